This design comes from an exercise in tuning for small area, a short achievable clock period and few clock cycles on the open sky130 flow, not from production work. Where RTL was checked, it was by simulation tests only, not by an equivalence proof against the original. Order is by start time. A run may have started before the one above it ended, and the first run may already hold edits. Not every run is shown, and edits may drop behaviour that the tests do not exercise. Only the layout flow was run in runs 2, 7, 8, 11, 17 and 23; the RTL was not checked for function there. Power figures rest on the tool's default switching activity, not on a simulated workload.

==> design.v <==
module sha256_raw (
    input  wire         clk,
    input  wire         rst,           
    input  wire         start,         
    input  wire         init,          
    input  wire [255:0] state_in,      
    input  wire [7:0]   nblk,          
    output wire         idle,
    output reg          done,          
    output wire [255:0] state_out,
    input  wire         msg_valid,
    input  wire [31:0]  msg_data,
    output wire         msg_ready
);
    localparam [1:0] S_IDLE  = 2'd0,
                     S_LOAD  = 2'd1,    
                     S_ROUND = 2'd2,    
                     S_ADD   = 2'd3;    
    reg [1:0]  state;
    reg [31:0] h [0:7];         
    reg [31:0] a, b, c, d, e, f, g, hh;
    reg [31:0] w [0:15];        
    reg [5:0]  t;               
    reg [3:0]  wcnt;            
    reg [7:0]  left;            
    reg [31:0] kt;
    always @(*) begin
        case (t)
            6'd0:  kt = 32'h428a2f98; 6'd1:  kt = 32'h71374491;
            6'd2:  kt = 32'hb5c0fbcf; 6'd3:  kt = 32'he9b5dba5;
            6'd4:  kt = 32'h3956c25b; 6'd5:  kt = 32'h59f111f1;
            6'd6:  kt = 32'h923f82a4; 6'd7:  kt = 32'hab1c5ed5;
            6'd8:  kt = 32'hd807aa98; 6'd9:  kt = 32'h12835b01;
            6'd10: kt = 32'h243185be; 6'd11: kt = 32'h550c7dc3;
            6'd12: kt = 32'h72be5d74; 6'd13: kt = 32'h80deb1fe;
            6'd14: kt = 32'h9bdc06a7; 6'd15: kt = 32'hc19bf174;
            6'd16: kt = 32'he49b69c1; 6'd17: kt = 32'hefbe4786;
            6'd18: kt = 32'h0fc19dc6; 6'd19: kt = 32'h240ca1cc;
            6'd20: kt = 32'h2de92c6f; 6'd21: kt = 32'h4a7484aa;
            6'd22: kt = 32'h5cb0a9dc; 6'd23: kt = 32'h76f988da;
            6'd24: kt = 32'h983e5152; 6'd25: kt = 32'ha831c66d;
            6'd26: kt = 32'hb00327c8; 6'd27: kt = 32'hbf597fc7;
            6'd28: kt = 32'hc6e00bf3; 6'd29: kt = 32'hd5a79147;
            6'd30: kt = 32'h06ca6351; 6'd31: kt = 32'h14292967;
            6'd32: kt = 32'h27b70a85; 6'd33: kt = 32'h2e1b2138;
            6'd34: kt = 32'h4d2c6dfc; 6'd35: kt = 32'h53380d13;
            6'd36: kt = 32'h650a7354; 6'd37: kt = 32'h766a0abb;
            6'd38: kt = 32'h81c2c92e; 6'd39: kt = 32'h92722c85;
            6'd40: kt = 32'ha2bfe8a1; 6'd41: kt = 32'ha81a664b;
            6'd42: kt = 32'hc24b8b70; 6'd43: kt = 32'hc76c51a3;
            6'd44: kt = 32'hd192e819; 6'd45: kt = 32'hd6990624;
            6'd46: kt = 32'hf40e3585; 6'd47: kt = 32'h106aa070;
            6'd48: kt = 32'h19a4c116; 6'd49: kt = 32'h1e376c08;
            6'd50: kt = 32'h2748774c; 6'd51: kt = 32'h34b0bcb5;
            6'd52: kt = 32'h391c0cb3; 6'd53: kt = 32'h4ed8aa4a;
            6'd54: kt = 32'h5b9cca4f; 6'd55: kt = 32'h682e6ff3;
            6'd56: kt = 32'h748f82ee; 6'd57: kt = 32'h78a5636f;
            6'd58: kt = 32'h84c87814; 6'd59: kt = 32'h8cc70208;
            6'd60: kt = 32'h90befffa; 6'd61: kt = 32'ha4506ceb;
            6'd62: kt = 32'hbef9a3f7; default: kt = 32'hc67178f2;
        endcase
    end
    wire [31:0] s1    = {e[5:0], e[31:6]} ^ {e[10:0], e[31:11]} ^ {e[24:0], e[31:25]};
    wire [31:0] ch    = (e & f) ^ (~e & g);
    wire [31:0] temp1 = hh + s1 + ch + kt + w[0];
    wire [31:0] s0    = {a[1:0], a[31:2]} ^ {a[12:0], a[31:13]} ^ {a[21:0], a[31:22]};
    wire [31:0] maj   = (a & b) ^ (a & c) ^ (b & c);
    wire [31:0] temp2 = s0 + maj;
    wire [31:0] ws0   = {w[1][6:0], w[1][31:7]} ^ {w[1][17:0], w[1][31:18]} ^ (w[1] >> 3);
    wire [31:0] ws1   = {w[14][16:0], w[14][31:17]} ^ {w[14][18:0], w[14][31:19]} ^ (w[14] >> 10);
    wire [31:0] wnext = w[0] + ws0 + w[9] + ws1;
    assign idle      = (state == S_IDLE);
    assign msg_ready = (state == S_LOAD);
    assign state_out = {h[0], h[1], h[2], h[3], h[4], h[5], h[6], h[7]};
    integer i;
    always @(posedge clk) begin
        if (rst) begin
            state <= S_IDLE;
            done  <= 1'b0;
            t     <= 6'd0;
            wcnt  <= 4'd0;
            left  <= 8'd0;
            a <= 32'd0; b <= 32'd0; c <= 32'd0; d <= 32'd0;
            e <= 32'd0; f <= 32'd0; g <= 32'd0; hh <= 32'd0;
            for (i = 0; i < 8; i = i + 1)  h[i] <= 32'd0;
            for (i = 0; i < 16; i = i + 1) w[i] <= 32'd0;
        end else begin
            done <= 1'b0;
            case (state)
                S_IDLE: begin
                    if (start) begin
                        if (init) begin
                            h[0] <= 32'h6a09e667; h[1] <= 32'hbb67ae85;
                            h[2] <= 32'h3c6ef372; h[3] <= 32'ha54ff53a;
                            h[4] <= 32'h510e527f; h[5] <= 32'h9b05688c;
                            h[6] <= 32'h1f83d9ab; h[7] <= 32'h5be0cd19;
                        end else begin
                            for (i = 0; i < 8; i = i + 1)
                                h[i] <= state_in[255 - 32*i -: 32];
                        end
                        left  <= nblk;
                        wcnt  <= 4'd0;
                        state <= S_LOAD;
                    end
                end
                S_LOAD: begin
                    if (msg_valid) begin
                        for (i = 0; i < 15; i = i + 1) w[i] <= w[i+1];
                        w[15] <= msg_data;
                        wcnt  <= wcnt + 4'd1;
                        if (wcnt == 4'd15) begin
                            a <= h[0]; b <= h[1]; c <= h[2]; d <= h[3];
                            e <= h[4]; f <= h[5]; g <= h[6]; hh <= h[7];
                            t     <= 6'd0;
                            state <= S_ROUND;
                        end
                    end
                end
                S_ROUND: begin
                    hh <= g;
                    g  <= f;
                    f  <= e;
                    e  <= d + temp1;
                    d  <= c;
                    c  <= b;
                    b  <= a;
                    a  <= temp1 + temp2;
                    for (i = 0; i < 15; i = i + 1) w[i] <= w[i+1];
                    w[15] <= wnext;
                    t <= t + 6'd1;
                    if (t == 6'd63)
                        state <= S_ADD;
                end
                S_ADD: begin
                    h[0] <= h[0] + a; h[1] <= h[1] + b;
                    h[2] <= h[2] + c; h[3] <= h[3] + d;
                    h[4] <= h[4] + e; h[5] <= h[5] + f;
                    h[6] <= h[6] + g; h[7] <= h[7] + hh;
                    left <= left - 8'd1;
                    wcnt <= 4'd0;
                    if (left == 8'd1) begin
                        done  <= 1'b1;
                        state <= S_IDLE;
                    end else begin
                        state <= S_LOAD;
                    end
                end
            endcase
        end
    end
endmodule
==> run.sh <==
#!/bin/bash
# synth_recipe.tcl (not shown) runs the flow's synth.tcl, then flattens the netlist and writes it again
# the make line also repeats each setting of config.mk as NAME=value (left out here)
make -C /OpenROAD-flow-scripts/flow DESIGN_CONFIG=/design/flow/config.mk WORK_HOME=/design/flow/orfs CLKGATE_MAP_FILE= SYNTH_SCRIPT=/design/flow/synth_recipe.tcl finish
==> config.mk <==
export PLATFORM = sky130hd
export DESIGN_NAME = sha256_raw
export DESIGN_NICKNAME = sha256_raw
export VERILOG_FILES = /design/flow/design.v
export SDC_FILE = /design/flow/constraint.sdc
export NUM_CORES = 4
export LEC_CHECK = 0
export CAP_MARGIN = 20
export CORE_MARGIN = 2
export CORE_UTILIZATION = 40
export SLEW_MARGIN = 20
==> constraint.sdc <==
create_clock -name core_clock -period 10.0 [get_ports {clk}]
set_input_delay 2.0000 -clock core_clock [delete_from_list [all_inputs] [get_ports {clk}]]
set_output_delay 2.0000 -clock core_clock [all_outputs]
set_load 0.01 [all_outputs]
==> out/qor.yml, run 1 <==
clock_tree:
  clock-sinks: 1077
  clk_pin_slew_ns: 0.06
  post_cts_buffers: 0
  holdBufCountCts: 0
  cts_root_buf: "clkbuf_16"
  cts_tree: "done"
  numCtsBuffers: 132
  cts_resized: 0
  clk_latency_ns: 0.83
  htreeDepth: 4
  cts_buffer_depth: 3
pwr:
  netSwitchingFraction_pct: 48.6
  p_seq_share_pct: 24.2
  total_power_mw: 25.6
  pwr-share-comb_pct: 56.4
  p_leak_nw: 32.0
  internal_power_mw: 13.2
  p_clk_share_pct: 19.4
  p_per_area_nw_per_um2: 317
  peakVddDrop_mv: 0.592
  p_sw_mw: 12.4
logic_synthesis:
  synth-seq-area-share_pct: 31.1
  synth_edf_count: 0
  synth_top_flop_cell: "dfxtp_1"
  synth_area_per_cell_um2: 7.94
  yosys.area.top_type: "dfxtp_1"
  syn_nets: 9631
  yosys_warnings: 3
  synth_seq_cells: 1077
  post-synth-top-area-fraction_pct: 31.1
  synthArstFlopShare_pct: 0
  netlist_area_um2: 69400
  syn_inst: 8739
  synth_cell_types: 92
  synth_area_leaders: "dfxtp_1 31%, ha_1 7.1%, nand2_1 7.1%"
die:
  start_util_pct: 40.3
  io_pins: 560
  die_h_um: 420
  core_um2: 172000
  rows: 152
  fp.dieW_um: 420
  die-area_um2: 177000
global_routing:
  grt-ovfl-total: 0
  grt_pass1_vias: 61679
  antenna_found_initial: 17
  grt_pass1_wl_um: 423000
  grtUsageTotal_pct: 32.1
  grt_max_degree: 222
final_layout:
  regMostFlops: "w"
  multi_input_area_um2: 43900
  num-fill-cells: 16980
  fin_util_pct: 47.0
  layout-area-overhead-vs-synth_pct: 16.5
  largest_reg_flops: 512
  fin_cells: 11305
  top_regs: "w (512), h (256)"
  final_layout_size_suffix_gt1_share_pct: 4.18
  ff_latch_area_um2: 21600
  fin_nets: 9777
critical_path:
  rrSetupSlack_ns: 1.61
  cp_slowest_cell: "dfxtp_1"
  r2r-end: "a[31]$_SDFFE_PP0P_"
  path_max_fanout: 7
  critPathLaunchType: "flip-flop"
  crit_type: "reg2reg"
  cpPeakStageDelay_ns: 0.59
  crit_arrival_ns: 9.07
  cp_top_family: "adder cells"
  cp_common_cell: "fa_1"
  worstSetupPathDepth: 33
  endpoint: "a[31]$_SDFFE_PP0P_"
  worstSetupStartpoint: "e[26]$_SDFFE_PP0P_"
  cp_num_buf_inv: 3
  ff2ff_path_depth: 33
  setup.worst_path.end_class: "flip-flop"
  r2r_start: "e[26]$_SDFFE_PP0P_"
  cp_data_required_time_ns: 10.68
min_path:
  hp-class: "reg2reg"
job:
  max_cap_viol_count: 0
timing:
  max_freq_mhz: 119
  period_share_pct: 83.9
  maxSlewViolCount: 0
  rsz0062_at_grt: "no"
  fin_worst_skew_ns: 0.0488
  period_needed_ns: 8.39
  maxSlewHeadroom_pct: 25.0
  finalHoldViolCount: 0
  finalSetupTns_ns: 0
  worstMarginPinSlew_ns: 1.12
  setup_viol: 0
drt:
  vias_per_cell: 5.79
  drt-initial-drc-count: 6255
  vias: 65417
  drc: 0
  wl_per_cell_um: 25.9
  wirelength_um: 293000
  dr.pass1.iters: 8
  route.antenna.remaining_nets: 0
run_status:
  outcome: "finished clean"
place:
  place.gp.congestion: 0.969
  io_buffer_count: 559
  dp_hpwl_um: 224000
  place_inst: 11061
-- cells in the mapped netlist (30+ instances only) --
cell type	n
a211oi_1	350
o21ai_1	73
xor2_1	158
nor2b_1	47
nor2_1	727
nand2_1	1319
fa_1	195
dfxtp_1	1077
nor3_1	141
o211ai_1	46
nand4_1	30
and3_1	53
ha_1	396
a21oi_1	987
a221oi_1	122
o221ai_1	32
xnor2_1	406
a31oi_1	57
buf_1	36
o21a_1	65
o22ai_1	34
clkbuf_1	586
nand3_1	83
mux2i_1	252
inv_1	427
a21o_1	226
nand2b_1	58
o21bai_1	42
or3_1	34
o21ai_0	332
-- cells by family (layout without fill, tap and decap cells) --
group | after synthesis | after routing | synth area share [%]
adders and majority gates | 594 | 594 | 12.8
muxes | 283 | 283 | 4.16
DFF | 1077 | 1077 | 31.1
and+or+nand+nor | 2568 | 2568 | 15.5
other | 0 | 10 | 0
buffers and inverters | 1062 | 1308 | 5.76
xor gates and xnor gates | 564 | 564 | 7.12
AOI/OAI and AO/OA | 2591 | 2591 | 23.6
-- area by class of cell --
type | instances | area share (%)
diodes | 10 | 0.0310
clock buffers | 186 | 4.65
clock inverters | 48 | 0.903
inverters | 432 | 2.01
multi-input cells | 6600 | 54.4
flip-flops and latches | 1077 | 26.7
well taps | 2310 | 3.58
repair buffers | 642 | 7.79
-- worst reg2reg max path, delay by kind of cell, from the launching register on --
kind	cells	cell delay, ns
adder cells (fa/ha/maj)	7	2.88
AO/OA/AOI/OAI	12	2.62
AND/OR/NAND/NOR	7	1.31
XOR/XNOR	4	0.71
flip-flops	1	0.59
buffers and inverters	3	0.17
-- worst min-delay path by stage --
stage                                  endpoint  cells after the start                  start
after floorplan           w[10][0]$_SDFFE_PP0P_                      2  w[10][0]$_SDFFE_PP0P_
after global placement    w[12][0]$_SDFFE_PP0P_                      2  w[12][0]$_SDFFE_PP0P_
after detailed placement  w[6][10]$_SDFFE_PP0P_                      2  w[6][10]$_SDFFE_PP0P_
after CTS                 w[10][5]$_SDFFE_PP0P_                      2  w[11][5]$_SDFFE_PP0P_
after global routing       w[5][8]$_SDFFE_PP0P_                      2   w[6][8]$_SDFFE_PP0P_
final                     w[10][5]$_SDFFE_PP0P_                      2  w[11][5]$_SDFFE_PP0P_
-- cell usage in the layout (no fill, tap or decap), types with 132 or more instances in the layout --
cell	Yosys	layout
nand2_1	1319	1316
ha_1	396	394
o21ai_0	332	332
xnor2_1	406	405
nor3_1	141	141
fa_1	195	195
dfxtp_1	1077	1077
clkdlybuf4s50_1	0	558
nor2_1	727	723
inv_1	427	424
a21oi_1	987	987
clkbuf_16	0	132
mux2i_1	252	252
a211oi_1	350	350
xor2_1	158	158
a21o_1	226	226
-- power by group through the flow --
stage	Sequential, mW	Combinational [mW]	Clock, mW
2_1_floorplan	5.60	9.80	0
3_3_place_gp	6.25	14.2	0
3_5_place_dp	6.25	14.2	0
4_1_cts	6.17	14.3	5.04
5_1_grt	6.22	15.8	5.20
6_report	6.20	14.4	4.96
-- metrics by stage --
step           worst slack [ns]  instance area, µm²  hold slack, ns
2_1_floorplan              2.90               69400           0.432
3_3_place_gp               1.69               76300           0.438
3_5_place_dp               1.69               76300           0.443
4_1_cts                    1.64               80800           0.432
5_1_grt                    1.11               80800           0.457
6_report                   1.61               80800           0.438
-- per-layer routing --
metal  GRT usage, %  share of wire [%]  vias to the layer above
met5              0              0.014                        -
met4           17.2                5.9                        6
met3           4.10                5.3                      600
met2           53.8                 47                     2371
met1           40.1                 41                    31648
li1               -                  -                    30792
Testbench counts, summed over its fixed seeds: cycles 150,826.
==> inputs of run 2 (changes only) <==
==> design.v (replaced) <==
module sha256_raw (
    input  wire         clk,
    input  wire         rst,           
    input  wire         start,         
    input  wire         init,          
    input  wire [255:0] state_in,      
    input  wire [7:0]   nblk,          
    output wire         idle,
    output reg          done,          
    output wire [255:0] state_out,
    input  wire         msg_valid,
    input  wire [31:0]  msg_data,
    output wire         msg_ready
);
    reg         busy;           
    reg         pre;            
    reg  [5:0]  t;              
    reg  [7:0]  left;           
    reg  [31:0] h0, h1, h2, h3, h4, h5, h6, h7;    
    reg  [31:0] a, b, c, d, e, f, g;               
    reg  [31:0] x;              
    reg  [31:0] w [0:15];       
    reg         vr;             
    reg  [31:0] wr;
    wire t61 = (t == 6'd61);
    wire t62 = (t == 6'd62);
    wire t63 = (t == 6'd63);
    wire last = (left == 8'd1);
    wire needword = (t <= 6'd13) | ((t62 | t63) & (pre | ~last));
    wire en = busy & (~needword | vr);
    wire consume = en & needword;
    assign idle      = ~busy;
    assign msg_ready = ~vr | consume;
    assign state_out = {h0, h1, h2, h3, h4, h5, h6, h7};
    wire [5:0] tk = t + 6'd1;
    reg [31:0] kt;
    always @(*) begin
        case (tk)
            6'd0:  kt = 32'h428a2f98; 6'd1:  kt = 32'h71374491;
            6'd2:  kt = 32'hb5c0fbcf; 6'd3:  kt = 32'he9b5dba5;
            6'd4:  kt = 32'h3956c25b; 6'd5:  kt = 32'h59f111f1;
            6'd6:  kt = 32'h923f82a4; 6'd7:  kt = 32'hab1c5ed5;
            6'd8:  kt = 32'hd807aa98; 6'd9:  kt = 32'h12835b01;
            6'd10: kt = 32'h243185be; 6'd11: kt = 32'h550c7dc3;
            6'd12: kt = 32'h72be5d74; 6'd13: kt = 32'h80deb1fe;
            6'd14: kt = 32'h9bdc06a7; 6'd15: kt = 32'hc19bf174;
            6'd16: kt = 32'he49b69c1; 6'd17: kt = 32'hefbe4786;
            6'd18: kt = 32'h0fc19dc6; 6'd19: kt = 32'h240ca1cc;
            6'd20: kt = 32'h2de92c6f; 6'd21: kt = 32'h4a7484aa;
            6'd22: kt = 32'h5cb0a9dc; 6'd23: kt = 32'h76f988da;
            6'd24: kt = 32'h983e5152; 6'd25: kt = 32'ha831c66d;
            6'd26: kt = 32'hb00327c8; 6'd27: kt = 32'hbf597fc7;
            6'd28: kt = 32'hc6e00bf3; 6'd29: kt = 32'hd5a79147;
            6'd30: kt = 32'h06ca6351; 6'd31: kt = 32'h14292967;
            6'd32: kt = 32'h27b70a85; 6'd33: kt = 32'h2e1b2138;
            6'd34: kt = 32'h4d2c6dfc; 6'd35: kt = 32'h53380d13;
            6'd36: kt = 32'h650a7354; 6'd37: kt = 32'h766a0abb;
            6'd38: kt = 32'h81c2c92e; 6'd39: kt = 32'h92722c85;
            6'd40: kt = 32'ha2bfe8a1; 6'd41: kt = 32'ha81a664b;
            6'd42: kt = 32'hc24b8b70; 6'd43: kt = 32'hc76c51a3;
            6'd44: kt = 32'hd192e819; 6'd45: kt = 32'hd6990624;
            6'd46: kt = 32'hf40e3585; 6'd47: kt = 32'h106aa070;
            6'd48: kt = 32'h19a4c116; 6'd49: kt = 32'h1e376c08;
            6'd50: kt = 32'h2748774c; 6'd51: kt = 32'h34b0bcb5;
            6'd52: kt = 32'h391c0cb3; 6'd53: kt = 32'h4ed8aa4a;
            6'd54: kt = 32'h5b9cca4f; 6'd55: kt = 32'h682e6ff3;
            6'd56: kt = 32'h748f82ee; 6'd57: kt = 32'h78a5636f;
            6'd58: kt = 32'h84c87814; 6'd59: kt = 32'h8cc70208;
            6'd60: kt = 32'h90befffa; 6'd61: kt = 32'ha4506ceb;
            6'd62: kt = 32'hbef9a3f7; default: kt = 32'hc67178f2;
        endcase
    end
    wire [31:0] S1  = {e[5:0], e[31:6]} ^ {e[10:0], e[31:11]} ^ {e[24:0], e[31:25]};
    wire [31:0] CH  = (e & f) ^ (~e & g);
    wire [31:0] S0  = {a[1:0], a[31:2]} ^ {a[12:0], a[31:13]} ^ {a[21:0], a[31:22]};
    wire [31:0] MJ  = (a & b) | (c & (a | b));
    wire [31:0] G0  = t63 ? h0 : 32'd0;
    wire [31:0] G4  = t63 ? h4 : 32'd0;
    wire [31:0] as1 = x ^ G0 ^ CH;
    wire [31:0] ac1 = (x & G0) | (CH & (x | G0));
    wire [31:0] ac1s = {ac1[30:0], 1'b0};
    wire [31:0] as2 = as1 ^ ac1s ^ MJ;
    wire [31:0] ac2 = (as1 & ac1s) | (MJ & (as1 | ac1s));
    wire [31:0] ac2s = {ac2[30:0], 1'b0};
    wire [31:0] as3 = as2 ^ ac2s ^ S1;
    wire [31:0] ac3 = (as2 & ac2s) | (S1 & (as2 | ac2s));
    wire [31:0] ac3s = {ac3[30:0], 1'b0};
    wire [31:0] as4 = as3 ^ ac3s ^ S0;
    wire [31:0] ac4 = (as3 & ac3s) | (S0 & (as3 | ac3s));
    wire [31:0] a_new = as4 + {ac4[30:0], 1'b0};
    wire [31:0] es1 = x ^ d ^ G4;
    wire [31:0] ec1 = (x & d) | (G4 & (x | d));
    wire [31:0] ec1s = {ec1[30:0], 1'b0};
    wire [31:0] es2 = es1 ^ ec1s ^ CH;
    wire [31:0] ec2 = (es1 & ec1s) | (CH & (es1 | ec1s));
    wire [31:0] ec2s = {ec2[30:0], 1'b0};
    wire [31:0] es3 = es2 ^ ec2s ^ S1;
    wire [31:0] ec3 = (es2 & ec2s) | (S1 & (es2 | ec2s));
    wire [31:0] e_new = es3 + {ec3[30:0], 1'b0};
    wire [31:0] hsa   = t61 ? h3 : t62 ? h2 : h1;
    wire [31:0] hse   = t61 ? h7 : t62 ? h6 : h5;
    wire [31:0] sum_a = hsa + a;
    wire [31:0] sum_e = hse + e;
    wire        zk    = pre & t62;
    wire [31:0] xh    = t63 ? h7 : g;
    wire [31:0] xk    = zk ? 32'd0 : kt;
    wire [31:0] xw    = zk ? 32'd0 : w[15];
    wire [31:0] xs    = xh ^ xk ^ xw;
    wire [31:0] xc    = (xh & xk) | (xw & (xh | xk));
    wire [31:0] x_new = xs + {xc[30:0], 1'b0};
    wire [31:0] ws0   = {w[1][6:0], w[1][31:7]} ^ {w[1][17:0], w[1][31:18]} ^ (w[1] >> 3);
    wire [31:0] ws1   = {w[14][16:0], w[14][31:17]} ^ {w[14][18:0], w[14][31:19]} ^ (w[14] >> 10);
    wire [31:0] wps   = w[0] ^ w[9] ^ ws0;
    wire [31:0] wpc   = (w[0] & w[9]) | (ws0 & (w[0] | w[9]));
    wire [31:0] wpcs  = {wpc[30:0], 1'b0};
    wire [31:0] wqs   = wps ^ wpcs ^ ws1;
    wire [31:0] wqc   = (wps & wpcs) | (ws1 & (wps | wpcs));
    wire [31:0] wnext = wqs + {wqc[30:0], 1'b0};
    integer i;
    always @(posedge clk) begin
        if (rst) begin
            busy <= 1'b0;
            done <= 1'b0;
            vr   <= 1'b0;
        end else begin
            if (msg_ready)
                vr <= msg_valid;
            done <= en & t63 & ~pre & last;
            if (!busy) begin
                if (start) begin
                    busy <= 1'b1;
                    pre  <= 1'b1;
                    t    <= 6'd62;
                    left <= nblk;
                end
            end else if (en) begin
                t <= t + 6'd1;
                if (t63) begin
                    pre <= 1'b0;
                    if (!pre) begin
                        left <= left - 8'd1;
                        if (last)
                            busy <= 1'b0;
                    end
                end
            end
        end
    end
    always @(posedge clk) begin
        if (msg_ready)
            wr <= msg_data;
    end
    always @(posedge clk) begin
        if (!busy) begin
            if (init) begin
                h0 <= 32'h6a09e667; h1 <= 32'hbb67ae85;
                h2 <= 32'h3c6ef372; h3 <= 32'ha54ff53a;
                h4 <= 32'h510e527f; h5 <= 32'h9b05688c;
                h6 <= 32'h1f83d9ab; h7 <= 32'h5be0cd19;
            end else begin
                h0 <= state_in[255:224]; h1 <= state_in[223:192];
                h2 <= state_in[191:160]; h3 <= state_in[159:128];
                h4 <= state_in[127:96];  h5 <= state_in[95:64];
                h6 <= state_in[63:32];   h7 <= state_in[31:0];
            end
        end else if (en) begin
            if (t61) begin h3 <= sum_a; h7 <= sum_e; end
            if (t62) begin h2 <= sum_a; h6 <= sum_e; end
            if (t63) begin
                h0 <= a_new; h1 <= sum_a;
                h4 <= e_new; h5 <= sum_e;
            end
        end
    end
    always @(posedge clk) begin
        if (!busy) begin
            a <= 32'd0; b <= 32'd0; c <= 32'd0; d <= 32'd0;
            e <= 32'd0; f <= 32'd0; g <= 32'd0; x <= 32'd0;
        end else if (en) begin
            a <= a_new;
            b <= t63 ? sum_a : a;
            c <= t63 ? h2 : b;
            d <= t63 ? h3 : c;
            e <= e_new;
            f <= t63 ? sum_e : e;
            g <= t63 ? h6 : f;
            x <= x_new;
        end
    end
    always @(posedge clk) begin
        if (en) begin
            for (i = 0; i < 15; i = i + 1) w[i] <= w[i+1];
            w[15] <= needword ? wr : wnext;
        end
    end
endmodule
==> run 2 against run 1 <==
Against the previous run: hold slack got worse by 0.023 ns; utilization rose by 0.63 points; flip-flop and latch count fell by 3; routed wire length fell by 19%; maximum frequency rose by 18%; setup slack improved by 1.3 ns; clock-buffer cell count fell by 27; global-route usage fell by 3.6 points; sequential power rose by about 10%; area after synthesis fell by 8.1%; largest cell class unchanged; largest power group unchanged.
==> out/qor.yml, run 2 <==
clock_tree:
  clk_latency_ns: 0.81
  clock-sinks: 1074
  htreeDepth: 3
  post_cts_buffers: 0
  cts_root_buf: "clkbuf_16"
  cts_buffer_depth: 3
  cts_tree: "done"
  clk_pin_slew_ns: 0.06
  holdBufCountCts: 0
  numCtsBuffers: 117
  cts_resized: 0
timing:
  max_freq_mhz: 141
  period_needed_ns: 7.11
  worst_slack_ns: 2.89
  setup_viol: 0
  worstMarginPinSlew_ns: 1.04
  maxSlewHeadroom_pct: 30.1
  finalSetupTns_ns: 0
  finalHoldViolCount: 0
  maxSlewViolCount: 0
  fin_worst_skew_ns: 0.0562
  period_share_pct: 71.1
  rsz0062_at_grt: "no"
global_routing:
  grt_max_degree: 152
  antenna_found_initial: 8
  grtUsageTotal_pct: 28.6
  globalRouteMet3Util_pct: 4.76
  use_met2_pct: 46.9
  grt-ovfl-total: 0
  gr-usage-met1_pct: 37.4
  grt_pass1_wl_um: 337000
  grt_pass1_vias: 48263
  top_usage_layer: "met2"
logic_synthesis:
  netlist_area_um2: 63700
  synthArstFlopShare_pct: 0
  synth_edf_count: 815
  yosys.area.top_type: "edfxtp_1"
  synth_top_flop_cell: "edfxtp_1"
  synthMostInstantiatedCell: "nand2_1"
  synth_common_cells: "859 x nand2_1, 815 x edfxtp_1, 529 x inv_1"
  synth-seq-area-share_pct: 46.5
  synth_seq_cells: 1074
  yosys_warnings: 2
  synth_area_leaders: "edfxtp_1 38%, fa_1 9.7%, dfxtp_1 8.1%"
  synth_cell_types: 103
  syn_inst: 6126
  synth_area_per_cell_um2: 10.4
  post-synth-top-area-fraction_pct: 38.4
  syn_nets: 6945
place:
  place.gp.congestion: 1.04
  io_buffer_count: 559
  placed_area_um2: 71600
  pre_cts_ws_ns: 3.14
  dp_hpwl_um: 180000
final_layout:
  regMostFlops: "w"
  layout-area-overhead-vs-synth_pct: 18.3
  num-fill-cells: 14592
  largest_reg_flops: 512
  finalInstanceArea_um2: 75400
  final_layout_size_suffix_gt1_share_pct: 5.82
  final_cell_mix: "855 x nand2_1, 815 x edfxtp_1, 559 x clkdlybuf4s50_1"
  layout_commonest_cell: "nand2_1"
  fin_nets: 7355
critical_path:
  worstSetupPathDepth: 20
  r2r-end: "h4[28]$_DFFE_PP_"
  setup.worst_path.end_class: "flip-flop"
  crit_type: "reg2reg"
  cp_top_family: "compound AO/OA/AOI/OAI gates"
  worstSetupStartpoint: "t[1]$_SDFFCE_PN1P_"
  cp_data_required_time_ns: 10.48
  critPathLaunchType: "flip-flop"
  crit_path_cell_trace: "buf_4, ha_2, buf_4, and2_4, buf_4, nand2_1, fa_1, inv_1, fa_1, fa_1, ha_1, a211oi_1, o21ai_0, nand3b_1, a211oi_1, o22ai_1, o31a_1, o21ai_1, xnor2_1, a21oi_1"
  cp_slowest_cell: "a211oi_1"
  path_max_fanout: 37
  cpPeakStageDelay_ns: 0.75
  endpoint: "h4[28]$_DFFE_PP_"
  ff2ff_path_depth: 20
  r2r_start: "t[1]$_SDFFCE_PN1P_"
  crit_arrival_ns: 7.59
  cp_num_buf_inv: 4
  rrSetupSlack_ns: 2.89
pwr:
  p_seq_share_pct: 26.7
  p_per_area_nw_per_um2: 339
  p_sw_mw: 11.6
  pwr-share-comb_pct: 56.3
  netSwitchingFraction_pct: 45.2
  peakVddDrop_mv: 0.215
  p_clk_share_pct: 17.0
  p_leak_nw: 30.0
  total_power_mw: 25.5
  internal_power_mw: 14.0
drt:
  vias: 48604
  wl_per_cell_um: 27.1
  vias_per_cell: 5.58
  drt-initial-drc-count: 4628
  route.antenna.remaining_nets: 0
  dr.pass1.iters: 10
  wirelength_um: 236000
  drc: 0
die:
  start_util_pct: 40.2
  io_pins: 560
  die_h_um: 403
  fp.dieW_um: 403
  core_um2: 158000
  die-area_um2: 163000
  rows: 146
job:
  max_cap_viol_count: 0
run_status:
  outcome: "finished clean"
min_path:
  hp-class: "reg2reg"
## run 2: how the worst min path moves through the flow
stage                                endpoint           startpoint  slack, ns  depth (start not counted)
after floorplan            w[10][0]$_DFFE_PP_   w[11][0]$_DFFE_PP_       0.40                          0
after global placement      w[9][7]$_DFFE_PP_   w[10][7]$_DFFE_PP_       0.40                          0
after detailed placement  w[10][16]$_DFFE_PP_  w[11][16]$_DFFE_PP_       0.40                          0
after CTS                 w[10][16]$_DFFE_PP_  w[11][16]$_DFFE_PP_       0.41                          0
after global routing       w[6][20]$_DFFE_PP_   w[7][20]$_DFFE_PP_       0.42                          0
final                      w[6][29]$_DFFE_PP_   w[7][29]$_DFFE_PP_       0.41                          0
## run 2: area by class of cell
cell class	count	area, µm²	share of cell area, %
diodes	3	7.51	0.00995
clock inverters	61	592	0.785
flip-flops and latches	1074	29700	39.3
multi-input cells	4138	30700	40.8
clock buffers	159	3250	4.30
repair buffers	671	6560	8.69
inverters	534	2030	2.69
well taps	2072	2590	3.44
## run 2: worst register-to-register path, stage by stage (launching register included)
cell and delay, ns:
edfxtp_1 0.33, buf_4 0.30, ha_2 0.28, buf_4 0.35, and2_4 0.44, buf_4 0.46, nand2_1 0.12, fa_1 0.49
inv_1 0.05, fa_1 0.48, fa_1 0.44, ha_1 0.31, a211oi_1 0.09, o21ai_0 0.47, nand3b_1 0.24, a211oi_1 0.75
o22ai_1 0.30, o31a_1 0.44, o21ai_1 0.27, xnor2_1 0.15, a21oi_1 0.08
## run 2: per-stage QoR
stage / hold slack, ns / utilization, % / instances
floorplan: 0.400 / - / 6126
global placement: 0.400 / 45.2 / 8488
detailed placement: 0.405 / 45.2 / 8488
CTS: 0.414 / 47.6 / 8708
global route: 0.420 / 47.6 / 8709
finish: 0.415 / 47.6 / 8712
## run 2: power groups by stage
stage	sequential, mW	clock [mW]	combinational [mW]
2_1_floorplan	6.53	0	9.58
3_3_place_gp	6.89	0	14.1
3_5_place_dp	6.89	0	14.1
4_1_cts	6.82	4.43	14.3
5_1_grt	6.88	4.59	15.8
6_report	6.82	4.35	14.4
## run 2: kinds of logic after synthesis
group | after synthesis | share of synthesized area [%]
compound gates | 1384 | 14.5
xor+xnor | 436 | 6.04
fa+ha+maj | 547 | 14.3
buf+inv | 914 | 5.50
flops | 1074 | 46.5
mux | 141 | 2.28
simple gates | 1630 | 10.9
## run 2: metal layers
layer	part of all wire (%)	wire, µm	vias to the layer above
met5	0.037	88	-
met4	4.5	10700	14
met3	6.5	15300	403
met2	47	112000	1962
met1	42	98300	24029
li1	-	-	22196
==> inputs of run 3 (changes only) <==
==> design.v (replaced) <==
module sha256_raw (
    input  wire         clk,
    input  wire         rst,           
    input  wire         start,         
    input  wire         init,          
    input  wire [255:0] state_in,      
    input  wire [7:0]   nblk,          
    output wire         idle,
    output reg          done,          
    output wire [255:0] state_out,
    input  wire         msg_valid,
    input  wire [31:0]  msg_data,
    output wire         msg_ready
);
    reg         busy;           
    reg         pre;            
    reg  [5:0]  t;              
    reg  [7:0]  left;           
    reg  [31:0] h0, h1, h2, h3, h4, h5, h6, h7;    
    reg  [31:0] A, B, C, E, F, G, T;
    reg  [31:0] XT;             
    reg  [31:0] XE;             
    reg  [31:0] w [0:15];       
    reg         vr;             
    reg  [31:0] wr;
    reg  [31:0] kr;             
    reg  [31:0] P;              
    reg         t60, t61, t62, t63, last, needword;
    wire [5:0]  tn = t + 6'd1;
    wire        lastn = t63 & ~pre ? (left == 8'd2) : last;
    wire en = busy & (~needword | vr);
    wire consume = en & needword;
    assign idle      = ~busy;
    assign msg_ready = ~vr | consume;
    assign state_out = {h0, h1, h2, h3, h4, h5, h6, h7};
    reg [31:0] kn;
    always @(*) begin
        case (t)
            6'd0:  kn = 32'h3956c25b; 6'd1:  kn = 32'h59f111f1;
            6'd2:  kn = 32'h923f82a4; 6'd3:  kn = 32'hab1c5ed5;
            6'd4:  kn = 32'hd807aa98; 6'd5:  kn = 32'h12835b01;
            6'd6:  kn = 32'h243185be; 6'd7:  kn = 32'h550c7dc3;
            6'd8:  kn = 32'h72be5d74; 6'd9:  kn = 32'h80deb1fe;
            6'd10: kn = 32'h9bdc06a7; 6'd11: kn = 32'hc19bf174;
            6'd12: kn = 32'he49b69c1; 6'd13: kn = 32'hefbe4786;
            6'd14: kn = 32'h0fc19dc6; 6'd15: kn = 32'h240ca1cc;
            6'd16: kn = 32'h2de92c6f; 6'd17: kn = 32'h4a7484aa;
            6'd18: kn = 32'h5cb0a9dc; 6'd19: kn = 32'h76f988da;
            6'd20: kn = 32'h983e5152; 6'd21: kn = 32'ha831c66d;
            6'd22: kn = 32'hb00327c8; 6'd23: kn = 32'hbf597fc7;
            6'd24: kn = 32'hc6e00bf3; 6'd25: kn = 32'hd5a79147;
            6'd26: kn = 32'h06ca6351; 6'd27: kn = 32'h14292967;
            6'd28: kn = 32'h27b70a85; 6'd29: kn = 32'h2e1b2138;
            6'd30: kn = 32'h4d2c6dfc; 6'd31: kn = 32'h53380d13;
            6'd32: kn = 32'h650a7354; 6'd33: kn = 32'h766a0abb;
            6'd34: kn = 32'h81c2c92e; 6'd35: kn = 32'h92722c85;
            6'd36: kn = 32'ha2bfe8a1; 6'd37: kn = 32'ha81a664b;
            6'd38: kn = 32'hc24b8b70; 6'd39: kn = 32'hc76c51a3;
            6'd40: kn = 32'hd192e819; 6'd41: kn = 32'hd6990624;
            6'd42: kn = 32'hf40e3585; 6'd43: kn = 32'h106aa070;
            6'd44: kn = 32'h19a4c116; 6'd45: kn = 32'h1e376c08;
            6'd46: kn = 32'h2748774c; 6'd47: kn = 32'h34b0bcb5;
            6'd48: kn = 32'h391c0cb3; 6'd49: kn = 32'h4ed8aa4a;
            6'd50: kn = 32'h5b9cca4f; 6'd51: kn = 32'h682e6ff3;
            6'd52: kn = 32'h748f82ee; 6'd53: kn = 32'h78a5636f;
            6'd54: kn = 32'h84c87814; 6'd55: kn = 32'h8cc70208;
            6'd56: kn = 32'h90befffa; 6'd57: kn = 32'ha4506ceb;
            6'd58: kn = 32'hbef9a3f7; 6'd59: kn = 32'hc67178f2;
            6'd60: kn = 32'h428a2f98; 6'd61: kn = 32'h71374491;
            6'd62: kn = 32'hb5c0fbcf; default: kn = 32'he9b5dba5;
        endcase
    end
    wire [31:0] S1  = {E[5:0], E[31:6]} ^ {E[10:0], E[31:11]} ^ {E[24:0], E[31:25]};
    wire [31:0] CH  = (E & F) ^ (~E & G);
    wire [31:0] S0  = {A[1:0], A[31:2]} ^ {A[12:0], A[31:13]} ^ {A[21:0], A[31:22]};
    wire [31:0] MJ  = (A & B) | (C & (A | B));
    wire [31:0] as1 = T ^ S0 ^ MJ;
    wire [31:0] ac1 = (T & S0) | (MJ & (T | S0));
    wire [31:0] A_new = as1 + {ac1[30:0], 1'b0};
    wire [31:0] ts1 = XT ^ S1 ^ CH;
    wire [31:0] tc1 = (XT & S1) | (CH & (XT | S1));
    wire [31:0] T_new = ts1 + {tc1[30:0], 1'b0};
    wire [31:0] es1 = XE ^ S1 ^ CH;
    wire [31:0] ec1 = (XE & S1) | (CH & (XE | S1));
    wire [31:0] E_new = es1 + {ec1[30:0], 1'b0};
    wire [31:0] hsa   = t61 ? h3 : t62 ? h2 : h1;
    wire [31:0] hse   = t60 ? h7 : t61 ? h6 : h5;
    wire [31:0] sum_a = hsa + A;
    wire [31:0] sum_e = hse + E;
    wire        zk  = pre & t60;    
    wire [31:0] P_new = kr + (zk ? 32'd0 : w[15]);
    wire [31:0] gs  = t62 ? h7 : G;
    wire [31:0] bs  = t62 ? h3 : t63 ? h2 : B;
    wire [31:0] x0  = t61 ? h0 : 32'd0;
    wire [31:0] x4  = t61 ? h4 : 32'd0;
    wire [31:0] xs1 = gs ^ P ^ x0;
    wire [31:0] xc1 = (gs & P) | (x0 & (gs | P));
    wire [31:0] XT_new = xs1 + {xc1[30:0], 1'b0};
    wire [31:0] qs1 = gs ^ P ^ bs;
    wire [31:0] qc1 = (gs & P) | (bs & (gs | P));
    wire [31:0] qc1s = {qc1[30:0], 1'b0};
    wire [31:0] qs2 = qs1 ^ qc1s ^ x4;
    wire [31:0] qc2 = (qs1 & qc1s) | (x4 & (qs1 | qc1s));
    wire [31:0] XE_new = qs2 + {qc2[30:0], 1'b0};
    wire [31:0] ws0   = {w[1][6:0], w[1][31:7]} ^ {w[1][17:0], w[1][31:18]} ^ (w[1] >> 3);
    wire [31:0] ws1   = {w[14][16:0], w[14][31:17]} ^ {w[14][18:0], w[14][31:19]} ^ (w[14] >> 10);
    wire [31:0] wps   = w[0] ^ w[9] ^ ws0;
    wire [31:0] wpc   = (w[0] & w[9]) | (ws0 & (w[0] | w[9]));
    wire [31:0] wpcs  = {wpc[30:0], 1'b0};
    wire [31:0] wqs   = wps ^ wpcs ^ ws1;
    wire [31:0] wqc   = (wps & wpcs) | (ws1 & (wps | wpcs));
    wire [31:0] wnext = wqs + {wqc[30:0], 1'b0};
    integer i;
    always @(posedge clk) begin
        if (rst) begin
            busy <= 1'b0;
            done <= 1'b0;
            vr   <= 1'b0;
        end else begin
            if (msg_ready)
                vr <= msg_valid;
            done <= en & t63 & ~pre & last;
            if (!busy) begin
                t60 <= 1'b1; t61 <= 1'b0; t62 <= 1'b0; t63 <= 1'b0;
                needword <= 1'b1;
                last <= (nblk == 8'd1);
                if (start) begin
                    busy <= 1'b1;
                    pre  <= 1'b1;
                    t    <= 6'd60;
                    left <= nblk;
                end
            end else if (en) begin
                t <= tn;
                t60 <= (tn == 6'd60); t61 <= (tn == 6'd61);
                t62 <= (tn == 6'd62); t63 <= (tn == 6'd63);
                last <= lastn;
                needword <= (tn <= 6'd11) | ((tn >= 6'd60) & ((pre & ~t63) | ~lastn));
                if (t63) begin
                    pre <= 1'b0;
                    if (!pre) begin
                        left <= left - 8'd1;
                        if (last)
                            busy <= 1'b0;
                    end
                end
            end
        end
    end
    always @(posedge clk) begin
        if (msg_ready)
            wr <= msg_data;
    end
    always @(posedge clk) begin
        if (!busy) begin
            if (init) begin
                h0 <= 32'h6a09e667; h1 <= 32'hbb67ae85;
                h2 <= 32'h3c6ef372; h3 <= 32'ha54ff53a;
                h4 <= 32'h510e527f; h5 <= 32'h9b05688c;
                h6 <= 32'h1f83d9ab; h7 <= 32'h5be0cd19;
            end else begin
                h0 <= state_in[255:224]; h1 <= state_in[223:192];
                h2 <= state_in[191:160]; h3 <= state_in[159:128];
                h4 <= state_in[127:96];  h5 <= state_in[95:64];
                h6 <= state_in[63:32];   h7 <= state_in[31:0];
            end
        end else if (en) begin
            if (t60) h7 <= sum_e;
            if (t61) begin h3 <= sum_a; h6 <= sum_e; end
            if (t62) begin h2 <= sum_a; h5 <= sum_e; h4 <= E_new; end
            if (t63) begin h1 <= sum_a; h0 <= A_new; end
        end
    end
    always @(posedge clk) begin
        if (!busy) begin
            A <= 32'd0; B <= 32'd0; C <= 32'd0; T <= 32'd0;
            E <= 32'd0; F <= 32'd0; G <= 32'd0; XT <= 32'd0; XE <= 32'd0;
            kr <= 32'd0; P <= 32'd0;
        end else if (en) begin
            A  <= A_new;
            B  <= t63 ? sum_a : A;
            C  <= t63 ? h2 : B;
            T  <= T_new;
            E  <= E_new;
            F  <= t62 ? sum_e : E;
            G  <= t62 ? h6 : F;
            XT <= XT_new;
            XE <= XE_new;
            kr <= kn;
            P  <= P_new;
        end
    end
    always @(posedge clk) begin
        if (en) begin
            for (i = 0; i < 15; i = i + 1) w[i] <= w[i+1];
            w[15] <= needword ? wr : wnext;
        end
    end
endmodule
==> run 3 against run 2 <==
Against the previous run: synthesized cell count up 11%; register-to-register slack better by 0.91 ns; hold slack worse by 0.018 ns; clock skew down 0.0011 ns; die area grew 9.4%; largest power group unchanged; power grew 5.4%; highest routed layer unchanged; largest cell class unchanged; sequential share of layout area shrank 0.71 points; clock-buffer cell count is 34 higher; combinational power barely moved.
==> out/qor.yml, run 3 <==
critical_path:
  critPathLaunchType: "flip-flop"
  crit_arrival_ns: 6.87
  path_max_fanout: 46
  r2r-end: "XE[27]$_SDFFE_PN0P_"
  rrSetupSlack_ns: 3.80
  r2r_start: "t62$_SDFFCE_PN0P_"
  ff2ff_path_depth: 19
  cp_data_required_time_ns: 10.67
  worstSetupStartpoint: "t62$_SDFFCE_PN0P_"
  endpoint: "XE[27]$_SDFFE_PN0P_"
  crit_type: "reg2reg"
  setup.worst_path.end_class: "flip-flop"
global_routing:
  grt_pass1_vias: 53469
  top_usage_layer: "met2"
  antenna_found_initial: 25
  grt_max_degree: 168
  grtUsageTotal_pct: 33.0
  gr-usage-met1_pct: 46.4
  grt_pass1_wl_um: 416000
  globalRouteMet3Util_pct: 5.94
  use_met2_pct: 50.3
  grt-ovfl-total: 0
drt:
  drc: 0
  vias_per_cell: 5.77
  wirelength_um: 301000
  wl_per_cell_um: 31.1
  route.antenna.remaining_nets: 0
  dr.pass1.iters: 6
  drt-initial-drc-count: 6658
  vias: 55827
logic_synthesis:
  yosys.area.top_type: "edfxtp_1"
  synth_seq_cells: 1176
  synth_cell_types: 89
  synth_common_cells: "821 x edfxtp_1, 767 x nand2_1, 530 x inv_1"
  syn_inst: 6823
  netlist_area_um2: 69800
  synthArstFlopShare_pct: 0
  yosys_warnings: 2
  post-synth-top-area-fraction_pct: 35.3
  synthMostInstantiatedCell: "edfxtp_1"
  synth-seq-area-share_pct: 45.5
  synth_area_per_cell_um2: 10.2
  synth_edf_count: 821
  syn_nets: 7676
  synth_area_leaders: "edfxtp_1 35%, dfxtp_1 10%, fa_1 7.3%"
  synth_top_flop_cell: "edfxtp_1"
timing:
  finalHoldViolCount: 0
  finalSetupTns_ns: 0
  setup_viol: 0
  period_needed_ns: 6.20
  rsz0062_at_grt: "no"
  maxSlewViolCount: 0
  max_freq_mhz: 161
  period_share_pct: 62.0
  maxSlewHeadroom_pct: 14.3
  worstMarginPinSlew_ns: 1.25
  fin_worst_skew_ns: 0.0552
clock_tree:
  post_cts_buffers: 0
  numCtsBuffers: 139
  cts_tree: "done"
  htreeDepth: 4
  cts_root_buf: "clkbuf_16"
  holdBufCountCts: 0
  cts_resized: 0
  clk_latency_ns: 0.83
  cts_buffer_depth: 3
  clock-sinks: 1176
  clk_pin_slew_ns: 0.06
final_layout:
  final_layout_size_suffix_gt1_share_pct: 5.65
  final_cell_mix: "821 x edfxtp_1, 763 x nand2_1, 559 x clkdlybuf4s50_1"
  layout-area-overhead-vs-synth_pct: 17.9
  layout_commonest_cell: "edfxtp_1"
  fin_nets: 8077
  regMostFlops: "w"
  fin_util_pct: 47.4
  largest_reg_flops: 512
pwr:
  internal_power_mw: 14.3
  p_seq_share_pct: 28.2
  p_sw_mw: 12.6
  p_leak_nw: 33.5
  netSwitchingFraction_pct: 46.8
  p_per_area_nw_per_um2: 327
  pwr-share-comb_pct: 52.8
  p_clk_share_pct: 19.1
  peakVddDrop_mv: 0.186
die:
  die-area_um2: 178000
  start_util_pct: 40.2
  die_h_um: 422
  fp.dieW_um: 422
  io_pins: 560
  core_um2: 174000
  rows: 153
place:
  io_buffer_count: 559
  place.gp.congestion: 1.02
  dp_hpwl_um: 234000
job:
  max_cap_viol_count: 0
min_path:
  hp-class: "reg2reg"
run_status:
  outcome: "finished clean"
[run 3: cell types whose count changed in the layout (fill, tap and decap cells not counted), sizes merged, moves of 89 or more]
| cell | change |
|---|---|
| a21oi | +185 |
| a21o | +105 |
| a311oi | -102 |
| o21ai | +99 |
| dfxtp | +96 |
| nand2 | -92 |
| mux2i | +91 |
| ha | +89 |
[run 3: stage by stage]
step | power [mW] | cells | hold slack, ns | worst slack (ns) | instance area, µm²
after global placement | 21.5 | 9407 | 0.400 | 4.00 | 77700
after detailed placement | 21.5 | 9407 | 0.405 | 3.96 | 77700
after floorplan | 15.3 | 6823 | 0.400 | 1.53 | 69800
after CTS | 26.7 | 9665 | 0.405 | 3.94 | 82200
after global routing | 28.1 | 9669 | 0.406 | 3.66 | 82200
final | 26.9 | 9675 | 0.397 | 3.80 | 82300
[run 3: worst min path at each step]
stage,startpoint,endpoint,slack [ns],cells past startpoint
after floorplan,w[11][0]$_DFFE_PP_,w[10][0]$_DFFE_PP_,0.40,0
after global placement,w[5][23]$_DFFE_PP_,w[4][23]$_DFFE_PP_,0.40,0
after detailed placement,w[11][12]$_DFFE_PP_,w[10][12]$_DFFE_PP_,0.40,0
after CTS,w[11][4]$_DFFE_PP_,w[10][4]$_DFFE_PP_,0.40,0
after global routing,w[11][10]$_DFFE_PP_,w[10][10]$_DFFE_PP_,0.41,0
final,w[11][4]$_DFFE_PP_,w[10][4]$_DFFE_PP_,0.40,0
[run 3: routing by layer]
layer  wire length, µm  part of all wire [%]
met1            130000                    43
met2            133000                    44
met3             24000                   8.0
met4             13200                   4.4
met5               139                 0.046
[run 3: logic make-up (layout without fill, tap and decap cells)]
kind of cell / Yosys count / count (layout) / share of synthesized area [%]
mux: 274 / 274 / 4.17
flops: 1176 / 1176 / 45.5
compound gates: 1785 / 1785 / 16.3
simple gates: 1598 / 1598 / 9.97
fa+ha+maj: 560 / 560 / 12.8
xor+xnor: 503 / 503 / 6.31
buf+inv: 927 / 1445 / 4.99
other cells: 0 / 9 / 0
[run 3: critical path, cell delays in order, from the launching register on]
cell	delay, ns
edfxtp_1	0.37
buf_12	0.32
buf_4	0.77
mux2i_1	0.43
inv_1	0.10
fa_1	0.40
fa_1	0.47
ha_1	0.24
inv_1	0.08
fa_1	0.20
nor2b_1	0.06
o21ai_0	0.30
a21boi_0	0.16
o21ai_0	0.60
o211ai_1	0.21
a31oi_1	0.38
nor3_1	0.17
a221oi_1	0.37
xor2_1	0.19
o21ai_0	0.09
[run 3: area by class of cell]
cell class	count	area (µm²)
fill	16160	91400
multi-input combinational	4720	34600
sequential	1176	31800
timing repair buffer	653	6390
clock buffer	193	3790
tap	2325	2910
inverter	534	2020
clock inverter	65	753
antenna	9	22.5
[run 3: power by group through the flow]
stage | logic (mW) | clock network (mW) | registers, mW
2_1_floorplan | 8.32 | 0 | 6.96
3_3_place_gp | 13.9 | 0 | 7.64
3_5_place_dp | 13.8 | 0 | 7.63
4_1_cts | 13.9 | 5.20 | 7.54
5_1_grt | 15.1 | 5.40 | 7.60
6_report | 14.2 | 5.14 | 7.58
Testbench counts for the RTL of run 3, summed over its fixed seeds: cycles 120,840.
==> inputs of run 4 (changes only) <==
==> flow/run.sh (new file) <==
#!/bin/bash
cp standard.sh standard.sh.txt
cp config.mk config.mk.txt
export SETUP_SLACK_MARGIN=6.0
export BUFFER_PORTS_ARGS="-buffer_cell sky130_fd_sc_hd__buf_1"
bash standard.sh > standard.log 2>&1
==> standard.sh (new file) <==
#!/bin/bash
# synth_recipe.tcl (not shown) runs the flow's synth.tcl, then flattens the netlist and writes it again
# the make line also repeats each setting of config.mk as NAME=value (left out here)
make -C /OpenROAD-flow-scripts/flow DESIGN_CONFIG=/design/flow/config.mk WORK_HOME=/design/flow/orfs CLKGATE_MAP_FILE= SYNTH_SCRIPT=/design/flow/synth_recipe.tcl "${@:-finish}"
removed: run.sh
==> run 4 against run 3 <==
Against the previous run: still clean; combinational power rose by 9%; highest routed layer unchanged; maximum frequency rose by 25%; largest power group unchanged; critical path depth did not move; utilization rose by 2.3 points; cell count rose by 3.0%; hold slack barely moved; routed wire length fell by 9.2%; non-clock buffer count rose by 304.
==> out/qor.yml, run 4 <==
logic_synthesis:
  post-synth-top-area-fraction_pct: 35.3
  netlist_area_um2: 69800
  synth-seq-area-share_pct: 45.5
  synth_cell_types: 89
  synth_common_cells: "821 x edfxtp_1, 767 x nand2_1, 530 x inv_1"
  synthArstFlopShare_pct: 0
  synth_area_per_cell_um2: 10.2
  syn_inst: 6823
  synth_edf_count: 821
  synth_top_flop_cell: "edfxtp_1"
  syn_nets: 7676
  synth_area_leaders: "edfxtp_1 35%, dfxtp_1 10%, fa_1 7.3%"
  synthMostInstantiatedCell: "edfxtp_1"
  synth_seq_cells: 1176
  yosys_warnings: 2
  yosys.area.top_type: "edfxtp_1"
die:
  fp.dieW_um: 422
  start_util_pct: 40.2
  io_pins: 560
  rows: 153
  die_h_um: 422
  die-area_um2: 178000
  core_um2: 174000
drt:
  vias: 56534
  drt-initial-drc-count: 5385
  dr.pass1.iters: 6
  wl_per_cell_um: 27.4
  wirelength_um: 273000
  vias_per_cell: 5.67
  drc: 0
  route.antenna.remaining_nets: 0
final_layout:
  final_layout_size_suffix_gt1_share_pct: 17.1
  final_cell_mix: "821 x edfxtp_1, 752 x nand2_1, 557 x buf_1"
  num-fill-cells: 15766
  largest_reg_flops: 512
  fin_util_pct: 49.7
  regMostFlops: "w"
  fin_cells: 9966
  fin_nets: 8378
  layout_commonest_cell: "edfxtp_1"
  layout-area-overhead-vs-synth_pct: 23.7
clock_tree:
  cts_tree: "done"
  holdBufCountCts: 0
  cts_root_buf: "clkbuf_16"
  htreeDepth: 4
  cts_buffer_depth: 3
  clk_latency_ns: 0.83
  numCtsBuffers: 135
  clock-sinks: 1176
  clk_pin_slew_ns: 0.07
timing:
  finalHoldViolCount: 0
  setup_viol: 0
  fin_worst_skew_ns: 0.0562
  maxSlewViolCount: 0
  finalSetupTns_ns: 0
  rsz0062_at_grt: "yes"
  max_freq_mhz: 202
  period_share_pct: 49.5
  worstMarginPinSlew_ns: 1.10
  worst_slack_ns: 5.05
  maxSlewHeadroom_pct: 26.4
  period_needed_ns: 4.95
critical_path:
  crit_path_cell_trace: "buf_12, buf_12, buf_16, mux2_4, mux2i_4, fa_1, fa_1, inv_1, ha_2, a21o_1, a21oi_2, o211ai_1, nor3_2, a21oi_4, a31o_4, a221o_1, o21ai_2, mux2i_1, nand2_1"
  critPathLaunchType: "flip-flop"
  cp_slowest_cell: "fa_1"
  cp_top_family: "compound AO/OA/AOI/OAI gates"
  setup.worst_path.end_class: "flip-flop"
  cpPeakStageDelay_ns: 0.52
  cp_num_buf_inv: 4
  crit_type: "reg2reg"
  crit_arrival_ns: 5.62
  cp_data_required_time_ns: 10.67
  path_max_fanout: 11
global_routing:
  antenna_found_initial: 14
  grt-ovfl-total: 0
  grt_max_degree: 141
  grtUsageTotal_pct: 29.5
  grt_pass1_wl_um: 384000
  grt_pass1_vias: 54974
place:
  dp_hpwl_um: 198000
  pre_cts_ws_ns: 4.33
  place.gp.congestion: 0.978
  place_inst: 9378
  io_buffer_count: 559
pwr:
  peakVddDrop_mv: 0.188
  p_leak_nw: 34.5
  p_per_area_nw_per_um2: 326
job:
  max_cap_viol_count: 0
run_status:
  outcome: "finished clean"
min_path:
  hp-class: "reg2reg"
==> run 4: power breakdown <==
| part | switching, mW | leakage, nW | internal, mW |
|---|---|---|---|
| sequential | 1.32 | 10.8 | 6.30 |
| combinational | 9.19 | 21.6 | 6.29 |
| clock | 2.22 | 2.14 | 2.81 |
| total | 12.7 | 34.5 | 15.4 |
==> run 4: metrics by stage <==
stage / hold WS [ns] / instance area (µm²) / power, mW
after CTS: 0.397 / 82900 / 26.3
after detailed placement: 0.405 / 74000 / 19.7
final: 0.397 / 86300 / 28.1
after global placement: 0.400 / 74000 / 19.6
after global routing: 0.407 / 86300 / 29.5
after floorplan: 0.400 / 70000 / 15.3
==> run 4: worst paths after layout <==
path / startpoint / to / slack (ns) / cells after the start
worst max-delay path: t63$_SDFFCE_PN0P_ / XE[30]$_SDFFE_PN0P_ / 5.05 / 19
worst min-delay path: w[7][30]$_DFFE_PP_ / w[6][30]$_DFFE_PP_ / 0.40 / 0
worst max register to register: t63$_SDFFCE_PN0P_ / XE[30]$_SDFFE_PN0P_ / 5.05 / 19
worst min register to register: w[7][30]$_DFFE_PP_ / w[6][30]$_DFFE_PP_ / 0.40 / 0
==> run 4: cell type report <==
class                      count  area [µm²]  share of cell area, %
multi-input combinational   4721       38800                   45.0
sequential                  1176       31900                   37.0
timing repair buffer         957        6140                   7.12
clock buffer                 170        3590                   4.16
tap                         2325        2910                   3.37
inverter                     534        2040                   2.37
clock inverter                81         871                   1.01
antenna                        2        5.00                0.00580
==> run 4: kinds of logic (layout without fill, tap and decap cells) <==
family                   after synthesis  after routing  synth area share [%]
XOR/XNOR                             503            503                  6.31
AND/OR/NAND/NOR                     1598           1599                  9.97
adder cells (fa/ha/maj)              560            560                  12.8
flip-flops                          1176           1176                  45.5
multiplexers                         274            274                  4.17
other                                  0              2                     0
buffers and inverters                927           1742                  4.99
AO/OA/AOI/OAI                       1785           1785                  16.3
==> run 4: routing by layer <==
metal	wire (µm)	global-route usage [%]	up-vias	share of wire (%)
met3	19300	4.54	619	7.1
met2	126000	47.3	2438	46
li1	-	-	25377	-
met1	110000	38.4	28094	40
met5	40	0	-	0.015
met4	16900	15.7	6	6.2
==> run 4: worst reg2reg max path: cells and delay by family (launching register included) <==
| family | cells | cell delay, ns |
|---|---|---|
| DFF | 1 | 0.42 |
| adders and majority gates | 3 | 1.22 |
| muxes | 3 | 0.97 |
| buffers and inverters | 4 | 0.50 |
| and+or+nand+nor | 2 | 0.30 |
| AOI/OAI and AO/OA | 7 | 1.39 |
==> run 4: repair_timing <==
action / 4_1_cts / 5_1_grt
endpoints found under the setup margin: 734 / 367
setup buffers: 161 / 156
pin swaps: 186 / 266
resized for setup: 586 / 428
cloned: 15 / 3
==> inputs of run 5 (changes only) <==
==> flow/run.sh (replaced) <==
#!/bin/bash
cp standard.sh standard.sh.txt
cp config.mk config.mk.txt
export SETUP_SLACK_MARGIN=6.7
export BUFFER_PORTS_ARGS="-buffer_cell sky130_fd_sc_hd__buf_1"
bash standard.sh > standard.log 2>&1
==> run 5 against run 4 <==
Against the previous run: first-iteration DRC count up 26%; utilization up 5.6 points; critical endpoint is now XE[23]$_SDFFE_PN0P_; combinational power up 35%; sequential share of layout area down 3.7 points; non-clock buffer count up 472; largest power group unchanged; critical path depth unchanged.
==> out/qor.yml, run 5 <==
die:
  core_um2: 174000
  die-area_um2: 178000
  start_util_pct: 40.2
  fp.dieW_um: 422
  die_h_um: 422
  rows: 153
  io_pins: 560
drt:
  drt-initial-drc-count: 6779
  drc: 0
  wl_per_cell_um: 30.3
  wirelength_um: 317000
  vias: 60955
  dr.pass1.iters: 6
  route.antenna.remaining_nets: 0
  vias_per_cell: 5.83
pwr:
  p_per_area_nw_per_um2: 350
  p_leak_nw: 38.9
  total_power_mw: 33.6
  peakVddDrop_mv: 0.202
place:
  place.gp.congestion: 1.07
  pre_cts_ws_ns: 4.50
  dp_hpwl_um: 224000
  io_buffer_count: 559
  place_inst: 9391
final_layout:
  ff_latch_area_um2: 31900
  num-fill-cells: 14766
  layout_commonest_cell: "edfxtp_1"
  final_layout_size_suffix_gt1_share_pct: 29.9
  multi_input_area_um2: 42400
  largest_reg_flops: 512
  final_cell_mix: "821 x edfxtp_1, 697 x nand2_1, 487 x buf_4"
  fin_cells: 10448
  layout-area-overhead-vs-synth_pct: 37.5
  fin_nets: 8857
  regMostFlops: "w"
  fin_util_pct: 55.3
logic_synthesis:
  synth_area_leaders: "edfxtp_1 35%, dfxtp_1 10%, fa_1 7.3%"
  synthArstFlopShare_pct: 0
  synth_cell_types: 89
  synth_area_per_cell_um2: 10.2
  synth_seq_cells: 1176
  synth_common_cells: "821 x edfxtp_1, 767 x nand2_1, 530 x inv_1"
  synth_top_flop_cell: "edfxtp_1"
  netlist_area_um2: 69800
  yosys.area.top_type: "edfxtp_1"
  synth-seq-area-share_pct: 45.5
  post-synth-top-area-fraction_pct: 35.3
  syn_inst: 6823
  yosys_warnings: 2
  synthMostInstantiatedCell: "edfxtp_1"
  syn_nets: 7676
  synth_edf_count: 821
global_routing:
  antenna_found_initial: 16
  grt_pass1_wl_um: 434000
  grt_max_degree: 192
  grt_pass1_vias: 58149
  grt-ovfl-total: 0
  use_met2_pct: 52.6
  grtUsageTotal_pct: 34.1
  globalRouteMet3Util_pct: 6.88
  top_usage_layer: "met2"
  gr-usage-met1_pct: 43.9
clock_tree:
  htreeDepth: 4
  cts_tree: "done"
  clk_latency_ns: 0.82
  numCtsBuffers: 136
  clk_pin_slew_ns: 0.07
  cts_root_buf: "clkbuf_16"
  cts_buffer_depth: 3
  holdBufCountCts: 0
  clock-sinks: 1176
critical_path:
  cp_slowest_cell: "fa_1"
  path_max_fanout: 7
  cp_data_required_time_ns: 10.67
  crit_path_cell_trace: "buf_12, buf_12, mux2_4, mux2_4, fa_1, fa_1, ha_4, inv_2, fa_2, nor2b_4, o21ai_4, a21boi_2, o21ai_2, o211ai_1, a31oi_2, nor3_2, nor2_1, xor2_1, o21ai_1"
  crit_type: "reg2reg"
  crit_arrival_ns: 5.40
  critPathLaunchType: "flip-flop"
  setup.worst_path.end_class: "flip-flop"
  cpPeakStageDelay_ns: 0.54
timing:
  setup_viol: 0
  period_needed_ns: 4.74
  max_freq_mhz: 211
  period_share_pct: 47.4
  finalSetupTns_ns: 0
  finalHoldViolCount: 0
  maxSlewHeadroom_pct: 25.6
  rsz0062_at_grt: "yes"
  maxSlewViolCount: 0
  worstMarginPinSlew_ns: 1.11
  fin_worst_skew_ns: 0.0307
  worst_slack_ns: 5.26
job:
  max_cap_viol_count: 0
run_status:
  outcome: "finished clean"
min_path:
  hp-class: "reg2reg"
run 5: cell count changes in the layout (fill, tap and decap cells not counted), sizes merged, moves of 3 or more:
| cell | before | now |
|---|---|---|
| clkinvlp | 13 | 7 |
| clkbuf | 173 | 266 |
| buf | 944 | 1324 |
| inv | 545 | 542 |
| bufinv | 8 | 14 |
| diode | 2 | 8 |
| bufbuf | 9 | 14 |
run 5: report_power, final:
group	internal (mW)	leakage (nW)	switching, mW
clock network	3.02	2.23	2.19
logic	9.04	25.9	11.9
registers	6.31	10.8	1.12
total	18.4	38.9	15.3
run 5: logic make-up after synthesis:
| kind of cell | Yosys count | synth area share (%) |
|---|---|---|
| simple gates | 1598 | 9.97 |
| xor+xnor | 503 | 6.31 |
| fa+ha+maj | 560 | 12.8 |
| mux | 274 | 4.17 |
| buf+inv | 927 | 4.99 |
| compound gates | 1785 | 16.3 |
| flops | 1176 | 45.5 |
run 5: path summary, 6_finish.rpt:
path	slack, ns	cells after the start	to	startpoint
min reg2reg	0.41	0	w[1][26]$_DFFE_PP_	w[2][26]$_DFFE_PP_
max	5.26	19	XE[23]$_SDFFE_PN0P_	t63$_SDFFCE_PN0P_
min	0.41	0	w[1][26]$_DFFE_PP_	w[2][26]$_DFFE_PP_
max reg2reg	5.26	19	XE[23]$_SDFFE_PN0P_	t63$_SDFFCE_PN0P_
run 5: through the flow:
step,hold slack (ns),instance area (µm²)
floorplan,0.400,70400
global placement,0.400,74300
detailed placement,0.405,74300
CTS,0.412,91000
global route,0.419,95900
finish,0.408,95900
run 5: area by class of cell:
class                           instances  share of cell area (%)
Multi-Input combinational cell       4723                    44.2
Inverter                              534                    2.14
Timing Repair Buffer                 1429                    12.5
Antenna cell                            8                  0.0209
Tap cell                             2325                    3.03
Clock inverter                         74                   0.897
Sequential cell                      1176                    33.3
Clock buffer                          175                    3.88
Timing Repair inverter                  4                  0.0365
run 5: timing repair:
action	CTS	global route
cloned	32	6
endpoints found under the setup margin	1383	1236
gates resized for setup	1449	754
pin swaps	426	436
setup buffers	541	221
run 5: worst max-delay path, delay by kind of cell (launching register included):
kind                       cells  cell delay, ns
DFF                            1            0.42
buffers and inverters          3            0.35
AOI/OAI and AO/OA              6            0.89
xor gates and xnor gates       1            0.22
and+or+nand+nor                3            0.57
muxes                          2            0.60
adders and majority gates      4            1.51
run 5: routing by layer:
layer  vias up  part of all wire (%)
met5         -                 0.022
met2      3511                    44
li1      26302                     -
met3       846                   9.2
met1     30286                    38
met4        10                   7.9
==> inputs of run 6 (changes only) <==
==> run.sh (new file) <==
#!/bin/bash
# synth_recipe.tcl (not shown) runs the flow's synth.tcl, then flattens the netlist and writes it again
# the make line also repeats each setting of config.mk as NAME=value (left out here)
make -C /OpenROAD-flow-scripts/flow DESIGN_CONFIG=/design/flow/config.mk WORK_HOME=/design/flow/orfs CLKGATE_MAP_FILE= SYNTH_SCRIPT=/design/flow/synth_recipe.tcl finish
--- a/config.mk
+++ b/config.mk
@@ -9,3 +9,4 @@
 export CORE_MARGIN = 2
 export CORE_UTILIZATION = 40
+export SETUP_SLACK_MARGIN = 5
 export SLEW_MARGIN = 20
removed: flow/run.sh
removed: standard.sh
==> run 6 against run 5 <==
Against the previous run: utilization is 7.4 points lower; register-to-register slack lost 0.23 ns; hold slack got worse by 0.015 ns; sequential power grew 4.8%; flip-flop and latch count is the same; power is 19% lower; via count is 9.0% lower; setup slack got worse by 0.23 ns; die area stayed put; largest cell class unchanged.
==> out/qor.yml, run 6 <==
run_status:
  outcome: "finished clean"
critical_path:
  crit_path_cell_trace: "mux2i_1, fa_1, inv_1, ha_1, a21o_1, a21o_1, a21o_1, a21o_1, a21o_1, a21oi_1, nor2b_1, a311oi_1, xor2_1, o21ai_0"
  worstSetupStartpoint: "E[21]$_SDFFE_PN0P_"
  ff2ff_path_depth: 14
  path_max_fanout: 7
  setup.worst_path.end_class: "flip-flop"
  rrSetupSlack_ns: 5.03
  cp_slowest_cell: "dfxtp_1"
  r2r-end: "T[28]$_SDFFE_PN0P_"
  cp_top_family: "compound AO/OA/AOI/OAI gates"
  cp_data_required_time_ns: 10.62
  cp_common_cell: "a21o_1"
  crit_type: "reg2reg"
  cpPeakStageDelay_ns: 0.87
  r2r_start: "E[21]$_SDFFE_PN0P_"
  crit_arrival_ns: 5.59
  critPathLaunchType: "flip-flop"
  cp_num_buf_inv: 1
min_path:
  min_from: "w[13][18]$_DFFE_PP_"
  hold_depth: 0
  holdPathEnd: "w[12][18]$_DFFE_PP_"
  hp-class: "reg2reg"
final_layout:
  num-fill-cells: 16157
  fin_cells: 9683
  final_cell_mix: "821 x edfxtp_1, 763 x nand2_1, 559 x clkdlybuf4s50_1"
  layout-area-overhead-vs-synth_pct: 19.0
  largest_reg_flops: 512
  layout_commonest_cell: "edfxtp_1"
  regMostFlops: "w"
  final_layout_size_suffix_gt1_share_pct: 7.30
  fin_nets: 8097
logic_synthesis:
  netlist_area_um2: 69800
  synthMostInstantiatedCell: "edfxtp_1"
  synth-simple-area-share_pct: 9.97
  synth_compound_area_share_pct: 16.3
  synth_top_flop_cell: "edfxtp_1"
  syn_nets: 7676
  synth-xor-area-share_pct: 6.31
  synth-seq-area-share_pct: 45.5
  synth_seq_cells: 1176
  synth_common_cells: "821 x edfxtp_1, 767 x nand2_1, 530 x inv_1"
  synth_edf_count: 821
  synthArstFlopShare_pct: 0
  synthAdderAreaFrac_pct: 12.8
  synth_area_leaders: "edfxtp_1 35%, dfxtp_1 10%, fa_1 7.3%"
  post-synth-top-area-fraction_pct: 35.3
  synth_comb_area_leader: "compound AO/OA/AOI/OAI gates"
  synth_cell_types: 89
  syn_inst: 6823
  synth_mux_area_share_pct: 4.17
  yosys.area.top_type: "edfxtp_1"
  yosys_warnings: 2
  synth_area_per_cell_um2: 10.2
drt:
  drc: 0
  wirelength_um: 290000
  wl_per_cell_um: 30.0
  vias_per_cell: 5.73
  dr.pass1.iters: 8
  vias: 55446
  drt-initial-drc-count: 6366
  route.antenna.remaining_nets: 0
die:
  start_util_pct: 40.2
  rows: 153
  io_pins: 560
  die-area_um2: 178000
  die_h_um: 422
  fp.dieW_um: 422
  core_um2: 174000
timing:
  period_needed_ns: 4.97
  worstMarginPinSlew_ns: 1.15
  period_share_pct: 49.7
  setup_viol: 0
  fin_worst_skew_ns: 0.0660
  finalSetupTns_ns: 0
  maxSlewHeadroom_pct: 21.0
  finalHoldViolCount: 0
  rsz0062_at_grt: "yes"
  max_freq_mhz: 201
  maxSlewViolCount: 0
clock_tree:
  clock-sinks: 1176
  clk_latency_ns: 0.82
  numCtsBuffers: 135
  cts_tree: "done"
  cts_root_buf: "clkbuf_16"
  cts_buffer_depth: 3
  htreeDepth: 4
  clk_pin_slew_ns: 0.06
global_routing:
  grt-ovfl-total: 0
  top_usage_layer: "met2"
  use_met2_pct: 48.5
  grt_pass1_vias: 52930
  gr-usage-met1_pct: 43.1
  globalRouteMet3Util_pct: 6.24
  grtUsageTotal_pct: 31.7
  antenna_found_initial: 10
  grt_max_degree: 161
  grt_pass1_wl_um: 403000
job:
  max_cap_viol_count: 0
pwr:
  p_seq_share_pct: 28.7
  p_per_area_nw_per_um2: 327
  netSwitchingFraction_pct: 46.5
  peakVddDrop_mv: 0.169
  p_sw_mw: 12.6
  internal_power_mw: 14.5
  p_leak_nw: 33.7
  pwr-share-comb_pct: 52.2
  p_clk_share_pct: 19.0
place:
  place.gp.congestion: 1.03
  place_inst: 9407
  dp_hpwl_um: 228000
  io_buffer_count: 559
[run 6: worst max path at each step]
stage	cells after the start	slack, ns	end
detailed placement	17	4.44	XE[30]$_SDFFE_PN0P_
global route	17	4.91	XE[30]$_SDFFE_PN0P_
CTS	18	4.91	XE[30]$_SDFFE_PN0P_
floorplan	19	5.07	XE[30]$_SDFFE_PN0P_
global placement	17	4.40	XE[30]$_SDFFE_PN0P_
finish	14	5.03	T[28]$_SDFFE_PN0P_
[run 6: area by class of cell]
class | instances | area (µm²) | area share [%]
diodes | 4 | 10.0 | 0.0121
clock buffers | 174 | 3730 | 4.50
clock inverters | 73 | 853 | 1.03
inverters | 534 | 2020 | 2.44
multi-input cells | 4720 | 35000 | 42.2
flip-flops and latches | 1176 | 31800 | 38.3
well taps | 2325 | 2910 | 3.50
repair buffers | 677 | 6650 | 8.01
[run 6: cells by family (layout without fill, tap and decap cells)]
group	after synthesis	after routing
fa+ha+maj	560	560
buf+inv	927	1458
xor+xnor	503	503
simple gates	1598	1598
other cells	0	4
compound gates	1785	1785
flops	1176	1176
mux	274	274
[run 6: repair_timing]
item,in CTS,in global routing
pin swaps,1,25
cloned,0,2
gates resized for setup,42,87
hold endpoints to repair,0,0
setup buffers,7,16
hold buffers,0,0
endpoints found under the setup margin,71,66
[run 6: stage by stage]
stage	cell area (µm²)	util, %	total power, mW	hold slack (ns)	worst slack [ns]
6_report	83000	47.8	27.1	0.393	5.03
5_1_grt	83000	47.8	28.3	0.399	4.91
4_1_cts	82500	47.5	26.7	0.386	4.91
3_5_place_dp	77600	44.7	21.4	0.405	4.44
3_3_place_gp	77600	44.7	21.4	0.400	4.40
2_1_floorplan	69800	-	15.3	0.400	5.07
[run 6: worst reg2reg max path, stage by stage (launching register included)]
cell,delay (ns)
dfxtp_1,0.87
mux2i_1,0.84
fa_1,0.55
inv_1,0.07
ha_1,0.36
a21o_1,0.33
a21o_1,0.22
a21o_1,0.19
a21o_1,0.17
a21o_1,0.19
a21oi_1,0.15
nor2b_1,0.06
a311oi_1,0.29
xor2_1,0.35
o21ai_0,0.13
[run 6: power by group through the flow]
stage / Combinational [mW] / Clock [mW] / Sequential (mW)
2_1_floorplan: 8.32 / 0 / 6.93
4_1_cts: 13.7 / 5.24 / 7.72
6_report: 14.2 / 5.17 / 7.79
5_1_grt: 15.1 / 5.41 / 7.78
3_5_place_dp: 13.6 / 0 / 7.80
3_3_place_gp: 13.6 / 0 / 7.82
[run 6: layer usage]
metal | vias to the layer above | wire length [µm]
li1 | 24803 | -
met1 | 27377 | 122000
met2 | 2764 | 128000
met3 | 498 | 24400
met4 | 4 | 16000
met5 | - | 32
==> inputs of run 7 (changes only) <==
==> design.v (replaced) <==
module sha256_raw (
    input  wire         clk,
    input  wire         rst,           
    input  wire         start,         
    input  wire         init,          
    input  wire [255:0] state_in,      
    input  wire [7:0]   nblk,          
    output wire         idle,
    output reg          done,          
    output wire [255:0] state_out,
    input  wire         msg_valid,
    input  wire [31:0]  msg_data,
    output wire         msg_ready
);
    reg         busy;           
    reg         pre;            
    reg  [5:0]  t;              
    reg  [7:0]  left;           
    reg         f60, f61, f62, f63, fb, last, needword;
    reg  [31:0] h0, h1, h2, h3, h4, h5, h6, h7;    
    reg  [31:0] A, B, C, E, F, G, T;
    reg  [31:0] XT;             
    reg  [31:0] XE;             
    reg  [31:0] P;              
    reg  [31:0] w [0:15];       
    wire en = busy & (~needword | msg_valid);
    assign idle      = ~busy;
    assign msg_ready = busy & needword;
    assign state_out = {h0, h1, h2, h3, h4, h5, h6, h7};
    reg [31:0] kn;
    always @(*) begin
        case (t)
            6'd0:  kn = 32'he9b5dba5; 6'd1:  kn = 32'h3956c25b;
            6'd2:  kn = 32'h59f111f1; 6'd3:  kn = 32'h923f82a4;
            6'd4:  kn = 32'hab1c5ed5; 6'd5:  kn = 32'hd807aa98;
            6'd6:  kn = 32'h12835b01; 6'd7:  kn = 32'h243185be;
            6'd8:  kn = 32'h550c7dc3; 6'd9:  kn = 32'h72be5d74;
            6'd10: kn = 32'h80deb1fe; 6'd11: kn = 32'h9bdc06a7;
            6'd12: kn = 32'hc19bf174; 6'd13: kn = 32'he49b69c1;
            6'd14: kn = 32'hefbe4786; 6'd15: kn = 32'h0fc19dc6;
            6'd16: kn = 32'h240ca1cc; 6'd17: kn = 32'h2de92c6f;
            6'd18: kn = 32'h4a7484aa; 6'd19: kn = 32'h5cb0a9dc;
            6'd20: kn = 32'h76f988da; 6'd21: kn = 32'h983e5152;
            6'd22: kn = 32'ha831c66d; 6'd23: kn = 32'hb00327c8;
            6'd24: kn = 32'hbf597fc7; 6'd25: kn = 32'hc6e00bf3;
            6'd26: kn = 32'hd5a79147; 6'd27: kn = 32'h06ca6351;
            6'd28: kn = 32'h14292967; 6'd29: kn = 32'h27b70a85;
            6'd30: kn = 32'h2e1b2138; 6'd31: kn = 32'h4d2c6dfc;
            6'd32: kn = 32'h53380d13; 6'd33: kn = 32'h650a7354;
            6'd34: kn = 32'h766a0abb; 6'd35: kn = 32'h81c2c92e;
            6'd36: kn = 32'h92722c85; 6'd37: kn = 32'ha2bfe8a1;
            6'd38: kn = 32'ha81a664b; 6'd39: kn = 32'hc24b8b70;
            6'd40: kn = 32'hc76c51a3; 6'd41: kn = 32'hd192e819;
            6'd42: kn = 32'hd6990624; 6'd43: kn = 32'hf40e3585;
            6'd44: kn = 32'h106aa070; 6'd45: kn = 32'h19a4c116;
            6'd46: kn = 32'h1e376c08; 6'd47: kn = 32'h2748774c;
            6'd48: kn = 32'h34b0bcb5; 6'd49: kn = 32'h391c0cb3;
            6'd50: kn = 32'h4ed8aa4a; 6'd51: kn = 32'h5b9cca4f;
            6'd52: kn = 32'h682e6ff3; 6'd53: kn = 32'h748f82ee;
            6'd54: kn = 32'h78a5636f; 6'd55: kn = 32'h84c87814;
            6'd56: kn = 32'h8cc70208; 6'd57: kn = 32'h90befffa;
            6'd58: kn = 32'ha4506ceb; 6'd59: kn = 32'hbef9a3f7;
            6'd60: kn = 32'hc67178f2; 6'd61: kn = 32'h428a2f98;
            6'd62: kn = 32'h71374491; default: kn = 32'hb5c0fbcf;
        endcase
    end
    wire [31:0] S1  = {E[5:0], E[31:6]} ^ {E[10:0], E[31:11]} ^ {E[24:0], E[31:25]};
    wire [31:0] CH  = (E & F) ^ (~E & G);
    wire [31:0] S0  = {A[1:0], A[31:2]} ^ {A[12:0], A[31:13]} ^ {A[21:0], A[31:22]};
    wire [31:0] MJ  = (A & B) | (C & (A | B));
    wire [31:0] as1 = T ^ S0 ^ MJ;
    wire [31:0] ac1 = (T & S0) | (MJ & (T | S0));
    wire [31:0] A_new = as1 + {ac1[30:0], 1'b0};
    wire [31:0] ts1 = XT ^ S1 ^ CH;
    wire [31:0] tc1 = (XT & S1) | (CH & (XT | S1));
    wire [31:0] T_new = ts1 + {tc1[30:0], 1'b0};
    wire [31:0] es1 = XE ^ S1 ^ CH;
    wire [31:0] ec1 = (XE & S1) | (CH & (XE | S1));
    wire [31:0] E_new = es1 + {ec1[30:0], 1'b0};
    wire [31:0] hsa   = ({32{f61}} & h3) | ({32{f62}} & h2) | ({32{f63}} & h1);
    wire [31:0] hse   = ({32{f60}} & h7) | ({32{f61}} & h6) | ({32{f62}} & h5);
    wire [31:0] sum_a = hsa + A;
    wire [31:0] sum_e = hse + E;
    wire        zk  = pre & f60;    
    wire [31:0] P_new = kn + w[15];
    wire [31:0] x0  = f61 ? h0 : 32'd0;
    wire [31:0] x4  = f61 ? h4 : 32'd0;
    wire [31:0] gs  = ({32{f62}} & h7) | ({32{~f62}} & G);
    wire [31:0] bs  = ({32{f62}} & h3) | ({32{f63}} & h2) | ({32{fb}} & B);
    wire [31:0] xs1 = gs ^ P ^ x0;
    wire [31:0] xc1 = (gs & P) | (x0 & (gs | P));
    wire [31:0] XT_new = xs1 + {xc1[30:0], 1'b0};
    wire [31:0] qs1 = gs ^ P ^ bs;
    wire [31:0] qc1 = (gs & P) | (bs & (gs | P));
    wire [31:0] qc1s = {qc1[30:0], 1'b0};
    wire [31:0] qs2 = qs1 ^ qc1s ^ x4;
    wire [31:0] qc2 = (qs1 & qc1s) | (x4 & (qs1 | qc1s));
    wire [31:0] XE_new = qs2 + {qc2[30:0], 1'b0};
    wire [31:0] ws0   = {w[1][6:0], w[1][31:7]} ^ {w[1][17:0], w[1][31:18]} ^ (w[1] >> 3);
    wire [31:0] ws1   = {w[14][16:0], w[14][31:17]} ^ {w[14][18:0], w[14][31:19]} ^ (w[14] >> 10);
    wire [31:0] wps   = w[0] ^ w[9] ^ ws0;
    wire [31:0] wpc   = (w[0] & w[9]) | (ws0 & (w[0] | w[9]));
    wire [31:0] wpcs  = {wpc[30:0], 1'b0};
    wire [31:0] wqs   = wps ^ wpcs ^ ws1;
    wire [31:0] wqc   = (wps & wpcs) | (ws1 & (wps | wpcs));
    wire [31:0] wnext = wqs + {wqc[30:0], 1'b0};
    wire [5:0]  tn    = t + 6'd1;
    wire        lastn = (f63 & ~pre) ? (left == 8'd2) : last;
    integer i;
    always @(posedge clk) begin
        if (rst) begin
            busy <= 1'b0;
            done <= 1'b0;
        end else begin
            done <= en & f63 & ~pre & last;
            if (!busy) begin
                if (start) begin
                    busy <= 1'b1;
                    pre  <= 1'b1;
                    t    <= 6'd60;
                    left <= nblk;
                end
            end else if (en) begin
                t <= tn;
                if (f63) begin
                    pre <= 1'b0;
                    if (!pre) begin
                        left <= left - 8'd1;
                        if (last)
                            busy <= 1'b0;
                    end
                end
            end
        end
    end
    always @(posedge clk) begin
        if (!busy) begin
            f60 <= 1'b1; f61 <= 1'b0; f62 <= 1'b0; f63 <= 1'b0; fb <= 1'b1;
            needword <= 1'b1;
            last <= (nblk == 8'd1);
        end else if (en) begin
            f60 <= (tn == 6'd60); f61 <= (tn == 6'd61);
            f62 <= (tn == 6'd62); f63 <= (tn == 6'd63);
            fb  <= (tn != 6'd62) & (tn != 6'd63);
            last <= lastn;
            needword <= (tn <= 6'd11) | ((tn >= 6'd60) & ((pre & ~f63) | ~lastn));
        end
    end
    always @(posedge clk) begin
        if (!busy) begin
            if (init) begin
                h0 <= 32'h6a09e667; h1 <= 32'hbb67ae85;
                h2 <= 32'h3c6ef372; h3 <= 32'ha54ff53a;
                h4 <= 32'h510e527f; h5 <= 32'h9b05688c;
                h6 <= 32'h1f83d9ab; h7 <= 32'h5be0cd19;
            end else begin
                h0 <= state_in[255:224]; h1 <= state_in[223:192];
                h2 <= state_in[191:160]; h3 <= state_in[159:128];
                h4 <= state_in[127:96];  h5 <= state_in[95:64];
                h6 <= state_in[63:32];   h7 <= state_in[31:0];
            end
        end else if (en) begin
            if (f60) h7 <= sum_e;
            if (f61) begin h3 <= sum_a; h6 <= sum_e; end
            if (f62) begin h2 <= sum_a; h5 <= sum_e; h4 <= E_new; end
            if (f63) begin h1 <= sum_a; h0 <= A_new; end
        end
    end
    always @(posedge clk) begin
        if (!busy) begin
            A <= 32'd0; B <= 32'd0; C <= 32'd0; T <= 32'd0;
            E <= 32'd0; F <= 32'd0; G <= 32'd0; XT <= 32'd0; XE <= 32'd0;
            P  <= 32'd0;
        end else if (en) begin
            A  <= A_new;
            B  <= f63 ? sum_a : A;
            C  <= f63 ? h2 : B;
            T  <= T_new;
            E  <= E_new;
            F  <= f62 ? sum_e : E;
            G  <= f62 ? h6 : F;
            XT <= XT_new;
            XE <= XE_new;
            P  <= zk ? 32'd0 : P_new;
        end
    end
    always @(posedge clk) begin
        if (en) begin
            for (i = 0; i < 15; i = i + 1) w[i] <= w[i+1];
            w[15] <= needword ? msg_data : wnext;
        end
    end
endmodule
==> flow/run.sh (new file) <==
#!/bin/bash
# The standard layout (standard.sh), with the smallest buffer cell on the
# ports instead of the one buffer_ports picks by default.
export BUFFER_PORTS_ARGS="-buffer_cell sky130_fd_sc_hd__buf_1"
bash standard.sh > standard.log 2>&1
==> standard.sh (new file) <==
#!/bin/bash
# synth_recipe.tcl (not shown) runs the flow's synth.tcl, then flattens the netlist and writes it again
# the make line also repeats each setting of config.mk as NAME=value (left out here)
make -C /OpenROAD-flow-scripts/flow DESIGN_CONFIG=/design/flow/config.mk WORK_HOME=/design/flow/orfs CLKGATE_MAP_FILE= SYNTH_SCRIPT=/design/flow/synth_recipe.tcl "${@:-finish}"
removed: run.sh
==> run 7 against run 6 <==
Against the previous run: utilization down 1.6 points; sequential power down 14%; hold slack better by 0.0039 ns; critical path type unchanged.
==> out/qor.yml, run 7 <==
logic_synthesis:
  synth_top_flop_cell: "edfxtp_1"
  synth_area_leaders: "edfxtp_1 35%, dfxtp_1 11%, fa_1 7.5%"
  synthArstFlopShare_pct: 0
  synth_edf_count: 784
  synth-xor-area-share_pct: 6.46
  synth_compound_area_share_pct: 17.6
  yosys.area.top_type: "edfxtp_1"
  post-synth-top-area-fraction_pct: 34.7
  netlist_area_um2: 67700
  synth_area_per_cell_um2: 10.2
  synth_cell_types: 100
  synth-seq-area-share_pct: 45.4
  synth_comb_area_leader: "compound AO/OA/AOI/OAI gates"
  synth_common_cells: "784 x edfxtp_1, 665 x nand2_1, 602 x inv_1"
  syn_nets: 7468
  synth-simple-area-share_pct: 9.62
  synthAdderAreaFrac_pct: 13.1
  synth_seq_cells: 1144
  synthMostInstantiatedCell: "edfxtp_1"
  synth_mux_area_share_pct: 2.35
  syn_inst: 6619
  yosys_warnings: 2
timing:
  fin_worst_skew_ns: 0.0532
  setup_viol: 0
  finalHoldViolCount: 0
  max_freq_mhz: 195
  period_share_pct: 51.3
  rsz0062_at_grt: "yes"
  hold_ws_ns: 0.397
  period_needed_ns: 5.13
  finalSetupTns_ns: 0
  maxSlewHeadroom_pct: 20.4
  worstMarginPinSlew_ns: 1.19
  maxSlewViolCount: 0
final_layout:
  num-fill-cells: 16024
  final_layout_size_suffix_gt1_share_pct: 7.73
  fin_nets: 7931
  layout_commonest_cell: "edfxtp_1"
  regMostFlops: "w"
  fin_util_pct: 46.2
  layout-area-overhead-vs-synth_pct: 15.3
  final_cell_mix: "784 x edfxtp_1, 652 x nand2_1, 596 x inv_1"
  finalInstanceArea_um2: 78100
  largest_reg_flops: 512
drt:
  wirelength_um: 256000
  drt-initial-drc-count: 5844
  wl_per_cell_um: 27.2
  vias: 53785
  drc: 0
  route.antenna.remaining_nets: 0
  dr.pass1.iters: 10
  vias_per_cell: 5.71
min_path:
  hp-class: "reg2reg"
critical_path:
  cpPeakStageDelay_ns: 0.63
  cp_data_required_time_ns: 10.65
  crit_arrival_ns: 5.78
  crit_path_cell_trace: "xor2_1, xnor2_1, fa_1, inv_1, ha_1, nand2_1, nor3_1, a31oi_1, a21oi_1, nor4bb_1, o21ai_1, o31ai_1, o21ai_0, xnor2_1, o21ai_0"
  cp_slowest_cell: "xnor2_1"
  critPathLaunchType: "flip-flop"
  cp_num_buf_inv: 1
  path_max_fanout: 7
  setup.worst_path.end_class: "flip-flop"
  cp_top_family: "compound AO/OA/AOI/OAI gates"
  crit_type: "reg2reg"
pwr:
  peakVddDrop_mv: 0.147
  total_power_mw: 19.8
  p_per_area_nw_per_um2: 253
  p_leak_nw: 31.5
die:
  rows: 151
  io_pins: 560
  die-area_um2: 173000
  core_um2: 169000
  die_h_um: 416
  fp.dieW_um: 416
  start_util_pct: 40.1
place:
  place.gp.congestion: 0.961
  placed_area_um2: 72000
  io_buffer_count: 559
  dp_hpwl_um: 192000
global_routing:
  grtUsageTotal_pct: 28.8
  grt_max_degree: 199
  grt_pass1_vias: 52198
  use_met2_pct: 47.0
  grt-ovfl-total: 0
  globalRouteMet3Util_pct: 3.92
  grt_pass1_wl_um: 365000
  antenna_found_initial: 11
  top_usage_layer: "met2"
  gr-usage-met1_pct: 38.7
job:
  max_cap_viol_count: 0
clock_tree:
  htreeDepth: 4
  cts_root_buf: "clkbuf_16"
  cts_tree: "done"
  clk_pin_slew_ns: 0.06
  holdBufCountCts: 0
  numCtsBuffers: 134
  cts_buffer_depth: 3
  clk_latency_ns: 0.82
  clock-sinks: 1144
run_status:
  outcome: "finished clean"
==> run 7: cell types whose count changed after synthesis, sizes merged, moves of 29 or more <==
cell and change:
mux2 -33, and2 -32, mux2i -81, o21ai -44, inv +76, o22ai +29
nand2 -102, nor2 -38, edfxtp -37, a21oi -63, a222oi +81
==> run 7: worst paths after layout <==
path	cells past startpoint	slack [ns]	end	from
worst max-delay path	15	4.87	T[26]$_SDFFE_PN0P_	E[20]$_SDFFE_PN0P_
worst min-delay path	0	0.40	w[3][16]$_DFFE_PP_	w[4][16]$_DFFE_PP_
worst max register to register	15	4.87	T[26]$_SDFFE_PN0P_	E[20]$_SDFFE_PN0P_
worst min register to register	0	0.40	w[3][16]$_DFFE_PP_	w[4][16]$_DFFE_PP_
==> run 7: cells by family after synthesis <==
kind of cell | after synthesis
AO/OA/AOI/OAI | 1809
XOR/XNOR | 498
multiplexers | 154
AND/OR/NAND/NOR | 1468
flip-flops | 1144
buffers and inverters | 990
adder cells (fa/ha/maj) | 556
==> run 7: final cells by class <==
class | instances | area (µm²) | share of cell area, %
diodes | 6 | 15.0 | 0.0192
clock buffers | 173 | 3590 | 4.60
clock inverters | 71 | 975 | 1.25
inverters | 610 | 2310 | 2.96
multi-input cells | 4489 | 34100 | 43.7
flip-flops and latches | 1144 | 30800 | 39.4
well taps | 2218 | 2780 | 3.55
repair buffers | 702 | 3510 | 4.49
repair inverters | 1 | 5.00 | 0.00641
==> run 7: power breakdown <==
part	internal, mW	total [mW]	switching (mW)
clock	2.90	5.08	2.18
combinational	2.85	7.98	5.13
sequential	5.79	6.69	0.901
==> run 7: repair_timing <==
item                                    4_1_cts  5_1_grt
gates cloned                                  6        2
pin swaps                                    17       53
endpoints found under the setup margin      193      104
gates resized for setup                      90      113
setup buffers                                23       35
==> run 7: metal layers <==
layer,share of wire [%],up-vias,wire length [µm]
li1,-,24445,-
met1,42,26628,107000
met3,6.7,408,17200
met2,47,2292,120000
met4,4.7,12,12000
met5,0.076,-,195
==> run 7: per-stage QoR <==
stage	worst slack, ns	cells
2_1_floorplan	5.03	6619
4_1_cts	4.93	9369
5_1_grt	4.83	9409
3_5_place_dp	3.26	9096
3_3_place_gp	3.21	9093
6_report	4.87	9414
==> run 7: worst register-to-register path, cell delays in order (launching register included) <==
cell and delay, ns:
dfxtp_1 0.59, xor2_1 0.14, xnor2_1 0.63, fa_1 0.54, inv_1 0.10, ha_1 0.31
nand2_1 0.14, nor3_1 0.05, a31oi_1 0.29, a21oi_1 0.18, nor4bb_1 0.53, o21ai_1 0.22
o31ai_1 0.53, o21ai_0 0.21, xnor2_1 0.39, o21ai_0 0.13
==> inputs of run 8 (changes only) <==
==> design.v (replaced) <==
module sha256_raw (
    input  wire         clk,
    input  wire         rst,           
    input  wire         start,         
    input  wire         init,          
    input  wire [255:0] state_in,      
    input  wire [7:0]   nblk,          
    output wire         idle,
    output reg          done,          
    output wire [255:0] state_out,
    input  wire         msg_valid,
    input  wire [31:0]  msg_data,
    output wire         msg_ready
);
    reg         busy;           
    reg         pre;            
    reg  [5:0]  t;              
    reg  [7:0]  left;           
    reg         f61, f62, f63, last, needword;
    reg  [31:0] h0, h1, h2, h3, h4, h5, h6, h7;    
    reg  [31:0] a, b, c, d, e, f, g;               
    reg  [31:0] x;              
    reg  [31:0] kr;             
    reg  [31:0] w [0:15];       
    wire en = busy & (~needword | msg_valid);
    assign idle      = ~busy;
    assign msg_ready = busy & needword;
    assign state_out = {h0, h1, h2, h3, h4, h5, h6, h7};
    reg [31:0] kn;
    always @(*) begin
        case (t)
            6'd0:  kn = 32'hb5c0fbcf; 6'd1:  kn = 32'he9b5dba5;
            6'd2:  kn = 32'h3956c25b; 6'd3:  kn = 32'h59f111f1;
            6'd4:  kn = 32'h923f82a4; 6'd5:  kn = 32'hab1c5ed5;
            6'd6:  kn = 32'hd807aa98; 6'd7:  kn = 32'h12835b01;
            6'd8:  kn = 32'h243185be; 6'd9:  kn = 32'h550c7dc3;
            6'd10: kn = 32'h72be5d74; 6'd11: kn = 32'h80deb1fe;
            6'd12: kn = 32'h9bdc06a7; 6'd13: kn = 32'hc19bf174;
            6'd14: kn = 32'he49b69c1; 6'd15: kn = 32'hefbe4786;
            6'd16: kn = 32'h0fc19dc6; 6'd17: kn = 32'h240ca1cc;
            6'd18: kn = 32'h2de92c6f; 6'd19: kn = 32'h4a7484aa;
            6'd20: kn = 32'h5cb0a9dc; 6'd21: kn = 32'h76f988da;
            6'd22: kn = 32'h983e5152; 6'd23: kn = 32'ha831c66d;
            6'd24: kn = 32'hb00327c8; 6'd25: kn = 32'hbf597fc7;
            6'd26: kn = 32'hc6e00bf3; 6'd27: kn = 32'hd5a79147;
            6'd28: kn = 32'h06ca6351; 6'd29: kn = 32'h14292967;
            6'd30: kn = 32'h27b70a85; 6'd31: kn = 32'h2e1b2138;
            6'd32: kn = 32'h4d2c6dfc; 6'd33: kn = 32'h53380d13;
            6'd34: kn = 32'h650a7354; 6'd35: kn = 32'h766a0abb;
            6'd36: kn = 32'h81c2c92e; 6'd37: kn = 32'h92722c85;
            6'd38: kn = 32'ha2bfe8a1; 6'd39: kn = 32'ha81a664b;
            6'd40: kn = 32'hc24b8b70; 6'd41: kn = 32'hc76c51a3;
            6'd42: kn = 32'hd192e819; 6'd43: kn = 32'hd6990624;
            6'd44: kn = 32'hf40e3585; 6'd45: kn = 32'h106aa070;
            6'd46: kn = 32'h19a4c116; 6'd47: kn = 32'h1e376c08;
            6'd48: kn = 32'h2748774c; 6'd49: kn = 32'h34b0bcb5;
            6'd50: kn = 32'h391c0cb3; 6'd51: kn = 32'h4ed8aa4a;
            6'd52: kn = 32'h5b9cca4f; 6'd53: kn = 32'h682e6ff3;
            6'd54: kn = 32'h748f82ee; 6'd55: kn = 32'h78a5636f;
            6'd56: kn = 32'h84c87814; 6'd57: kn = 32'h8cc70208;
            6'd58: kn = 32'h90befffa; 6'd59: kn = 32'ha4506ceb;
            6'd60: kn = 32'hbef9a3f7; 6'd61: kn = 32'hc67178f2;
            6'd62: kn = 32'h428a2f98; default: kn = 32'h71374491;
        endcase
    end
    wire [31:0] S1  = {e[5:0], e[31:6]} ^ {e[10:0], e[31:11]} ^ {e[24:0], e[31:25]};
    wire [31:0] CH  = (e & f) ^ (~e & g);
    wire [31:0] S0  = {a[1:0], a[31:2]} ^ {a[12:0], a[31:13]} ^ {a[21:0], a[31:22]};
    wire [31:0] MJ  = (a & b) | (c & (a | b));
    wire [31:0] G0  = {32{f63}} & h0;
    wire [31:0] G4  = {32{f63}} & h4;
    wire [31:0] ap1 = x ^ G0 ^ CH;
    wire [31:0] aq1 = (x & G0) | (CH & (x | G0));
    wire [31:0] ap2 = MJ ^ S1 ^ S0;
    wire [31:0] aq2 = (MJ & S1) | (S0 & (MJ | S1));
    wire [31:0] aq1s = {aq1[30:0], 1'b0};
    wire [31:0] aq2s = {aq2[30:0], 1'b0};
    wire [31:0] ap3 = ap1 ^ aq1s ^ ap2;
    wire [31:0] aq3 = (ap1 & aq1s) | (ap2 & (ap1 | aq1s));
    wire [31:0] aq3s = {aq3[30:0], 1'b0};
    wire [31:0] ap4 = ap3 ^ aq3s ^ aq2s;
    wire [31:0] aq4 = (ap3 & aq3s) | (aq2s & (ap3 | aq3s));
    wire [31:0] a_new = ap4 + {aq4[30:0], 1'b0};
    wire [31:0] ep1 = x ^ d ^ G4;
    wire [31:0] eq1 = (x & d) | (G4 & (x | d));
    wire [31:0] eq1s = {eq1[30:0], 1'b0};
    wire [31:0] ep2 = ep1 ^ eq1s ^ CH;
    wire [31:0] eq2 = (ep1 & eq1s) | (CH & (ep1 | eq1s));
    wire [31:0] eq2s = {eq2[30:0], 1'b0};
    wire [31:0] ep3 = ep2 ^ eq2s ^ S1;
    wire [31:0] eq3 = (ep2 & eq2s) | (S1 & (ep2 | eq2s));
    wire [31:0] e_new = ep3 + {eq3[30:0], 1'b0};
    wire [31:0] hsa   = ({32{f61}} & h3) | ({32{f62}} & h2) | ({32{f63}} & h1);
    wire [31:0] hse   = ({32{f61}} & h7) | ({32{f62}} & h6) | ({32{f63}} & h5);
    wire [31:0] sum_a = hsa + a;
    wire [31:0] sum_e = hse + e;
    wire        zk    = pre & f62;    
    wire [31:0] xh    = ({32{f63}} & h7) | ({32{~f63}} & g);
    wire [31:0] xw    = {32{~zk}} & w[15];
    wire [31:0] xs    = xh ^ kr ^ xw;
    wire [31:0] xc    = (xh & kr) | (xw & (xh | kr));
    wire [31:0] x_new = xs + {xc[30:0], 1'b0};
    wire [31:0] ws0   = {w[1][6:0], w[1][31:7]} ^ {w[1][17:0], w[1][31:18]} ^ (w[1] >> 3);
    wire [31:0] ws1   = {w[14][16:0], w[14][31:17]} ^ {w[14][18:0], w[14][31:19]} ^ (w[14] >> 10);
    wire [31:0] wps   = w[0] ^ w[9] ^ ws0;
    wire [31:0] wpc   = (w[0] & w[9]) | (ws0 & (w[0] | w[9]));
    wire [31:0] wpcs  = {wpc[30:0], 1'b0};
    wire [31:0] wqs   = wps ^ wpcs ^ ws1;
    wire [31:0] wqc   = (wps & wpcs) | (ws1 & (wps | wpcs));
    wire [31:0] wnext = wqs + {wqc[30:0], 1'b0};
    wire [5:0]  tn    = t + 6'd1;
    wire        lastn = (f63 & ~pre) ? (left == 8'd2) : last;
    integer i;
    always @(posedge clk) begin
        if (rst) begin
            busy <= 1'b0;
            done <= 1'b0;
        end else begin
            done <= en & f63 & ~pre & last;
            if (!busy) begin
                if (start) begin
                    busy <= 1'b1;
                    pre  <= 1'b1;
                    t    <= 6'd62;
                    left <= nblk;
                end
            end else if (en) begin
                t <= tn;
                if (f63) begin
                    pre <= 1'b0;
                    if (!pre) begin
                        left <= left - 8'd1;
                        if (last)
                            busy <= 1'b0;
                    end
                end
            end
        end
    end
    always @(posedge clk) begin
        if (!busy) begin
            f61 <= 1'b0; f62 <= 1'b1; f63 <= 1'b0;
            needword <= 1'b1;
            last <= (nblk == 8'd1);
        end else if (en) begin
            f61 <= (tn == 6'd61); f62 <= (tn == 6'd62); f63 <= (tn == 6'd63);
            last <= lastn;
            needword <= (tn <= 6'd13) | ((tn >= 6'd62) & ((pre & ~f63) | ~lastn));
        end
    end
    always @(posedge clk) begin
        if (!busy) begin
            if (init) begin
                h0 <= 32'h6a09e667; h1 <= 32'hbb67ae85;
                h2 <= 32'h3c6ef372; h3 <= 32'ha54ff53a;
                h4 <= 32'h510e527f; h5 <= 32'h9b05688c;
                h6 <= 32'h1f83d9ab; h7 <= 32'h5be0cd19;
            end else begin
                h0 <= state_in[255:224]; h1 <= state_in[223:192];
                h2 <= state_in[191:160]; h3 <= state_in[159:128];
                h4 <= state_in[127:96];  h5 <= state_in[95:64];
                h6 <= state_in[63:32];   h7 <= state_in[31:0];
            end
        end else if (en) begin
            if (f61) begin h3 <= sum_a; h7 <= sum_e; end
            if (f62) begin h2 <= sum_a; h6 <= sum_e; end
            if (f63) begin
                h0 <= a_new; h1 <= sum_a;
                h4 <= e_new; h5 <= sum_e;
            end
        end
    end
    always @(posedge clk) begin
        if (!busy) begin
            a <= 32'd0; b <= 32'd0; c <= 32'd0; d <= 32'd0;
            e <= 32'd0; f <= 32'd0; g <= 32'd0; x <= 32'd0;
            kr <= 32'd0;
        end else if (en) begin
            a <= a_new;
            b <= f63 ? sum_a : a;
            c <= f63 ? h2 : b;
            d <= f63 ? h3 : c;
            e <= e_new;
            f <= f63 ? sum_e : e;
            g <= f63 ? h6 : f;
            x <= x_new;
            kr <= kn;
        end
    end
    always @(posedge clk) begin
        if (en) begin
            for (i = 0; i < 15; i = i + 1) w[i] <= w[i+1];
            w[15] <= needword ? msg_data : wnext;
        end
    end
endmodule
==> run 8 against run 7 <==
Against the previous run: still clean on timing, DRC and antenna; setup slack lost 0.37 ns; die area shrank 7.8%; flip-flop and latch count shrank 66; sequential share of layout area grew 1.0 points; clock power shrank 11%; global-route usage shrank 0.83 points; hold slack lost 0.020 ns; sequential power shrank 2%; critical path depth grew 5; highest routed layer unchanged.
==> out/qor.yml, run 8 <==
final_layout:
  final_cell_mix: "784 x edfxtp_1, 558 x buf_1, 469 x inv_1"
  layout-area-overhead-vs-synth_pct: 17.2
  largest_reg_flops: 512
  fin_cells: 8400
  finalInstanceArea_um2: 73200
  regMostFlops: "w"
  num-fill-cells: 14431
  fin_nets: 7071
  layout_commonest_cell: "edfxtp_1"
  multi_input_area_um2: 31500
  ff_latch_area_um2: 29600
  final_layout_size_suffix_gt1_share_pct: 10.5
timing:
  maxSlewHeadroom_pct: 16.8
  finalSetupTns_ns: 0
  period_needed_ns: 5.50
  period_share_pct: 55.0
  finalHoldViolCount: 0
  worstMarginPinSlew_ns: 1.24
  setup_viol: 0
  hold_ws_ns: 0.377
  rsz0062_at_grt: "yes"
  max_freq_mhz: 182
  fin_worst_skew_ns: 0.0730
  maxSlewViolCount: 0
global_routing:
  grt_pass1_wl_um: 323000
  grt_max_degree: 180
  grtUsageTotal_pct: 28.0
  grt-ovfl-total: 0
  antenna_found_initial: 9
  grt_pass1_vias: 45806
logic_synthesis:
  netlist_area_um2: 62400
  synth_area_leaders: "edfxtp_1 38%, fa_1 10%, dfxtp_1 9.4%"
  synth_cell_types: 76
  synth_top_flop_cell: "edfxtp_1"
  synth_seq_cells: 1078
  synth_common_cells: "784 x edfxtp_1, 477 x inv_1, 470 x nand2_1"
  synthArstFlopShare_pct: 0
  synth_edf_count: 784
  post-synth-top-area-fraction_pct: 37.7
  syn_inst: 5762
  yosys.area.top_type: "edfxtp_1"
  synth_area_per_cell_um2: 10.8
  synthMostInstantiatedCell: "edfxtp_1"
  syn_nets: 6582
  synth-seq-area-share_pct: 47.1
  yosys_warnings: 2
drt:
  wirelength_um: 228000
  drt-initial-drc-count: 5216
  dr.pass1.iters: 9
  drc: 0
  route.antenna.remaining_nets: 0
  vias: 47799
  vias_per_cell: 5.69
  wl_per_cell_um: 27.1
clock_tree:
  clock-sinks: 1078
  cts_root_buf: "clkbuf_16"
  clk_latency_ns: 0.78
  cts_buffer_depth: 3
  clk_pin_slew_ns: 0.06
  htreeDepth: 3
  cts_tree: "done"
  numCtsBuffers: 119
die:
  core_um2: 155000
  rows: 144
  io_pins: 560
  fp.dieW_um: 399
  start_util_pct: 40.4
  die_h_um: 399
  die-area_um2: 159000
pwr:
  total_power_mw: 22.8
  p_clk_share_pct: 19.8
  peakVddDrop_mv: 0.282
  p_per_area_nw_per_um2: 311
  p_sw_mw: 10.0
  p_leak_nw: 28.1
  p_seq_share_pct: 28.7
  netSwitchingFraction_pct: 44.0
  internal_power_mw: 12.8
  pwr-share-comb_pct: 51.6
critical_path:
  cp_slowest_cell: "fa_1"
  crit_arrival_ns: 6.15
  crit_path_cell_trace: "buf_16, and2_4, fa_1, fa_1, inv_1, fa_1, inv_1, ha_2, fa_2, a21o_1, a21o_4, a211oi_4, buf_6, nor4_4, or3_4, a2111o_1, a221oi_4, o21ai_4, or4_1, nand3_1"
  cp_num_buf_inv: 4
  crit_type: "reg2reg"
  path_max_fanout: 5
  cp_top_family: "adder cells"
  setup.worst_path.end_class: "flip-flop"
  critPathLaunchType: "flip-flop"
  cpPeakStageDelay_ns: 0.49
  cp_data_required_time_ns: 10.65
  cp_common_cell: "fa_1"
place:
  io_buffer_count: 559
  place_inst: 8080
  dp_hpwl_um: 169000
  placed_area_um2: 66500
  place.gp.congestion: 0.968
min_path:
  hp-class: "reg2reg"
run_status:
  outcome: "finished clean"
job:
  max_cap_viol_count: 0
==> run 8: cell count changes in the layout (fill, tap and decap cells not counted), sizes merged, moves of 35 or more <==
cell,delta
mux2i,+35
a21o,-78
dfxtp,-66
xor2,-52
inv,-128
fa,+56
o21ai,-81
ha,-85
a21oi,-110
and2,+43
nand2,-195
a211oi,+84
==> run 8: timing repair <==
action                                  in CTS  in global routing
resized for setup                          151                220
endpoints found under the setup margin     123                111
setup buffers                               29                 58
hold buffers                                 0                  0
pin swaps                                   18                 85
cloned                                       4                  2
==> run 8: kinds of logic after synthesis <==
| group | synth area share [%] |
|---|---|
| flip-flops | 47.1 |
| multiplexers | 3.34 |
| AND/OR/NAND/NOR | 9.02 |
| buffers and inverters | 4.98 |
| XOR/XNOR | 5.95 |
| AO/OA/AOI/OAI | 15.4 |
| adder cells (fa/ha/maj) | 14.2 |
==> run 8: path summary, 6_finish.rpt <==
path | startpoint | cells after the start | slack, ns | end
setup / recovery | f63$_SDFFE_PN0P_ | 20 | 4.50 | h4[31]$_DFFE_PP_
setup reg to reg | f63$_SDFFE_PN0P_ | 20 | 4.50 | h4[31]$_DFFE_PP_
hold / removal | w[12][25]$_DFFE_PP_ | 0 | 0.38 | w[11][25]$_DFFE_PP_
hold reg to reg | w[12][25]$_DFFE_PP_ | 0 | 0.38 | w[11][25]$_DFFE_PP_
==> run 8: power groups by stage <==
stage	Clock (mW)	Combinational, mW	Sequential (mW)
2_1_floorplan	0	7.04	6.12
4_1_cts	4.59	10.4	6.48
5_1_grt	4.77	12.8	6.57
3_5_place_dp	0	10.1	6.54
6_report	4.51	11.7	6.53
3_3_place_gp	0	10.0	6.54
==> run 8: per-stage QoR <==
step / setup slack [ns] / util [%]
final: 4.50 / 47.3
after global routing: 4.36 / 47.3
after CTS: 4.35 / 46.2
after detailed placement: 3.47 / 43.0
after global placement: 3.54 / 43.0
after floorplan: 4.78 / -
==> run 8: layout make-up <==
type	instances	area share (%)
Sequential cell	1078	40.5
Timing Repair Buffer	719	5.00
Clock buffer	147	4.34
Antenna cell	4	0.0137
Inverter	477	2.47
Multi-Input combinational cell	3856	43.1
Clock inverter	75	1.16
Tap cell	2044	3.49
==> run 8: per-layer routing <==
layer | vias up | track usage, % | part of all wire, %
li1 | 21409 | - | -
met3 | 290 | 4.57 | 8.2
met1 | 23974 | 41.0 | 44
met4 | 2 | 9.62 | 3.6
met5 | - | 0 | 0.0057
met2 | 2124 | 42.0 | 44
==> run 8: worst register-to-register path, stage by stage, from the launching register on <==
cell	delay [ns]
dfxtp_4	0.46
buf_16	0.16
and2_4	0.13
fa_1	0.41
fa_1	0.49
inv_1	0.05
fa_1	0.47
inv_1	0.05
ha_2	0.19
fa_2	0.35
a21o_1	0.17
a21o_4	0.22
a211oi_4	0.20
buf_6	0.16
nor4_4	0.05
or3_4	0.39
a2111o_1	0.36
a221oi_4	0.42
o21ai_4	0.14
or4_1	0.43
nand3_1	0.08
==> inputs of run 9 (changes only) <==
==> design.v: back to that of run 3 <==
==> run 9 against run 8 <==
Against the previous run: still clean; non-clock buffer count is 42 lower; via count is 17% higher; register-to-register slack better by 0.53 ns; clock skew is 0.026 ns lower; critical path type unchanged; largest cell class unchanged; largest power group unchanged; highest routed layer unchanged.
==> out/qor.yml, run 9 <==
run_status:
  outcome: "finished clean"
place:
  dp_hpwl_um: 218000
  place.gp.congestion: 1.07
  placed_area_um2: 74000
  io_buffer_count: 559
drt:
  met1Wirelength_um: 117000
  wirelength_um: 281000
  vias: 55753
  wl_met3_um: 23600
  drt-initial-drc-count: 6621
  wl_met2_um: 123000
  drc: 0
  route.antenna.remaining_nets: 0
  wl_per_cell_um: 29.0
  routed.top_layer: "met5"
  vias_per_cell: 5.76
  dr.pass1.iters: 6
die:
  io_pins: 560
  fp.dieW_um: 422
  die_h_um: 422
  start_util_pct: 40.2
  rows: 153
  die-area_um2: 178000
  core_um2: 174000
logic_synthesis:
  synth_cell_types: 89
  yosys.area.top_type: "edfxtp_1"
  post-synth-top-area-fraction_pct: 35.3
  yosys_warnings: 2
  syn_nets: 7676
  syn_inst: 6823
  synth_seq_cells: 1176
  synth_area_per_cell_um2: 10.2
  synth_top_flop_cell: "edfxtp_1"
  synthArstFlopShare_pct: 0
  synth_area_leaders: "edfxtp_1 35%, dfxtp_1 10%, fa_1 7.3%"
  synth_common_cells: "821 x edfxtp_1, 767 x nand2_1, 530 x inv_1"
  synth_edf_count: 821
  synthMostInstantiatedCell: "edfxtp_1"
  netlist_area_um2: 69800
  synth-seq-area-share_pct: 45.5
min_path:
  holdPathEnd: "w[2][27]$_DFFE_PP_"
  min_from: "w[3][27]$_DFFE_PP_"
  hold_depth: 0
  hp-class: "reg2reg"
global_routing:
  grt_pass1_wl_um: 392000
  grtUsageTotal_pct: 30.6
  grt-ovfl-total: 0
  grt_pass1_vias: 52956
  grt_max_degree: 195
  antenna_found_initial: 23
clock_tree:
  clock-sinks: 1176
  clk_latency_ns: 0.81
  cts_tree: "done"
  htreeDepth: 4
  cts_buffer_depth: 3
  cts_root_buf: "clkbuf_16"
  numCtsBuffers: 133
  clk_pin_slew_ns: 0.06
  holdBufCountCts: 0
critical_path:
  path_max_fanout: 7
  r2r_start: "t63$_SDFFCE_PN0P_"
  rrSetupSlack_ns: 5.02
  crit_arrival_ns: 5.65
  ff2ff_path_depth: 17
  crit_type: "reg2reg"
  r2r-end: "XE[30]$_SDFFE_PN0P_"
  critPathLaunchType: "flip-flop"
  setup.worst_path.end_class: "flip-flop"
  cp_data_required_time_ns: 10.68
final_layout:
  largest_reg_flops: 512
  fin_nets: 8095
  layout-area-overhead-vs-synth_pct: 13.5
  fin_util_pct: 45.6
  final_layout_size_suffix_gt1_share_pct: 6.91
  multi_input_area_um2: 35000
  layout_commonest_cell: "edfxtp_1"
  regMostFlops: "w"
  final_cell_mix: "821 x edfxtp_1, 763 x nand2_1, 559 x buf_1"
  num-fill-cells: 16612
  finalInstanceArea_um2: 79200
  ff_latch_area_um2: 31800
pwr:
  peakVddDrop_mv: 0.181
  p_per_area_nw_per_um2: 331
  p_leak_nw: 32.1
job:
  max_cap_viol_count: 0
timing:
  maxSlewViolCount: 0
  max_freq_mhz: 201
  maxSlewHeadroom_pct: 16.7
  worstMarginPinSlew_ns: 1.25
  fin_worst_skew_ns: 0.0469
  finalSetupTns_ns: 0
  finalHoldViolCount: 0
  period_share_pct: 49.8
  period_needed_ns: 4.98
  setup_viol: 0
  rsz0062_at_grt: "yes"
run 9: changes by cell type in the layout (fill, tap and decap cells not counted), sizes merged, moves of 46 or more:
cell    delta
nand2    +297
a21oi    +173
o21ai    +125
ha        +89
a21o      +71
a222oi    -64
inv       +64
dfxtp     +61
a211oi    -57
xor2      +57
fa        -56
mux2i     +46
run 9: worst max path at each step:
stage                            startpoint                   to  slack, ns
final                     t63$_SDFFCE_PN0P_  XE[30]$_SDFFE_PN0P_       5.02
after global routing      t63$_SDFFCE_PN0P_  XE[30]$_SDFFE_PN0P_       4.92
after floorplan           t63$_SDFFCE_PN0P_  XE[30]$_SDFFE_PN0P_       5.07
after global placement    t62$_SDFFCE_PN0P_  XE[30]$_SDFFE_PN0P_       4.11
after detailed placement  t62$_SDFFCE_PN0P_  XE[30]$_SDFFE_PN0P_       4.01
after CTS                 t63$_SDFFCE_PN0P_  XE[30]$_SDFFE_PN0P_       4.92
run 9: metrics by stage:
| stage | power [mW] | worst slack (ns) | instances | hold slack (ns) |
|---|---|---|---|---|
| 2_1_floorplan | 15.3 | 5.07 | 6823 | 0.400 |
| 3_3_place_gp | 20.6 | 4.11 | 9392 | 0.400 |
| 3_5_place_dp | 20.6 | 4.01 | 9392 | 0.405 |
| 4_1_cts | 25.8 | 4.92 | 9646 | 0.414 |
| 5_1_grt | 27.4 | 4.92 | 9677 | 0.420 |
| 6_report | 26.2 | 5.02 | 9686 | 0.411 |
run 9: power by group:
group / total (mW) / leakage [nW] / internal, mW / switching (mW)
combinational: 13.6 / 19.2 / 4.72 / 8.88
clock: 4.91 / 2.09 / 2.76 / 2.15
sequential: 7.71 / 10.8 / 6.27 / 1.44
run 9: cell families after synthesis:
family	Yosys count	share of synthesized area, %
flops	1176	45.5
xor+xnor	503	6.31
simple gates	1598	9.97
compound gates	1785	16.3
mux	274	4.17
buf+inv	927	4.99
fa+ha+maj	560	12.8
run 9: routing by layer:
metal	global-route usage [%]	up-vias
li1	-	24795
met1	41.2	27623
met2	45.9	2750
met3	6.51	567
met4	17.1	18
met5	0	-
run 9: repair_timing:
action | in CTS | in global routing
endpoints found under the setup margin | 64 | 75
cloned | 0 | 4
pin swaps | 8 | 24
gates resized for setup | 58 | 51
setup buffers | 10 | 26
run 9: cell type report:
type | instances | share of cell area [%]
multi-input combinational | 4720 | 44.2
sequential | 1176 | 40.1
clock buffer | 167 | 4.47
timing repair buffer | 677 | 4.03
tap | 2325 | 3.67
inverter | 534 | 2.56
clock inverter | 77 | 0.959
antenna | 10 | 0.0316
run 9: critical path, stage by stage, from the launching register on:
cell and delay (ns):
edfxtp_1 0.41, buf_12 0.15, mux2_2 0.36, mux2i_1 0.50
fa_1 0.53, fa_1 0.50, inv_1 0.04, ha_1 0.21
nor2_1 0.25, o211ai_1 0.18, a31oi_2 0.31, a21o_1 0.23
a21oi_2 0.10, a31o_2 0.30, a221o_1 0.31, o21ai_0 0.20
mux2i_1 0.21, nand2_1 0.06
Testbench counts for the RTL of run 9, summed over its fixed seeds: cycles 120,840.
==> inputs of run 10 (changes only) <==
--- a/config.mk
+++ b/config.mk
@@ -8,5 +8,6 @@
 export CAP_MARGIN = 20
 export CORE_MARGIN = 2
-export CORE_UTILIZATION = 40
+export CORE_UTILIZATION = 55
+export CTS_BUF_LIST = sky130_fd_sc_hd__clkbuf_8
 export SETUP_SLACK_MARGIN = 5
 export SLEW_MARGIN = 20
==> run 10 against run 9 <==
Against the previous run: still clean on timing, DRC and antenna; hold slack lost 0.013 ns; flip-flop and latch count stayed put; final area down 1.3%; clock skew increased by 0.0083 ns; via count grew 2.5%; combinational power is 4% lower; critical path depth is the same; register-to-register slack better by 0.04 ns; routed wire length fell by 1.8%; largest cell class unchanged; largest power group unchanged.
==> out/qor.yml, run 10 <==
clock_tree:
  clk_pin_slew_ns: 0.07
  clock-sinks: 1176
  numCtsBuffers: 196
  htreeDepth: 4
  holdBufCountCts: 0
  cts_tree: "done"
  cts_buffer_depth: 3
  clk_latency_ns: 0.99
  cts_root_buf: "clkbuf_8"
logic_synthesis:
  yosys_warnings: 2
  synth_area_leaders: "edfxtp_1 35%, dfxtp_1 10%, fa_1 7.3%"
  yosys.area.top_type: "edfxtp_1"
  synthArstFlopShare_pct: 0
  synthMostInstantiatedCell: "edfxtp_1"
  synth_area_per_cell_um2: 10.2
  post-synth-top-area-fraction_pct: 35.3
  synth-seq-area-share_pct: 45.5
  synth_edf_count: 821
  synth_cell_types: 89
  netlist_area_um2: 69800
  synth_seq_cells: 1176
  synth_top_flop_cell: "edfxtp_1"
  syn_inst: 6823
  syn_nets: 7676
  synth_common_cells: "821 x edfxtp_1, 767 x nand2_1, 530 x inv_1"
min_path:
  hold_depth: 0
  hp-class: "reg2reg"
pwr:
  p_leak_nw: 32.2
  peakVddDrop_mv: 0.174
  p_per_area_nw_per_um2: 324
  total_power_mw: 25.3
drt:
  vias: 57162
  dr.pass1.iters: 6
  wirelength_um: 276000
  drt-initial-drc-count: 7614
  vias_per_cell: 6.26
  drc: 0
  wl_per_cell_um: 30.3
  route.antenna.remaining_nets: 0
die:
  io_pins: 560
  fp.dieW_um: 360
  core_um2: 126000
  die-area_um2: 130000
  rows: 130
  die_h_um: 360
  start_util_pct: 55.5
critical_path:
  ff2ff_path_depth: 17
  cp_slowest_cell: "dfxtp_2"
  cp_data_required_time_ns: 10.86
  cpPeakStageDelay_ns: 0.53
  r2r_start: "A[23]$_SDFFE_PN0P_"
  rrSetupSlack_ns: 5.06
  setup.worst_path.end_class: "flip-flop"
  endpoint: "A[29]$_SDFFE_PN0P_"
  cp_top_family: "compound AO/OA/AOI/OAI gates"
  crit_type: "reg2reg"
  crit_arrival_ns: 5.80
  cp_num_buf_inv: 2
  worstSetupStartpoint: "A[23]$_SDFFE_PN0P_"
  worstSetupPathDepth: 17
  critPathLaunchType: "flip-flop"
  r2r-end: "A[29]$_SDFFE_PN0P_"
  crit_path_cell_trace: "xor2_1, xnor2_1, fa_1, inv_1, ha_1, fa_1, a211oi_1, o21bai_1, o2111ai_1, o211ai_1, a21oi_2, buf_4, o211ai_1, a41oi_1, xor2_1, o21ai_0, and2_1"
  path_max_fanout: 8
timing:
  worstMarginPinSlew_ns: 1.26
  maxSlewViolCount: 0
  fin_worst_skew_ns: 0.0551
  max_freq_mhz: 202
  rsz0062_at_grt: "no"
  maxSlewHeadroom_pct: 13.9
  finalHoldViolCount: 0
  worst_slack_ns: 5.06
  setup_viol: 0
  finalSetupTns_ns: 0
  period_share_pct: 49.4
  period_needed_ns: 4.94
  hold_ws_ns: 0.398
global_routing:
  grt-ovfl-total: 0
  grt_max_degree: 130
  grt_pass1_vias: 54005
  grt_pass1_wl_um: 387000
  antenna_found_initial: 22
  grtUsageTotal_pct: 41.6
place:
  dp_hpwl_um: 210000
  pre_cts_ws_ns: 4.20
  io_buffer_count: 559
  place.gp.congestion: 1.02
  placed_area_um2: 73100
  place_inst: 8706
final_layout:
  fin_cells: 9129
  largest_reg_flops: 512
  fin_nets: 8156
  layout_commonest_cell: "edfxtp_1"
  final_cell_mix: "821 x edfxtp_1, 764 x nand2_1, 583 x inv_1"
  num-fill-cells: 10441
  layout-area-overhead-vs-synth_pct: 12.0
  regMostFlops: "w"
  fin_util_pct: 62.2
  final_layout_size_suffix_gt1_share_pct: 7.65
  finalInstanceArea_um2: 78100
run_status:
  outcome: "finished clean"
job:
  max_cap_viol_count: 0
run 10: cell counts after synthesis:
No cell type changed its count.
run 10: worst min path at each step:
stage                                    from                  end  slack [ns]
after CTS                   w[6][8]$_DFFE_PP_    w[5][8]$_DFFE_PP_        0.39
after floorplan            w[11][0]$_DFFE_PP_   w[10][0]$_DFFE_PP_        0.40
after global placement      w[3][4]$_DFFE_PP_    w[2][4]$_DFFE_PP_        0.40
final                       w[6][8]$_DFFE_PP_    w[5][8]$_DFFE_PP_        0.40
after detailed placement  w[11][15]$_DFFE_PP_  w[10][15]$_DFFE_PP_        0.40
after global routing        w[6][8]$_DFFE_PP_    w[5][8]$_DFFE_PP_        0.39
run 10: routing by layer:
| layer | global-route usage, % | vias up | routed length, µm |
|---|---|---|---|
| li1 | - | 24950 | - |
| met1 | 54.5 | 27623 | 105000 |
| met2 | 61.9 | 3713 | 119000 |
| met3 | 9.80 | 854 | 29700 |
| met4 | 26.9 | 22 | 21700 |
| met5 | 0 | - | 144 |
run 10: area by class of cell:
cell class	count	area [µm²]	share of cell area, %
diodes	13	32.5	0.0416
well taps	1650	2060	2.64
repair buffers	675	3240	4.15
clock buffers	205	2820	3.61
inverters	534	2030	2.59
multi-input cells	4720	35000	44.8
clock inverters	156	1190	1.52
flip-flops and latches	1176	31800	40.7
run 10: power by group:
| group | switching, mW | total, mW | internal, mW |
|---|---|---|---|
| combinational | 8.41 | 13.0 | 4.63 |
| clock | 2.22 | 4.48 | 2.26 |
| sequential | 1.52 | 7.79 | 6.27 |
| total | 12.1 | 25.3 | 13.2 |
run 10: what timing repair did:
| action | 4_1_cts | 5_1_grt |
|---|---|---|
| setup buffers | 14 | 28 |
| gates resized for setup | 34 | 72 |
| pin swaps | 6 | 30 |
| endpoints found under the hold margin | 0 | 0 |
| gates cloned | 5 | 1 |
| setup endpoints to repair | 55 | 80 |
run 10: logic make-up (layout without fill, tap and decap cells):
family	after synthesis	in the layout	synth area share, %
AOI/OAI and AO/OA	1785	1785	16.3
xor gates and xnor gates	503	503	6.31
adders and majority gates	560	560	12.8
buffers and inverters	927	1570	4.99
DFF	1176	1176	45.5
muxes	274	274	4.17
other	0	13	0
and+or+nand+nor	1598	1598	9.97
==> inputs of run 11 (changes only) <==
--- a/design.v
+++ b/design.v
@@ -22,6 +22,4 @@
     reg  [31:0] XE;             
     reg  [31:0] w [0:15];       
-    reg         vr;             
-    reg  [31:0] wr;
     reg  [31:0] kr;             
     reg  [31:0] P;              
@@ -29,8 +27,7 @@
     wire [5:0]  tn = t + 6'd1;
     wire        lastn = t63 & ~pre ? (left == 8'd2) : last;
-    wire en = busy & (~needword | vr);
-    wire consume = en & needword;
+    wire en = busy & (~needword | msg_valid);
     assign idle      = ~busy;
-    assign msg_ready = ~vr | consume;
+    assign msg_ready = busy & needword;
     assign state_out = {h0, h1, h2, h3, h4, h5, h6, h7};
     reg [31:0] kn;
@@ -116,8 +113,5 @@
             busy <= 1'b0;
             done <= 1'b0;
-            vr   <= 1'b0;
         end else begin
-            if (msg_ready)
-                vr <= msg_valid;
             done <= en & t63 & ~pre & last;
             if (!busy) begin
@@ -147,8 +141,4 @@
             end
         end
-    end
-    always @(posedge clk) begin
-        if (msg_ready)
-            wr <= msg_data;
     end
     always @(posedge clk) begin
@@ -194,5 +184,5 @@
         if (en) begin
             for (i = 0; i < 15; i = i + 1) w[i] <= w[i+1];
-            w[15] <= needword ? wr : wnext;
+            w[15] <= needword ? msg_data : wnext;
         end
     end
--- a/config.mk
+++ b/config.mk
@@ -8,6 +8,5 @@
 export CAP_MARGIN = 20
 export CORE_MARGIN = 2
-export CORE_UTILIZATION = 55
-export CTS_BUF_LIST = sky130_fd_sc_hd__clkbuf_8
+export CORE_UTILIZATION = 40
 export SETUP_SLACK_MARGIN = 5
 export SLEW_MARGIN = 20
==> run 11 against run 10 <==
Against the previous run: flip-flop and latch count is 33 lower; critical path type unchanged; clock power up 13%; clock-buffer cell count is 32 lower; global-route usage fell by 12 points; critical endpoint is now XE[31]$_SDFFE_PN0P_; critical path depth grew 1; die area is 35% higher; first-iteration DRC count down 21%; register-to-register slack worse by 0.04 ns; power is 7.4% lower; area after synthesis fell by 1.3%.
==> out/qor.yml, run 11 <==
critical_path:
  crit_arrival_ns: 5.64
  cp_slowest_cell: "fa_1"
  crit_path_cell_trace: "buf_12, buf_16, buf_12, mux2i_4, fa_1, fa_1, inv_1, ha_1, a21o_1, a21oi_1, o21ba_2, o21bai_1, a21o_1, a21oi_1, o22ai_1, a211oi_1, xnor2_1, a21oi_1"
  critPathLaunchType: "flip-flop"
  cp_common_cell: "a21oi_1"
  cpPeakStageDelay_ns: 0.49
  path_max_fanout: 33
  setup.worst_path.end_class: "flip-flop"
  crit_type: "reg2reg"
  cp_data_required_time_ns: 10.66
clock_tree:
  clock-sinks: 1143
  clk_pin_slew_ns: 0.06
  numCtsBuffers: 135
  cts_buffer_depth: 3
  cts_tree: "done"
  cts_root_buf: "clkbuf_16"
  clk_latency_ns: 0.83
  htreeDepth: 4
timing:
  setup_viol: 0
  period_needed_ns: 4.98
  fin_worst_skew_ns: 0.0486
  rsz0062_at_grt: "yes"
  max_freq_mhz: 201
  finalHoldViolCount: 0
  maxSlewHeadroom_pct: 25.2
  period_share_pct: 49.8
  maxSlewViolCount: 0
  worstMarginPinSlew_ns: 1.12
  finalSetupTns_ns: 0
die:
  io_pins: 560
  rows: 152
  start_util_pct: 40.2
  die-area_um2: 176000
  fp.dieW_um: 419
  die_h_um: 419
  core_um2: 171000
place:
  place.gp.congestion: 0.978
  dp_hpwl_um: 205000
  place_inst: 9338
  io_buffer_count: 559
pwr:
  peakVddDrop_mv: 0.233
  p_per_area_nw_per_um2: 299
  total_power_mw: 23.4
  p_leak_nw: 31.7
global_routing:
  grt_max_degree: 206
  grt_pass1_wl_um: 378000
  antenna_found_initial: 7
  grt_pass1_vias: 52467
  grtUsageTotal_pct: 29.9
  grt-ovfl-total: 0
final_layout:
  regMostFlops: "w"
  ff_latch_area_um2: 30800
  layout-area-overhead-vs-synth_pct: 13.9
  num-fill-cells: 16291
  final_layout_size_suffix_gt1_share_pct: 6.94
  fin_cells: 9621
  largest_reg_flops: 512
  layout_commonest_cell: "edfxtp_1"
  fin_nets: 8051
  fin_util_pct: 45.8
  final_cell_mix: "789 x edfxtp_1, 747 x nand2_1, 559 x buf_1"
  multi_input_area_um2: 35100
logic_synthesis:
  synth_area_per_cell_um2: 10.2
  synthMostInstantiatedCell: "edfxtp_1"
  synth_top_flop_cell: "edfxtp_1"
  netlist_area_um2: 68900
  yosys_warnings: 2
  syn_inst: 6784
  synth_common_cells: "789 x edfxtp_1, 750 x nand2_1, 547 x inv_1"
  synth_cell_types: 91
  post-synth-top-area-fraction_pct: 34.4
  synthArstFlopShare_pct: 0
  synth_area_leaders: "edfxtp_1 34%, dfxtp_1 10%, fa_1 7.4%"
  yosys.area.top_type: "edfxtp_1"
  synth_edf_count: 789
  synth_seq_cells: 1143
  synth-seq-area-share_pct: 44.7
  syn_nets: 7637
run_status:
  outcome: "finished clean"
drt:
  vias_per_cell: 5.73
  dr.pass1.iters: 6
  wirelength_um: 269000
  drc: 0
  wl_per_cell_um: 27.9
  drt-initial-drc-count: 6022
  route.antenna.remaining_nets: 0
  vias: 55165
min_path:
  hp-class: "reg2reg"
job:
  max_cap_viol_count: 0
## run 11: logic make-up (layout without fill, tap and decap cells)
kind of cell | Yosys count | count (layout) | share of synthesized area (%)
buffers and inverters | 925 | 1449 | 5.04
adders and majority gates | 560 | 560 | 12.9
AOI/OAI and AO/OA | 1755 | 1755 | 16.4
DFF | 1143 | 1143 | 44.7
other | 0 | 3 | 0
xor gates and xnor gates | 490 | 490 | 6.23
muxes | 276 | 276 | 4.18
and+or+nand+nor | 1635 | 1635 | 10.5
## run 11: worst max-delay path, delay by kind of cell (launching register included)
kind	cells	cell delay, ns
fa+ha+maj	3	1.37
buf+inv	4	0.87
compound gates	9	1.59
xor+xnor	1	0.16
flops	1	0.37
mux	1	0.36
## run 11: what timing repair did
item,CTS,global route
setup buffers,8,20
resized for setup,57,67
cloned,2,2
pin swaps,3,19
endpoints found under the setup margin,62,51
hold buffers,0,0
## run 11: worst paths after layout
kind              cells past startpoint                   to  slack [ns]               start
setup / recovery                     18  XE[31]$_SDFFE_PN0P_        5.02   t62$_SDFFCE_PN0P_
hold / removal                        0   w[7][14]$_DFFE_PP_        0.39  w[8][14]$_DFFE_PP_
setup reg to reg                     18  XE[31]$_SDFFE_PN0P_        5.02   t62$_SDFFCE_PN0P_
hold reg to reg                       0   w[7][14]$_DFFE_PP_        0.39  w[8][14]$_DFFE_PP_
## run 11: per-layer routing
metal	vias to the layer above	global-route usage [%]	wire length, µm
met2	2609	48.0	124000
met1	27340	38.7	109000
met5	-	0	54
li1	24696	-	-
met3	512	5.31	20400
met4	8	14.8	15800
## run 11: power breakdown
group          switching, mW  total (mW)  leakage [nW]  internal, mW
logic                   7.10        11.1          19.0          4.00
registers               1.23        7.27          10.5          6.04
clock network           2.16        5.07          2.20          2.91
total                   10.5        23.4          31.7          13.0
## run 11: area by class of cell
class	count	area share, %
multi-input combinational	4716	44.7
inverter	550	2.67
clock buffer	173	4.67
timing repair buffer	652	3.94
sequential	1143	39.3
tap	2310	3.68
clock inverter	74	1.06
antenna	3	0.00957
## run 11: metrics by stage
stage | hold slack (ns) | area [µm²] | worst slack [ns]
final | 0.394 | 78400 | 5.02
after global routing | 0.413 | 78400 | 4.85
after detailed placement | 0.405 | 73100 | 3.66
after CTS | 0.401 | 78000 | 4.90
after floorplan | 0.400 | 68900 | 5.02
after global placement | 0.400 | 73100 | 3.75
==> inputs of run 12 (changes only) <==
--- a/design.v
+++ b/design.v
@@ -23,5 +23,6 @@
     reg  [31:0] w [0:15];       
     reg  [31:0] kr;             
-    reg  [31:0] P;              
+    reg  [31:0] PT, PE;         
+    reg  [31:0] S;              
     reg         t60, t61, t62, t63, last, needword;
     wire [5:0]  tn = t + 6'd1;
@@ -81,31 +82,30 @@
     wire [31:0] ec1 = (XE & S1) | (CH & (XE | S1));
     wire [31:0] E_new = es1 + {ec1[30:0], 1'b0};
-    wire [31:0] hsa   = t61 ? h3 : t62 ? h2 : h1;
-    wire [31:0] hse   = t60 ? h7 : t61 ? h6 : h5;
+    wire [31:0] hsa   = ({32{t61}} & h3) | ({32{t62}} & h2) | ({32{t63}} & h1);
+    wire [31:0] hse   = ({32{t60}} & h7) | ({32{t61}} & h6) | ({32{t62}} & h5);
     wire [31:0] sum_a = hsa + A;
     wire [31:0] sum_e = hse + E;
     wire        zk  = pre & t60;    
-    wire [31:0] P_new = kr + (zk ? 32'd0 : w[15]);
-    wire [31:0] gs  = t62 ? h7 : G;
-    wire [31:0] bs  = t62 ? h3 : t63 ? h2 : B;
-    wire [31:0] x0  = t61 ? h0 : 32'd0;
-    wire [31:0] x4  = t61 ? h4 : 32'd0;
-    wire [31:0] xs1 = gs ^ P ^ x0;
-    wire [31:0] xc1 = (gs & P) | (x0 & (gs | P));
-    wire [31:0] XT_new = xs1 + {xc1[30:0], 1'b0};
-    wire [31:0] qs1 = gs ^ P ^ bs;
-    wire [31:0] qc1 = (gs & P) | (bs & (gs | P));
-    wire [31:0] qc1s = {qc1[30:0], 1'b0};
-    wire [31:0] qs2 = qs1 ^ qc1s ^ x4;
-    wire [31:0] qc2 = (qs1 & qc1s) | (x4 & (qs1 | qc1s));
-    wire [31:0] XE_new = qs2 + {qc2[30:0], 1'b0};
-    wire [31:0] ws0   = {w[1][6:0], w[1][31:7]} ^ {w[1][17:0], w[1][31:18]} ^ (w[1] >> 3);
+    wire [31:0] xw  = {32{~zk}} & w[15];
+    wire [31:0] x0  = {32{t60}} & h0;
+    wire [31:0] x4  = {32{t60}} & h4;
+    wire [31:0] pts = kr ^ xw ^ x0;
+    wire [31:0] ptc = (kr & xw) | (x0 & (kr | xw));
+    wire [31:0] PT_new = pts + {ptc[30:0], 1'b0};
+    wire [31:0] pes = kr ^ xw ^ x4;
+    wire [31:0] pec = (kr & xw) | (x4 & (kr | xw));
+    wire [31:0] PE_new = pes + {pec[30:0], 1'b0};
+    wire [31:0] gs  = ({32{t62}} & h7) | ({32{~t62}} & G);
+    wire [31:0] bs  = ({32{t62}} & h3) | ({32{t63}} & h2) | ({32{~(t62 | t63)}} & B);
+    wire [31:0] XT_new = gs + PT;
+    wire [31:0] qs1 = bs ^ gs ^ PE;
+    wire [31:0] qc1 = (bs & gs) | (PE & (bs | gs));
+    wire [31:0] XE_new = qs1 + {qc1[30:0], 1'b0};
+    wire [31:0] ws0   = {w[2][6:0], w[2][31:7]} ^ {w[2][17:0], w[2][31:18]} ^ (w[2] >> 3);
+    wire [31:0] wps   = w[1] ^ w[10] ^ ws0;
+    wire [31:0] wpc   = (w[1] & w[10]) | (ws0 & (w[1] | w[10]));
+    wire [31:0] S_new = wps + {wpc[30:0], 1'b0};
     wire [31:0] ws1   = {w[14][16:0], w[14][31:17]} ^ {w[14][18:0], w[14][31:19]} ^ (w[14] >> 10);
-    wire [31:0] wps   = w[0] ^ w[9] ^ ws0;
-    wire [31:0] wpc   = (w[0] & w[9]) | (ws0 & (w[0] | w[9]));
-    wire [31:0] wpcs  = {wpc[30:0], 1'b0};
-    wire [31:0] wqs   = wps ^ wpcs ^ ws1;
-    wire [31:0] wqc   = (wps & wpcs) | (ws1 & (wps | wpcs));
-    wire [31:0] wnext = wqs + {wqc[30:0], 1'b0};
+    wire [31:0] wnext = S + ws1;
     integer i;
     always @(posedge clk) begin
@@ -166,5 +166,5 @@
             A <= 32'd0; B <= 32'd0; C <= 32'd0; T <= 32'd0;
             E <= 32'd0; F <= 32'd0; G <= 32'd0; XT <= 32'd0; XE <= 32'd0;
-            kr <= 32'd0; P <= 32'd0;
+            kr <= 32'd0; PT <= 32'd0; PE <= 32'd0;
         end else if (en) begin
             A  <= A_new;
@@ -178,5 +178,6 @@
             XE <= XE_new;
             kr <= kn;
-            P  <= P_new;
+            PT <= PT_new;
+            PE <= PE_new;
         end
     end
@@ -185,4 +186,5 @@
             for (i = 0; i < 15; i = i + 1) w[i] <= w[i+1];
             w[15] <= needword ? msg_data : wnext;
+            S <= S_new;
         end
     end
==> run 12 against run 11 <==
Against the previous run: still clean on timing, DRC and antenna; critical path depth decreased by 2; clock power about the same; utilization down 0.34 points; first-iteration DRC count decreased by 0.61%; maximum frequency grew 1.2%; combinational power grew 12%; die area increased by 2.5%; final area up 1.8%; flip-flop and latch count up 32; sequential share of layout area up 0.11 points; register-to-register slack better by 0.06 ns; critical path type unchanged; largest power group unchanged.
==> out/qor.yml, run 12 <==
die:
  rows: 154
  start_util_pct: 40.2
  die_h_um: 424
  die-area_um2: 180000
  fp.dieW_um: 424
  io_pins: 560
  core_um2: 176000
logic_synthesis:
  netlist_area_um2: 70600
  synth_common_cells: "789 x edfxtp_1, 735 x nand2_1, 551 x o21ai_0"
  synthArstFlopShare_pct: 0
  syn_inst: 6960
  synth_comb_area_leader: "compound AO/OA/AOI/OAI gates"
  synth-xor-area-share_pct: 7.56
  yosys.area.top_type: "edfxtp_1"
  synth_cell_types: 87
  synth_edf_count: 789
  synth_mux_area_share_pct: 2.66
  synth-simple-area-share_pct: 9.56
  syn_nets: 7840
  synthAdderAreaFrac_pct: 12.4
  synth-seq-area-share_pct: 44.5
  synthMostInstantiatedCell: "edfxtp_1"
  synth_seq_cells: 1175
  post-synth-top-area-fraction_pct: 33.5
  synth_area_per_cell_um2: 10.1
  yosys_warnings: 2
  synth_compound_area_share_pct: 18.9
  synth_area_leaders: "edfxtp_1 34%, dfxtp_1 11%, ha_1 6.8%"
  synth_top_flop_cell: "edfxtp_1"
final_layout:
  layout-area-overhead-vs-synth_pct: 13.0
  fin_nets: 8244
  regMostFlops: "w"
  fin_util_pct: 45.4
  final_layout_size_suffix_gt1_share_pct: 5.30
  final_cell_mix: "789 x edfxtp_1, 730 x nand2_1, 559 x buf_1"
  layout_commonest_cell: "edfxtp_1"
  finalInstanceArea_um2: 79800
  fin_cells: 9820
  largest_reg_flops: 480
drt:
  vias: 56368
  wl_per_cell_um: 27.7
  wirelength_um: 272000
  dr.pass1.iters: 12
  vias_per_cell: 5.74
  drt-initial-drc-count: 5985
  route.antenna.remaining_nets: 0
  drc: 0
min_path:
  holdPathEnd: "w[5][7]$_DFFE_PP_"
  hp-class: "reg2reg"
  min_from: "w[6][7]$_DFFE_PP_"
  hold_depth: 0
place:
  pre_cts_ws_ns: 4.22
  placed_area_um2: 74900
  place.gp.congestion: 1.02
  io_buffer_count: 559
  place_inst: 9547
  dp_hpwl_um: 210000
clock_tree:
  cts_buffer_depth: 3
  clock-sinks: 1175
  cts_root_buf: "clkbuf_16"
  cts_tree: "done"
  clk_pin_slew_ns: 0.07
  clk_latency_ns: 0.80
  numCtsBuffers: 139
  htreeDepth: 4
critical_path:
  cp_data_required_time_ns: 10.65
  crit_type: "reg2reg"
  rrSetupSlack_ns: 5.08
  cp_common_cell: "xnor2_1"
  ff2ff_path_depth: 16
  cp_slowest_cell: "dfxtp_1"
  critPathLaunchType: "flip-flop"
  r2r_start: "E[27]$_SDFFE_PN0P_"
  crit_arrival_ns: 5.57
  r2r-end: "T[29]$_SDFFE_PN0P_"
  cpPeakStageDelay_ns: 0.64
  setup.worst_path.end_class: "flip-flop"
  path_max_fanout: 7
  crit_path_cell_trace: "xnor2_1, xnor2_2, ha_1, xnor2_1, fa_1, a21oi_1, nor2_1, a211oi_1, o31ai_2, a31oi_1, o31ai_1, o41ai_1, buf_4, o21a_1, xnor2_1, o21ai_0"
global_routing:
  top_usage_layer: "met2"
  grt-ovfl-total: 0
  use_met2_pct: 47.5
  gr-usage-met1_pct: 37.4
  antenna_found_initial: 4
  grt_max_degree: 196
  globalRouteMet3Util_pct: 4.25
  grt_pass1_wl_um: 388000
  grt_pass1_vias: 55233
  grtUsageTotal_pct: 29.4
timing:
  setup_viol: 0
  maxSlewHeadroom_pct: 24.6
  max_freq_mhz: 203
  finalSetupTns_ns: 0
  maxSlewViolCount: 0
  worstMarginPinSlew_ns: 1.13
  hold_ws_ns: 0.410
  rsz0062_at_grt: "yes"
  period_share_pct: 49.2
  period_needed_ns: 4.92
  worst_slack_ns: 5.08
  fin_worst_skew_ns: 0.0330
  finalHoldViolCount: 0
job:
  max_cap_viol_count: 0
run_status:
  outcome: "finished clean"
pwr:
  total_power_mw: 25.0
  p_per_area_nw_per_um2: 314
  p_leak_nw: 32.3
  peakVddDrop_mv: 0.165
run 12: changes by cell type in the layout (fill, tap and decap cells not counted), sizes merged, moves of 50 or more:
cell and delta:
a211oi -89, a21o +68, a21oi -61, a222oi +63, a22o +80, fa -59, ha +86, inv -88
mux2i -50, nor2 -61, o21ai +180, xnor2 +122
run 12: report_power, final:
part           leakage (nW)  switching, mW  internal (mW)
combinational          19.4           8.01           4.39
clock                  2.17           2.17           2.89
sequential             10.7           1.30           6.27
total                  32.3           11.5           13.5
run 12: worst max path at each step:
stage	from	slack [ns]	cells past startpoint	to
2_1_floorplan	msg_valid	5.04	4	h2[0]$_DFFE_PP_
3_3_place_gp	t62$_SDFFCE_PN0P_	3.98	17	XE[31]$_SDFFE_PN0P_
3_5_place_dp	t60$_SDFFCE_PN1P_	4.22	16	PE[31]$_SDFFE_PN0P_
4_1_cts	t62$_SDFFCE_PN0P_	5.00	18	XE[27]$_SDFFE_PN0P_
5_1_grt	E[27]$_SDFFE_PN0P_	4.96	15	T[23]$_SDFFE_PN0P_
6_report	E[27]$_SDFFE_PN0P_	5.08	16	T[29]$_SDFFE_PN0P_
run 12: kinds of logic after synthesis:
family	after synthesis
buffers and inverters	837
adder cells (fa/ha/maj)	584
AO/OA/AOI/OAI	2045
AND/OR/NAND/NOR	1528
XOR/XNOR	610
flip-flops	1175
multiplexers	181
run 12: layout make-up:
type,count,area (µm²)
clock buffer,176,3740
fill,16842,95900
sequential,1175,31400
antenna,2,5.00
inverter,456,1720
multi-input combinational,4948,36300
timing repair buffer,644,2920
clock inverter,79,762
tap,2340,2930
run 12: critical path, delay by kind of cell (launching register included):
kind	cells	cell delay, ns
xor gates and xnor gates	4	1.26
AOI/OAI and AO/OA	8	1.87
adders and majority gates	2	0.60
DFF	1	0.64
and+or+nand+nor	1	0.20
buffers and inverters	1	0.17
run 12: routing by layer:
layer	part of all wire [%]	wire, µm
met1	41	111000
met2	46	125000
met3	6.2	16800
met4	7.1	19300
met5	0	0
run 12: what timing repair did:
action,in CTS,in global routing
gates cloned,1,3
gates resized for setup,22,31
endpoints found under the setup margin,75,47
pin swaps,2,4
hold buffers,0,0
endpoints found under the hold margin,0,0
setup buffers,5,7
Testbench counts for the RTL of run 12, summed over its fixed seeds: cycles 120,520.
==> inputs of run 13 (changes only) <==
==> flow/run.sh (replaced) <==
#!/bin/bash
# The standard layout (standard.sh), with the smallest buffer cell on the
# ports and timing repair aiming 6 ns past the clock period.
export BUFFER_PORTS_ARGS="-buffer_cell sky130_fd_sc_hd__buf_1"
export SETUP_SLACK_MARGIN=6
bash standard.sh > standard.log 2>&1
--- a/config.mk
+++ b/config.mk
@@ -9,4 +9,3 @@
 export CORE_MARGIN = 2
 export CORE_UTILIZATION = 40
-export SETUP_SLACK_MARGIN = 5
 export SLEW_MARGIN = 20
==> run 13 against run 12 <==
Against the previous run: critical endpoint is now S[29]$_DFFE_PP_; clock power grew 2%; cell count grew 3.0%; critical path depth shrank 1.
==> out/qor.yml, run 13 <==
critical_path:
  rrSetupSlack_ns: 5.60
  crit_type: "reg2reg"
  setup.worst_path.end_class: "flip-flop"
  path_max_fanout: 3
  critPathLaunchType: "flip-flop"
  crit_arrival_ns: 4.94
  cp_data_required_time_ns: 10.54
drt:
  wl_per_cell_um: 28.5
  vias_per_cell: 5.80
  dr.pass1.iters: 7
  drc: 0
  route.antenna.remaining_nets: 0
  drt-initial-drc-count: 6051
  vias: 58632
  wirelength_um: 288000
logic_synthesis:
  synth_top_flop_cell: "edfxtp_1"
  synth_area_leaders: "edfxtp_1 34%, dfxtp_1 11%, ha_1 6.8%"
  yosys.area.top_type: "edfxtp_1"
  syn_nets: 7840
  synth_seq_cells: 1175
  synth_edf_count: 789
  synth-seq-area-share_pct: 44.5
  netlist_area_um2: 70600
  synthArstFlopShare_pct: 0
  synth_common_cells: "789 x edfxtp_1, 735 x nand2_1, 551 x o21ai_0"
  synthMostInstantiatedCell: "edfxtp_1"
  yosys_warnings: 2
  post-synth-top-area-fraction_pct: 33.5
  synth_area_per_cell_um2: 10.1
  syn_inst: 6960
  synth_cell_types: 87
final_layout:
  regMostFlops: "w"
  layout_commonest_cell: "edfxtp_1"
  num-fill-cells: 16172
  layout-area-overhead-vs-synth_pct: 22.8
  multi_input_area_um2: 40000
  fin_nets: 8542
  largest_reg_flops: 480
  final_cell_mix: "789 x edfxtp_1, 706 x nand2_1, 558 x buf_1"
  final_layout_size_suffix_gt1_share_pct: 15.9
  ff_latch_area_um2: 31600
timing:
  maxSlewHeadroom_pct: 21.3
  worstMarginPinSlew_ns: 1.17
  max_freq_mhz: 227
  finalSetupTns_ns: 0
  setup_viol: 0
  maxSlewViolCount: 0
  period_share_pct: 44.0
  fin_worst_skew_ns: 0.0335
  finalHoldViolCount: 0
  rsz0062_at_grt: "yes"
  period_needed_ns: 4.40
global_routing:
  grt_pass1_vias: 56731
  antenna_found_initial: 6
  grt-ovfl-total: 0
  grtUsageTotal_pct: 30.7
  grt_max_degree: 192
  grt_pass1_wl_um: 401000
clock_tree:
  holdBufCountCts: 0
  clk_pin_slew_ns: 0.06
  cts_tree: "done"
  htreeDepth: 4
  clock-sinks: 1175
  cts_root_buf: "clkbuf_16"
  cts_buffer_depth: 3
  clk_latency_ns: 0.82
  numCtsBuffers: 137
die:
  io_pins: 560
  die-area_um2: 180000
  die_h_um: 424
  rows: 154
  start_util_pct: 40.2
  fp.dieW_um: 424
  core_um2: 176000
min_path:
  hp-class: "reg2reg"
pwr:
  total_power_mw: 27.5
  p_per_area_nw_per_um2: 317
  peakVddDrop_mv: 0.163
  p_leak_nw: 34.8
place:
  dp_hpwl_um: 211000
  io_buffer_count: 559
  place.gp.congestion: 1.01
run_status:
  outcome: "finished clean"
job:
  max_cap_viol_count: 0
## run 13: timing repair
item                                    in CTS  in global routing
cloned                                      17                  8
endpoints found under the setup margin     918                515
gates resized for setup                    453                457
setup buffers                              117                171
pin swaps                                  134                271
## run 13: kinds of logic after synthesis
family	count (synthesis)	share of synthesized area [%]
AO/OA/AOI/OAI	2045	18.9
flip-flops	1175	44.5
AND/OR/NAND/NOR	1528	9.56
adder cells (fa/ha/maj)	584	12.4
buffers and inverters	837	4.45
multiplexers	181	2.66
XOR/XNOR	610	7.56
## run 13: routing by layer
metal / part of all wire [%] / vias to the layer above / wire, µm / GRT usage, %
met5: 0.0097 / - / 28 / 0
met1: 38 / 28961 / 111000 / 37.8
met4: 7.9 / 4 / 22800 / 19.4
li1: - / 26341 / - / -
met2: 47 / 2690 / 134000 / 50.3
met3: 7.1 / 636 / 20600 / 4.82
## run 13: path summary, 6_finish.rpt
kind	to	start	cells past startpoint
max	S[29]$_DFFE_PP_	w[2][19]$_DFFE_PP_	15
min reg2reg	w[12][6]$_DFFE_PP_	w[13][6]$_DFFE_PP_	0
min	w[12][6]$_DFFE_PP_	w[13][6]$_DFFE_PP_	0
max reg2reg	S[29]$_DFFE_PP_	w[2][19]$_DFFE_PP_	15
## run 13: critical path, cell delays in order (launching register included)
cell	delay, ns
edfxtp_1	0.53
xnor2_4	0.27
xnor2_2	0.16
fa_1	0.46
ha_2	0.20
fa_2	0.34
a211o_1	0.30
a211o_1	0.32
a221oi_4	0.30
a21oi_2	0.10
o31a_1	0.27
a41o_1	0.23
or2_4	0.26
a21oi_4	0.15
o31ai_2	0.09
xor2_1	0.16
## run 13: layout make-up
type,count,area share [%]
Sequential cell,1175,36.4
Clock buffer,162,4.18
Antenna cell,2,0.00577
Inverter,456,2.01
Timing Repair inverter,1,0.0188
Multi-Input combinational cell,4951,46.1
Timing Repair Buffer,940,6.77
Clock inverter,90,1.10
Tap cell,2340,3.38
## run 13: through the flow
step	std cells	setup slack [ns]	utilization [%]	hold WS (ns)	cell area [µm²]
6_report	10117	5.60	49.4	0.412	86700
5_1_grt	10116	5.48	49.4	0.415	86700
4_1_cts	9936	5.54	47.2	0.402	83000
3_5_place_dp	9550	4.43	42.6	0.405	74900
3_3_place_gp	9550	4.17	42.6	0.400	74900
2_1_floorplan	6960	5.75	-	0.400	70700
## run 13: report_power, final
group          internal, mW  total, mW  switching [mW]
registers              6.31       7.57            1.27
logic                  5.78       14.8            9.00
clock network          2.96       5.17            2.20
==> inputs of run 14 (changes only) <==
==> flow/run.sh (replaced) <==
#!/bin/bash
# The standard layout (standard.sh), with the smallest buffer cell on the
# ports and timing repair aiming 6.5 ns past the clock period.
export BUFFER_PORTS_ARGS="-buffer_cell sky130_fd_sc_hd__buf_1"
export SETUP_SLACK_MARGIN=6.5
bash standard.sh > standard.log 2>&1
==> run 14 against run 13 <==
Against the previous run: setup slack worse by 0.069 ns; area after synthesis unchanged; highest routed layer unchanged; largest power group unchanged; routed wire length up 4.6%.
==> out/qor.yml, run 14 <==
critical_path:
  rrSetupSlack_ns: 5.53
  setup.worst_path.end_class: "flip-flop"
  critPathLaunchType: "flip-flop"
  crit_arrival_ns: 4.98
  crit_type: "reg2reg"
  cp_data_required_time_ns: 10.51
  path_max_fanout: 3
logic_synthesis:
  netlist_area_um2: 70600
  synth_edf_count: 789
  post-synth-top-area-fraction_pct: 33.5
  syn_inst: 6960
  synth_common_cells: "789 x edfxtp_1, 735 x nand2_1, 551 x o21ai_0"
  synth-seq-area-share_pct: 44.5
  synth_area_per_cell_um2: 10.1
  synth_top_flop_cell: "edfxtp_1"
  synth_seq_cells: 1175
  synth_area_leaders: "edfxtp_1 34%, dfxtp_1 11%, ha_1 6.8%"
  synthArstFlopShare_pct: 0
  syn_nets: 7840
  yosys.area.top_type: "edfxtp_1"
  synthMostInstantiatedCell: "edfxtp_1"
  synth_cell_types: 87
  yosys_warnings: 2
place:
  io_buffer_count: 559
  dp_hpwl_um: 210000
  placed_area_um2: 75200
  pre_cts_ws_ns: 4.66
  place.gp.congestion: 0.998
timing:
  maxSlewViolCount: 0
  worstMarginPinSlew_ns: 1.12
  maxSlewHeadroom_pct: 25.3
  period_share_pct: 44.7
  worst_slack_ns: 5.53
  finalSetupTns_ns: 0
  setup_viol: 0
  period_needed_ns: 4.47
  max_freq_mhz: 224
  finalHoldViolCount: 0
  fin_worst_skew_ns: 0.0358
  rsz0062_at_grt: "yes"
clock_tree:
  cts_buffer_depth: 3
  htreeDepth: 4
  holdBufCountCts: 0
  numCtsBuffers: 136
  cts_tree: "done"
  clk_pin_slew_ns: 0.06
  clock-sinks: 1175
  cts_root_buf: "clkbuf_16"
  clk_latency_ns: 0.81
final_layout:
  multi_input_area_um2: 44400
  final_layout_size_suffix_gt1_share_pct: 27.3
  ff_latch_area_um2: 31600
  fin_nets: 8933
  final_cell_mix: "789 x edfxtp_1, 666 x nand2_1, 530 x buf_1"
  finalInstanceArea_um2: 95700
  layout_commonest_cell: "edfxtp_1"
  regMostFlops: "w"
  layout-area-overhead-vs-synth_pct: 35.4
  num-fill-cells: 15166
  largest_reg_flops: 480
die:
  die-area_um2: 180000
  core_um2: 176000
  rows: 154
  die_h_um: 424
  start_util_pct: 40.2
  fp.dieW_um: 424
  io_pins: 560
drt:
  wirelength_um: 301000
  vias: 61520
  wl_per_cell_um: 28.7
  dr.pass1.iters: 9
  route.antenna.remaining_nets: 0
  vias_per_cell: 5.86
  drt-initial-drc-count: 6722
  drc: 0
pwr:
  internal_power_mw: 17.5
  p_clk_share_pct: 16.7
  p_per_area_nw_per_um2: 329
  pwr-share-comb_pct: 59.6
  netSwitchingFraction_pct: 44.4
  p_sw_mw: 14.0
  peakVddDrop_mv: 0.201
  total_power_mw: 31.5
  p_leak_nw: 38.3
  p_seq_share_pct: 23.7
global_routing:
  grt-ovfl-total: 0
  grt_max_degree: 151
  grtUsageTotal_pct: 31.7
  grt_pass1_vias: 59171
  grt_pass1_wl_um: 415000
  antenna_found_initial: 9
min_path:
  hp-class: "reg2reg"
job:
  max_cap_viol_count: 0
run_status:
  outcome: "finished clean"
## run 14: cell types whose count changed in the layout (fill, tap and decap cells not counted), moves of 41 or more
cell / delta
ha_1: -80
o21ai_1: +96
xnor2_1: -98
o21ai_0: -142
buf_4: +185
ha_4: +52
a21oi_1: -91
buf_6: +165
xnor2_2: +57
xnor2_4: +41
a21oi_2: +67
## run 14: area by class of cell
type,instances,area share (%)
well taps,2340,3.06
multi-input cells,4952,46.5
clock inverters,74,0.929
clock buffers,174,3.94
inverters,456,1.84
repair inverters,1,0.0170
repair buffers,1331,10.7
diodes,4,0.0105
flip-flops and latches,1175,33.1
## run 14: critical path, stage by stage, from the launching register on
cell and delay [ns]:
edfxtp_1 0.54, xnor2_2 0.22, xnor2_2 0.22, fa_1 0.47, ha_2 0.20, fa_2 0.34, a211o_1 0.31, a211o_1 0.32
a221oi_4 0.30, a21oi_2 0.10, o31a_1 0.28, a41o_1 0.23, or2_4 0.26, a41o_1 0.25, xor2_1 0.16
## run 14: metal layers
metal / GRT usage (%) / share of wire, % / wire length, µm
met2: 50.6 / 46 / 138000
met1: 38.7 / 38 / 114000
met5: 0 / 0.016 / 48
met3: 5.43 / 7.4 / 22300
met4: 22.9 / 9.1 / 27500
## run 14: worst paths after layout
path / from / end / depth (start not counted)
min: w[9][6]$_DFFE_PP_ / w[8][6]$_DFFE_PP_ / 0
max: w[2][19]$_DFFE_PP_ / S[25]$_DFFE_PP_ / 14
max reg2reg: w[2][19]$_DFFE_PP_ / S[25]$_DFFE_PP_ / 14
min reg2reg: w[9][6]$_DFFE_PP_ / w[8][6]$_DFFE_PP_ / 0
## run 14: power by group through the flow
stage               logic, mW  registers (mW)  clock network [mW]
finish                   18.8            7.46                5.27
global route             19.6            7.50                5.53
CTS                      15.7            7.40                5.33
detailed placement       12.1            7.62                   0
global placement         12.1            7.61                   0
floorplan                8.06            6.92                   0
## run 14: metrics by stage
step           hold slack [ns]  std cells  util, %
2_1_floorplan            0.400       6960        -
3_3_place_gp             0.400       9547     42.8
3_5_place_dp             0.405       9547     42.8
4_1_cts                  0.395      10234     50.8
5_1_grt                  0.395      10504     54.4
6_report                 0.395      10507     54.4
## run 14: what timing repair did
action,in CTS,in global routing
setup endpoints to repair,1142,759
gates resized for setup,1165,881
gates cloned,28,9
setup buffers,411,260
pin swaps,388,495
## run 14: cell families after synthesis
group | synth area share, %
multiplexers | 2.66
AO/OA/AOI/OAI | 18.9
adder cells (fa/ha/maj) | 12.4
AND/OR/NAND/NOR | 9.56
buffers and inverters | 4.45
flip-flops | 44.5
XOR/XNOR | 7.56
==> inputs of run 15 (changes only) <==
==> flow/run.sh (replaced) <==
#!/bin/bash
# The standard layout (standard.sh), with the smallest buffer cell on the
# ports and timing repair aiming 5.5 ns past the clock period.
export BUFFER_PORTS_ARGS="-buffer_cell sky130_fd_sc_hd__buf_1"
export SETUP_SLACK_MARGIN=5.5
bash standard.sh > standard.log 2>&1
==> run 15 against run 14 <==
Against the previous run: cell count shrank 6.3%; critical path depth shrank 11; largest cell class unchanged; clock skew grew 0.0037 ns; hold slack gained 0.014 ns; first-iteration DRC count shrank 12%; clock power shrank 3%; global-route usage shrank 2.4 points; via count shrank 7.9%.
==> out/qor.yml, run 15 <==
run_status:
  outcome: "finished clean"
die:
  core_um2: 176000
  io_pins: 560
  start_util_pct: 40.2
  fp.dieW_um: 424
  die_h_um: 424
  rows: 154
  die-area_um2: 180000
global_routing:
  grt_pass1_vias: 55251
  grt_pass1_wl_um: 386000
  grtUsageTotal_pct: 29.3
  grt_max_degree: 157
  grt-ovfl-total: 0
  antenna_found_initial: 7
final_layout:
  layout_commonest_cell: "edfxtp_1"
  num-fill-cells: 16717
  fin_cells: 9843
  multi_input_area_um2: 36800
  layout-area-overhead-vs-synth_pct: 14.3
  largest_reg_flops: 480
  ff_latch_area_um2: 31500
  final_layout_size_suffix_gt1_share_pct: 6.91
  fin_nets: 8275
  final_cell_mix: "789 x edfxtp_1, 730 x nand2_1, 559 x buf_1"
  regMostFlops: "w"
logic_synthesis:
  post-synth-top-area-fraction_pct: 33.5
  synth_cell_types: 87
  synth_area_leaders: "edfxtp_1 34%, dfxtp_1 11%, ha_1 6.8%"
  syn_inst: 6960
  synthArstFlopShare_pct: 0
  synth_edf_count: 789
  synth_seq_cells: 1175
  synth_top_flop_cell: "edfxtp_1"
  synth_common_cells: "789 x edfxtp_1, 735 x nand2_1, 551 x o21ai_0"
  synthMostInstantiatedCell: "edfxtp_1"
  yosys_warnings: 2
  synth_area_per_cell_um2: 10.1
  netlist_area_um2: 70600
  synth-seq-area-share_pct: 44.5
  syn_nets: 7840
  yosys.area.top_type: "edfxtp_1"
min_path:
  hp-class: "reg2reg"
clock_tree:
  holdBufCountCts: 0
  cts_root_buf: "clkbuf_16"
  htreeDepth: 4
  clk_pin_slew_ns: 0.06
  numCtsBuffers: 136
  clk_latency_ns: 0.80
  cts_buffer_depth: 3
  clock-sinks: 1175
  cts_tree: "done"
timing:
  max_freq_mhz: 223
  worstMarginPinSlew_ns: 1.12
  finalSetupTns_ns: 0
  maxSlewViolCount: 0
  period_share_pct: 44.8
  setup_viol: 0
  maxSlewHeadroom_pct: 25.0
  period_needed_ns: 4.48
  finalHoldViolCount: 0
  rsz0062_at_grt: "yes"
  fin_worst_skew_ns: 0.0395
pwr:
  p_per_area_nw_per_um2: 313
  internal_power_mw: 13.8
  p_seq_share_pct: 29.9
  p_sw_mw: 11.5
  netSwitchingFraction_pct: 45.4
  p_leak_nw: 32.7
  total_power_mw: 25.2
  peakVddDrop_mv: 0.165
  pwr-share-comb_pct: 49.9
  p_clk_share_pct: 20.2
place:
  place_inst: 9550
  dp_hpwl_um: 206000
  place.gp.congestion: 1.02
  io_buffer_count: 559
critical_path:
  crit_path_cell_trace: "buf_4, and2_1, buf_1"
  path_max_fanout: 42
  cp_num_buf_inv: 2
  crit_type: "reg2out"
  cp_data_required_time_ns: 8.00
  setup.worst_path.end_class: "output port"
  critPathLaunchType: "flip-flop"
  cp_slowest_cell: "dfxtp_4"
  cp_top_family: "buffers and inverters"
  cpPeakStageDelay_ns: 0.62
  crit_arrival_ns: 2.48
drt:
  wirelength_um: 270000
  vias_per_cell: 5.76
  route.antenna.remaining_nets: 0
  dr.pass1.iters: 9
  wl_per_cell_um: 27.4
  vias: 56673
  drt-initial-drc-count: 5912
  drc: 0
job:
  max_cap_viol_count: 0
-- run 15: timing repair --
action / 4_1_cts / 5_1_grt
resized for setup: 84 / 98
gates cloned: 7 / 1
pin swaps: 19 / 34
setup buffers: 24 / 15
setup endpoints to repair: 523 / 409
-- run 15: cells by family after synthesis --
family	count (synthesis)	share of synthesized area (%)
compound gates	2045	18.9
xor+xnor	610	7.56
fa+ha+maj	584	12.4
buf+inv	837	4.45
flops	1175	44.5
mux	181	2.66
simple gates	1528	9.56
-- run 15: cell type report --
class	count	area share (%)
Multi-Input combinational cell	4948	45.5
Sequential cell	1175	39.0
Clock buffer	184	4.78
Timing Repair Buffer	678	4.14
Tap cell	2340	3.63
Inverter	456	2.14
Clock inverter	60	0.798
Antenna cell	2	0.00620
-- run 15: power groups by stage --
| stage | sequential (mW) | clock (mW) | combinational (mW) |
|---|---|---|---|
| 2_1_floorplan | 6.92 | 0 | 7.95 |
| 3_3_place_gp | 7.56 | 0 | 11.9 |
| 3_5_place_dp | 7.57 | 0 | 11.9 |
| 4_1_cts | 7.49 | 5.18 | 12.2 |
| 5_1_grt | 7.58 | 5.37 | 13.5 |
| 6_report | 7.54 | 5.11 | 12.6 |
-- run 15: worst register-to-register path, delay by kind of cell, from the launching register on --
family | cells | cell delay [ns]
compound gates | 5 | 1.10
buf+inv | 2 | 0.40
fa+ha+maj | 2 | 0.60
simple gates | 4 | 0.57
xor+xnor | 4 | 1.07
flops | 1 | 0.54
-- run 15: worst paths after layout --
path	cells after the start	startpoint	slack [ns]	end
setup / recovery	3	busy$_SDFF_PP0_	5.52	msg_ready
hold / removal	0	w[9][3]$_DFFE_PP_	0.41	w[8][3]$_DFFE_PP_
setup reg to reg	17	E[18]$_SDFFE_PN0P_	5.56	T[30]$_SDFFE_PN0P_
hold reg to reg	0	w[9][3]$_DFFE_PP_	0.41	w[8][3]$_DFFE_PP_
-- run 15: metal layers --
metal	track usage [%]	share of wire [%]
met1	36.7	40
met2	46.4	45
met3	4.54	6.6
met4	20.5	8.1
met5	0	0.011
-- run 15: metrics by stage --
stage	hold WS, ns	area, µm²	util (%)	setup WS (ns)
after global placement	0.400	74900	42.6	4.05
after detailed placement	0.405	74900	42.6	3.97
after floorplan	0.400	70700	-	5.54
after global routing	0.417	80800	46.0	5.45
after CTS	0.408	80200	45.6	5.50
final	0.409	80800	46.0	5.52
==> inputs of run 16 (changes only) <==
==> flow/run.sh (replaced) <==
#!/bin/bash
# The standard layout (standard.sh), with the smallest buffer cell on the
# ports and timing repair aiming 5.75 ns past the clock period.
export BUFFER_PORTS_ARGS="-buffer_cell sky130_fd_sc_hd__buf_1"
export SETUP_SLACK_MARGIN=5.75
bash standard.sh > standard.log 2>&1
==> run 16 against run 15 <==
Against the previous run: cell count is 0.92% higher; non-clock buffer count grew 81; power rose by 2.0%; clock power up 1%; combinational power increased by 3%; sequential share of layout area shrank 0.83 points; synthesized cell count unchanged; setup slack better by 0.054 ns; still clean; die area unchanged; critical endpoint is now S[29]$_DFFE_PP_; flip-flop and latch count stayed put.
==> out/qor.yml, run 16 <==
run_status:
  outcome: "finished clean"
logic_synthesis:
  synth_seq_cells: 1175
  synth_area_leaders: "edfxtp_1 34%, dfxtp_1 11%, ha_1 6.8%"
  syn_nets: 7840
  synthMostInstantiatedCell: "edfxtp_1"
  synth-seq-area-share_pct: 44.5
  synth_cell_types: 87
  post-synth-top-area-fraction_pct: 33.5
  synth_area_per_cell_um2: 10.1
  yosys_warnings: 2
  synth_common_cells: "789 x edfxtp_1, 735 x nand2_1, 551 x o21ai_0"
  netlist_area_um2: 70600
  synth_top_flop_cell: "edfxtp_1"
  yosys.area.top_type: "edfxtp_1"
  synthArstFlopShare_pct: 0
  synth_edf_count: 789
  syn_inst: 6960
timing:
  rsz0062_at_grt: "yes"
  fin_worst_skew_ns: 0.0339
  worstMarginPinSlew_ns: 1.14
  maxSlewHeadroom_pct: 24.2
  setup_viol: 0
  max_freq_mhz: 226
  period_needed_ns: 4.42
  finalSetupTns_ns: 0
  period_share_pct: 44.2
  worst_slack_ns: 5.58
  finalHoldViolCount: 0
  maxSlewViolCount: 0
drt:
  met1Wirelength_um: 109000
  drc: 0
  routed.top_layer: "met5"
  wl_met3_um: 19400
  vias: 57458
  route.antenna.remaining_nets: 0
  vias_per_cell: 5.78
  drt-initial-drc-count: 5923
  wl_met2_um: 129000
  wirelength_um: 279000
  wl_per_cell_um: 28.0
  dr.pass1.iters: 9
critical_path:
  cp_data_required_time_ns: 10.52
  path_max_fanout: 3
  crit_type: "reg2reg"
  critPathLaunchType: "flip-flop"
  crit_arrival_ns: 4.94
  setup.worst_path.end_class: "flip-flop"
  r2r_start: "w[2][19]$_DFFE_PP_"
  ff2ff_path_depth: 15
  r2r-end: "S[29]$_DFFE_PP_"
  rrSetupSlack_ns: 5.58
place:
  dp_hpwl_um: 208000
  place_inst: 9545
  pre_cts_ws_ns: 4.13
  io_buffer_count: 559
  place.gp.congestion: 0.997
  placed_area_um2: 74900
final_layout:
  fin_cells: 9934
  fin_nets: 8358
  largest_reg_flops: 480
  final_cell_mix: "789 x edfxtp_1, 727 x nand2_1, 559 x buf_1"
  finalInstanceArea_um2: 82600
  layout-area-overhead-vs-synth_pct: 17.0
  regMostFlops: "w"
  layout_commonest_cell: "edfxtp_1"
  final_layout_size_suffix_gt1_share_pct: 9.87
global_routing:
  grt_pass1_vias: 56274
  grt-ovfl-total: 0
  grtUsageTotal_pct: 30.0
  antenna_found_initial: 8
  grt_max_degree: 176
  grt_pass1_wl_um: 395000
min_path:
  hp-class: "reg2reg"
  holdPathEnd: "w[11][5]$_DFFE_PP_"
  hold_depth: 0
  min_from: "w[12][5]$_DFFE_PP_"
die:
  start_util_pct: 40.2
  die_h_um: 424
  core_um2: 176000
  io_pins: 560
  die-area_um2: 180000
  fp.dieW_um: 424
  rows: 154
clock_tree:
  clock-sinks: 1175
  cts_root_buf: "clkbuf_16"
  numCtsBuffers: 137
  cts_tree: "done"
  holdBufCountCts: 0
  clk_latency_ns: 0.80
  clk_pin_slew_ns: 0.06
  htreeDepth: 4
  cts_buffer_depth: 3
job:
  max_cap_viol_count: 0
pwr:
  p_leak_nw: 33.4
  p_per_area_nw_per_um2: 312
  peakVddDrop_mv: 0.161
## run 16: worst max path at each step
stage | startpoint | endpoint | slack (ns) | depth (start not counted)
floorplan | msg_valid | h0[0]$_DFFE_PP_ | 5.75 | 4
global placement | t60$_SDFFCE_PN1P_ | PE[31]$_SDFFE_PN0P_ | 4.17 | 16
detailed placement | t60$_SDFFCE_PN1P_ | PE[31]$_SDFFE_PN0P_ | 4.13 | 16
CTS | w[2][4]$_DFFE_PP_ | S[25]$_DFFE_PP_ | 5.41 | 14
global route | w[2][19]$_DFFE_PP_ | S[25]$_DFFE_PP_ | 5.47 | 14
finish | w[2][19]$_DFFE_PP_ | S[29]$_DFFE_PP_ | 5.58 | 15
## run 16: layout make-up
type | instances | area (µm²)
clock inverter | 75 | 826
antenna | 3 | 7.51
timing repair buffer | 759 | 4160
sequential | 1175 | 31500
tap | 2340 | 2930
clock buffer | 177 | 3740
inverter | 456 | 1740
multi-input combinational | 4949 | 37700
fill | 16677 | 93100
## run 16: logic make-up (layout without fill, tap and decap cells)
kind of cell | after synthesis | count (layout) | synth area share, %
DFF | 1175 | 1175 | 44.5
xor gates and xnor gates | 610 | 610 | 7.56
and+or+nand+nor | 1528 | 1529 | 9.56
buffers and inverters | 837 | 1467 | 4.45
other | 0 | 3 | 0
adders and majority gates | 584 | 584 | 12.4
AOI/OAI and AO/OA | 2045 | 2045 | 18.9
muxes | 181 | 181 | 2.66
## run 16: per-stage QoR
step	utilization, %	hold WS, ns	total power [mW]
after floorplan	-	0.400	14.9
after global placement	42.6	0.400	19.4
after detailed placement	42.6	0.405	19.4
after CTS	46.2	0.401	25.2
after global routing	47.0	0.408	27.0
final	47.0	0.406	25.8
## run 16: report_power, final
group	switching (mW)	total, mW	internal (mW)
registers	1.30	7.59	6.29
logic	8.17	13.0	4.82
clock network	2.19	5.18	2.99
## run 16: repair_timing
action,4_1_cts,5_1_grt
pin swaps,57,99
resized for setup,206,196
cloned,9,6
setup buffers,63,56
endpoints found under the setup margin,280,256
## run 16: per-layer routing
metal / vias up / track usage [%]
met5: - / 0
li1: 25964 / -
met1: 28283 / 37.1
met4: 4 / 18.6
met2: 2602 / 48.9
met3: 605 / 4.97
## run 16: worst max-delay path, cell delays in order (launching register included)
cell      delay (ns)
edfxtp_1        0.54
xnor2_4         0.29
xnor2_2         0.15
fa_1            0.46
ha_2            0.20
fa_2            0.35
a211o_1         0.30
a211o_1         0.31
a221oi_4        0.29
a21oi_2         0.10
o31a_1          0.27
a41o_1          0.23
or2_4           0.26
a21oi_4         0.15
o31ai_2         0.09
xor2_1          0.16
==> inputs of run 17 (changes only) <==
--- a/design.v
+++ b/design.v
@@ -85,5 +85,5 @@
     wire [31:0] hse   = ({32{t60}} & h7) | ({32{t61}} & h6) | ({32{t62}} & h5);
     wire [31:0] sum_a = hsa + A;
-    wire [31:0] sum_e = hse + E;
+    wire [31:0] sum_e;          
     wire        zk  = pre & t60;    
     wire [31:0] xw  = {32{~zk}} & w[15];
@@ -107,5 +107,8 @@
     wire [31:0] S_new = wps + {wpc[30:0], 1'b0};
     wire [31:0] ws1   = {w[14][16:0], w[14][31:17]} ^ {w[14][18:0], w[14][31:19]} ^ (w[14] >> 10);
-    wire [31:0] wnext = S + ws1;
+    wire        fe    = t60 | t61 | t62;
+    wire [31:0] wsum  = (fe ? hse : S) + (fe ? E : ws1);
+    wire [31:0] wnext = wsum;
+    assign      sum_e = wsum;
     integer i;
     always @(posedge clk) begin
==> flow/run.sh (replaced) <==
#!/bin/bash
# The standard layout (standard.sh), with the smallest buffer cell on the
# ports and timing repair aiming 5.5 ns past the clock period.
export BUFFER_PORTS_ARGS="-buffer_cell sky130_fd_sc_hd__buf_1"
export SETUP_SLACK_MARGIN=5.5
bash standard.sh > standard.log 2>&1
==> run 17 against run 16 <==
Against the previous run: sequential share of layout area grew 1.1 points; cell count fell by 2.7%; highest routed layer unchanged; critical endpoint is now h7[30]$_DFFE_PP_; non-clock buffer count down 43; still clean on timing, DRC and antenna; critical path type unchanged; hold slack improved by 0.0013 ns; flip-flop and latch count unchanged; clock power down 4%; final area decreased by 2.9%.
==> out/qor.yml, run 17 <==
run_status:
  outcome: "finished clean"
drt:
  wirelength_um: 299000
  drt-initial-drc-count: 7132
  drc: 0
  dr.pass1.iters: 8
  route.antenna.remaining_nets: 0
  vias_per_cell: 5.92
  wl_per_cell_um: 30.9
  vias: 57243
logic_synthesis:
  synth_area_leaders: "edfxtp_1 34%, dfxtp_1 11%, ha_1 6.5%"
  yosys.area.top_type: "edfxtp_1"
  post-synth-top-area-fraction_pct: 34.3
  synth_edf_count: 789
  synth_common_cells: "789 x edfxtp_1, 721 x nand2_1, 629 x o21ai_0"
  netlist_area_um2: 69100
  synthArstFlopShare_pct: 0
  synthMostInstantiatedCell: "edfxtp_1"
  synth-seq-area-share_pct: 45.5
  synth_top_flop_cell: "edfxtp_1"
  synth_area_per_cell_um2: 10.2
  synth_cell_types: 90
  syn_nets: 7606
  yosys_warnings: 2
  syn_inst: 6753
  synth_seq_cells: 1175
die:
  fp.dieW_um: 420
  die-area_um2: 176000
  rows: 152
  core_um2: 172000
  die_h_um: 420
  io_pins: 560
  start_util_pct: 40.3
clock_tree:
  clock-sinks: 1175
  clk_pin_slew_ns: 0.06
  cts_buffer_depth: 3
  cts_tree: "done"
  holdBufCountCts: 0
  numCtsBuffers: 136
  htreeDepth: 4
  cts_root_buf: "clkbuf_16"
  clk_latency_ns: 0.80
timing:
  finalSetupTns_ns: 0
  max_freq_mhz: 213
  maxSlewViolCount: 0
  hold_ws_ns: 0.408
  fin_worst_skew_ns: 0.0254
  setup_viol: 0
  maxSlewHeadroom_pct: 13.4
  finalHoldViolCount: 0
  rsz0062_at_grt: "yes"
  period_share_pct: 46.8
  period_needed_ns: 4.68
  worstMarginPinSlew_ns: 1.26
final_layout:
  fin_nets: 8090
  fin_cells: 9666
  largest_reg_flops: 480
  num-fill-cells: 16216
  fin_util_pct: 46.7
  regMostFlops: "w"
  final_cell_mix: "789 x edfxtp_1, 713 x nand2_1, 601 x o21ai_0"
  final_layout_size_suffix_gt1_share_pct: 9.02
  layout-area-overhead-vs-synth_pct: 16.1
  layout_commonest_cell: "edfxtp_1"
critical_path:
  rrSetupSlack_ns: 5.32
  crit_arrival_ns: 5.20
  crit_type: "reg2reg"
  cp_data_required_time_ns: 10.51
  critPathLaunchType: "flip-flop"
  setup.worst_path.end_class: "flip-flop"
  path_max_fanout: 6
pwr:
  p_per_area_nw_per_um2: 331
  peakVddDrop_mv: 0.224
  p_leak_nw: 31.9
place:
  place.gp.congestion: 1.06
  io_buffer_count: 559
  place_inst: 9315
  dp_hpwl_um: 227000
global_routing:
  grt_max_degree: 206
  grtUsageTotal_pct: 32.6
  grt_pass1_wl_um: 405000
  grt-ovfl-total: 0
  grt_pass1_vias: 53682
  antenna_found_initial: 26
min_path:
  hp-class: "reg2reg"
job:
  max_cap_viol_count: 0
[run 17: logic make-up after synthesis]
| family | share of synthesized area (%) |
|---|---|
| AOI/OAI and AO/OA | 18.5 |
| xor gates and xnor gates | 7.43 |
| adders and majority gates | 12.2 |
| buffers and inverters | 4.35 |
| DFF | 45.5 |
| muxes | 2.67 |
| and+or+nand+nor | 9.37 |
[run 17: timing repair]
item	4_1_cts	5_1_grt
resized for setup	189	154
pin swaps	30	47
endpoints found under the setup margin	780	180
setup buffers	24	52
cloned	8	10
[run 17: critical path, stage by stage, from the launching register on]
cell,delay [ns]
edfxtp_1,0.47
buf_12,0.18
buf_16,0.15
a222oi_1,0.87
a21oi_2,0.17
fa_2,0.47
a21o_1,0.18
a21oi_2,0.20
o21ai_2,0.08
a21o_1,0.24
a31oi_4,0.28
o21ai_4,0.09
a31o_4,0.28
a311oi_2,0.29
xor2_1,0.17
buf_4,0.17
a21oi_1,0.07
[run 17: final timing paths]
| path | endpoint | startpoint | depth (start not counted) |
|---|---|---|---|
| worst min register to register | w[4][26]$_DFFE_PP_ | w[5][26]$_DFFE_PP_ | 0 |
| worst max-delay path | h7[30]$_DFFE_PP_ | t60$_SDFFCE_PN1P_ | 16 |
| worst min-delay path | w[4][26]$_DFFE_PP_ | w[5][26]$_DFFE_PP_ | 0 |
| worst max register to register | h7[30]$_DFFE_PP_ | t60$_SDFFCE_PN1P_ | 16 |
[run 17: layer usage]
| metal | part of all wire [%] | vias up | track usage, % | wire length [µm] |
|---|---|---|---|---|
| met5 | 0.040 | - | 0 | 119 |
| met4 | 9.1 | 20 | 24.7 | 27300 |
| met3 | 8.4 | 804 | 6.21 | 25100 |
| met2 | 44 | 3162 | 50.6 | 133000 |
| met1 | 38 | 28100 | 40.3 | 113000 |
| li1 | - | 25157 | - | - |
[run 17: cell type report]
class | instances | area [µm²] | area share, %
diodes | 14 | 35.0 | 0.0437
well taps | 2310 | 2890 | 3.60
clock inverters | 78 | 726 | 0.904
inverters | 428 | 1630 | 2.03
multi-input cells | 4780 | 35900 | 44.8
clock buffers | 165 | 3590 | 4.48
flip-flops and latches | 1175 | 31500 | 39.3
repair buffers | 716 | 3910 | 4.87
[run 17: per-stage QoR]
| stage | power [mW] | area (µm²) | worst slack, ns |
|---|---|---|---|
| 2_1_floorplan | 15.1 | 69200 | 5.43 |
| 3_3_place_gp | 20.4 | 73400 | 4.11 |
| 3_5_place_dp | 20.4 | 73400 | 4.09 |
| 4_1_cts | 25.9 | 78900 | 5.33 |
| 5_1_grt | 27.6 | 80200 | 5.25 |
| 6_report | 26.6 | 80200 | 5.32 |
[run 17: report_power, final]
part | switching, mW | leakage, nW | internal [mW]
sequential | 1.58 | 10.7 | 6.36
clock | 2.19 | 2.10 | 2.79
combinational | 8.79 | 19.1 | 4.87
total | 12.6 | 31.9 | 14.0
==> inputs of run 18 (changes only) <==
--- a/design.v
+++ b/design.v
@@ -85,5 +85,5 @@
     wire [31:0] hse   = ({32{t60}} & h7) | ({32{t61}} & h6) | ({32{t62}} & h5);
     wire [31:0] sum_a = hsa + A;
-    wire [31:0] sum_e;          
+    wire [31:0] sum_e = hse + E;
     wire        zk  = pre & t60;    
     wire [31:0] xw  = {32{~zk}} & w[15];
@@ -107,8 +107,5 @@
     wire [31:0] S_new = wps + {wpc[30:0], 1'b0};
     wire [31:0] ws1   = {w[14][16:0], w[14][31:17]} ^ {w[14][18:0], w[14][31:19]} ^ (w[14] >> 10);
-    wire        fe    = t60 | t61 | t62;
-    wire [31:0] wsum  = (fe ? hse : S) + (fe ? E : ws1);
-    wire [31:0] wnext = wsum;
-    assign      sum_e = wsum;
+    wire [31:0] wnext = S + ws1;
     integer i;
     always @(posedge clk) begin
--- a/config.mk
+++ b/config.mk
@@ -9,3 +9,5 @@
 export CORE_MARGIN = 2
 export CORE_UTILIZATION = 40
+export CTS_CLUSTER_DIAMETER = 60
+export CTS_CLUSTER_SIZE = 25
 export SLEW_MARGIN = 20
==> run 18 against run 17 <==
Against the previous run: global-route usage fell by 3.5 points; final area up 0.15%; hold slack worse by 0.011 ns; still clean on timing, DRC and antenna; critical path type unchanged; register-to-register slack improved by 0.24 ns; critical endpoint is now h4[31]$_DFFE_PP_; clock-buffer cell count is 46 lower; routed wire length fell by 10%; setup slack better by 0.24 ns; largest cell class unchanged; area after synthesis grew 2.2%; power down 6.4%; via count down 1.1%; maximum frequency up 5.5%; combinational power is 8% lower.
==> out/qor.yml, run 18 <==
timing:
  maxSlewHeadroom_pct: 25.9
  rsz0062_at_grt: "yes"
  worstMarginPinSlew_ns: 1.08
  finalSetupTns_ns: 0
  setup_viol: 0
  period_share_pct: 44.4
  max_freq_mhz: 225
  fin_worst_skew_ns: 0.0738
  period_needed_ns: 4.44
  maxSlewViolCount: 0
  finalHoldViolCount: 0
  worst_slack_ns: 5.56
critical_path:
  cp_data_required_time_ns: 10.57
  crit_arrival_ns: 5.01
  setup.worst_path.end_class: "flip-flop"
  cp_slowest_cell: "dfxtp_1"
  cpPeakStageDelay_ns: 0.55
  crit_path_cell_trace: "xnor2_1, xnor2_2, ha_1, xnor2_1, ha_1, a211oi_2, o21bai_1, a21oi_2, o21ai_2, a31o_2, nand3_1, nor2_1, o41ai_4, xnor2_2, a22o_1"
  rrSetupSlack_ns: 5.56
  path_max_fanout: 7
  cp_num_buf_inv: 0
  critPathLaunchType: "flip-flop"
  crit_type: "reg2reg"
  cp_top_family: "compound AO/OA/AOI/OAI gates"
global_routing:
  grt_max_degree: 157
  antenna_found_initial: 8
  grtUsageTotal_pct: 29.1
  grt_pass1_vias: 54886
  grt_pass1_wl_um: 384000
  grt-ovfl-total: 0
place:
  place.gp.congestion: 1.02
  pre_cts_ws_ns: 3.97
  dp_hpwl_um: 206000
  io_buffer_count: 559
  placed_area_um2: 74900
job:
  max_cap_viol_count: 0
die:
  io_pins: 560
  start_util_pct: 40.2
  core_um2: 176000
  die_h_um: 424
  die-area_um2: 180000
  fp.dieW_um: 424
  rows: 154
logic_synthesis:
  netlist_area_um2: 70600
  synth_edf_count: 789
  yosys.area.top_type: "edfxtp_1"
  synth_area_per_cell_um2: 10.1
  yosys_warnings: 2
  synth_area_leaders: "edfxtp_1 34%, dfxtp_1 11%, ha_1 6.8%"
  synth_top_flop_cell: "edfxtp_1"
  synth_cell_types: 87
  syn_inst: 6960
  synth-seq-area-share_pct: 44.5
  synthMostInstantiatedCell: "edfxtp_1"
  synth_common_cells: "789 x edfxtp_1, 735 x nand2_1, 551 x o21ai_0"
  synthArstFlopShare_pct: 0
  syn_nets: 7840
  synth_seq_cells: 1175
  post-synth-top-area-fraction_pct: 33.5
drt:
  drt-initial-drc-count: 5989
  drc: 0
  vias_per_cell: 5.77
  vias: 56609
  wl_per_cell_um: 27.4
  dr.pass1.iters: 9
  wirelength_um: 269000
  route.antenna.remaining_nets: 0
clock_tree:
  clk_pin_slew_ns: 0.07
  cts_root_buf: "clkbuf_16"
  cts_tree: "done"
  cts_buffer_depth: 3
  numCtsBuffers: 113
  clock-sinks: 1175
  clk_latency_ns: 0.82
  htreeDepth: 3
final_layout:
  layout_commonest_cell: "edfxtp_1"
  final_cell_mix: "789 x edfxtp_1, 730 x nand2_1, 559 x buf_1"
  fin_util_pct: 45.7
  layout-area-overhead-vs-synth_pct: 13.8
  largest_reg_flops: 480
  final_layout_size_suffix_gt1_share_pct: 6.89
  regMostFlops: "w"
  finalInstanceArea_um2: 80400
  fin_nets: 8252
pwr:
  p_sw_mw: 11.7
  internal_power_mw: 13.1
  p_seq_share_pct: 30.2
  netSwitchingFraction_pct: 47.2
  p_clk_share_pct: 19.0
  peakVddDrop_mv: 0.169
  p_leak_nw: 32.4
  p_per_area_nw_per_um2: 310
  pwr-share-comb_pct: 50.8
min_path:
  hp-class: "reg2reg"
run_status:
  outcome: "finished clean"
## run 18: changes by cell type after synthesis, sizes merged, moves of 15 or more
cell,before,now
mux2i,144,163
a32oi,26,10
nor3,42,59
o21bai,77,99
xor2,188,169
o21ai,638,577
ha,357,383
xnor2,396,441
a21o,184,242
inv,427,454
nor2,316,331
## run 18: metal layers
layer	vias to the layer above	part of all wire, %	track usage, %	wire (µm)
li1	25758	-	-	-
met1	27717	39	36.7	106000
met2	2573	46	46.4	123000
met3	559	6.9	4.05	18600
met4	2	8.1	19.6	21700
met5	-	0.0045	0	12
## run 18: layout make-up
type                       count  area, µm²
fill                       16718      95400
multi-input combinational   4948      36800
sequential                  1175      31500
timing repair buffer         678       3310
tap                         2340       2930
clock buffer                 119       2910
inverter                     456       1730
clock inverter                95       1230
antenna                        2       5.00
## run 18: power groups by stage
stage	logic (mW)	registers, mW	clock network [mW]
floorplan	7.95	6.92	0
global placement	11.9	7.56	0
detailed placement	11.9	7.57	0
CTS	12.2	7.48	4.80
global route	13.5	7.57	4.97
finish	12.6	7.52	4.72
## run 18: metrics by stage
step / hold WS [ns] / std cells / power [mW]
CTS: 0.395 / 9793 / 24.5
floorplan: 0.400 / 6960 / 14.9
global route: 0.394 / 9812 / 26.1
finish: 0.397 / 9813 / 24.9
detailed placement: 0.405 / 9550 / 19.5
global placement: 0.400 / 9550 / 19.5
## run 18: final timing paths
kind / endpoint / cells past startpoint / start
min reg2reg: w[12][14]$_DFFE_PP_ / 0 / w[13][14]$_DFFE_PP_
max: h4[31]$_DFFE_PP_ / 15 / E[14]$_SDFFE_PN0P_
min: w[12][14]$_DFFE_PP_ / 0 / w[13][14]$_DFFE_PP_
max reg2reg: h4[31]$_DFFE_PP_ / 15 / E[14]$_SDFFE_PN0P_
## run 18: cells by family after synthesis
family | Yosys count | share of synthesized area [%]
flops | 1175 | 44.5
compound gates | 2045 | 18.9
buf+inv | 837 | 4.45
simple gates | 1528 | 9.56
fa+ha+maj | 584 | 12.4
xor+xnor | 610 | 7.56
mux | 181 | 2.66
## run 18: timing repair
item	CTS	global route
cloned	6	1
pin swaps	19	30
hold buffers	0	0
setup buffers	23	17
resized for setup	83	96
setup endpoints to repair	515	416
Testbench counts for the RTL of run 18, summed over its fixed seeds: cycles 120,520.
==> inputs of run 19 (changes only) <==
--- a/config.mk
+++ b/config.mk
@@ -9,5 +9,5 @@
 export CORE_MARGIN = 2
 export CORE_UTILIZATION = 40
-export CTS_CLUSTER_DIAMETER = 60
-export CTS_CLUSTER_SIZE = 25
+export CTS_CLUSTER_DIAMETER = 80
+export CTS_CLUSTER_SIZE = 30
 export SLEW_MARGIN = 20
==> run 19 against run 18 <==
Against the previous run: still clean; clock-buffer cell count is 36 lower; via count shrank 0.66%; cell count fell by 0.64%; setup slack lost 0.067 ns; maximum frequency fell by 1.5%; global-route usage shrank 0.17 points; routed wire length is 0.45% lower; hold slack better by 0.00060 ns; final area down 1.3%; flip-flop and latch count unchanged; clock skew down 0.018 ns; largest power group unchanged.
==> out/qor.yml, run 19 <==
run_status:
  outcome: "finished clean"
critical_path:
  critPathLaunchType: "flip-flop"
  cp_slowest_cell: "a21oi_1"
  ff2ff_path_depth: 15
  r2r-end: "XE[28]$_SDFFE_PN0P_"
  path_max_fanout: 18
  worstSetupPathDepth: 15
  cp_num_buf_inv: 3
  setup.worst_path.end_class: "flip-flop"
  cp_data_required_time_ns: 10.63
  rrSetupSlack_ns: 5.49
  cp_top_family: "compound AO/OA/AOI/OAI gates"
  r2r_start: "t62$_SDFFCE_PN0P_"
  crit_type: "reg2reg"
  crit_path_cell_trace: "buf_4, bufbuf_16, a22o_1, a21oi_1, fa_1, inv_1, ha_1, nand2_1, nor2_1, nand3_1, a311o_1, nand2_1, o21ai_0, xor2_1, o21ai_0"
  crit_arrival_ns: 5.13
  cpPeakStageDelay_ns: 0.72
global_routing:
  grt_max_degree: 157
  top_usage_layer: "met2"
  grt_pass1_vias: 54417
  grt_pass1_wl_um: 382000
  use_met2_pct: 46.3
  gr-usage-met1_pct: 36.7
  grt-ovfl-total: 0
  grtUsageTotal_pct: 28.9
  globalRouteMet3Util_pct: 3.87
  antenna_found_initial: 6
pwr:
  p_clk_share_pct: 16.2
  p_leak_nw: 31.9
  internal_power_mw: 12.6
  peakVddDrop_mv: 0.166
  netSwitchingFraction_pct: 47.7
  pwr-share-comb_pct: 52.6
  p_per_area_nw_per_um2: 303
  p_seq_share_pct: 31.3
  p_sw_mw: 11.5
  total_power_mw: 24.0
timing:
  fin_worst_skew_ns: 0.0557
  period_needed_ns: 4.51
  maxSlewHeadroom_pct: 26.3
  worstMarginPinSlew_ns: 1.10
  max_freq_mhz: 222
  finalSetupTns_ns: 0
  setup_viol: 0
  rsz0062_at_grt: "no"
  finalHoldViolCount: 0
  worst_slack_ns: 5.49
  maxSlewViolCount: 0
  period_share_pct: 45.1
drt:
  drt-initial-drc-count: 5778
  vias_per_cell: 5.77
  route.antenna.remaining_nets: 0
  vias: 56233
  drc: 0
  wl_per_cell_um: 27.5
  dr.pass1.iters: 8
  wirelength_um: 268000
die:
  rows: 154
  die-area_um2: 180000
  fp.dieW_um: 424
  die_h_um: 424
  start_util_pct: 40.2
  io_pins: 560
  core_um2: 176000
final_layout:
  num-fill-cells: 16798
  final_layout_size_suffix_gt1_share_pct: 6.15
  regMostFlops: "w"
  layout_commonest_cell: "edfxtp_1"
  fin_nets: 8226
  layout-area-overhead-vs-synth_pct: 12.3
  fin_cells: 9750
  final_cell_mix: "789 x edfxtp_1, 730 x nand2_1, 559 x buf_1"
  largest_reg_flops: 480
min_path:
  holdPathEnd: "w[11][0]$_DFFE_PP_"
  hold_depth: 0
  hp-class: "reg2reg"
  min_from: "w[12][0]$_DFFE_PP_"
logic_synthesis:
  synth_top_flop_cell: "edfxtp_1"
  synth_area_per_cell_um2: 10.1
  syn_inst: 6960
  synth_area_leaders: "edfxtp_1 34%, dfxtp_1 11%, ha_1 6.8%"
  synthMostInstantiatedCell: "edfxtp_1"
  synth_cell_types: 87
  synth_common_cells: "789 x edfxtp_1, 735 x nand2_1, 551 x o21ai_0"
  netlist_area_um2: 70600
  syn_nets: 7840
  synth_edf_count: 789
  yosys_warnings: 2
  synth_comb_area_leader: "compound AO/OA/AOI/OAI gates"
  synth-xor-area-share_pct: 7.56
  synth_mux_area_share_pct: 2.66
  synthAdderAreaFrac_pct: 12.4
  synthArstFlopShare_pct: 0
  post-synth-top-area-fraction_pct: 33.5
  synth-seq-area-share_pct: 44.5
  yosys.area.top_type: "edfxtp_1"
  synth_seq_cells: 1175
  synth_compound_area_share_pct: 18.9
  synth-simple-area-share_pct: 9.56
job:
  max_cap_viol_count: 0
clock_tree:
  cts_tree: "done"
  clk_latency_ns: 0.78
  numCtsBuffers: 79
  clk_pin_slew_ns: 0.11
  clock-sinks: 1175
  cts_buffer_depth: 3
  holdBufCountCts: 0
  cts_root_buf: "clkbuf_16"
  htreeDepth: 3
place:
  dp_hpwl_um: 206000
  place.gp.congestion: 1.02
  pre_cts_ws_ns: 3.97
  io_buffer_count: 559
  place_inst: 9550
[run 19: worst max-delay path by stage]
stage | to | from
floorplan | S[0]$_DFFE_PP_ | msg_valid
global placement | XE[31]$_SDFFE_PN0P_ | t62$_SDFFCE_PN0P_
detailed placement | XE[31]$_SDFFE_PN0P_ | t62$_SDFFCE_PN0P_
CTS | h0[31]$_DFFE_PP_ | A[23]$_SDFFE_PN0P_
global route | h3[31]$_DFFE_PP_ | t61$_SDFFCE_PN0P_
finish | XE[28]$_SDFFE_PN0P_ | t62$_SDFFCE_PN0P_
[run 19: layer usage]
metal  vias up  share of wire [%]
met3       562                6.3
met4         4                8.0
li1      25634                  -
met5         -              0.011
met2      2440                 46
met1     27593                 40
[run 19: repair_timing]
item,CTS,global route
gates resized for setup,90,90
gates cloned,5,2
pin swaps,14,34
setup endpoints to repair,525,419
setup buffers,19,29
[run 19: stage by stage]
stage | utilization, % | hold WS (ns) | cell area, µm²
5_1_grt | 45.1 | 0.404 | 79300
6_report | 45.1 | 0.397 | 79300
2_1_floorplan | - | 0.400 | 70700
4_1_cts | 44.8 | 0.393 | 78700
3_5_place_dp | 42.6 | 0.405 | 74900
3_3_place_gp | 42.6 | 0.400 | 74900
[run 19: cell type report]
cell class                 count  area (µm²)  share of cell area, %
multi-input combinational   4949       36800                   46.4
sequential                  1175       31500                   39.7
timing repair buffer         685        3340                   4.21
tap                         2340        2930                   3.69
clock buffer                  83        2020                   2.55
inverter                     456        1730                   2.18
clock inverter                61        1030                   1.30
antenna                        1        2.50                0.00315
[run 19: kinds of logic after synthesis]
kind of cell | Yosys count
fa+ha+maj | 584
mux | 181
simple gates | 1528
compound gates | 2045
xor+xnor | 610
flops | 1175
buf+inv | 837
[run 19: power by group through the flow]
stage / clock (mW) / sequential [mW] / combinational, mW
6_report: 3.89 / 7.51 / 12.6
5_1_grt: 4.11 / 7.56 / 13.5
3_5_place_dp: 0 / 7.57 / 11.9
4_1_cts: 3.96 / 7.48 / 12.2
2_1_floorplan: 0 / 6.92 / 7.95
3_3_place_gp: 0 / 7.56 / 11.9
==> inputs of run 20 (changes only) <==
--- a/config.mk
+++ b/config.mk
@@ -12,2 +12,3 @@
 export CTS_CLUSTER_SIZE = 30
 export SLEW_MARGIN = 20
+export TNS_END_PERCENT = 10
==> run 20 against run 19 <==
Against the previous run: critical path type unchanged; power barely moved; critical endpoint is now h0[28]$_DFFE_PP_; still clean; via count up 0.23%; synthesized cell count did not move; area after synthesis did not move; global-route usage grew 0.37 points; critical path depth fell by 1; utilization is 0.097 points higher.
==> out/qor.yml, run 20 <==
timing:
  rsz0062_at_grt: "yes"
  maxSlewViolCount: 0
  period_share_pct: 45.9
  fin_worst_skew_ns: 0.0696
  worstMarginPinSlew_ns: 1.19
  setup_viol: 0
  hold_ws_ns: 0.393
  maxSlewHeadroom_pct: 20.6
  finalSetupTns_ns: 0
  finalHoldViolCount: 0
  max_freq_mhz: 218
  period_needed_ns: 4.59
logic_synthesis:
  syn_inst: 6960
  synthArstFlopShare_pct: 0
  synth_top_flop_cell: "edfxtp_1"
  yosys_warnings: 2
  synth-seq-area-share_pct: 44.5
  synth_mux_area_share_pct: 2.66
  synth_comb_area_leader: "compound AO/OA/AOI/OAI gates"
  synth-simple-area-share_pct: 9.56
  synthAdderAreaFrac_pct: 12.4
  synth_cell_types: 87
  synth_area_per_cell_um2: 10.1
  netlist_area_um2: 70600
  synthMostInstantiatedCell: "edfxtp_1"
  synth_area_leaders: "edfxtp_1 34%, dfxtp_1 11%, ha_1 6.8%"
  synth_compound_area_share_pct: 18.9
  synth_common_cells: "789 x edfxtp_1, 735 x nand2_1, 551 x o21ai_0"
  yosys.area.top_type: "edfxtp_1"
  syn_nets: 7840
  synth_seq_cells: 1175
  synth-xor-area-share_pct: 7.56
  synth_edf_count: 789
  post-synth-top-area-fraction_pct: 33.5
die:
  io_pins: 560
  fp.dieW_um: 424
  rows: 154
  die_h_um: 424
  die-area_um2: 180000
  start_util_pct: 40.2
  core_um2: 176000
clock_tree:
  cts_tree: "done"
  clock-sinks: 1175
  htreeDepth: 3
  clk_latency_ns: 0.77
  cts_buffer_depth: 3
  cts_root_buf: "clkbuf_16"
  numCtsBuffers: 82
  clk_pin_slew_ns: 0.09
  holdBufCountCts: 0
place:
  dp_hpwl_um: 210000
  place.gp.congestion: 1.01
  io_buffer_count: 559
  placed_area_um2: 74900
drt:
  vias_per_cell: 5.77
  dr.pass1.iters: 8
  route.antenna.remaining_nets: 0
  wl_per_cell_um: 27.9
  vias: 56362
  drc: 0
  wirelength_um: 272000
  drt-initial-drc-count: 6005
min_path:
  hp-class: "reg2reg"
global_routing:
  grt_pass1_vias: 54453
  antenna_found_initial: 8
  grt-ovfl-total: 0
  grt_pass1_wl_um: 385000
  grt_max_degree: 235
  grtUsageTotal_pct: 29.3
critical_path:
  path_max_fanout: 8
  crit_arrival_ns: 5.21
  critPathLaunchType: "flip-flop"
  cp_data_required_time_ns: 10.62
  setup.worst_path.end_class: "flip-flop"
  crit_type: "reg2reg"
final_layout:
  layout_commonest_cell: "edfxtp_1"
  fin_nets: 8237
  ff_latch_area_um2: 31500
  fin_util_pct: 45.2
  layout-area-overhead-vs-synth_pct: 12.6
  final_layout_size_suffix_gt1_share_pct: 6.17
  multi_input_area_um2: 36600
  num-fill-cells: 16862
  largest_reg_flops: 480
  regMostFlops: "w"
  finalInstanceArea_um2: 79500
  final_cell_mix: "789 x edfxtp_1, 730 x nand2_1, 559 x buf_1"
run_status:
  outcome: "finished clean"
pwr:
  peakVddDrop_mv: 0.181
  p_per_area_nw_per_um2: 302
  p_leak_nw: 32.1
job:
  max_cap_viol_count: 0
run 20: cell counts after synthesis:
Identical to the previous run, type by type.
run 20: what timing repair did:
action / 4_1_cts / 5_1_grt
cloned: 9 / 4
pin swaps: 14 / 32
hold endpoints to repair: 0 / 0
gates resized for setup: 79 / 73
setup buffers: 18 / 32
setup endpoints to repair: 592 / 461
run 20: final timing paths:
path                            start                  end  slack (ns)  cells past startpoint
setup / recovery    A[8]$_SDFFE_PN0P_     h0[28]$_DFFE_PP_        5.41                     14
hold / removal    w[11][25]$_DFFE_PP_  w[10][25]$_DFFE_PP_        0.39                      0
setup reg to reg    A[8]$_SDFFE_PN0P_     h0[28]$_DFFE_PP_        5.41                     14
hold reg to reg   w[11][25]$_DFFE_PP_  w[10][25]$_DFFE_PP_        0.39                      0
run 20: per-layer routing:
layer	GRT usage, %	part of all wire [%]	up-vias
li1	-	-	25704
met4	18.5	7.4	2
met5	0	0.0044	-
met2	47.6	46	2328
met1	36.7	40	27824
met3	4.17	6.5	504
run 20: kinds of logic after synthesis:
group	after synthesis
AND/OR/NAND/NOR	1528
flip-flops	1175
AO/OA/AOI/OAI	2045
adder cells (fa/ha/maj)	584
XOR/XNOR	610
buffers and inverters	837
multiplexers	181
run 20: area by class of cell:
type | count | area share [%]
Antenna cell | 4 | 0.0126
Clock buffer | 88 | 2.65
Clock inverter | 64 | 1.35
Inverter | 456 | 2.17
Multi-Input combinational cell | 4949 | 46.1
Sequential cell | 1175 | 39.6
Tap cell | 2340 | 3.68
Timing Repair Buffer | 692 | 4.45
Timing Repair inverter | 1 | 0.0110
run 20: worst max-delay path: stages, from the launching register on:
cell and delay [ns]:
dfxtp_1 0.65, a21o_1 0.18, o21ai_0 0.16, fa_1 0.56
inv_1 0.04, ha_1 0.37, nand3_1 0.13, nor4_1 0.43
o31ai_1 0.21, a21oi_2 0.32, a41oi_2 0.30, o31ai_1 0.33
a21oi_1 0.16, xnor2_2 0.42, a21o_1 0.19
run 20: report_power, final:
| group | total [mW] | internal [mW] | switching [mW] |
|---|---|---|---|
| clock network | 3.99 | 1.84 | 2.15 |
| registers | 7.54 | 6.27 | 1.27 |
| logic | 12.5 | 4.50 | 8.00 |
| total | 24.0 | 12.6 | 11.4 |
run 20: per-stage QoR:
step	instances	total power [mW]	setup slack [ns]
3_3_place_gp	9549	19.5	4.24
5_1_grt	9765	25.2	5.28
2_1_floorplan	6960	14.9	5.40
4_1_cts	9729	23.7	5.34
3_5_place_dp	9550	19.5	4.12
6_report	9769	24.0	5.41
==> inputs of run 21 (changes only) <==
--- a/config.mk
+++ b/config.mk
@@ -8,7 +8,6 @@
 export CAP_MARGIN = 20
 export CORE_MARGIN = 2
-export CORE_UTILIZATION = 40
+export CORE_UTILIZATION = 52
 export CTS_CLUSTER_DIAMETER = 80
 export CTS_CLUSTER_SIZE = 30
 export SLEW_MARGIN = 20
-export TNS_END_PERCENT = 10
==> run 21 against run 20 <==
Against the previous run: largest cell class unchanged; cell count shrank 6.0%; flip-flop and latch count stayed put; global-route usage increased by 7.5 points; non-clock buffer count is 10 lower; highest routed layer unchanged; clock skew down 0.00099 ns; via count up 0.54%; area after synthesis unchanged; setup slack gained 0.13 ns; clock-buffer cell count shrank 7; clock power down 8.5%; still clean on timing, DRC and antenna; utilization grew 13 points; combinational power about the same.
==> out/qor.yml, run 21 <==
run_status:
  outcome: "finished clean"
pwr:
  p_per_area_nw_per_um2: 299
  total_power_mw: 23.5
  p_leak_nw: 31.9
  peakVddDrop_mv: 0.165
critical_path:
  crit_type: "reg2reg"
  crit_arrival_ns: 4.96
  r2r-end: "S[25]$_DFFE_PP_"
  crit_path_cell_trace: "xnor2_1, xnor2_1, fa_1, ha_1, o21a_1, a211o_1, a221oi_4, a21oi_2, o31a_1, a41o_1, or2_4, a41o_1, xor2_1"
  r2r_start: "w[2][8]$_DFFE_PP_"
  cp_slowest_cell: "edfxtp_1"
  cp_top_family: "compound AO/OA/AOI/OAI gates"
  rrSetupSlack_ns: 5.55
  path_max_fanout: 4
  setup.worst_path.end_class: "flip-flop"
  cp_data_required_time_ns: 10.51
  cp_num_buf_inv: 0
  ff2ff_path_depth: 13
  critPathLaunchType: "flip-flop"
  cpPeakStageDelay_ns: 0.63
min_path:
  hp-class: "reg2reg"
  min_from: "w[13][25]$_DFFE_PP_"
  hold_depth: 0
  holdPathEnd: "w[12][25]$_DFFE_PP_"
logic_synthesis:
  synth_common_cells: "789 x edfxtp_1, 735 x nand2_1, 551 x o21ai_0"
  synth_top_flop_cell: "edfxtp_1"
  post-synth-top-area-fraction_pct: 33.5
  synth_area_per_cell_um2: 10.1
  yosys.area.top_type: "edfxtp_1"
  synth_edf_count: 789
  synth_area_leaders: "edfxtp_1 34%, dfxtp_1 11%, ha_1 6.8%"
  synthArstFlopShare_pct: 0
  synth_seq_cells: 1175
  netlist_area_um2: 70600
  yosys_warnings: 2
  syn_inst: 6960
  synth_cell_types: 87
  synth-seq-area-share_pct: 44.5
  syn_nets: 7840
  synthMostInstantiatedCell: "edfxtp_1"
global_routing:
  grtUsageTotal_pct: 36.8
  use_met2_pct: 56.7
  globalRouteMet3Util_pct: 5.47
  antenna_found_initial: 10
  top_usage_layer: "met2"
  grt_max_degree: 173
  grt-ovfl-total: 0
  grt_pass1_vias: 53877
  gr-usage-met1_pct: 50.4
  grt_pass1_wl_um: 371000
clock_tree:
  cts_root_buf: "clkbuf_16"
  numCtsBuffers: 74
  holdBufCountCts: 0
  clock-sinks: 1175
  cts_tree: "done"
  htreeDepth: 3
  clk_pin_slew_ns: 0.10
  clk_latency_ns: 0.76
  cts_buffer_depth: 3
final_layout:
  regMostFlops: "w"
  num-fill-cells: 11691
  fin_nets: 8218
  final_cell_mix: "789 x edfxtp_1, 730 x nand2_1, 559 x buf_1"
  fin_util_pct: 58.2
  layout-area-overhead-vs-synth_pct: 11.3
  largest_reg_flops: 480
  layout_commonest_cell: "edfxtp_1"
  finalInstanceArea_um2: 78600
  ff_latch_area_um2: 31500
  multi_input_area_um2: 37000
  final_layout_size_suffix_gt1_share_pct: 6.41
drt:
  dr.pass1.iters: 7
  vias_per_cell: 6.17
  wl_per_cell_um: 28.5
  drc: 0
  wirelength_um: 262000
  route.antenna.remaining_nets: 0
  vias: 56667
  drt-initial-drc-count: 7266
timing:
  maxSlewHeadroom_pct: 12.5
  period_needed_ns: 4.45
  worstMarginPinSlew_ns: 1.31
  finalSetupTns_ns: 0
  finalHoldViolCount: 0
  setup_viol: 0
  period_share_pct: 44.5
  fin_worst_skew_ns: 0.0686
  rsz0062_at_grt: "yes"
  max_freq_mhz: 225
  maxSlewViolCount: 0
die:
  fp.dieW_um: 373
  die-area_um2: 139000
  start_util_pct: 52.3
  die_h_um: 373
  rows: 135
  io_pins: 560
  core_um2: 135000
place:
  placed_area_um2: 74000
  io_buffer_count: 559
  place.gp.congestion: 1.01
  dp_hpwl_um: 199000
job:
  max_cap_viol_count: 0
## run 21: cell counts after synthesis
Identical to the previous run, type by type.
## run 21: worst max-delay path by stage
| stage | start | endpoint | slack [ns] | cells after the start |
|---|---|---|---|---|
| after floorplan | msg_valid | S[0]$_DFFE_PP_ | 5.54 | 6 |
| after global placement | t60$_SDFFCE_PN1P_ | PE[31]$_SDFFE_PN0P_ | 3.82 | 16 |
| after detailed placement | t60$_SDFFCE_PN1P_ | PE[31]$_SDFFE_PN0P_ | 3.73 | 16 |
| after CTS | pre$_DFFE_PP_ | PE[31]$_SDFFE_PN0P_ | 5.39 | 16 |
| after global routing | A[6]$_SDFFE_PN0P_ | h0[28]$_DFFE_PP_ | 5.46 | 14 |
| final | w[2][8]$_DFFE_PP_ | S[25]$_DFFE_PP_ | 5.55 | 13 |
## run 21: routing by layer
| metal | vias up | share of wire (%) |
|---|---|---|
| met2 | 2820 | 44 |
| met3 | 482 | 8.3 |
| li1 | 25628 | - |
| met4 | 8 | 6.4 |
| met5 | - | 0.022 |
| met1 | 27729 | 41 |
## run 21: final cells by class
type	count	area share, %
clock inverters	52	1.10
repair buffers	682	4.28
well taps	1781	2.84
diodes	5	0.0159
clock buffers	81	2.45
inverters	456	2.21
flip-flops and latches	1175	40.1
multi-input cells	4949	47.0
## run 21: worst reg2reg max path: cells and delay by family (launching register included)
family,cells,cell delay (ns)
simple gates,1,0.26
xor+xnor,3,0.79
fa+ha+maj,2,0.88
flops,1,0.63
compound gates,7,1.68
## run 21: cell families after synthesis
logic type	Yosys count	synth area share, %
compound gates	2045	18.9
simple gates	1528	9.56
flops	1175	44.5
buf+inv	837	4.45
xor+xnor	610	7.56
fa+ha+maj	584	12.4
mux	181	2.66
## run 21: stage by stage
stage	worst slack [ns]	std cells	hold WS, ns
6_report	5.55	9181	0.410
3_3_place_gp	3.82	8967	0.400
4_1_cts	5.39	9140	0.411
5_1_grt	5.46	9177	0.417
3_5_place_dp	3.73	8968	0.405
2_1_floorplan	5.54	6960	0.400
## run 21: where the power goes
group / internal [mW] / total, mW / switching, mW
sequential: 6.27 / 7.60 / 1.33
combinational: 4.56 / 12.2 / 7.69
clock: 1.63 / 3.65 / 2.03
total: 12.5 / 23.5 / 11.0
## run 21: repair_timing
| item | CTS | global route |
|---|---|---|
| setup buffers | 34 | 35 |
| endpoints found under the setup margin | 685 | 549 |
| cloned | 5 | 1 |
| pin swaps | 21 | 41 |
| gates resized for setup | 110 | 122 |
==> inputs of run 22 (changes only) <==
--- a/config.mk
+++ b/config.mk
@@ -8,5 +8,5 @@
 export CAP_MARGIN = 20
 export CORE_MARGIN = 2
-export CORE_UTILIZATION = 52
+export CORE_UTILIZATION = 30
 export CTS_CLUSTER_DIAMETER = 80
 export CTS_CLUSTER_SIZE = 30
==> run 22 against run 21 <==
Against the previous run: still clean; non-clock buffer count rose by 3; sequential power rose by 1%; cell count rose by 15%.
==> out/qor.yml, run 22 <==
min_path:
  min_from: "w[13][28]$_DFFE_PP_"
  hp-class: "reg2reg"
  holdPathEnd: "w[12][28]$_DFFE_PP_"
  hold_depth: 0
pwr:
  p_sw_mw: 11.7
  p_leak_nw: 32.1
  p_per_area_nw_per_um2: 300
  netSwitchingFraction_pct: 47.9
  pwr-share-comb_pct: 51.3
  internal_power_mw: 12.7
  peakVddDrop_mv: 0.202
  p_clk_share_pct: 17.1
  p_seq_share_pct: 31.6
clock_tree:
  clk_pin_slew_ns: 0.11
  cts_tree: "done"
  cts_buffer_depth: 3
  htreeDepth: 3
  numCtsBuffers: 84
  holdBufCountCts: 0
  clock-sinks: 1175
  clk_latency_ns: 0.81
  cts_root_buf: "clkbuf_16"
logic_synthesis:
  synth_common_cells: "789 x edfxtp_1, 735 x nand2_1, 551 x o21ai_0"
  yosys_warnings: 2
  synth_area_per_cell_um2: 10.1
  yosys.area.top_type: "edfxtp_1"
  synthMostInstantiatedCell: "edfxtp_1"
  synth_top_flop_cell: "edfxtp_1"
  synth_area_leaders: "edfxtp_1 34%, dfxtp_1 11%, ha_1 6.8%"
  post-synth-top-area-fraction_pct: 33.5
  synthArstFlopShare_pct: 0
  synth_edf_count: 789
  synth-seq-area-share_pct: 44.5
  netlist_area_um2: 70600
  synth_seq_cells: 1175
  syn_inst: 6960
  syn_nets: 7840
  synth_cell_types: 87
critical_path:
  r2r-end: "h4[9]$_DFFE_PP_"
  crit_path_cell_trace: "xnor2_2, xnor2_2, ha_1, xnor2_1, ha_1, fa_1, a211oi_1, o21bai_1, a21o_1, a21oi_1, nor2b_1, nor2_1, xor2_1, a21oi_1"
  cp_num_buf_inv: 0
  cp_data_required_time_ns: 10.45
  cpPeakStageDelay_ns: 0.60
  setup.worst_path.end_class: "flip-flop"
  ff2ff_path_depth: 14
  rrSetupSlack_ns: 5.52
  cp_top_family: "compound AO/OA/AOI/OAI gates"
  crit_arrival_ns: 4.92
  crit_type: "reg2reg"
  critPathLaunchType: "flip-flop"
  cp_slowest_cell: "xor2_1"
  path_max_fanout: 7
  r2r_start: "E[26]$_SDFFE_PN0P_"
die:
  core_um2: 235000
  io_pins: 560
  die_h_um: 489
  die-area_um2: 239000
  fp.dieW_um: 489
  start_util_pct: 30.1
  rows: 178
timing:
  setup_viol: 0
  worst_slack_ns: 5.52
  maxSlewHeadroom_pct: 21.6
  period_needed_ns: 4.48
  rsz0062_at_grt: "yes"
  finalHoldViolCount: 0
  max_freq_mhz: 223
  period_share_pct: 44.8
  maxSlewViolCount: 0
  finalSetupTns_ns: 0
  fin_worst_skew_ns: 0.104
  worstMarginPinSlew_ns: 1.18
final_layout:
  finalInstanceArea_um2: 80900
  final_layout_size_suffix_gt1_share_pct: 6.54
  fin_nets: 8231
  largest_reg_flops: 480
  layout_commonest_cell: "edfxtp_1"
  regMostFlops: "w"
  layout-area-overhead-vs-synth_pct: 14.5
  final_cell_mix: "789 x edfxtp_1, 729 x nand2_1, 559 x buf_1"
global_routing:
  grt-ovfl-total: 0
  grtUsageTotal_pct: 23.6
  grt_pass1_vias: 55777
  grt_max_degree: 179
  antenna_found_initial: 26
  grt_pass1_wl_um: 407000
place:
  placed_area_um2: 75900
  io_buffer_count: 559
  dp_hpwl_um: 228000
  pre_cts_ws_ns: 4.04
  place.gp.congestion: 0.971
run_status:
  outcome: "finished clean"
drt:
  wl_per_cell_um: 27.7
  vias_per_cell: 5.37
  dr.pass1.iters: 11
  drt-initial-drc-count: 6146
  route.antenna.remaining_nets: 0
  wirelength_um: 293000
  drc: 0
  vias: 56771
job:
  max_cap_viol_count: 0
run 22: worst max-delay path by stage:
stage                             startpoint                  end  slack (ns)  depth (start not counted)
after floorplan                    msg_valid       S[0]$_DFFE_PP_        5.54                          6
after global placement     t60$_SDFFCE_PN1P_  PE[31]$_SDFFE_PN0P_        4.15                         17
after detailed placement   t60$_SDFFCE_PN1P_  PE[31]$_SDFFE_PN0P_        4.04                         17
after CTS                 w[2][19]$_DFFE_PP_      S[25]$_DFFE_PP_        5.47                         14
after global routing       t62$_SDFFCE_PN0P_     h5[31]$_DFFE_PP_        5.35                         18
final                     E[26]$_SDFFE_PN0P_      h4[9]$_DFFE_PP_        5.52                         14
run 22: worst register-to-register path, stage by stage (launching register included):
cell,delay (ns)
dfxtp_4,0.41
xnor2_2,0.18
xnor2_2,0.26
ha_1,0.30
xnor2_1,0.13
ha_1,0.24
fa_1,0.49
a211oi_1,0.26
o21bai_1,0.16
a21o_1,0.23
a21oi_1,0.23
nor2b_1,0.09
nor2_1,0.15
xor2_1,0.60
a21oi_1,0.38
run 22: metal layers:
| layer | vias up | wire length, µm | track usage [%] |
|---|---|---|---|
| met5 | - | 107 | 0 |
| met4 | 16 | 24000 | 16.3 |
| met3 | 553 | 19300 | 3.62 |
| met2 | 2502 | 133000 | 37.5 |
| met1 | 28034 | 117000 | 29.4 |
| li1 | 25666 | - | - |
run 22: cells by family (layout without fill, tap and decap cells):
kind of cell / count (synthesis) / after routing / synth area share (%)
and+or+nand+nor: 1528 / 1529 / 9.56
other: 0 / 10 / 0
AOI/OAI and AO/OA: 2045 / 2045 / 18.9
adders and majority gates: 584 / 584 / 12.4
muxes: 181 / 181 / 2.66
xor gates and xnor gates: 610 / 610 / 7.56
DFF: 1175 / 1175 / 44.5
buffers and inverters: 837 / 1295 / 4.45
run 22: stage by stage:
step	cells	hold slack, ns	power, mW	utilization (%)
3_3_place_gp	10350	0.400	19.5	32.3
4_1_cts	10531	0.384	24.0	34.1
3_5_place_dp	10350	0.405	19.5	32.3
6_report	10579	0.386	24.3	34.5
2_1_floorplan	6960	0.400	14.9	-
5_1_grt	10571	0.380	25.5	34.5
run 22: what timing repair did:
action | CTS | global route
setup buffers | 24 | 28
hold endpoints to repair | 0 | 0
endpoints found under the setup margin | 253 | 299
pin swaps | 24 | 39
resized for setup | 104 | 98
gates cloned | 3 | 9
run 22: cell type report:
class	count	area (µm²)
fillers	23962	154000
multi-input cells	4949	36900
flip-flops and latches	1175	31500
well taps	3150	3940
repair buffers	685	3470
clock buffers	86	2130
inverters	456	1720
clock inverters	68	1270
diodes	10	25.0
run 22: power by group through the flow:
stage / clock network [mW] / logic (mW) / registers, mW
after floorplan: 0 / 7.95 / 6.92
after CTS: 4.23 / 12.1 / 7.67
after global placement: 0 / 11.8 / 7.74
after global routing: 4.40 / 13.4 / 7.73
after detailed placement: 0 / 11.8 / 7.76
final: 4.16 / 12.5 / 7.69
==> inputs of run 23 (changes only) <==
--- a/design.v
+++ b/design.v
@@ -28,7 +28,10 @@
     wire [5:0]  tn = t + 6'd1;
     wire        lastn = t63 & ~pre ? (left == 8'd2) : last;
-    wire en = busy & (~needword | msg_valid);
+    reg         vr;             
+    reg  [31:0] wr;
+    wire en = busy & (~needword | vr);
+    wire consume = en & needword;
     assign idle      = ~busy;
-    assign msg_ready = busy & needword;
+    assign msg_ready = ~vr | consume;
     assign state_out = {h0, h1, h2, h3, h4, h5, h6, h7};
     reg [31:0] kn;
@@ -113,5 +116,8 @@
             busy <= 1'b0;
             done <= 1'b0;
+            vr   <= 1'b0;
         end else begin
+            if (msg_ready)
+                vr <= msg_valid;
             done <= en & t63 & ~pre & last;
             if (!busy) begin
@@ -183,7 +189,11 @@
     end
     always @(posedge clk) begin
+        if (msg_ready)
+            wr <= msg_data;
+    end
+    always @(posedge clk) begin
         if (en) begin
             for (i = 0; i < 15; i = i + 1) w[i] <= w[i+1];
-            w[15] <= needword ? msg_data : wnext;
+            w[15] <= needword ? wr : wnext;
             S <= S_new;
         end
==> flow/run.sh (replaced) <==
#!/bin/bash
# The standard layout (standard.sh), with the smallest buffer cell on the
# ports and timing repair aiming 5.75 ns past the clock period.
export BUFFER_PORTS_ARGS="-buffer_cell sky130_fd_sc_hd__buf_1"
export SETUP_SLACK_MARGIN=5.75
bash standard.sh > standard.log 2>&1
--- a/config.mk
+++ b/config.mk
@@ -8,5 +8,5 @@
 export CAP_MARGIN = 20
 export CORE_MARGIN = 2
-export CORE_UTILIZATION = 30
+export CORE_UTILIZATION = 40
 export CTS_CLUSTER_DIAMETER = 80
 export CTS_CLUSTER_SIZE = 30
==> run 23 against run 22 <==
Against the previous run: still clean; die area is 24% lower; hold slack better by 0.014 ns; maximum frequency hardly changed; critical path depth is 2 higher; largest power group unchanged; highest routed layer unchanged.
==> out/qor.yml, run 23 <==
drt:
  dr.pass1.iters: 10
  route.antenna.remaining_nets: 0
  vias: 57646
  vias_per_cell: 5.90
  wirelength_um: 291000
  wl_per_cell_um: 29.8
  drt-initial-drc-count: 6505
  drc: 0
pwr:
  p_clk_share_pct: 15.8
  internal_power_mw: 13.2
  pwr-share-comb_pct: 52.8
  p_seq_share_pct: 31.5
  netSwitchingFraction_pct: 47.5
  peakVddDrop_mv: 0.170
  p_leak_nw: 32.6
  p_sw_mw: 11.9
  p_per_area_nw_per_um2: 305
die:
  die_h_um: 425
  rows: 154
  core_um2: 176000
  io_pins: 560
  start_util_pct: 40.3
  fp.dieW_um: 425
  die-area_um2: 181000
place:
  io_buffer_count: 559
  dp_hpwl_um: 220000
  place.gp.congestion: 1.02
  pre_cts_ws_ns: 4.42
critical_path:
  setup.worst_path.end_class: "flip-flop"
  critPathLaunchType: "flip-flop"
  path_max_fanout: 12
  crit_type: "reg2reg"
  crit_arrival_ns: 5.12
  cp_data_required_time_ns: 10.64
final_layout:
  regMostFlops: "w"
  final_layout_size_suffix_gt1_share_pct: 10.9
  final_cell_mix: "821 x edfxtp_1, 701 x nand2_1, 559 x buf_1"
  layout_commonest_cell: "edfxtp_1"
  fin_nets: 8245
  largest_reg_flops: 480
  layout-area-overhead-vs-synth_pct: 16.2
global_routing:
  grt_max_degree: 191
  grtUsageTotal_pct: 31.0
  antenna_found_initial: 13
  grt-ovfl-total: 0
  grt_pass1_vias: 54944
  grt_pass1_wl_um: 402000
clock_tree:
  numCtsBuffers: 81
  clock-sinks: 1208
  cts_root_buf: "clkbuf_16"
  clk_pin_slew_ns: 0.09
  holdBufCountCts: 0
  htreeDepth: 3
  cts_tree: "done"
  clk_latency_ns: 0.77
  cts_buffer_depth: 3
timing:
  period_needed_ns: 4.48
  setup_viol: 0
  period_share_pct: 44.8
  finalHoldViolCount: 0
  maxSlewViolCount: 0
  maxSlewHeadroom_pct: 20.7
  rsz0062_at_grt: "yes"
  max_freq_mhz: 223
  finalSetupTns_ns: 0
  worstMarginPinSlew_ns: 1.16
  fin_worst_skew_ns: 0.0672
  worst_slack_ns: 5.52
logic_synthesis:
  syn_nets: 7735
  synth_cell_types: 90
  synthMostInstantiatedCell: "edfxtp_1"
  yosys.area.top_type: "edfxtp_1"
  synth_common_cells: "821 x edfxtp_1, 713 x nand2_1, 594 x o21ai_0"
  synth_area_leaders: "edfxtp_1 35%, dfxtp_1 11%, ha_1 6.8%"
  netlist_area_um2: 70900
  syn_inst: 6855
  synthArstFlopShare_pct: 0
  post-synth-top-area-fraction_pct: 34.8
  synth_top_flop_cell: "edfxtp_1"
  synth_area_per_cell_um2: 10.3
  synth_seq_cells: 1208
  synth_edf_count: 821
  yosys_warnings: 2
  synth-seq-area-share_pct: 45.7
run_status:
  outcome: "finished clean"
job:
  max_cap_viol_count: 0
min_path:
  hp-class: "reg2reg"
-- run 23: changes by cell type in the layout (fill, tap and decap cells not counted), sizes merged, moves of 22 or more --
cell and delta:
edfxtp +32, inv -22, nor2 -43, o21ai +24, a21o -31, buf +98
-- run 23: area by class of cell --
type                       instances  area, µm²
fill                           16615      93700
multi-input combinational       4849      37800
sequential                      1208      32500
timing repair buffer             784       4310
tap                             2340       2930
clock buffer                      90       2190
inverter                         441       1660
clock inverter                    56        943
antenna                            8       20.0
-- run 23: what timing repair did --
action,in CTS,in global routing
endpoints found under the setup margin,329,190
resized for setup,264,282
gates cloned,9,4
pin swaps,66,151
setup buffers,62,93
-- run 23: per-layer routing --
metal  vias up  track usage (%)  part of all wire (%)  wire length, µm
li1      25667                -                     -                -
met1     28362             38.2                    38           111000
met2      2978             49.9                    46           134000
met3       633             4.85                   7.1            20800
met4         6             21.1                   8.6            25100
met5         -                0                 0.013               39
-- run 23: worst paths after layout --
kind                           from             endpoint  slack [ns]  cells past startpoint
setup reg to reg  t62$_SDFFCE_PN0P_  XE[29]$_SDFFE_PN0P_        5.52                     16
hold reg to reg   w[6][0]$_DFFE_PP_    w[5][0]$_DFFE_PP_        0.40                      0
hold / removal    w[6][0]$_DFFE_PP_    w[5][0]$_DFFE_PP_        0.40                      0
setup / recovery  t62$_SDFFCE_PN0P_  XE[29]$_SDFFE_PN0P_        5.52                     16
-- run 23: metrics by stage --
stage	total power [mW]	hold slack (ns)	instance area, µm²	cells	util (%)
after floorplan	14.8	0.400	71000	6855	-
after global placement	19.5	0.400	75200	9453	42.7
after detailed placement	19.6	0.405	75200	9453	42.7
after CTS	24.1	0.398	80200	9670	45.5
after global routing	26.1	0.399	82400	9768	46.8
final	25.1	0.400	82400	9776	46.8
-- run 23: kinds of logic (layout without fill, tap and decap cells) --
group,Yosys count,after routing,share of synthesized area (%)
AOI/OAI and AO/OA,2045,2045,18.8
xor gates and xnor gates,602,602,7.43
adders and majority gates,584,584,12.4
buffers and inverters,800,1371,4.24
DFF,1208,1208,45.7
muxes,170,170,2.50
other,0,8,0
and+or+nand+nor,1446,1448,9.03
-- run 23: power groups by stage --
stage | Sequential, mW | Clock (mW) | Combinational, mW
global route | 7.91 | 4.18 | 14.0
finish | 7.90 | 3.96 | 13.2
detailed placement | 7.91 | 0 | 11.6
floorplan | 7.12 | 0 | 7.67
global placement | 7.91 | 0 | 11.6
CTS | 7.84 | 4.01 | 12.2
-- run 23: critical path: stages (launching register included) --
cell and delay (ns):
edfxtp_1 0.42, buf_6 0.17, buf_12 0.17, mux2_2 0.39, fa_1 0.40, ha_2 0.19
fa_2 0.34, a21o_1 0.17, a21o_1 0.19, a2111o_1 0.42, nand2_2 0.14, o21ai_4 0.09
a221oi_4 0.31, o211a_4 0.21, nor3_1 0.05, or4_1 0.40, a32o_1 0.25
==> inputs of run 24 (changes only) <==
--- a/design.v
+++ b/design.v
@@ -28,10 +28,7 @@
     wire [5:0]  tn = t + 6'd1;
     wire        lastn = t63 & ~pre ? (left == 8'd2) : last;
-    reg         vr;             
-    reg  [31:0] wr;
-    wire en = busy & (~needword | vr);
-    wire consume = en & needword;
+    wire en = busy & (~needword | msg_valid);
     assign idle      = ~busy;
-    assign msg_ready = ~vr | consume;
+    assign msg_ready = busy & needword;
     assign state_out = {h0, h1, h2, h3, h4, h5, h6, h7};
     reg [31:0] kn;
@@ -116,8 +113,5 @@
             busy <= 1'b0;
             done <= 1'b0;
-            vr   <= 1'b0;
         end else begin
-            if (msg_ready)
-                vr <= msg_valid;
             done <= en & t63 & ~pre & last;
             if (!busy) begin
@@ -189,11 +183,7 @@
     end
     always @(posedge clk) begin
-        if (msg_ready)
-            wr <= msg_data;
-    end
-    always @(posedge clk) begin
         if (en) begin
             for (i = 0; i < 15; i = i + 1) w[i] <= w[i+1];
-            w[15] <= needword ? wr : wnext;
+            w[15] <= needword ? msg_data : wnext;
             S <= S_new;
         end
==> flow/run.sh (replaced) <==
#!/bin/bash
# The standard layout (standard.sh), with the smallest buffer cell on the
# ports and timing repair aiming 5.6 ns past the clock period.
export BUFFER_PORTS_ARGS="-buffer_cell sky130_fd_sc_hd__buf_1"
export SETUP_SLACK_MARGIN=5.6
bash standard.sh > standard.log 2>&1
==> run 24 against run 23 <==
Against the previous run: routed wire length fell by 8.0%; setup slack worse by 0.024 ns; clock skew decreased by 0.015 ns; die area decreased by 0.42%; maximum frequency down 0.54%; first-iteration DRC count fell by 8.3%; sequential power is 4.8% lower; critical path type unchanged; largest cell class unchanged.
==> out/qor.yml, run 24 <==
logic_synthesis:
  yosys_warnings: 2
  synth_top_flop_cell: "edfxtp_1"
  syn_nets: 7840
  synth-seq-area-share_pct: 44.5
  synth_common_cells: "789 x edfxtp_1, 735 x nand2_1, 551 x o21ai_0"
  synth_edf_count: 789
  synth_area_per_cell_um2: 10.1
  synth_area_leaders: "edfxtp_1 34%, dfxtp_1 11%, ha_1 6.8%"
  yosys.area.top_type: "edfxtp_1"
  netlist_area_um2: 70600
  synth_cell_types: 87
  synth_seq_cells: 1175
  synthArstFlopShare_pct: 0
  post-synth-top-area-fraction_pct: 33.5
  syn_inst: 6960
  synthMostInstantiatedCell: "edfxtp_1"
final_layout:
  layout_commonest_cell: "edfxtp_1"
  fin_util_pct: 45.5
  final_layout_size_suffix_gt1_share_pct: 7.50
  largest_reg_flops: 480
  regMostFlops: "w"
  fin_nets: 8250
  finalInstanceArea_um2: 80000
  num-fill-cells: 16732
  final_cell_mix: "789 x edfxtp_1, 728 x nand2_1, 559 x buf_1"
  layout-area-overhead-vs-synth_pct: 13.3
clock_tree:
  cts_root_buf: "clkbuf_16"
  numCtsBuffers: 81
  clock-sinks: 1175
  cts_buffer_depth: 3
  clk_latency_ns: 0.76
  cts_tree: "done"
  clk_pin_slew_ns: 0.11
  htreeDepth: 3
die:
  rows: 154
  die_h_um: 424
  core_um2: 176000
  fp.dieW_um: 424
  die-area_um2: 180000
  start_util_pct: 40.2
  io_pins: 560
timing:
  max_freq_mhz: 222
  maxSlewViolCount: 0
  hold_ws_ns: 0.411
  fin_worst_skew_ns: 0.0524
  period_needed_ns: 4.50
  worstMarginPinSlew_ns: 1.13
  period_share_pct: 45.0
  maxSlewHeadroom_pct: 24.6
  finalSetupTns_ns: 0
  rsz0062_at_grt: "yes"
  setup_viol: 0
  finalHoldViolCount: 0
place:
  placed_area_um2: 74900
  io_buffer_count: 559
  place.gp.congestion: 0.995
  dp_hpwl_um: 206000
drt:
  routed.top_layer: "met5"
  wl_per_cell_um: 27.4
  met1Wirelength_um: 107000
  drc: 0
  wirelength_um: 268000
  wl_met3_um: 16500
  drt-initial-drc-count: 5966
  route.antenna.remaining_nets: 0
  wl_met2_um: 124000
  vias_per_cell: 5.76
  vias: 56349
  dr.pass1.iters: 9
job:
  max_cap_viol_count: 0
critical_path:
  setup.worst_path.end_class: "flip-flop"
  crit_path_cell_trace: "a21o_1, o21ai_0, fa_1, inv_1, ha_1, nand3_1, nor4_1, o31ai_2, a21oi_2, a41oi_2, o31ai_1, a21oi_1, xnor2_2, a21o_1"
  path_max_fanout: 8
  cp_top_family: "compound AO/OA/AOI/OAI gates"
  cp_data_required_time_ns: 10.53
  cp_common_cell: "a21o_1"
  cpPeakStageDelay_ns: 0.57
  cp_num_buf_inv: 1
  cp_slowest_cell: "fa_1"
  crit_type: "reg2reg"
  crit_arrival_ns: 5.03
  critPathLaunchType: "flip-flop"
pwr:
  p_clk_share_pct: 16.4
  pwr-share-comb_pct: 52.6
  p_leak_nw: 32.2
  internal_power_mw: 12.7
  p_sw_mw: 11.5
  netSwitchingFraction_pct: 47.6
  p_per_area_nw_per_um2: 303
  p_seq_share_pct: 31.1
  peakVddDrop_mv: 0.169
global_routing:
  grtUsageTotal_pct: 29.0
  antenna_found_initial: 10
  grt_pass1_vias: 54558
  grt-ovfl-total: 0
  grt_pass1_wl_um: 382000
  grt_max_degree: 197
run_status:
  outcome: "finished clean"
min_path:
  hp-class: "reg2reg"
-- run 24: cell types whose count changed after synthesis, moves of 22 or more --
| cell | previous run | this run |
|---|---|---|
| a21o_1 | 210 | 240 |
| nor2_1 | 288 | 331 |
| nand2_1 | 713 | 735 |
| edfxtp_1 | 821 | 789 |
| o21ai_0 | 594 | 551 |
| clkbuf_1 | 320 | 342 |
-- run 24: cell type report --
| class | count | area (µm²) | share of cell area (%) |
|---|---|---|---|
| Clock inverter | 67 | 1110 | 1.38 |
| Timing Repair Buffer | 707 | 3560 | 4.45 |
| Multi-Input combinational cell | 4949 | 37200 | 46.4 |
| Tap cell | 2340 | 2930 | 3.66 |
| Antenna cell | 4 | 10.0 | 0.0125 |
| Inverter | 456 | 1720 | 2.15 |
| Sequential cell | 1175 | 31500 | 39.3 |
| Clock buffer | 82 | 2050 | 2.56 |
-- run 24: repair_timing --
action	in CTS	in global routing
pin swaps	38	50
resized for setup	147	129
setup endpoints to repair	732	415
setup buffers	35	31
hold buffers	0	0
gates cloned	8	1
-- run 24: cell families (layout without fill, tap and decap cells) --
| family | count (synthesis) | in the layout | synth area share [%] |
|---|---|---|---|
| and+or+nand+nor | 1528 | 1529 | 9.56 |
| muxes | 181 | 181 | 2.66 |
| adders and majority gates | 584 | 584 | 12.4 |
| buffers and inverters | 837 | 1312 | 4.45 |
| xor gates and xnor gates | 610 | 610 | 7.56 |
| DFF | 1175 | 1175 | 44.5 |
| AOI/OAI and AO/OA | 2045 | 2045 | 18.9 |
| other | 0 | 4 | 0 |
-- run 24: worst register-to-register path, stage by stage (launching register included) --
cell     delay, ns
dfxtp_2       0.55
a21o_1        0.18
o21ai_0       0.18
fa_1          0.57
inv_1         0.04
ha_1          0.41
nand3_1       0.14
nor4_1        0.48
o31ai_2       0.16
a21oi_2       0.29
a41oi_2       0.25
o31ai_1       0.41
a21oi_1       0.18
xnor2_2       0.22
a21o_1        0.21
-- run 24: power by group through the flow --
| stage | logic [mW] | registers (mW) | clock network [mW] |
|---|---|---|---|
| finish | 12.7 | 7.52 | 3.96 |
| global route | 13.7 | 7.58 | 4.19 |
| CTS | 12.3 | 7.49 | 4.03 |
| detailed placement | 11.9 | 7.57 | 0 |
| global placement | 11.9 | 7.56 | 0 |
| floorplan | 7.95 | 6.92 | 0 |
-- run 24: per-layer routing --
layer / track usage (%) / vias to the layer above
met5: 0 / -
met4: 18.1 / 4
met3: 3.69 / 524
met2: 47.2 / 2334
met1: 36.7 / 27773
li1: - / 25714
-- run 24: through the flow --
stage	setup WS, ns	cells	total power, mW
4_1_cts	5.43	9744	23.8
2_1_floorplan	5.62	6960	14.9
5_1_grt	5.42	9778	25.4
3_3_place_gp	3.87	9552	19.5
6_report	5.50	9780	24.2
3_5_place_dp	3.76	9552	19.5
-- run 24: path summary, 6_finish.rpt --
check / from / endpoint / slack [ns] / cells past startpoint
hold reg to reg: w[4][28]$_DFFE_PP_ / w[3][28]$_DFFE_PP_ / 0.41 / 0
setup / recovery: A[7]$_SDFFE_PN0P_ / h0[28]$_DFFE_PP_ / 5.50 / 14
setup reg to reg: A[7]$_SDFFE_PN0P_ / h0[28]$_DFFE_PP_ / 5.50 / 14
hold / removal: w[4][28]$_DFFE_PP_ / w[3][28]$_DFFE_PP_ / 0.41 / 0
Testbench counts for the RTL of run 24, summed over its fixed seeds: cycles 120,520.

## port drivers added, routing unchanged
In the flow no input, the clock included, has a driving cell. The finished layouts below were timed again as built, in two steps.
Step 1 assumes that a clkbuf_16 drives the clock port and a buf_2 every other input.
Step 2 moves the port delays by t, midway between the first and last clock arrival at a register: inputs arrive t later, outputs are due t later. That takes back most of the time a late clock gives input paths.
a / b / c = ideal ports / drivers / drivers and shift; a / b = the first two.
run	t, ns	slack for setup (ns)	pins driven straight from the clock port
run 1	0.883	1.608 / 1.608 / 1.608	1
run 2	0.869	2.892 / 2.892 / 2.892	1
run 3	0.889	3.799 / 3.799 / 3.799	1
run 4	0.895	5.050 / 5.050 / 5.050	1
run 5	0.897	5.265 / 5.265 / 5.265	1
run 6	0.863	5.032 / 5.032 / 4.454	1
run 7	0.888	4.868 / 4.868 / 4.262	1
run 8	0.827	4.497 / 4.497 / 4.420	1
run 9	0.866	5.023 / 5.023 / 5.023	1
run 10	1.046	5.059 / 5.059 / 5.059	1
run 11	0.893	5.018 / 5.018 / 4.433	1
run 12	0.884	5.079 / 5.079 / 4.295	1
run 13	0.891	5.597 / 5.597 / 5.125	1
run 14	0.889	5.528 / 5.528 / 5.528	1
run 15	0.872	5.525 / 5.430 / 4.821	1
run 16	0.889	5.578 / 5.578 / 5.236	1
run 17	0.891	5.316 / 5.316 / 4.748	1
run 18	0.876	5.559 / 5.558 / 4.857	1
run 19	0.849	5.492 / 5.421 / 4.858	1
run 20	0.829	5.415 / 5.415 / 4.658	1
run 21	0.820	5.547 / 5.547 / 5.055	1
run 22	0.856	5.524 / 5.524 / 4.772	1
run 23	0.839	5.524 / 5.524 / 5.524	1
run 24	0.843	5.500 / 5.500 / 5.005	1
After both steps setup and hold are still met in every run listed. For run 12, which loses most, drivers alone change the setup slack by 0.000 ns; drivers and shift together by -0.784 ns.
